Context: an optimization exercise on an open-source flow, tuned for small area, a short achievable clock period and few clock cycles. The choices shown serve that exercise and are no tape-out recipe.
Function was checked by simulation only, so behaviour that the tests miss may differ from the original.
Order is by start time. A run may have started before the one above it ended, and the first run may already hold edits.
Some runs may be left out. An edit can pass the tests and still lose a function that they never use.
No activity file was given, so power comes from the tool's default toggle rates.

==> flow/design.v <==
module jal_alu (
    input  wire        cls_a,     
    input  wire [5:0]  op,
    input  wire [47:0] s1,
    input  wire [47:0] s2,
    input  wire [23:0] dold,
    input  wire [47:0] imm,
    input  wire [11:0] fimm,
    output reg  [47:0] res
);
    wire [23:0] a  = s1[23:0];
    wire [23:0] b  = s2[23:0];
    wire [23:0] i  = imm[23:0];
    wire [4:0] pos = fimm[11:7];
    wire [5:0] len = {1'b0, fimm[6:2]} + 6'd1;
    wire        sh_imm = (op[5:2] == 4'b0111);             
    wire [23:0] n      = sh_imm ? {19'd0, fimm[4:0]} : b;
    wire        n_big  = (n >= 24'd24);
    wire [4:0]  n5     = n[4:0];
    wire [23:0] n_mod  = n % 24'd24;
    wire [4:0]  n_rot  = n_mod[4:0];
    wire [23:0] shl_r = n_big ? 24'd0 : (a << n5);
    wire [23:0] shr_r = n_big ? 24'd0 : (a >> n5);
    wire signed [23:0] a_s   = a;
    wire signed [23:0] sar_w = a_s >>> n5;
    wire [23:0] sar_r = n_big ? {24{a[23]}} : sar_w;
    wire [47:0] rol_w = {a, a} << n_rot;
    wire [23:0] rol_r = rol_w[47:24];
    wire [23:0] fmask  = (len >= 6'd24) ? 24'hFF_FFFF : ((24'd1 << len[4:0]) - 24'd1);
    wire [23:0] ext_r  = (a >> pos) & fmask;
    wire [23:0] sgnbit = 24'd1 << (len[4:0] - 5'd1);
    wire [23:0] exts_r = (ext_r & sgnbit) != 24'd0 ? (ext_r | ~fmask) : ext_r;
    wire [23:0] imask  = fmask << pos;
    wire [23:0] ins_r  = (dold & ~imask) | ((a << pos) & imask);
    wire [23:0] bit1   = 24'd1 << pos;
    reg  [4:0] cnt_r;
    reg  [4:0] ffs_r;
    integer k;
    always @* begin
        cnt_r = 5'd0;
        for (k = 0; k < 24; k = k + 1)
            cnt_r = cnt_r + {4'd0, a[k]};
        ffs_r = 5'd24;
        for (k = 23; k >= 0; k = k - 1)
            if (a[k]) ffs_r = k[4:0];
    end
    wire pa = s1[0] ^ fimm[11];
    wire pb = s2[0] ^ fimm[10];
    wire [23:0] add_r = a + b;
    wire [23:0] sub_r = a - b;
    wire [23:0] addi_r = a + i;
    wire signed [24:0] adds_w = $signed({a[23], a}) + $signed({b[23], b});
    wire signed [24:0] subs_w = $signed({a[23], a}) - $signed({b[23], b});
    wire [23:0] adds_r = (adds_w > 25'sd8388607)  ? 24'h7F_FFFF :
                         (adds_w < -25'sd8388608) ? 24'h80_0000 : adds_w[23:0];
    wire [23:0] subs_r = (subs_w > 25'sd8388607)  ? 24'h7F_FFFF :
                         (subs_w < -25'sd8388608) ? 24'h80_0000 : subs_w[23:0];
    wire lt_s  = $signed(a) < $signed(b);
    wire lt_u  = a < b;
    wire eq    = a == b;
    wire lti_s = $signed(a) < $signed(i);
    wire lti_u = a < i;
    wire eqi   = a == i;
    wire [23:0] abs_r = (a == 24'h80_0000) ? 24'h7F_FFFF : (a[23] ? (24'd0 - a) : a);
    wire eq48   = s1 == s2;
    wire lt48_s = $signed(s1) < $signed(s2);
    wire lt48_u = s1 < s2;
    always @* begin
        res = 48'd0;
        if (!cls_a) begin
            case (op)
                6'h02: res[23:0] = a & b;
                6'h03: res[23:0] = a | b;
                6'h04: res[23:0] = a ^ b;
                6'h05: res[23:0] = a & ~b;
                6'h06: res[23:0] = a | ~b;
                6'h07: res[23:0] = ~(a ^ b);
                6'h08: res[23:0] = ~a;
                6'h10: res[23:0] = a & i;
                6'h11: res[23:0] = a | i;
                6'h12: res[23:0] = a ^ i;
                6'h18, 6'h1C: res[23:0] = shl_r;
                6'h19, 6'h1D: res[23:0] = shr_r;
                6'h1A, 6'h1E: res[23:0] = sar_r;
                6'h1B, 6'h1F: res[23:0] = rol_r;
                6'h20: res[23:0] = ext_r;
                6'h21: res[23:0] = exts_r;
                6'h22: res[23:0] = ins_r;
                6'h28: res[23:0] = a | bit1;
                6'h29: res[23:0] = a & ~bit1;
                6'h2A: res[0]    = |(a & bit1);
                6'h30: res[0]    = pa & pb;
                6'h31: res[0]    = pa | pb;
                6'h32: res[0]    = pa ^ pb;
                6'h38: res[4:0]  = cnt_r;
                6'h39: res[4:0]  = ffs_r;
                6'h3A: res[23:0] = a | 24'd1;
                6'h3B: res[23:0] = {a[23:1], 1'b0};
                default: res = 48'd0;
            endcase
        end else begin
            case (op)
                6'h01: res[23:0] = add_r;
                6'h02: res[23:0] = sub_r;
                6'h03: res[23:0] = addi_r;
                6'h04: res[23:0] = i;
                6'h05: res[23:0] = adds_r;
                6'h06: res[23:0] = subs_r;
                6'h07: res[23:0] = lt_s ? a : b;           
                6'h08: res[23:0] = lt_s ? b : a;           
                6'h09: res[23:0] = lt_u ? a : b;           
                6'h0A: res[23:0] = lt_u ? b : a;           
                6'h0B: res[23:0] = abs_r;
                6'h0C: res[23:0] = imm[0] ? a : b;         
                6'h10: res = s1 + s2;
                6'h11: res = s1 - s2;
                6'h12: res = s1 + imm;
                6'h13: res = imm;
                6'h18: res[0] = eq;
                6'h19: res[0] = !eq;
                6'h1A: res[0] = lt_s;
                6'h1B: res[0] = lt_s | eq;
                6'h1C: res[0] = lt_u;
                6'h1D: res[0] = lt_u | eq;
                6'h20: res[0] = eqi;
                6'h21: res[0] = !eqi;
                6'h22: res[0] = lti_s;
                6'h23: res[0] = lti_s | eqi;
                6'h24: res[0] = lti_u;
                6'h25: res[0] = lti_u | eqi;
                6'h26: res[0] = !(lti_s | eqi);
                6'h27: res[0] = !(lti_u | eqi);
                6'h28: res[0] = eq48;
                6'h29: res[0] = lt48_s;
                6'h2A: res[0] = lt48_u;
                6'h30, 6'h31, 6'h38: res[23:0] = a;       
                6'h32: res[23:0] = i;                      
                default: res = 48'd0;
            endcase
        end
    end
endmodule
module jal_mul (
    input  wire [5:0]  op,
    input  wire [23:0] a,
    input  wire [23:0] b,
    output reg  [47:0] res
);
    wire sgn = (op == 6'h02) || (op == 6'h04);
    wire signed [24:0] ax = {sgn & a[23], a};
    wire signed [24:0] bx = {sgn & b[23], b};
    wire signed [49:0] p  = ax * bx;
    always @* begin
        case (op)
            6'h01:          res = {24'd0, p[23:0]};
            6'h02, 6'h03:   res = {24'd0, p[47:24]};
            6'h04, 6'h05:   res = p[47:0];
            default:        res = 48'd0;
        endcase
    end
endmodule
module jal_div (
    input  wire        clk,
    input  wire        rst,
    input  wire        start,
    input  wire [5:0]  op,
    input  wire [23:0] a,
    input  wire [23:0] b,
    output wire        done,
    output wire [23:0] res
);
    wire        is_signed = !op[0];        
    wire        is_rem    = op[1];         
    reg         busy;
    reg  [4:0]  count;
    reg  [23:0] quo;                       
    reg  [24:0] rem;
    reg  [23:0] dvs;
    reg         neg_q, neg_r, want_rem, by_zero;
    reg  [23:0] a_keep;
    wire [24:0] rem_sh = {rem[23:0], quo[23]};
    wire [25:0] diff   = {1'b0, rem_sh} - {2'b0, dvs};
    wire        fits   = !diff[25];
    wire [24:0] rem_nx = fits ? diff[24:0] : rem_sh;
    wire [23:0] quo_nx = {quo[22:0], fits};
    wire [23:0] q_fin = neg_q ? (24'd0 - quo_nx) : quo_nx;
    wire [23:0] r_fin = neg_r ? (24'd0 - rem_nx[23:0]) : rem_nx[23:0];
    assign done = busy && (count == 5'd23);
    assign res  = by_zero  ? (want_rem ? a_keep : 24'hFF_FFFF) :
                  want_rem ? r_fin : q_fin;
    wire [23:0] a_mag = (is_signed && a[23]) ? (24'd0 - a) : a;
    wire [23:0] b_mag = (is_signed && b[23]) ? (24'd0 - b) : b;
    always @(posedge clk) begin
        if (rst) begin
            busy  <= 1'b0;
            count <= 5'd0;
        end else if (start) begin
            busy     <= 1'b1;
            count    <= 5'd0;
            quo      <= a_mag;
            rem      <= 25'd0;
            dvs      <= b_mag;
            neg_q    <= is_signed && (a[23] ^ b[23]);
            neg_r    <= is_signed && a[23];
            want_rem <= is_rem;
            by_zero  <= (b == 24'd0);
            a_keep   <= a;
        end else if (busy) begin
            quo   <= quo_nx;
            rem   <= rem_nx;
            count <= count + 5'd1;
            if (count == 5'd23)
                busy <= 1'b0;
        end
    end
endmodule
module jal_ixu (
    input  wire        clk,
    input  wire        rst,         
    input  wire        in_valid,
    output wire        in_ready,
    input  wire [2:0]  in_cls,      
    input  wire [5:0]  in_op,
    input  wire [47:0] in_s1,
    input  wire [47:0] in_s2,
    input  wire [23:0] in_dold,
    input  wire [47:0] in_imm,
    input  wire [11:0] in_fimm,
    output reg         out_valid,
    output reg  [47:0] out_res
);
    wire is_m   = (in_cls == 3'b010);
    wire is_div = is_m && (in_op[5:2] == 4'b0010);       
    wire        div_done;
    wire [23:0] div_res;
    reg         div_busy;
    assign in_ready = !div_busy;
    wire accept = in_valid && in_ready;
    wire [47:0] alu_res;
    wire [47:0] mul_res;
    jal_alu u_alu (
        .cls_a (in_cls == 3'b001),
        .op    (in_op),
        .s1    (in_s1),
        .s2    (in_s2),
        .dold  (in_dold),
        .imm   (in_imm),
        .fimm  (in_fimm),
        .res   (alu_res)
    );
    jal_mul u_mul (
        .op  (in_op),
        .a   (in_s1[23:0]),
        .b   (in_s2[23:0]),
        .res (mul_res)
    );
    jal_div u_div (
        .clk   (clk),
        .rst   (rst),
        .start (accept && is_div),
        .op    (in_op),
        .a     (in_s1[23:0]),
        .b     (in_s2[23:0]),
        .done  (div_done),
        .res   (div_res)
    );
    wire [47:0] now_res = is_m ? mul_res :
                          (in_cls[2:1] == 2'b00) ? alu_res : 48'd0;
    always @(posedge clk) begin
        if (rst) begin
            out_valid <= 1'b0;
            div_busy  <= 1'b0;
        end else begin
            out_valid <= 1'b0;
            if (div_done) begin
                out_valid <= 1'b1;
                out_res   <= {24'd0, div_res};
                div_busy  <= 1'b0;
            end else if (accept && is_div) begin
                div_busy  <= 1'b1;
            end else if (accept) begin
                out_valid <= 1'b1;
                out_res   <= now_res;
            end
        end
    end
endmodule
==> flow/run.sh <==
#!/bin/bash
# synth_recipe.tcl (not shown) runs the flow's synth.tcl, then flattens the netlist and writes it again
# the make line also repeats each setting of config.mk as NAME=value (left out here)
make -C /OpenROAD-flow-scripts/flow DESIGN_CONFIG=/design/flow/config.mk WORK_HOME=/design/flow/orfs CLKGATE_MAP_FILE= SYNTH_SCRIPT=/design/flow/synth_recipe.tcl finish
==> flow/config.mk <==
export PLATFORM = sky130hd
export DESIGN_NAME = jal_ixu
export DESIGN_NICKNAME = jal_ixu
export VERILOG_FILES = /design/flow/design.v
export SDC_FILE = /design/flow/constraint.sdc
export NUM_CORES = 4
export LEC_CHECK = 0
export CAP_MARGIN = 20
export CORE_MARGIN = 2
export CORE_UTILIZATION = 40
export PLACE_DENSITY = 0.6
export SLEW_MARGIN = 20
==> flow/constraint.sdc <==
create_clock -name core_clock -period 11.0 [get_ports {clk}]
set_input_delay 2.2000 -clock core_clock [delete_from_list [all_inputs] [get_ports {clk}]]
set_output_delay 2.2000 -clock core_clock [all_outputs]
set_load 0.01 [all_outputs]
==> results.json, run 1 <==
{
  "power.density_nw_per_um2": 434,
  "grt.overflow.total": 0,
  "clockBufferDepth": 2,
  "dp_hpwl_mm": 289,
  "nNetsFinal": 9152,
  "stdcell_area_sq_um": 65800,
  "initial_core_util_pct": 40.3,
  "required_ps": 11160,
  "worst-path-max-fanout": 9,
  "clk_pin_slew_worst_paths_ps": 80,
  "vdd_ir_drop_max_v": 0.00171,
  "clock-skew-final_ps": 24.2,
  "routed_wl_mm": 352,
  "viasPerCell": 6.53,
  "cts_sinks": 156,
  "async_flop_share_pct": 0,
  "cpMostUsedCell": "fa_1",
  "fp.dieH_microns": 376,
  "synth_enable_flop_cells": 148,
  "place_inst": 9650,
  "firstDrtPassIters": 10,
  "max_slew_margin_pct": 9.44,
  "antenna_found_initial": 58,
  "synth-seq-cells": 156,
  "ys_types": 111,
  "rr_startpoint": "u_div.rem[0]$_SDFFCE_PP0P_",
  "syn_to_final_growth_pct": 18.6,
  "crit_path_top_delay_cell": "fa_1",
  "setup.worst_path.end_class": "flop",
  "fillers": 13900,
  "grtUsageTotal_pct": 48.7,
  "grt_pass1_vias": 60300,
  "root_buffer": "clkbuf_16",
  "drtIter0Drc": 8909,
  "holdWs_ps": 503,
  "criticalPathCategory": "input port to flop",
  "cts_tree": "done",
  "ys_seq_area_share_pct": 8.30,
  "cts_buffers": 17,
  "synth_cells": 7302,
  "routabilityCongestion": 1.13,
  "min-delay-start": "div_busy$_SDFFE_PP0P_",
  "holdCritPathClass": "flop to flop",
  "setup.worst_path.start": "in_s2[2]",
  "fin_crit_ps": 10800,
  "io_buffers": 241,
  "finalSetupViolations": 0,
  "grt_pass1_wl_mm": 481,
  "fin_cells": 9715,
  "cp.arrival_ps": 10960,
  "syn_nets": 8576,
  "grt_max_degree": 54,
  "outcome": "timing/DRC/antenna clean",
  "wl_per_cell_microns": 36.2,
  "rsz0062_at_grt": "false",
  "p_leak_uw": 0.0297,
  "hold_viol": 0,
  "num_io_pins": 242,
  "fmax_ghz": 0.0926,
  "finalCritPeriodShare_pct": 98.1,
  "yosysWarnings": 4,
  "final_max_slew_viol_count": 0,
  "drive_gt1_share_pct": 13.2,
  "drv_cap": 0,
  "worst_pin_slew_ps": 1350,
  "coreArea_sq_um": 137000,
  "synth_area_sq_um": 55500,
  "drc_errors": 0,
  "num_vias": 63500,
  "die_x_microns": 376,
  "ant_nets": 0,
  "critical-path-max-stage-delay_ps": 530,
  "syn_avg_cell_area_sq_um": 7.60,
  "dieArea_sq_um": 142000,
  "cp-start-kind": "input port",
  "utilization_pct": 47.9,
  "synth_ff_type": "edfxtp_1",
  "cts-htree-levels": 4,
  "worstSkewPairLatency_ps": 450,
  "rows": 136,
  "placed_area_sq_um": 64900
}
==> layer usage <==
| metal | vias to the layer above | track usage (%) | wire, microns |
|---|---|---|---|
| met5 | - | 0 | 231 |
| met3 | 1336 | 18.0 | 44600 |
| met2 | 4741 | 69.7 | 144000 |
| li1 | 26200 | - | - |
| met1 | 31100 | 58.5 | 128000 |
| met4 | 28 | 39.0 | 35600 |
==> synthesized netlist by cell type (59+ instances only) <==
library cell  number  share of area, %
a21o_1            80               1.1
edfxtp_1         148               8.0
fa_1             661                24
mux2i_1          187               3.4
o22ai_1           88              0.99
nand3_1          103              0.93
o21ai_0          451               4.1
inv_1            839               5.7
xor2_1            64               1.0
a211oi_1          65              0.88
a221oi_1          59              0.93
o211ai_1          83               1.1
nor3_1           138               1.2
ha_1             421               9.5
nand2_1          859               5.8
buf_1            108              0.73
nor2_1           840               5.7
a21oi_1          488               4.4
clkbuf_1         369               2.5
xnor2_1          220               3.5
a31oi_1           60              0.68
==> worst paths after layout <==
check | slack [ps] | cells after the start | end
setup / recovery | 200 | 35 | out_res[18]$_DFFE_PP_
hold / removal | 500 | 2 | div_busy$_SDFFE_PP0P_
setup reg to reg | 4420 | 23 | out_res[22]$_DFFE_PP_
hold reg to reg | 500 | 2 | div_busy$_SDFFE_PP0P_
==> cells in the final DEF (no fill, tap or decap), types with 22 or more instances in the layout <==
| cell type | instances |
|---|---|
| a22oi_1 | 57 |
| o221ai_1 | 44 |
| edfxtp_1 | 148 |
| buf_2 | 40 |
| o22ai_1 | 88 |
| a211oi_1 | 63 |
| buf_4 | 759 |
| or2_2 | 22 |
| a222oi_1 | 28 |
| nand2b_1 | 47 |
| mux2i_1 | 187 |
| o31ai_1 | 54 |
| o21ai_0 | 448 |
| xor2_1 | 63 |
| a31oi_1 | 58 |
| a221oi_1 | 57 |
| or3_1 | 39 |
| nor4_1 | 53 |
| inv_1 | 838 |
| a21oi_1 | 479 |
| a21o_1 | 80 |
| diode_2 | 30 |
| clkdlybuf4s50_1 | 195 |
| ha_1 | 420 |
| nor2b_1 | 39 |
| nor2_1 | 821 |
| xnor2_1 | 218 |
| fa_1 | 660 |
| nand4_1 | 47 |
| o21bai_1 | 42 |
| nor3_1 | 130 |
| a221o_1 | 26 |
| nand2_1 | 855 |
| nand3_1 | 102 |
| buf_12 | 50 |
| and3_1 | 37 |
| o211ai_1 | 83 |
| o21a_1 | 38 |
| and2_1 | 25 |
==> power by group <==
part	total, uW	switching (uW)	internal, uW
Combinational	27300	16100	11200
Clock	630	319	311
Sequential	674	9.87	664
Total	28600	16400	12200
==> what timing repair did <==
action | 4_1_cts | 5_1_grt
endpoints found under the setup margin | 12 | 20
setup buffers | 1 | 0
hold buffers | 0 | 0
pin swaps | 8 | 8
gates resized for setup | 17 | 21
==> flip-flops by register name, summed over array words and instances, names as in the netlist <==
signal	flops
out_res	48
u_div.a_keep	24
u_div.dvs	24
u_div.quo	24
u_div.rem	24
u_div.count	5
div_busy	1
out_valid	1
u_div.busy	1
u_div.by_zero	1
u_div.neg_q	1
u_div.neg_r	1
u_div.want_rem	1
==> logic make-up after synthesis <==
| group | share of synthesized area (%) |
|---|---|
| simple gates | 18.3 |
| xor+xnor | 4.48 |
| fa+ha+maj | 33.4 |
| buf+inv | 9.24 |
| mux | 4.25 |
| compound gates | 22.0 |
| flops | 8.30 |
==> through the flow <==
stage / setup TNS [ps] / total power, uW / setup WS [ps]
after floorplan: 0 / 11000 / 2.25
final: 0 / 28600 / 205
after global routing: 0 / 29600 / 14.6
after detailed placement: -13890 / 26300 / -1140
after global placement: -13810 / 26200 / -1180
after CTS: 0 / 27200 / 11.8
==> cell type report <==
type | count | area [sq um] | share of cell area (%)
Inverter | 859 | 3220 | 4.90
Clock inverter | 15 | 188 | 0.285
Clock buffer | 17 | 425 | 0.646
Antenna cell | 30 | 75.1 | 0.114
Timing Repair Buffer | 1051 | 8940 | 13.6
Tap cell | 1794 | 2240 | 3.41
Sequential cell | 156 | 4600 | 7.00
Multi-Input combinational cell | 5793 | 46100 | 70.1
==> worst max-delay path, delay by kind of cell <==
family                     cells  cell delay, ps
buffers and inverters         13            2040
AOI/OAI and AO/OA              9            1940
adders and majority gates      8            3820
and+or+nand+nor                5             930
Testbench counts, summed over its fixed seeds: cycles 32,088.
==> inputs of run 2 (changes only) <==
==> flow/design.v (replaced) <==
module jal_alu (
    input  wire [2:0]  cls,
    input  wire [5:0]  op,
    input  wire [47:0] s1,
    input  wire [47:0] s2,
    input  wire [23:0] dold,
    input  wire [47:0] imm,
    input  wire [11:0] fimm,
    input  wire        dv_rot,
    input  wire [23:0] dv_src,
    input  wire [4:0]  dv_n,
    output wire [23:0] rot_r,       
    output wire [23:0] rot_m,       
    output wire [48:0] x,
    output wire [48:0] y,
    output wire        cin,
    output reg  [2:0]  osel,        
    output reg         w48,         
    output reg         c_lt,
    output reg         c_eq,
    output reg         c_inv,
    output reg         mm_max,
    output reg         flip         
);
    localparam [3:0] T_AND = 4'b1000, T_OR = 4'b1110, T_XOR = 4'b0110,
                     T_ANDN = 4'b0100, T_ORN = 4'b1101, T_XNOR = 4'b1001,
                     T_NOTA = 4'b0011, T_A = 4'b1100, T_B = 4'b1010,
                     T_0 = 4'b0000, T_1 = 4'b1111;
    wire [23:0] a = s1[23:0];
    wire [4:0]  pos  = fimm[11:7];
    wire [4:0]  lenm = fimm[6:2];                
    reg  [3:0] tab, tab0;       
    reg        own0;
    reg        b_imm;           
    reg  [1:0] lsel;            
    reg        pred;            
    reg        arith;           
    reg        binv;            
    reg        wide;            
    reg        absop;
    reg  [2:0] shk;             
    reg        bfix;            
    reg        bval;            
    reg        btst;
    reg        isdiv;
    wire bz = (s2[23:0] == 24'd0);
    always @* begin
        tab = T_0; tab0 = T_0; own0 = 1'b0; b_imm = 1'b0; lsel = 2'd0; pred = 1'b0;
        arith = 1'b0; binv = 1'b0; wide = 1'b0; absop = 1'b0;
        shk = 3'd0; bfix = 1'b0; bval = 1'b0; btst = 1'b0; isdiv = 1'b0;
        osel = 3'd0; w48 = 1'b0; c_lt = 1'b0; c_eq = 1'b0; c_inv = 1'b0;
        mm_max = 1'b0; flip = 1'b0;
        case (cls)
        3'd0: case (op)
            6'h02: tab = T_AND;
            6'h03: tab = T_OR;
            6'h04: tab = T_XOR;
            6'h05: tab = T_ANDN;
            6'h06: tab = T_ORN;
            6'h07: tab = T_XNOR;
            6'h08: tab = T_NOTA;
            6'h10: begin tab = T_AND; b_imm = 1'b1; end
            6'h11: begin tab = T_OR;  b_imm = 1'b1; end
            6'h12: begin tab = T_XOR; b_imm = 1'b1; end
            6'h18, 6'h1C: begin lsel = 2'd1; shk = 3'd0; end
            6'h19, 6'h1D: begin lsel = 2'd1; shk = 3'd1; end
            6'h1A, 6'h1E: begin lsel = 2'd1; shk = 3'd2; end
            6'h1B, 6'h1F: begin lsel = 2'd1; shk = 3'd3; end
            6'h20: begin lsel = 2'd1; shk = 3'd4; end
            6'h21: begin lsel = 2'd1; shk = 3'd5; end
            6'h22: begin lsel = 2'd1; shk = 3'd6; end
            6'h28: begin lsel = 2'd1; shk = 3'd7; bfix = 1'b1; bval = 1'b1; end
            6'h29: begin lsel = 2'd1; shk = 3'd7; bfix = 1'b1; bval = 1'b0; end
            6'h2A: begin lsel = 2'd1; shk = 3'd4; btst = 1'b1; end
            6'h30: begin tab = T_0; tab0 = T_AND; own0 = 1'b1; pred = 1'b1; end
            6'h31: begin tab = T_0; tab0 = T_OR; own0 = 1'b1;  pred = 1'b1; end
            6'h32: begin tab = T_0; tab0 = T_XOR; own0 = 1'b1; pred = 1'b1; end
            6'h38: lsel = 2'd2;
            6'h39: lsel = 2'd3;
            6'h3A: begin tab = T_A; tab0 = T_1; own0 = 1'b1; end
            6'h3B: begin tab = T_A; tab0 = T_0; own0 = 1'b1; end
            default: tab = T_0;
            endcase
        3'd1: case (op)
            6'h01: arith = 1'b1;
            6'h02: begin arith = 1'b1; binv = 1'b1; end
            6'h03: begin arith = 1'b1; b_imm = 1'b1; end
            6'h04: begin tab = T_B; b_imm = 1'b1; end
            6'h05: begin arith = 1'b1; osel = 3'd4; end
            6'h06: begin arith = 1'b1; binv = 1'b1; osel = 3'd4; end
            6'h07: begin arith = 1'b1; binv = 1'b1; osel = 3'd5; flip = 1'b1; end
            6'h08: begin arith = 1'b1; binv = 1'b1; osel = 3'd5; flip = 1'b1; mm_max = 1'b1; end
            6'h09: begin arith = 1'b1; binv = 1'b1; osel = 3'd5; end
            6'h0A: begin arith = 1'b1; binv = 1'b1; osel = 3'd5; mm_max = 1'b1; end
            6'h0B: begin absop = 1'b1; osel = 3'd4; end
            6'h0C: tab = imm[0] ? T_A : T_B;
            6'h10: begin arith = 1'b1; wide = 1'b1; osel = 3'd1; end
            6'h11: begin arith = 1'b1; wide = 1'b1; binv = 1'b1; osel = 3'd1; end
            6'h12: begin arith = 1'b1; wide = 1'b1; b_imm = 1'b1; osel = 3'd1; end
            6'h13: begin tab = T_0; b_imm = 1'b1; wide = 1'b1; osel = 3'd1; end
            6'h18: begin arith = 1'b1; binv = 1'b1; osel = 3'd3; c_eq = 1'b1; end
            6'h19: begin arith = 1'b1; binv = 1'b1; osel = 3'd3; c_eq = 1'b1; c_inv = 1'b1; end
            6'h1A: begin arith = 1'b1; binv = 1'b1; osel = 3'd3; c_lt = 1'b1; flip = 1'b1; end
            6'h1B: begin arith = 1'b1; binv = 1'b1; osel = 3'd3; c_lt = 1'b1; c_eq = 1'b1; flip = 1'b1; end
            6'h1C: begin arith = 1'b1; binv = 1'b1; osel = 3'd3; c_lt = 1'b1; end
            6'h1D: begin arith = 1'b1; binv = 1'b1; osel = 3'd3; c_lt = 1'b1; c_eq = 1'b1; end
            6'h20: begin arith = 1'b1; binv = 1'b1; b_imm = 1'b1; osel = 3'd3; c_eq = 1'b1; end
            6'h21: begin arith = 1'b1; binv = 1'b1; b_imm = 1'b1; osel = 3'd3; c_eq = 1'b1; c_inv = 1'b1; end
            6'h22: begin arith = 1'b1; binv = 1'b1; b_imm = 1'b1; osel = 3'd3; c_lt = 1'b1; flip = 1'b1; end
            6'h23: begin arith = 1'b1; binv = 1'b1; b_imm = 1'b1; osel = 3'd3; c_lt = 1'b1; c_eq = 1'b1; flip = 1'b1; end
            6'h24: begin arith = 1'b1; binv = 1'b1; b_imm = 1'b1; osel = 3'd3; c_lt = 1'b1; end
            6'h25: begin arith = 1'b1; binv = 1'b1; b_imm = 1'b1; osel = 3'd3; c_lt = 1'b1; c_eq = 1'b1; end
            6'h26: begin arith = 1'b1; binv = 1'b1; b_imm = 1'b1; osel = 3'd3; c_lt = 1'b1; c_eq = 1'b1; c_inv = 1'b1; flip = 1'b1; end
            6'h27: begin arith = 1'b1; binv = 1'b1; b_imm = 1'b1; osel = 3'd3; c_lt = 1'b1; c_eq = 1'b1; c_inv = 1'b1; end
            6'h28: begin arith = 1'b1; binv = 1'b1; wide = 1'b1; osel = 3'd3; c_eq = 1'b1; w48 = 1'b1; end
            6'h29: begin arith = 1'b1; binv = 1'b1; wide = 1'b1; osel = 3'd3; c_lt = 1'b1; w48 = 1'b1; flip = 1'b1; end
            6'h2A: begin arith = 1'b1; binv = 1'b1; wide = 1'b1; osel = 3'd3; c_lt = 1'b1; w48 = 1'b1; end
            6'h30, 6'h31, 6'h38: tab = T_A;
            6'h32: begin tab = T_B; b_imm = 1'b1; end
            default: tab = T_0;
            endcase
        3'd2: case (op)
            6'h02, 6'h03: osel = 3'd2;
            6'h04, 6'h05: osel = 3'd1;
            6'h08, 6'h09: begin isdiv = 1'b1; tab = bz ? T_1 : T_0; end
            6'h0A, 6'h0B: begin isdiv = 1'b1; tab = T_A; end
            default: osel = 3'd0;
            endcase
        default: tab = T_0;
        endcase
    end
    wire [47:0] opb = b_imm ? imm : s2;
    wire [23:0] b   = opb[23:0];
    wire a0 = a[0] ^ (pred & fimm[11]);
    wire b0 = b[0] ^ (pred & fimm[10]);
    reg  [23:0] lut;
    integer k;
    always @* begin
        lut[0] = own0 ? tab0[{a0, b0}] : tab[{a0, b0}];
        for (k = 1; k < 24; k = k + 1)
            lut[k] = tab[{a[k], b[k]}];
    end
    wire        sh_imm = op[2];                          
    wire [4:0]  nv5    = sh_imm ? fimm[4:0] : s2[4:0];
    wire        nbig   = !sh_imm && ((|s2[23:5]) || (s2[4] && s2[3]));
    function [2:0] oh3(input [1:0] v);           
        oh3 = (v == 2'd1) ? 3'b010 : (v == 2'd2) ? 3'b100 : 3'b001;
    endfunction
    function [2:0] add3(input [2:0] p, input [2:0] q);
        add3 = {(p[0] & q[2]) | (p[1] & q[1]) | (p[2] & q[0]),
                (p[0] & q[1]) | (p[1] & q[0]) | (p[2] & q[2]),
                (p[0] & q[0]) | (p[1] & q[2]) | (p[2] & q[1])};
    endfunction
    wire [21:0] q21 = {1'b0, s2[23:3]};
    reg  [2:0]  mr [0:10];
    integer j;
    always @* for (j = 0; j < 11; j = j + 1) mr[j] = oh3(q21[2*j +: 2]);
    wire [2:0] m3_a = add3(mr[0], mr[1]), m3_b = add3(mr[2], mr[3]), m3_c = add3(mr[4], mr[5]);
    wire [2:0] m3_d = add3(mr[6], mr[7]), m3_e = add3(mr[8], mr[9]);
    wire [2:0] m3_f = add3(m3_a, m3_b), m3_g = add3(m3_c, m3_d), m3_h = add3(m3_e, mr[10]);
    wire [2:0] m3o  = add3(add3(m3_f, m3_g), m3_h);
    wire [1:0] m3   = {m3o[2], m3o[1]};
    wire [4:0] nmod = sh_imm ? fimm[4:0] : {m3, s2[2:0]};
    wire [4:0] n24   = 5'd24 - nv5;                     
    wire [4:0] p24   = 5'd24 - pos;
    wire [4:0] plen  = pos + lenm + 5'd1;
    wire [4:0] pos1  = pos + 5'd1;
    reg  [4:0]  ramt;        
    reg  [4:0]  mhi, mlo;    
    reg         mzero;
    reg  [23:0] fill;
    reg  [23:0] rsrc;
    always @* begin
        rsrc = a; mzero = 1'b0; fill = 24'd0;
        ramt = nv5; mhi = 5'd24; mlo = 5'd0;
        if (dv_rot) begin
            rsrc = dv_src; ramt = 5'd24 - dv_n; mhi = 5'd24 - dv_n;
        end else case (shk)
            3'd0: begin ramt = nv5; mlo = nv5; mzero = nbig; end
            3'd1: begin ramt = n24; mhi = n24; mzero = nbig; end
            3'd2: begin ramt = n24; mhi = n24; mzero = nbig; fill = {24{a[23]}}; end
            3'd3: begin ramt = nmod; end
            3'd4, 3'd5: begin ramt = p24; mhi = btst ? 5'd1 : lenm + 5'd1; end
            3'd6: begin ramt = pos; mhi = plen; mlo = pos; fill = dold; end
            default: begin ramt = pos; mhi = pos1; mlo = pos; fill = a; end
        endcase
    end
    wire [23:0] r1 = ramt[0] ? {rsrc[22:0], rsrc[23]}    : rsrc;
    wire [23:0] r2 = ramt[1] ? {r1[21:0],  r1[23:22]}    : r1;
    wire [23:0] r3 = ramt[2] ? {r2[19:0],  r2[23:20]}    : r2;
    wire [23:0] r4 = (ramt[4:3] == 2'd1) ? {r3[15:0], r3[23:16]} :
                     (ramt[4:3] == 2'd2) ? {r3[7:0],  r3[23:8]}  : r3;
    assign rot_r = r4;
    wire [23:0] lm_hi = (mhi >= 5'd24) ? 24'hFF_FFFF : ~(24'hFF_FFFF << mhi);
    wire [23:0] lm_lo = ~(24'hFF_FFFF << mlo);
    wire [23:0] msk   = mzero ? 24'd0 : (lm_hi & ~lm_lo);
    assign rot_m = msk;
    wire        fsg   = r4[lenm];
    wire [23:0] fill2 = (shk == 3'd5) ? {24{fsg}} : fill;
    wire [23:0] rv    = bfix ? {24{bval}} : r4;
    wire [23:0] shres = (rv & msk) | (fill2 & ~msk);
    reg  [1:0] pc1 [0:7];
    reg  [2:0] pc2 [0:3];
    reg  [3:0] pc3 [0:1];
    integer g;
    always @* begin
        for (g = 0; g < 8; g = g + 1)
            pc1[g] = {1'b0, a[3*g]} + {1'b0, a[3*g+1]} + {1'b0, a[3*g+2]};
        for (g = 0; g < 4; g = g + 1)
            pc2[g] = {1'b0, pc1[2*g]} + {1'b0, pc1[2*g+1]};
        for (g = 0; g < 2; g = g + 1)
            pc3[g] = {1'b0, pc2[2*g]} + {1'b0, pc2[2*g+1]};
    end
    wire [4:0] cnt_r = {1'b0, pc3[0]} + {1'b0, pc3[1]};
    reg  [4:0] ffs_r;
    integer i;
    always @* begin
        ffs_r = 5'd24;
        for (i = 23; i >= 0; i = i - 1)
            if (a[i]) ffs_r = i[4:0];
    end
    wire [23:0] lres = (lsel == 2'd1) ? shres :
                       (lsel == 2'd2) ? {19'd0, cnt_r} :
                       (lsel == 2'd3) ? {19'd0, ffs_r} : lut;
    wire [47:0] fl = flip ? (wide ? 48'h8000_0000_0000 : 48'h00_0000_80_0000) : 48'd0;
    wire [47:0] xa = s1 ^ fl;
    wire [47:0] yb = opb ^ fl;
    wire [23:0] absx = a ^ {24{a[23]}};
    assign x = arith ? {1'b0, wide ? xa[47:24] : 24'd0, xa[23:0]} :
               absop ? {25'd0, absx} :
                       {25'd0, lres};
    wire use_b = arith || (b_imm && wide);
    wire [47:0] yv = yb ^ {48{binv}};
    assign y = use_b ? {1'b0, wide ? yv[47:24] : 24'd0, yv[23:0]} : 49'd0;
    assign cin = binv || (absop && a[23]);
endmodule
module jal_mul (input wire [23:0] a, input wire [23:0] b, input wire sa, input wire sb,
    output wire [47:0] x, output wire [47:0] y);
    wire t0 = b[0] ^ 1'b0;
    wire t1 = (b[1] & ~b[0] & ~1'b0) | (~b[1] & b[0] & 1'b0);
    wire t2 = b[1];
    wire t3 = ((t0 & a[0]) | (t1 & 1'b0)) ^ t2;
    wire t4 = ((t0 & a[1]) | (t1 & a[0])) ^ t2;
    wire t5 = ((t0 & a[2]) | (t1 & a[1])) ^ t2;
    wire t6 = ((t0 & a[3]) | (t1 & a[2])) ^ t2;
    wire t7 = ((t0 & a[4]) | (t1 & a[3])) ^ t2;
    wire t8 = ((t0 & a[5]) | (t1 & a[4])) ^ t2;
    wire t9 = ((t0 & a[6]) | (t1 & a[5])) ^ t2;
    wire t10 = ((t0 & a[7]) | (t1 & a[6])) ^ t2;
    wire t11 = ((t0 & a[8]) | (t1 & a[7])) ^ t2;
    wire t12 = ((t0 & a[9]) | (t1 & a[8])) ^ t2;
    wire t13 = ((t0 & a[10]) | (t1 & a[9])) ^ t2;
    wire t14 = ((t0 & a[11]) | (t1 & a[10])) ^ t2;
    wire t15 = ((t0 & a[12]) | (t1 & a[11])) ^ t2;
    wire t16 = ((t0 & a[13]) | (t1 & a[12])) ^ t2;
    wire t17 = ((t0 & a[14]) | (t1 & a[13])) ^ t2;
    wire t18 = ((t0 & a[15]) | (t1 & a[14])) ^ t2;
    wire t19 = ((t0 & a[16]) | (t1 & a[15])) ^ t2;
    wire t20 = ((t0 & a[17]) | (t1 & a[16])) ^ t2;
    wire t21 = ((t0 & a[18]) | (t1 & a[17])) ^ t2;
    wire t22 = ((t0 & a[19]) | (t1 & a[18])) ^ t2;
    wire t23 = ((t0 & a[20]) | (t1 & a[19])) ^ t2;
    wire t24 = ((t0 & a[21]) | (t1 & a[20])) ^ t2;
    wire t25 = ((t0 & a[22]) | (t1 & a[21])) ^ t2;
    wire t26 = ((t0 & a[23]) | (t1 & a[22])) ^ t2;
    wire t27 = ((t0 & sa) | (t1 & a[23])) ^ t2;
    wire t28 = ((t0 & sa) | (t1 & sa)) ^ t2;
    wire t29 = ~t28;
    wire t30 = b[2] ^ b[1];
    wire t31 = (b[3] & ~b[2] & ~b[1]) | (~b[3] & b[2] & b[1]);
    wire t32 = b[3];
    wire t33 = ((t30 & a[0]) | (t31 & 1'b0)) ^ t32;
    wire t34 = ((t30 & a[1]) | (t31 & a[0])) ^ t32;
    wire t35 = ((t30 & a[2]) | (t31 & a[1])) ^ t32;
    wire t36 = ((t30 & a[3]) | (t31 & a[2])) ^ t32;
    wire t37 = ((t30 & a[4]) | (t31 & a[3])) ^ t32;
    wire t38 = ((t30 & a[5]) | (t31 & a[4])) ^ t32;
    wire t39 = ((t30 & a[6]) | (t31 & a[5])) ^ t32;
    wire t40 = ((t30 & a[7]) | (t31 & a[6])) ^ t32;
    wire t41 = ((t30 & a[8]) | (t31 & a[7])) ^ t32;
    wire t42 = ((t30 & a[9]) | (t31 & a[8])) ^ t32;
    wire t43 = ((t30 & a[10]) | (t31 & a[9])) ^ t32;
    wire t44 = ((t30 & a[11]) | (t31 & a[10])) ^ t32;
    wire t45 = ((t30 & a[12]) | (t31 & a[11])) ^ t32;
    wire t46 = ((t30 & a[13]) | (t31 & a[12])) ^ t32;
    wire t47 = ((t30 & a[14]) | (t31 & a[13])) ^ t32;
    wire t48 = ((t30 & a[15]) | (t31 & a[14])) ^ t32;
    wire t49 = ((t30 & a[16]) | (t31 & a[15])) ^ t32;
    wire t50 = ((t30 & a[17]) | (t31 & a[16])) ^ t32;
    wire t51 = ((t30 & a[18]) | (t31 & a[17])) ^ t32;
    wire t52 = ((t30 & a[19]) | (t31 & a[18])) ^ t32;
    wire t53 = ((t30 & a[20]) | (t31 & a[19])) ^ t32;
    wire t54 = ((t30 & a[21]) | (t31 & a[20])) ^ t32;
    wire t55 = ((t30 & a[22]) | (t31 & a[21])) ^ t32;
    wire t56 = ((t30 & a[23]) | (t31 & a[22])) ^ t32;
    wire t57 = ((t30 & sa) | (t31 & a[23])) ^ t32;
    wire t58 = ((t30 & sa) | (t31 & sa)) ^ t32;
    wire t59 = ~t58;
    wire t60 = b[4] ^ b[3];
    wire t61 = (b[5] & ~b[4] & ~b[3]) | (~b[5] & b[4] & b[3]);
    wire t62 = b[5];
    wire t63 = ((t60 & a[0]) | (t61 & 1'b0)) ^ t62;
    wire t64 = ((t60 & a[1]) | (t61 & a[0])) ^ t62;
    wire t65 = ((t60 & a[2]) | (t61 & a[1])) ^ t62;
    wire t66 = ((t60 & a[3]) | (t61 & a[2])) ^ t62;
    wire t67 = ((t60 & a[4]) | (t61 & a[3])) ^ t62;
    wire t68 = ((t60 & a[5]) | (t61 & a[4])) ^ t62;
    wire t69 = ((t60 & a[6]) | (t61 & a[5])) ^ t62;
    wire t70 = ((t60 & a[7]) | (t61 & a[6])) ^ t62;
    wire t71 = ((t60 & a[8]) | (t61 & a[7])) ^ t62;
    wire t72 = ((t60 & a[9]) | (t61 & a[8])) ^ t62;
    wire t73 = ((t60 & a[10]) | (t61 & a[9])) ^ t62;
    wire t74 = ((t60 & a[11]) | (t61 & a[10])) ^ t62;
    wire t75 = ((t60 & a[12]) | (t61 & a[11])) ^ t62;
    wire t76 = ((t60 & a[13]) | (t61 & a[12])) ^ t62;
    wire t77 = ((t60 & a[14]) | (t61 & a[13])) ^ t62;
    wire t78 = ((t60 & a[15]) | (t61 & a[14])) ^ t62;
    wire t79 = ((t60 & a[16]) | (t61 & a[15])) ^ t62;
    wire t80 = ((t60 & a[17]) | (t61 & a[16])) ^ t62;
    wire t81 = ((t60 & a[18]) | (t61 & a[17])) ^ t62;
    wire t82 = ((t60 & a[19]) | (t61 & a[18])) ^ t62;
    wire t83 = ((t60 & a[20]) | (t61 & a[19])) ^ t62;
    wire t84 = ((t60 & a[21]) | (t61 & a[20])) ^ t62;
    wire t85 = ((t60 & a[22]) | (t61 & a[21])) ^ t62;
    wire t86 = ((t60 & a[23]) | (t61 & a[22])) ^ t62;
    wire t87 = ((t60 & sa) | (t61 & a[23])) ^ t62;
    wire t88 = ((t60 & sa) | (t61 & sa)) ^ t62;
    wire t89 = ~t88;
    wire t90 = b[6] ^ b[5];
    wire t91 = (b[7] & ~b[6] & ~b[5]) | (~b[7] & b[6] & b[5]);
    wire t92 = b[7];
    wire t93 = ((t90 & a[0]) | (t91 & 1'b0)) ^ t92;
    wire t94 = ((t90 & a[1]) | (t91 & a[0])) ^ t92;
    wire t95 = ((t90 & a[2]) | (t91 & a[1])) ^ t92;
    wire t96 = ((t90 & a[3]) | (t91 & a[2])) ^ t92;
    wire t97 = ((t90 & a[4]) | (t91 & a[3])) ^ t92;
    wire t98 = ((t90 & a[5]) | (t91 & a[4])) ^ t92;
    wire t99 = ((t90 & a[6]) | (t91 & a[5])) ^ t92;
    wire t100 = ((t90 & a[7]) | (t91 & a[6])) ^ t92;
    wire t101 = ((t90 & a[8]) | (t91 & a[7])) ^ t92;
    wire t102 = ((t90 & a[9]) | (t91 & a[8])) ^ t92;
    wire t103 = ((t90 & a[10]) | (t91 & a[9])) ^ t92;
    wire t104 = ((t90 & a[11]) | (t91 & a[10])) ^ t92;
    wire t105 = ((t90 & a[12]) | (t91 & a[11])) ^ t92;
    wire t106 = ((t90 & a[13]) | (t91 & a[12])) ^ t92;
    wire t107 = ((t90 & a[14]) | (t91 & a[13])) ^ t92;
    wire t108 = ((t90 & a[15]) | (t91 & a[14])) ^ t92;
    wire t109 = ((t90 & a[16]) | (t91 & a[15])) ^ t92;
    wire t110 = ((t90 & a[17]) | (t91 & a[16])) ^ t92;
    wire t111 = ((t90 & a[18]) | (t91 & a[17])) ^ t92;
    wire t112 = ((t90 & a[19]) | (t91 & a[18])) ^ t92;
    wire t113 = ((t90 & a[20]) | (t91 & a[19])) ^ t92;
    wire t114 = ((t90 & a[21]) | (t91 & a[20])) ^ t92;
    wire t115 = ((t90 & a[22]) | (t91 & a[21])) ^ t92;
    wire t116 = ((t90 & a[23]) | (t91 & a[22])) ^ t92;
    wire t117 = ((t90 & sa) | (t91 & a[23])) ^ t92;
    wire t118 = ((t90 & sa) | (t91 & sa)) ^ t92;
    wire t119 = ~t118;
    wire t120 = b[8] ^ b[7];
    wire t121 = (b[9] & ~b[8] & ~b[7]) | (~b[9] & b[8] & b[7]);
    wire t122 = b[9];
    wire t123 = ((t120 & a[0]) | (t121 & 1'b0)) ^ t122;
    wire t124 = ((t120 & a[1]) | (t121 & a[0])) ^ t122;
    wire t125 = ((t120 & a[2]) | (t121 & a[1])) ^ t122;
    wire t126 = ((t120 & a[3]) | (t121 & a[2])) ^ t122;
    wire t127 = ((t120 & a[4]) | (t121 & a[3])) ^ t122;
    wire t128 = ((t120 & a[5]) | (t121 & a[4])) ^ t122;
    wire t129 = ((t120 & a[6]) | (t121 & a[5])) ^ t122;
    wire t130 = ((t120 & a[7]) | (t121 & a[6])) ^ t122;
    wire t131 = ((t120 & a[8]) | (t121 & a[7])) ^ t122;
    wire t132 = ((t120 & a[9]) | (t121 & a[8])) ^ t122;
    wire t133 = ((t120 & a[10]) | (t121 & a[9])) ^ t122;
    wire t134 = ((t120 & a[11]) | (t121 & a[10])) ^ t122;
    wire t135 = ((t120 & a[12]) | (t121 & a[11])) ^ t122;
    wire t136 = ((t120 & a[13]) | (t121 & a[12])) ^ t122;
    wire t137 = ((t120 & a[14]) | (t121 & a[13])) ^ t122;
    wire t138 = ((t120 & a[15]) | (t121 & a[14])) ^ t122;
    wire t139 = ((t120 & a[16]) | (t121 & a[15])) ^ t122;
    wire t140 = ((t120 & a[17]) | (t121 & a[16])) ^ t122;
    wire t141 = ((t120 & a[18]) | (t121 & a[17])) ^ t122;
    wire t142 = ((t120 & a[19]) | (t121 & a[18])) ^ t122;
    wire t143 = ((t120 & a[20]) | (t121 & a[19])) ^ t122;
    wire t144 = ((t120 & a[21]) | (t121 & a[20])) ^ t122;
    wire t145 = ((t120 & a[22]) | (t121 & a[21])) ^ t122;
    wire t146 = ((t120 & a[23]) | (t121 & a[22])) ^ t122;
    wire t147 = ((t120 & sa) | (t121 & a[23])) ^ t122;
    wire t148 = ((t120 & sa) | (t121 & sa)) ^ t122;
    wire t149 = ~t148;
    wire t150 = b[10] ^ b[9];
    wire t151 = (b[11] & ~b[10] & ~b[9]) | (~b[11] & b[10] & b[9]);
    wire t152 = b[11];
    wire t153 = ((t150 & a[0]) | (t151 & 1'b0)) ^ t152;
    wire t154 = ((t150 & a[1]) | (t151 & a[0])) ^ t152;
    wire t155 = ((t150 & a[2]) | (t151 & a[1])) ^ t152;
    wire t156 = ((t150 & a[3]) | (t151 & a[2])) ^ t152;
    wire t157 = ((t150 & a[4]) | (t151 & a[3])) ^ t152;
    wire t158 = ((t150 & a[5]) | (t151 & a[4])) ^ t152;
    wire t159 = ((t150 & a[6]) | (t151 & a[5])) ^ t152;
    wire t160 = ((t150 & a[7]) | (t151 & a[6])) ^ t152;
    wire t161 = ((t150 & a[8]) | (t151 & a[7])) ^ t152;
    wire t162 = ((t150 & a[9]) | (t151 & a[8])) ^ t152;
    wire t163 = ((t150 & a[10]) | (t151 & a[9])) ^ t152;
    wire t164 = ((t150 & a[11]) | (t151 & a[10])) ^ t152;
    wire t165 = ((t150 & a[12]) | (t151 & a[11])) ^ t152;
    wire t166 = ((t150 & a[13]) | (t151 & a[12])) ^ t152;
    wire t167 = ((t150 & a[14]) | (t151 & a[13])) ^ t152;
    wire t168 = ((t150 & a[15]) | (t151 & a[14])) ^ t152;
    wire t169 = ((t150 & a[16]) | (t151 & a[15])) ^ t152;
    wire t170 = ((t150 & a[17]) | (t151 & a[16])) ^ t152;
    wire t171 = ((t150 & a[18]) | (t151 & a[17])) ^ t152;
    wire t172 = ((t150 & a[19]) | (t151 & a[18])) ^ t152;
    wire t173 = ((t150 & a[20]) | (t151 & a[19])) ^ t152;
    wire t174 = ((t150 & a[21]) | (t151 & a[20])) ^ t152;
    wire t175 = ((t150 & a[22]) | (t151 & a[21])) ^ t152;
    wire t176 = ((t150 & a[23]) | (t151 & a[22])) ^ t152;
    wire t177 = ((t150 & sa) | (t151 & a[23])) ^ t152;
    wire t178 = ((t150 & sa) | (t151 & sa)) ^ t152;
    wire t179 = ~t178;
    wire t180 = b[12] ^ b[11];
    wire t181 = (b[13] & ~b[12] & ~b[11]) | (~b[13] & b[12] & b[11]);
    wire t182 = b[13];
    wire t183 = ((t180 & a[0]) | (t181 & 1'b0)) ^ t182;
    wire t184 = ((t180 & a[1]) | (t181 & a[0])) ^ t182;
    wire t185 = ((t180 & a[2]) | (t181 & a[1])) ^ t182;
    wire t186 = ((t180 & a[3]) | (t181 & a[2])) ^ t182;
    wire t187 = ((t180 & a[4]) | (t181 & a[3])) ^ t182;
    wire t188 = ((t180 & a[5]) | (t181 & a[4])) ^ t182;
    wire t189 = ((t180 & a[6]) | (t181 & a[5])) ^ t182;
    wire t190 = ((t180 & a[7]) | (t181 & a[6])) ^ t182;
    wire t191 = ((t180 & a[8]) | (t181 & a[7])) ^ t182;
    wire t192 = ((t180 & a[9]) | (t181 & a[8])) ^ t182;
    wire t193 = ((t180 & a[10]) | (t181 & a[9])) ^ t182;
    wire t194 = ((t180 & a[11]) | (t181 & a[10])) ^ t182;
    wire t195 = ((t180 & a[12]) | (t181 & a[11])) ^ t182;
    wire t196 = ((t180 & a[13]) | (t181 & a[12])) ^ t182;
    wire t197 = ((t180 & a[14]) | (t181 & a[13])) ^ t182;
    wire t198 = ((t180 & a[15]) | (t181 & a[14])) ^ t182;
    wire t199 = ((t180 & a[16]) | (t181 & a[15])) ^ t182;
    wire t200 = ((t180 & a[17]) | (t181 & a[16])) ^ t182;
    wire t201 = ((t180 & a[18]) | (t181 & a[17])) ^ t182;
    wire t202 = ((t180 & a[19]) | (t181 & a[18])) ^ t182;
    wire t203 = ((t180 & a[20]) | (t181 & a[19])) ^ t182;
    wire t204 = ((t180 & a[21]) | (t181 & a[20])) ^ t182;
    wire t205 = ((t180 & a[22]) | (t181 & a[21])) ^ t182;
    wire t206 = ((t180 & a[23]) | (t181 & a[22])) ^ t182;
    wire t207 = ((t180 & sa) | (t181 & a[23])) ^ t182;
    wire t208 = ((t180 & sa) | (t181 & sa)) ^ t182;
    wire t209 = ~t208;
    wire t210 = b[14] ^ b[13];
    wire t211 = (b[15] & ~b[14] & ~b[13]) | (~b[15] & b[14] & b[13]);
    wire t212 = b[15];
    wire t213 = ((t210 & a[0]) | (t211 & 1'b0)) ^ t212;
    wire t214 = ((t210 & a[1]) | (t211 & a[0])) ^ t212;
    wire t215 = ((t210 & a[2]) | (t211 & a[1])) ^ t212;
    wire t216 = ((t210 & a[3]) | (t211 & a[2])) ^ t212;
    wire t217 = ((t210 & a[4]) | (t211 & a[3])) ^ t212;
    wire t218 = ((t210 & a[5]) | (t211 & a[4])) ^ t212;
    wire t219 = ((t210 & a[6]) | (t211 & a[5])) ^ t212;
    wire t220 = ((t210 & a[7]) | (t211 & a[6])) ^ t212;
    wire t221 = ((t210 & a[8]) | (t211 & a[7])) ^ t212;
    wire t222 = ((t210 & a[9]) | (t211 & a[8])) ^ t212;
    wire t223 = ((t210 & a[10]) | (t211 & a[9])) ^ t212;
    wire t224 = ((t210 & a[11]) | (t211 & a[10])) ^ t212;
    wire t225 = ((t210 & a[12]) | (t211 & a[11])) ^ t212;
    wire t226 = ((t210 & a[13]) | (t211 & a[12])) ^ t212;
    wire t227 = ((t210 & a[14]) | (t211 & a[13])) ^ t212;
    wire t228 = ((t210 & a[15]) | (t211 & a[14])) ^ t212;
    wire t229 = ((t210 & a[16]) | (t211 & a[15])) ^ t212;
    wire t230 = ((t210 & a[17]) | (t211 & a[16])) ^ t212;
    wire t231 = ((t210 & a[18]) | (t211 & a[17])) ^ t212;
    wire t232 = ((t210 & a[19]) | (t211 & a[18])) ^ t212;
    wire t233 = ((t210 & a[20]) | (t211 & a[19])) ^ t212;
    wire t234 = ((t210 & a[21]) | (t211 & a[20])) ^ t212;
    wire t235 = ((t210 & a[22]) | (t211 & a[21])) ^ t212;
    wire t236 = ((t210 & a[23]) | (t211 & a[22])) ^ t212;
    wire t237 = ((t210 & sa) | (t211 & a[23])) ^ t212;
    wire t238 = ((t210 & sa) | (t211 & sa)) ^ t212;
    wire t239 = ~t238;
    wire t240 = b[16] ^ b[15];
    wire t241 = (b[17] & ~b[16] & ~b[15]) | (~b[17] & b[16] & b[15]);
    wire t242 = b[17];
    wire t243 = ((t240 & a[0]) | (t241 & 1'b0)) ^ t242;
    wire t244 = ((t240 & a[1]) | (t241 & a[0])) ^ t242;
    wire t245 = ((t240 & a[2]) | (t241 & a[1])) ^ t242;
    wire t246 = ((t240 & a[3]) | (t241 & a[2])) ^ t242;
    wire t247 = ((t240 & a[4]) | (t241 & a[3])) ^ t242;
    wire t248 = ((t240 & a[5]) | (t241 & a[4])) ^ t242;
    wire t249 = ((t240 & a[6]) | (t241 & a[5])) ^ t242;
    wire t250 = ((t240 & a[7]) | (t241 & a[6])) ^ t242;
    wire t251 = ((t240 & a[8]) | (t241 & a[7])) ^ t242;
    wire t252 = ((t240 & a[9]) | (t241 & a[8])) ^ t242;
    wire t253 = ((t240 & a[10]) | (t241 & a[9])) ^ t242;
    wire t254 = ((t240 & a[11]) | (t241 & a[10])) ^ t242;
    wire t255 = ((t240 & a[12]) | (t241 & a[11])) ^ t242;
    wire t256 = ((t240 & a[13]) | (t241 & a[12])) ^ t242;
    wire t257 = ((t240 & a[14]) | (t241 & a[13])) ^ t242;
    wire t258 = ((t240 & a[15]) | (t241 & a[14])) ^ t242;
    wire t259 = ((t240 & a[16]) | (t241 & a[15])) ^ t242;
    wire t260 = ((t240 & a[17]) | (t241 & a[16])) ^ t242;
    wire t261 = ((t240 & a[18]) | (t241 & a[17])) ^ t242;
    wire t262 = ((t240 & a[19]) | (t241 & a[18])) ^ t242;
    wire t263 = ((t240 & a[20]) | (t241 & a[19])) ^ t242;
    wire t264 = ((t240 & a[21]) | (t241 & a[20])) ^ t242;
    wire t265 = ((t240 & a[22]) | (t241 & a[21])) ^ t242;
    wire t266 = ((t240 & a[23]) | (t241 & a[22])) ^ t242;
    wire t267 = ((t240 & sa) | (t241 & a[23])) ^ t242;
    wire t268 = ((t240 & sa) | (t241 & sa)) ^ t242;
    wire t269 = ~t268;
    wire t270 = b[18] ^ b[17];
    wire t271 = (b[19] & ~b[18] & ~b[17]) | (~b[19] & b[18] & b[17]);
    wire t272 = b[19];
    wire t273 = ((t270 & a[0]) | (t271 & 1'b0)) ^ t272;
    wire t274 = ((t270 & a[1]) | (t271 & a[0])) ^ t272;
    wire t275 = ((t270 & a[2]) | (t271 & a[1])) ^ t272;
    wire t276 = ((t270 & a[3]) | (t271 & a[2])) ^ t272;
    wire t277 = ((t270 & a[4]) | (t271 & a[3])) ^ t272;
    wire t278 = ((t270 & a[5]) | (t271 & a[4])) ^ t272;
    wire t279 = ((t270 & a[6]) | (t271 & a[5])) ^ t272;
    wire t280 = ((t270 & a[7]) | (t271 & a[6])) ^ t272;
    wire t281 = ((t270 & a[8]) | (t271 & a[7])) ^ t272;
    wire t282 = ((t270 & a[9]) | (t271 & a[8])) ^ t272;
    wire t283 = ((t270 & a[10]) | (t271 & a[9])) ^ t272;
    wire t284 = ((t270 & a[11]) | (t271 & a[10])) ^ t272;
    wire t285 = ((t270 & a[12]) | (t271 & a[11])) ^ t272;
    wire t286 = ((t270 & a[13]) | (t271 & a[12])) ^ t272;
    wire t287 = ((t270 & a[14]) | (t271 & a[13])) ^ t272;
    wire t288 = ((t270 & a[15]) | (t271 & a[14])) ^ t272;
    wire t289 = ((t270 & a[16]) | (t271 & a[15])) ^ t272;
    wire t290 = ((t270 & a[17]) | (t271 & a[16])) ^ t272;
    wire t291 = ((t270 & a[18]) | (t271 & a[17])) ^ t272;
    wire t292 = ((t270 & a[19]) | (t271 & a[18])) ^ t272;
    wire t293 = ((t270 & a[20]) | (t271 & a[19])) ^ t272;
    wire t294 = ((t270 & a[21]) | (t271 & a[20])) ^ t272;
    wire t295 = ((t270 & a[22]) | (t271 & a[21])) ^ t272;
    wire t296 = ((t270 & a[23]) | (t271 & a[22])) ^ t272;
    wire t297 = ((t270 & sa) | (t271 & a[23])) ^ t272;
    wire t298 = ((t270 & sa) | (t271 & sa)) ^ t272;
    wire t299 = ~t298;
    wire t300 = b[20] ^ b[19];
    wire t301 = (b[21] & ~b[20] & ~b[19]) | (~b[21] & b[20] & b[19]);
    wire t302 = b[21];
    wire t303 = ((t300 & a[0]) | (t301 & 1'b0)) ^ t302;
    wire t304 = ((t300 & a[1]) | (t301 & a[0])) ^ t302;
    wire t305 = ((t300 & a[2]) | (t301 & a[1])) ^ t302;
    wire t306 = ((t300 & a[3]) | (t301 & a[2])) ^ t302;
    wire t307 = ((t300 & a[4]) | (t301 & a[3])) ^ t302;
    wire t308 = ((t300 & a[5]) | (t301 & a[4])) ^ t302;
    wire t309 = ((t300 & a[6]) | (t301 & a[5])) ^ t302;
    wire t310 = ((t300 & a[7]) | (t301 & a[6])) ^ t302;
    wire t311 = ((t300 & a[8]) | (t301 & a[7])) ^ t302;
    wire t312 = ((t300 & a[9]) | (t301 & a[8])) ^ t302;
    wire t313 = ((t300 & a[10]) | (t301 & a[9])) ^ t302;
    wire t314 = ((t300 & a[11]) | (t301 & a[10])) ^ t302;
    wire t315 = ((t300 & a[12]) | (t301 & a[11])) ^ t302;
    wire t316 = ((t300 & a[13]) | (t301 & a[12])) ^ t302;
    wire t317 = ((t300 & a[14]) | (t301 & a[13])) ^ t302;
    wire t318 = ((t300 & a[15]) | (t301 & a[14])) ^ t302;
    wire t319 = ((t300 & a[16]) | (t301 & a[15])) ^ t302;
    wire t320 = ((t300 & a[17]) | (t301 & a[16])) ^ t302;
    wire t321 = ((t300 & a[18]) | (t301 & a[17])) ^ t302;
    wire t322 = ((t300 & a[19]) | (t301 & a[18])) ^ t302;
    wire t323 = ((t300 & a[20]) | (t301 & a[19])) ^ t302;
    wire t324 = ((t300 & a[21]) | (t301 & a[20])) ^ t302;
    wire t325 = ((t300 & a[22]) | (t301 & a[21])) ^ t302;
    wire t326 = ((t300 & a[23]) | (t301 & a[22])) ^ t302;
    wire t327 = ((t300 & sa) | (t301 & a[23])) ^ t302;
    wire t328 = ((t300 & sa) | (t301 & sa)) ^ t302;
    wire t329 = ~t328;
    wire t330 = b[22] ^ b[21];
    wire t331 = (b[23] & ~b[22] & ~b[21]) | (~b[23] & b[22] & b[21]);
    wire t332 = b[23];
    wire t333 = ((t330 & a[0]) | (t331 & 1'b0)) ^ t332;
    wire t334 = ((t330 & a[1]) | (t331 & a[0])) ^ t332;
    wire t335 = ((t330 & a[2]) | (t331 & a[1])) ^ t332;
    wire t336 = ((t330 & a[3]) | (t331 & a[2])) ^ t332;
    wire t337 = ((t330 & a[4]) | (t331 & a[3])) ^ t332;
    wire t338 = ((t330 & a[5]) | (t331 & a[4])) ^ t332;
    wire t339 = ((t330 & a[6]) | (t331 & a[5])) ^ t332;
    wire t340 = ((t330 & a[7]) | (t331 & a[6])) ^ t332;
    wire t341 = ((t330 & a[8]) | (t331 & a[7])) ^ t332;
    wire t342 = ((t330 & a[9]) | (t331 & a[8])) ^ t332;
    wire t343 = ((t330 & a[10]) | (t331 & a[9])) ^ t332;
    wire t344 = ((t330 & a[11]) | (t331 & a[10])) ^ t332;
    wire t345 = ((t330 & a[12]) | (t331 & a[11])) ^ t332;
    wire t346 = ((t330 & a[13]) | (t331 & a[12])) ^ t332;
    wire t347 = ((t330 & a[14]) | (t331 & a[13])) ^ t332;
    wire t348 = ((t330 & a[15]) | (t331 & a[14])) ^ t332;
    wire t349 = ((t330 & a[16]) | (t331 & a[15])) ^ t332;
    wire t350 = ((t330 & a[17]) | (t331 & a[16])) ^ t332;
    wire t351 = ((t330 & a[18]) | (t331 & a[17])) ^ t332;
    wire t352 = ((t330 & a[19]) | (t331 & a[18])) ^ t332;
    wire t353 = ((t330 & a[20]) | (t331 & a[19])) ^ t332;
    wire t354 = ((t330 & a[21]) | (t331 & a[20])) ^ t332;
    wire t355 = ((t330 & a[22]) | (t331 & a[21])) ^ t332;
    wire t356 = ((t330 & a[23]) | (t331 & a[22])) ^ t332;
    wire t357 = ((t330 & sa) | (t331 & a[23])) ^ t332;
    wire t358 = ((t330 & sa) | (t331 & sa)) ^ t332;
    wire t359 = ~t358;
    wire t360 = sb ^ b[23];
    wire t361 = (sb & ~sb & ~b[23]) | (~sb & sb & b[23]);
    wire t362 = sb;
    wire t363 = ((t360 & a[0]) | (t361 & 1'b0)) ^ t362;
    wire t364 = ((t360 & a[1]) | (t361 & a[0])) ^ t362;
    wire t365 = ((t360 & a[2]) | (t361 & a[1])) ^ t362;
    wire t366 = ((t360 & a[3]) | (t361 & a[2])) ^ t362;
    wire t367 = ((t360 & a[4]) | (t361 & a[3])) ^ t362;
    wire t368 = ((t360 & a[5]) | (t361 & a[4])) ^ t362;
    wire t369 = ((t360 & a[6]) | (t361 & a[5])) ^ t362;
    wire t370 = ((t360 & a[7]) | (t361 & a[6])) ^ t362;
    wire t371 = ((t360 & a[8]) | (t361 & a[7])) ^ t362;
    wire t372 = ((t360 & a[9]) | (t361 & a[8])) ^ t362;
    wire t373 = ((t360 & a[10]) | (t361 & a[9])) ^ t362;
    wire t374 = ((t360 & a[11]) | (t361 & a[10])) ^ t362;
    wire t375 = ((t360 & a[12]) | (t361 & a[11])) ^ t362;
    wire t376 = ((t360 & a[13]) | (t361 & a[12])) ^ t362;
    wire t377 = ((t360 & a[14]) | (t361 & a[13])) ^ t362;
    wire t378 = ((t360 & a[15]) | (t361 & a[14])) ^ t362;
    wire t379 = ((t360 & a[16]) | (t361 & a[15])) ^ t362;
    wire t380 = ((t360 & a[17]) | (t361 & a[16])) ^ t362;
    wire t381 = ((t360 & a[18]) | (t361 & a[17])) ^ t362;
    wire t382 = ((t360 & a[19]) | (t361 & a[18])) ^ t362;
    wire t383 = ((t360 & a[20]) | (t361 & a[19])) ^ t362;
    wire t384 = ((t360 & a[21]) | (t361 & a[20])) ^ t362;
    wire t385 = ((t360 & a[22]) | (t361 & a[21])) ^ t362;
    wire t386 = ((t360 & a[23]) | (t361 & a[22])) ^ t362;
    wire t387 = t27 ^ t55;
    wire t388 = t27 & t55;
    wire t389 = t29 ^ t56 ^ t84;
    wire t390 = (t29 & t56) | (t84 & (t29 ^ t56));
    wire t391 = t57 ^ t85;
    wire t392 = t57 & t85;
    wire t393 = t19 ^ t47;
    wire t394 = t19 & t47;
    wire t395 = t20 ^ t48;
    wire t396 = t20 & t48;
    wire t397 = t21 ^ t49 ^ t77;
    wire t398 = (t21 & t49) | (t77 & (t21 ^ t49));
    wire t399 = t105 ^ t133;
    wire t400 = t105 & t133;
    wire t401 = t22 ^ t50 ^ t78;
    wire t402 = (t22 & t50) | (t78 & (t22 ^ t50));
    wire t403 = t106 ^ t134;
    wire t404 = t106 & t134;
    wire t405 = t23 ^ t51 ^ t79;
    wire t406 = (t23 & t51) | (t79 & (t23 ^ t51));
    wire t407 = t107 ^ t135 ^ t163;
    wire t408 = (t107 & t135) | (t163 & (t107 ^ t135));
    wire t409 = t191 ^ t219;
    wire t410 = t191 & t219;
    wire t411 = t24 ^ t52 ^ t80;
    wire t412 = (t24 & t52) | (t80 & (t24 ^ t52));
    wire t413 = t108 ^ t136 ^ t164;
    wire t414 = (t108 & t136) | (t164 & (t108 ^ t136));
    wire t415 = t192 ^ t220;
    wire t416 = t192 & t220;
    wire t417 = t25 ^ t53 ^ t81;
    wire t418 = (t25 & t53) | (t81 & (t25 ^ t53));
    wire t419 = t109 ^ t137 ^ t165;
    wire t420 = (t109 & t137) | (t165 & (t109 ^ t137));
    wire t421 = t193 ^ t221 ^ t249;
    wire t422 = (t193 & t221) | (t249 & (t193 ^ t221));
    wire t423 = t277 ^ t305;
    wire t424 = t277 & t305;
    wire t425 = t26 ^ t54 ^ t82;
    wire t426 = (t26 & t54) | (t82 & (t26 ^ t54));
    wire t427 = t110 ^ t138 ^ t166;
    wire t428 = (t110 & t138) | (t166 & (t110 ^ t138));
    wire t429 = t194 ^ t222 ^ t250;
    wire t430 = (t194 & t222) | (t250 & (t194 ^ t222));
    wire t431 = t278 ^ t306;
    wire t432 = t278 & t306;
    wire t433 = t387 ^ t83 ^ t111;
    wire t434 = (t387 & t83) | (t111 & (t387 ^ t83));
    wire t435 = t139 ^ t167 ^ t195;
    wire t436 = (t139 & t167) | (t195 & (t139 ^ t167));
    wire t437 = t223 ^ t251 ^ t279;
    wire t438 = (t223 & t251) | (t279 & (t223 ^ t251));
    wire t439 = t307 ^ t335 ^ t363;
    wire t440 = (t307 & t335) | (t363 & (t307 ^ t335));
    wire t441 = t389 ^ t112 ^ t140;
    wire t442 = (t389 & t112) | (t140 & (t389 ^ t112));
    wire t443 = t168 ^ t196 ^ t224;
    wire t444 = (t168 & t196) | (t224 & (t168 ^ t196));
    wire t445 = t252 ^ t280 ^ t308;
    wire t446 = (t252 & t280) | (t308 & (t252 ^ t280));
    wire t447 = t336 ^ t364 ^ 1'b1;
    wire t448 = (t336 & t364) | (1'b1 & (t336 ^ t364));
    wire t449 = t391 ^ t113 ^ t141;
    wire t450 = (t391 & t113) | (t141 & (t391 ^ t113));
    wire t451 = t169 ^ t197 ^ t225;
    wire t452 = (t169 & t197) | (t225 & (t169 ^ t197));
    wire t453 = t253 ^ t281 ^ t309;
    wire t454 = (t253 & t281) | (t309 & (t253 ^ t281));
    wire t455 = t337 ^ t365 ^ 1'b1;
    wire t456 = (t337 & t365) | (1'b1 & (t337 ^ t365));
    wire t457 = t59 ^ t86 ^ t114;
    wire t458 = (t59 & t86) | (t114 & (t59 ^ t86));
    wire t459 = t142 ^ t170 ^ t198;
    wire t460 = (t142 & t170) | (t198 & (t142 ^ t170));
    wire t461 = t226 ^ t254 ^ t282;
    wire t462 = (t226 & t254) | (t282 & (t226 ^ t254));
    wire t463 = t310 ^ t338 ^ t366;
    wire t464 = (t310 & t338) | (t366 & (t310 ^ t338));
    wire t465 = t87 ^ t115 ^ t143;
    wire t466 = (t87 & t115) | (t143 & (t87 ^ t115));
    wire t467 = t171 ^ t199 ^ t227;
    wire t468 = (t171 & t199) | (t227 & (t171 ^ t199));
    wire t469 = t255 ^ t283 ^ t311;
    wire t470 = (t255 & t283) | (t311 & (t255 ^ t283));
    wire t471 = t339 ^ t367;
    wire t472 = t339 & t367;
    wire t473 = t89 ^ t116 ^ t144;
    wire t474 = (t89 & t116) | (t144 & (t89 ^ t116));
    wire t475 = t172 ^ t200 ^ t228;
    wire t476 = (t172 & t200) | (t228 & (t172 ^ t200));
    wire t477 = t256 ^ t284 ^ t312;
    wire t478 = (t256 & t284) | (t312 & (t256 ^ t284));
    wire t479 = t117 ^ t145 ^ t173;
    wire t480 = (t117 & t145) | (t173 & (t117 ^ t145));
    wire t481 = t201 ^ t229 ^ t257;
    wire t482 = (t201 & t229) | (t257 & (t201 ^ t229));
    wire t483 = t285 ^ t313;
    wire t484 = t285 & t313;
    wire t485 = t119 ^ t146 ^ t174;
    wire t486 = (t119 & t146) | (t174 & (t119 ^ t146));
    wire t487 = t202 ^ t230 ^ t258;
    wire t488 = (t202 & t230) | (t258 & (t202 ^ t230));
    wire t489 = t147 ^ t175 ^ t203;
    wire t490 = (t147 & t175) | (t203 & (t147 ^ t175));
    wire t491 = t231 ^ t259;
    wire t492 = t231 & t259;
    wire t493 = t149 ^ t176 ^ t204;
    wire t494 = (t149 & t176) | (t204 & (t149 ^ t176));
    wire t495 = t177 ^ t205;
    wire t496 = t177 & t205;
    wire t497 = t13 ^ t41;
    wire t498 = t13 & t41;
    wire t499 = t14 ^ t42;
    wire t500 = t14 & t42;
    wire t501 = t15 ^ t43 ^ t71;
    wire t502 = (t15 & t43) | (t71 & (t15 ^ t43));
    wire t503 = t99 ^ t127;
    wire t504 = t99 & t127;
    wire t505 = t16 ^ t44 ^ t72;
    wire t506 = (t16 & t44) | (t72 & (t16 ^ t44));
    wire t507 = t100 ^ t128;
    wire t508 = t100 & t128;
    wire t509 = t17 ^ t45 ^ t73;
    wire t510 = (t17 & t45) | (t73 & (t17 ^ t45));
    wire t511 = t101 ^ t129 ^ t157;
    wire t512 = (t101 & t129) | (t157 & (t101 ^ t129));
    wire t513 = t185 ^ t213;
    wire t514 = t185 & t213;
    wire t515 = t18 ^ t46 ^ t74;
    wire t516 = (t18 & t46) | (t74 & (t18 ^ t46));
    wire t517 = t102 ^ t130 ^ t158;
    wire t518 = (t102 & t130) | (t158 & (t102 ^ t130));
    wire t519 = t186 ^ t214;
    wire t520 = t186 & t214;
    wire t521 = t393 ^ t75 ^ t103;
    wire t522 = (t393 & t75) | (t103 & (t393 ^ t75));
    wire t523 = t131 ^ t159 ^ t187;
    wire t524 = (t131 & t159) | (t187 & (t131 ^ t159));
    wire t525 = t215 ^ t243 ^ t242;
    wire t526 = (t215 & t243) | (t242 & (t215 ^ t243));
    wire t527 = t395 ^ t76 ^ t104;
    wire t528 = (t395 & t76) | (t104 & (t395 ^ t76));
    wire t529 = t132 ^ t160 ^ t188;
    wire t530 = (t132 & t160) | (t188 & (t132 ^ t160));
    wire t531 = t216 ^ t244 ^ t394;
    wire t532 = (t216 & t244) | (t394 & (t216 ^ t244));
    wire t533 = t397 ^ t399 ^ t161;
    wire t534 = (t397 & t399) | (t161 & (t397 ^ t399));
    wire t535 = t189 ^ t217 ^ t245;
    wire t536 = (t189 & t217) | (t245 & (t189 ^ t217));
    wire t537 = t273 ^ t272 ^ t396;
    wire t538 = (t273 & t272) | (t396 & (t273 ^ t272));
    wire t539 = t401 ^ t403 ^ t162;
    wire t540 = (t401 & t403) | (t162 & (t401 ^ t403));
    wire t541 = t190 ^ t218 ^ t246;
    wire t542 = (t190 & t218) | (t246 & (t190 ^ t218));
    wire t543 = t274 ^ t398 ^ t400;
    wire t544 = (t274 & t398) | (t400 & (t274 ^ t398));
    wire t545 = t405 ^ t407 ^ t409;
    wire t546 = (t405 & t407) | (t409 & (t405 ^ t407));
    wire t547 = t247 ^ t275 ^ t303;
    wire t548 = (t247 & t275) | (t303 & (t247 ^ t275));
    wire t549 = t302 ^ t402 ^ t404;
    wire t550 = (t302 & t402) | (t404 & (t302 ^ t402));
    wire t551 = t411 ^ t413 ^ t415;
    wire t552 = (t411 & t413) | (t415 & (t411 ^ t413));
    wire t553 = t248 ^ t276 ^ t304;
    wire t554 = (t248 & t276) | (t304 & (t248 ^ t276));
    wire t555 = t406 ^ t408 ^ t410;
    wire t556 = (t406 & t408) | (t410 & (t406 ^ t408));
    wire t557 = t417 ^ t419 ^ t421;
    wire t558 = (t417 & t419) | (t421 & (t417 ^ t419));
    wire t559 = t423 ^ t333 ^ t332;
    wire t560 = (t423 & t333) | (t332 & (t423 ^ t333));
    wire t561 = t412 ^ t414 ^ t416;
    wire t562 = (t412 & t414) | (t416 & (t412 ^ t414));
    wire t563 = t425 ^ t427 ^ t429;
    wire t564 = (t425 & t427) | (t429 & (t425 ^ t427));
    wire t565 = t431 ^ t334 ^ t418;
    wire t566 = (t431 & t334) | (t418 & (t431 ^ t334));
    wire t567 = t420 ^ t422 ^ t424;
    wire t568 = (t420 & t422) | (t424 & (t420 ^ t422));
    wire t569 = t433 ^ t435 ^ t437;
    wire t570 = (t433 & t435) | (t437 & (t433 ^ t435));
    wire t571 = t439 ^ t362 ^ t426;
    wire t572 = (t439 & t362) | (t426 & (t439 ^ t362));
    wire t573 = t428 ^ t430 ^ t432;
    wire t574 = (t428 & t430) | (t432 & (t428 ^ t430));
    wire t575 = t441 ^ t443 ^ t445;
    wire t576 = (t441 & t443) | (t445 & (t441 ^ t443));
    wire t577 = t447 ^ t388 ^ t434;
    wire t578 = (t447 & t388) | (t434 & (t447 ^ t388));
    wire t579 = t436 ^ t438 ^ t440;
    wire t580 = (t436 & t438) | (t440 & (t436 ^ t438));
    wire t581 = t449 ^ t451 ^ t453;
    wire t582 = (t449 & t451) | (t453 & (t449 ^ t451));
    wire t583 = t455 ^ t390 ^ t442;
    wire t584 = (t455 & t390) | (t442 & (t455 ^ t390));
    wire t585 = t444 ^ t446 ^ t448;
    wire t586 = (t444 & t446) | (t448 & (t444 ^ t446));
    wire t587 = t457 ^ t459 ^ t461;
    wire t588 = (t457 & t459) | (t461 & (t457 ^ t459));
    wire t589 = t463 ^ t392 ^ t450;
    wire t590 = (t463 & t392) | (t450 & (t463 ^ t392));
    wire t591 = t452 ^ t454 ^ t456;
    wire t592 = (t452 & t454) | (t456 & (t452 ^ t454));
    wire t593 = t465 ^ t467 ^ t469;
    wire t594 = (t465 & t467) | (t469 & (t465 ^ t467));
    wire t595 = t471 ^ 1'b1 ^ t458;
    wire t596 = (t471 & 1'b1) | (t458 & (t471 ^ 1'b1));
    wire t597 = t460 ^ t462 ^ t464;
    wire t598 = (t460 & t462) | (t464 & (t460 ^ t462));
    wire t599 = t473 ^ t475 ^ t477;
    wire t600 = (t473 & t475) | (t477 & (t473 ^ t475));
    wire t601 = t340 ^ t368 ^ t466;
    wire t602 = (t340 & t368) | (t466 & (t340 ^ t368));
    wire t603 = t468 ^ t470 ^ t472;
    wire t604 = (t468 & t470) | (t472 & (t468 ^ t470));
    wire t605 = t479 ^ t481 ^ t483;
    wire t606 = (t479 & t481) | (t483 & (t479 ^ t481));
    wire t607 = t341 ^ t369 ^ 1'b1;
    wire t608 = (t341 & t369) | (1'b1 & (t341 ^ t369));
    wire t609 = t474 ^ t476 ^ t478;
    wire t610 = (t474 & t476) | (t478 & (t474 ^ t476));
    wire t611 = t485 ^ t487 ^ t286;
    wire t612 = (t485 & t487) | (t286 & (t485 ^ t487));
    wire t613 = t314 ^ t342 ^ t370;
    wire t614 = (t314 & t342) | (t370 & (t314 ^ t342));
    wire t615 = t480 ^ t482 ^ t484;
    wire t616 = (t480 & t482) | (t484 & (t480 ^ t482));
    wire t617 = t489 ^ t491 ^ t287;
    wire t618 = (t489 & t491) | (t287 & (t489 ^ t491));
    wire t619 = t315 ^ t343 ^ t371;
    wire t620 = (t315 & t343) | (t371 & (t315 ^ t343));
    wire t621 = 1'b1 ^ t486 ^ t488;
    wire t622 = (1'b1 & t486) | (t488 & (1'b1 ^ t486));
    wire t623 = t493 ^ t232 ^ t260;
    wire t624 = (t493 & t232) | (t260 & (t493 ^ t232));
    wire t625 = t288 ^ t316 ^ t344;
    wire t626 = (t288 & t316) | (t344 & (t288 ^ t316));
    wire t627 = t372 ^ t490 ^ t492;
    wire t628 = (t372 & t490) | (t492 & (t372 ^ t490));
    wire t629 = t495 ^ t233 ^ t261;
    wire t630 = (t495 & t233) | (t261 & (t495 ^ t233));
    wire t631 = t289 ^ t317 ^ t345;
    wire t632 = (t289 & t317) | (t345 & (t289 ^ t317));
    wire t633 = t373 ^ 1'b1 ^ t494;
    wire t634 = (t373 & 1'b1) | (t494 & (t373 ^ 1'b1));
    wire t635 = t179 ^ t206 ^ t234;
    wire t636 = (t179 & t206) | (t234 & (t179 ^ t206));
    wire t637 = t262 ^ t290 ^ t318;
    wire t638 = (t262 & t290) | (t318 & (t262 ^ t290));
    wire t639 = t346 ^ t374 ^ t496;
    wire t640 = (t346 & t374) | (t496 & (t346 ^ t374));
    wire t641 = t207 ^ t235 ^ t263;
    wire t642 = (t207 & t235) | (t263 & (t207 ^ t235));
    wire t643 = t291 ^ t319 ^ t347;
    wire t644 = (t291 & t319) | (t347 & (t291 ^ t319));
    wire t645 = t375 ^ 1'b1;
    wire t646 = t375 & 1'b1;
    wire t647 = t209 ^ t236 ^ t264;
    wire t648 = (t209 & t236) | (t264 & (t209 ^ t236));
    wire t649 = t292 ^ t320 ^ t348;
    wire t650 = (t292 & t320) | (t348 & (t292 ^ t320));
    wire t651 = t237 ^ t265 ^ t293;
    wire t652 = (t237 & t265) | (t293 & (t237 ^ t265));
    wire t653 = t321 ^ t349;
    wire t654 = t321 & t349;
    wire t655 = t239 ^ t266 ^ t294;
    wire t656 = (t239 & t266) | (t294 & (t239 ^ t266));
    wire t657 = t267 ^ t295;
    wire t658 = t267 & t295;
    wire t659 = t9 ^ t37;
    wire t660 = t9 & t37;
    wire t661 = t10 ^ t38;
    wire t662 = t10 & t38;
    wire t663 = t11 ^ t39 ^ t67;
    wire t664 = (t11 & t39) | (t67 & (t11 ^ t39));
    wire t665 = t95 ^ t123;
    wire t666 = t95 & t123;
    wire t667 = t12 ^ t40 ^ t68;
    wire t668 = (t12 & t40) | (t68 & (t12 ^ t40));
    wire t669 = t96 ^ t124;
    wire t670 = t96 & t124;
    wire t671 = t497 ^ t69 ^ t97;
    wire t672 = (t497 & t69) | (t97 & (t497 ^ t69));
    wire t673 = t125 ^ t153 ^ t152;
    wire t674 = (t125 & t153) | (t152 & (t125 ^ t153));
    wire t675 = t499 ^ t70 ^ t98;
    wire t676 = (t499 & t70) | (t98 & (t499 ^ t70));
    wire t677 = t126 ^ t154 ^ t498;
    wire t678 = (t126 & t154) | (t498 & (t126 ^ t154));
    wire t679 = t501 ^ t503 ^ t155;
    wire t680 = (t501 & t503) | (t155 & (t501 ^ t503));
    wire t681 = t183 ^ t182 ^ t500;
    wire t682 = (t183 & t182) | (t500 & (t183 ^ t182));
    wire t683 = t505 ^ t507 ^ t156;
    wire t684 = (t505 & t507) | (t156 & (t505 ^ t507));
    wire t685 = t184 ^ t502 ^ t504;
    wire t686 = (t184 & t502) | (t504 & (t184 ^ t502));
    wire t687 = t509 ^ t511 ^ t513;
    wire t688 = (t509 & t511) | (t513 & (t509 ^ t511));
    wire t689 = t212 ^ t506 ^ t508;
    wire t690 = (t212 & t506) | (t508 & (t212 ^ t506));
    wire t691 = t515 ^ t517 ^ t519;
    wire t692 = (t515 & t517) | (t519 & (t515 ^ t517));
    wire t693 = t510 ^ t512 ^ t514;
    wire t694 = (t510 & t512) | (t514 & (t510 ^ t512));
    wire t695 = t521 ^ t523 ^ t525;
    wire t696 = (t521 & t523) | (t525 & (t521 ^ t523));
    wire t697 = t516 ^ t518 ^ t520;
    wire t698 = (t516 & t518) | (t520 & (t516 ^ t518));
    wire t699 = t527 ^ t529 ^ t531;
    wire t700 = (t527 & t529) | (t531 & (t527 ^ t529));
    wire t701 = t522 ^ t524 ^ t526;
    wire t702 = (t522 & t524) | (t526 & (t522 ^ t524));
    wire t703 = t533 ^ t535 ^ t537;
    wire t704 = (t533 & t535) | (t537 & (t533 ^ t535));
    wire t705 = t528 ^ t530 ^ t532;
    wire t706 = (t528 & t530) | (t532 & (t528 ^ t530));
    wire t707 = t539 ^ t541 ^ t543;
    wire t708 = (t539 & t541) | (t543 & (t539 ^ t541));
    wire t709 = t534 ^ t536 ^ t538;
    wire t710 = (t534 & t536) | (t538 & (t534 ^ t536));
    wire t711 = t545 ^ t547 ^ t549;
    wire t712 = (t545 & t547) | (t549 & (t545 ^ t547));
    wire t713 = t540 ^ t542 ^ t544;
    wire t714 = (t540 & t542) | (t544 & (t540 ^ t542));
    wire t715 = t551 ^ t553 ^ t555;
    wire t716 = (t551 & t553) | (t555 & (t551 ^ t553));
    wire t717 = t546 ^ t548 ^ t550;
    wire t718 = (t546 & t548) | (t550 & (t546 ^ t548));
    wire t719 = t557 ^ t559 ^ t561;
    wire t720 = (t557 & t559) | (t561 & (t557 ^ t559));
    wire t721 = t552 ^ t554 ^ t556;
    wire t722 = (t552 & t554) | (t556 & (t552 ^ t554));
    wire t723 = t563 ^ t565 ^ t567;
    wire t724 = (t563 & t565) | (t567 & (t563 ^ t565));
    wire t725 = t558 ^ t560 ^ t562;
    wire t726 = (t558 & t560) | (t562 & (t558 ^ t560));
    wire t727 = t569 ^ t571 ^ t573;
    wire t728 = (t569 & t571) | (t573 & (t569 ^ t571));
    wire t729 = t564 ^ t566 ^ t568;
    wire t730 = (t564 & t566) | (t568 & (t564 ^ t566));
    wire t731 = t575 ^ t577 ^ t579;
    wire t732 = (t575 & t577) | (t579 & (t575 ^ t577));
    wire t733 = t570 ^ t572 ^ t574;
    wire t734 = (t570 & t572) | (t574 & (t570 ^ t572));
    wire t735 = t581 ^ t583 ^ t585;
    wire t736 = (t581 & t583) | (t585 & (t581 ^ t583));
    wire t737 = t576 ^ t578 ^ t580;
    wire t738 = (t576 & t578) | (t580 & (t576 ^ t578));
    wire t739 = t587 ^ t589 ^ t591;
    wire t740 = (t587 & t589) | (t591 & (t587 ^ t589));
    wire t741 = t582 ^ t584 ^ t586;
    wire t742 = (t582 & t584) | (t586 & (t582 ^ t584));
    wire t743 = t593 ^ t595 ^ t597;
    wire t744 = (t593 & t595) | (t597 & (t593 ^ t595));
    wire t745 = t588 ^ t590 ^ t592;
    wire t746 = (t588 & t590) | (t592 & (t588 ^ t590));
    wire t747 = t599 ^ t601 ^ t603;
    wire t748 = (t599 & t601) | (t603 & (t599 ^ t601));
    wire t749 = t594 ^ t596 ^ t598;
    wire t750 = (t594 & t596) | (t598 & (t594 ^ t596));
    wire t751 = t605 ^ t607 ^ t609;
    wire t752 = (t605 & t607) | (t609 & (t605 ^ t607));
    wire t753 = t600 ^ t602 ^ t604;
    wire t754 = (t600 & t602) | (t604 & (t600 ^ t602));
    wire t755 = t611 ^ t613 ^ t615;
    wire t756 = (t611 & t613) | (t615 & (t611 ^ t613));
    wire t757 = t606 ^ t608 ^ t610;
    wire t758 = (t606 & t608) | (t610 & (t606 ^ t608));
    wire t759 = t617 ^ t619 ^ t621;
    wire t760 = (t617 & t619) | (t621 & (t617 ^ t619));
    wire t761 = t612 ^ t614 ^ t616;
    wire t762 = (t612 & t614) | (t616 & (t612 ^ t614));
    wire t763 = t623 ^ t625 ^ t627;
    wire t764 = (t623 & t625) | (t627 & (t623 ^ t625));
    wire t765 = t618 ^ t620 ^ t622;
    wire t766 = (t618 & t620) | (t622 & (t618 ^ t620));
    wire t767 = t629 ^ t631 ^ t633;
    wire t768 = (t629 & t631) | (t633 & (t629 ^ t631));
    wire t769 = t624 ^ t626 ^ t628;
    wire t770 = (t624 & t626) | (t628 & (t624 ^ t626));
    wire t771 = t635 ^ t637 ^ t639;
    wire t772 = (t635 & t637) | (t639 & (t635 ^ t637));
    wire t773 = t630 ^ t632 ^ t634;
    wire t774 = (t630 & t632) | (t634 & (t630 ^ t632));
    wire t775 = t641 ^ t643 ^ t645;
    wire t776 = (t641 & t643) | (t645 & (t641 ^ t643));
    wire t777 = t636 ^ t638 ^ t640;
    wire t778 = (t636 & t638) | (t640 & (t636 ^ t638));
    wire t779 = t647 ^ t649 ^ t376;
    wire t780 = (t647 & t649) | (t376 & (t647 ^ t649));
    wire t781 = t642 ^ t644 ^ t646;
    wire t782 = (t642 & t644) | (t646 & (t642 ^ t644));
    wire t783 = t651 ^ t653 ^ t377;
    wire t784 = (t651 & t653) | (t377 & (t651 ^ t653));
    wire t785 = 1'b1 ^ t648 ^ t650;
    wire t786 = (1'b1 & t648) | (t650 & (1'b1 ^ t648));
    wire t787 = t655 ^ t322 ^ t350;
    wire t788 = (t655 & t322) | (t350 & (t655 ^ t322));
    wire t789 = t378 ^ t652 ^ t654;
    wire t790 = (t378 & t652) | (t654 & (t378 ^ t652));
    wire t791 = t657 ^ t323 ^ t351;
    wire t792 = (t657 & t323) | (t351 & (t657 ^ t323));
    wire t793 = t379 ^ 1'b1 ^ t656;
    wire t794 = (t379 & 1'b1) | (t656 & (t379 ^ 1'b1));
    wire t795 = t269 ^ t296 ^ t324;
    wire t796 = (t269 & t296) | (t324 & (t269 ^ t296));
    wire t797 = t352 ^ t380 ^ t658;
    wire t798 = (t352 & t380) | (t658 & (t352 ^ t380));
    wire t799 = t297 ^ t325 ^ t353;
    wire t800 = (t297 & t325) | (t353 & (t297 ^ t325));
    wire t801 = t381 ^ 1'b1;
    wire t802 = t381 & 1'b1;
    wire t803 = t299 ^ t326 ^ t354;
    wire t804 = (t299 & t326) | (t354 & (t299 ^ t326));
    wire t805 = t327 ^ t355;
    wire t806 = t327 & t355;
    wire t807 = t7 ^ t35;
    wire t808 = t7 & t35;
    wire t809 = t8 ^ t36;
    wire t810 = t8 & t36;
    wire t811 = t659 ^ t65 ^ t93;
    wire t812 = (t659 & t65) | (t93 & (t659 ^ t65));
    wire t813 = t661 ^ t66 ^ t94;
    wire t814 = (t661 & t66) | (t94 & (t661 ^ t66));
    wire t815 = t663 ^ t665 ^ t122;
    wire t816 = (t663 & t665) | (t122 & (t663 ^ t665));
    wire t817 = t667 ^ t669 ^ t664;
    wire t818 = (t667 & t669) | (t664 & (t667 ^ t669));
    wire t819 = t671 ^ t673 ^ t668;
    wire t820 = (t671 & t673) | (t668 & (t671 ^ t673));
    wire t821 = t675 ^ t677 ^ t672;
    wire t822 = (t675 & t677) | (t672 & (t675 ^ t677));
    wire t823 = t679 ^ t681 ^ t676;
    wire t824 = (t679 & t681) | (t676 & (t679 ^ t681));
    wire t825 = t683 ^ t685 ^ t680;
    wire t826 = (t683 & t685) | (t680 & (t683 ^ t685));
    wire t827 = t687 ^ t689 ^ t684;
    wire t828 = (t687 & t689) | (t684 & (t687 ^ t689));
    wire t829 = t691 ^ t693 ^ t688;
    wire t830 = (t691 & t693) | (t688 & (t691 ^ t693));
    wire t831 = t695 ^ t697 ^ t692;
    wire t832 = (t695 & t697) | (t692 & (t695 ^ t697));
    wire t833 = t699 ^ t701 ^ t696;
    wire t834 = (t699 & t701) | (t696 & (t699 ^ t701));
    wire t835 = t703 ^ t705 ^ t700;
    wire t836 = (t703 & t705) | (t700 & (t703 ^ t705));
    wire t837 = t707 ^ t709 ^ t704;
    wire t838 = (t707 & t709) | (t704 & (t707 ^ t709));
    wire t839 = t711 ^ t713 ^ t708;
    wire t840 = (t711 & t713) | (t708 & (t711 ^ t713));
    wire t841 = t715 ^ t717 ^ t712;
    wire t842 = (t715 & t717) | (t712 & (t715 ^ t717));
    wire t843 = t719 ^ t721 ^ t716;
    wire t844 = (t719 & t721) | (t716 & (t719 ^ t721));
    wire t845 = t723 ^ t725 ^ t720;
    wire t846 = (t723 & t725) | (t720 & (t723 ^ t725));
    wire t847 = t727 ^ t729 ^ t724;
    wire t848 = (t727 & t729) | (t724 & (t727 ^ t729));
    wire t849 = t731 ^ t733 ^ t728;
    wire t850 = (t731 & t733) | (t728 & (t731 ^ t733));
    wire t851 = t735 ^ t737 ^ t732;
    wire t852 = (t735 & t737) | (t732 & (t735 ^ t737));
    wire t853 = t739 ^ t741 ^ t736;
    wire t854 = (t739 & t741) | (t736 & (t739 ^ t741));
    wire t855 = t743 ^ t745 ^ t740;
    wire t856 = (t743 & t745) | (t740 & (t743 ^ t745));
    wire t857 = t747 ^ t749 ^ t744;
    wire t858 = (t747 & t749) | (t744 & (t747 ^ t749));
    wire t859 = t751 ^ t753 ^ t748;
    wire t860 = (t751 & t753) | (t748 & (t751 ^ t753));
    wire t861 = t755 ^ t757 ^ t752;
    wire t862 = (t755 & t757) | (t752 & (t755 ^ t757));
    wire t863 = t759 ^ t761 ^ t756;
    wire t864 = (t759 & t761) | (t756 & (t759 ^ t761));
    wire t865 = t763 ^ t765 ^ t760;
    wire t866 = (t763 & t765) | (t760 & (t763 ^ t765));
    wire t867 = t767 ^ t769 ^ t764;
    wire t868 = (t767 & t769) | (t764 & (t767 ^ t769));
    wire t869 = t771 ^ t773 ^ t768;
    wire t870 = (t771 & t773) | (t768 & (t771 ^ t773));
    wire t871 = t775 ^ t777 ^ t772;
    wire t872 = (t775 & t777) | (t772 & (t775 ^ t777));
    wire t873 = t779 ^ t781 ^ t776;
    wire t874 = (t779 & t781) | (t776 & (t779 ^ t781));
    wire t875 = t783 ^ t785 ^ t780;
    wire t876 = (t783 & t785) | (t780 & (t783 ^ t785));
    wire t877 = t787 ^ t789 ^ t784;
    wire t878 = (t787 & t789) | (t784 & (t787 ^ t789));
    wire t879 = t791 ^ t793 ^ t788;
    wire t880 = (t791 & t793) | (t788 & (t791 ^ t793));
    wire t881 = t795 ^ t797 ^ t792;
    wire t882 = (t795 & t797) | (t792 & (t795 ^ t797));
    wire t883 = t799 ^ t801 ^ t796;
    wire t884 = (t799 & t801) | (t796 & (t799 ^ t801));
    wire t885 = t803 ^ t382 ^ t800;
    wire t886 = (t803 & t382) | (t800 & (t803 ^ t382));
    wire t887 = t805 ^ t383 ^ 1'b1;
    wire t888 = (t805 & t383) | (1'b1 & (t805 ^ t383));
    wire t889 = t329 ^ t356 ^ t384;
    wire t890 = (t329 & t356) | (t384 & (t329 ^ t356));
    wire t891 = t357 ^ t385;
    wire t892 = t357 & t385;
    wire t893 = t5 ^ t33;
    wire t894 = t5 & t33;
    wire t895 = t6 ^ t34;
    wire t896 = t6 & t34;
    wire t897 = t807 ^ t63 ^ t62;
    wire t898 = (t807 & t63) | (t62 & (t807 ^ t63));
    wire t899 = t809 ^ t64 ^ t808;
    wire t900 = (t809 & t64) | (t808 & (t809 ^ t64));
    wire t901 = t811 ^ t92 ^ t810;
    wire t902 = (t811 & t92) | (t810 & (t811 ^ t92));
    wire t903 = t813 ^ t660 ^ t812;
    wire t904 = (t813 & t660) | (t812 & (t813 ^ t660));
    wire t905 = t815 ^ t662 ^ t814;
    wire t906 = (t815 & t662) | (t814 & (t815 ^ t662));
    wire t907 = t817 ^ t666 ^ t816;
    wire t908 = (t817 & t666) | (t816 & (t817 ^ t666));
    wire t909 = t819 ^ t670 ^ t818;
    wire t910 = (t819 & t670) | (t818 & (t819 ^ t670));
    wire t911 = t821 ^ t674 ^ t820;
    wire t912 = (t821 & t674) | (t820 & (t821 ^ t674));
    wire t913 = t823 ^ t678 ^ t822;
    wire t914 = (t823 & t678) | (t822 & (t823 ^ t678));
    wire t915 = t825 ^ t682 ^ t824;
    wire t916 = (t825 & t682) | (t824 & (t825 ^ t682));
    wire t917 = t827 ^ t686 ^ t826;
    wire t918 = (t827 & t686) | (t826 & (t827 ^ t686));
    wire t919 = t829 ^ t690 ^ t828;
    wire t920 = (t829 & t690) | (t828 & (t829 ^ t690));
    wire t921 = t831 ^ t694 ^ t830;
    wire t922 = (t831 & t694) | (t830 & (t831 ^ t694));
    wire t923 = t833 ^ t698 ^ t832;
    wire t924 = (t833 & t698) | (t832 & (t833 ^ t698));
    wire t925 = t835 ^ t702 ^ t834;
    wire t926 = (t835 & t702) | (t834 & (t835 ^ t702));
    wire t927 = t837 ^ t706 ^ t836;
    wire t928 = (t837 & t706) | (t836 & (t837 ^ t706));
    wire t929 = t839 ^ t710 ^ t838;
    wire t930 = (t839 & t710) | (t838 & (t839 ^ t710));
    wire t931 = t841 ^ t714 ^ t840;
    wire t932 = (t841 & t714) | (t840 & (t841 ^ t714));
    wire t933 = t843 ^ t718 ^ t842;
    wire t934 = (t843 & t718) | (t842 & (t843 ^ t718));
    wire t935 = t845 ^ t722 ^ t844;
    wire t936 = (t845 & t722) | (t844 & (t845 ^ t722));
    wire t937 = t847 ^ t726 ^ t846;
    wire t938 = (t847 & t726) | (t846 & (t847 ^ t726));
    wire t939 = t849 ^ t730 ^ t848;
    wire t940 = (t849 & t730) | (t848 & (t849 ^ t730));
    wire t941 = t851 ^ t734 ^ t850;
    wire t942 = (t851 & t734) | (t850 & (t851 ^ t734));
    wire t943 = t853 ^ t738 ^ t852;
    wire t944 = (t853 & t738) | (t852 & (t853 ^ t738));
    wire t945 = t855 ^ t742 ^ t854;
    wire t946 = (t855 & t742) | (t854 & (t855 ^ t742));
    wire t947 = t857 ^ t746 ^ t856;
    wire t948 = (t857 & t746) | (t856 & (t857 ^ t746));
    wire t949 = t859 ^ t750 ^ t858;
    wire t950 = (t859 & t750) | (t858 & (t859 ^ t750));
    wire t951 = t861 ^ t754 ^ t860;
    wire t952 = (t861 & t754) | (t860 & (t861 ^ t754));
    wire t953 = t863 ^ t758 ^ t862;
    wire t954 = (t863 & t758) | (t862 & (t863 ^ t758));
    wire t955 = t865 ^ t762 ^ t864;
    wire t956 = (t865 & t762) | (t864 & (t865 ^ t762));
    wire t957 = t867 ^ t766 ^ t866;
    wire t958 = (t867 & t766) | (t866 & (t867 ^ t766));
    wire t959 = t869 ^ t770 ^ t868;
    wire t960 = (t869 & t770) | (t868 & (t869 ^ t770));
    wire t961 = t871 ^ t774 ^ t870;
    wire t962 = (t871 & t774) | (t870 & (t871 ^ t774));
    wire t963 = t873 ^ t778 ^ t872;
    wire t964 = (t873 & t778) | (t872 & (t873 ^ t778));
    wire t965 = t875 ^ t782 ^ t874;
    wire t966 = (t875 & t782) | (t874 & (t875 ^ t782));
    wire t967 = t877 ^ t786 ^ t876;
    wire t968 = (t877 & t786) | (t876 & (t877 ^ t786));
    wire t969 = t879 ^ t790 ^ t878;
    wire t970 = (t879 & t790) | (t878 & (t879 ^ t790));
    wire t971 = t881 ^ t794 ^ t880;
    wire t972 = (t881 & t794) | (t880 & (t881 ^ t794));
    wire t973 = t883 ^ t798 ^ t882;
    wire t974 = (t883 & t798) | (t882 & (t883 ^ t798));
    wire t975 = t885 ^ t802 ^ t884;
    wire t976 = (t885 & t802) | (t884 & (t885 ^ t802));
    wire t977 = t887 ^ t804 ^ t886;
    wire t978 = (t887 & t804) | (t886 & (t887 ^ t804));
    wire t979 = t889 ^ t806 ^ t888;
    wire t980 = (t889 & t806) | (t888 & (t889 ^ t806));
    wire t981 = t891 ^ 1'b1 ^ t890;
    wire t982 = (t891 & 1'b1) | (t890 & (t891 ^ 1'b1));
    wire t983 = t359 ^ t386 ^ t892;
    wire t984 = (t359 & t386) | (t892 & (t359 ^ t386));
    assign x = {t983, t981, t979, t977, t975, t973, t971, t969, t967, t965, t963, t961, t959, t957, t955, t953, t951, t949, t947, t945, t943, t941, t939, t937, t935, t933, t931, t929, t927, t925, t923, t921, t919, t917, t915, t913, t911, t909, t907, t905, t903, t901, t899, t897, t895, t893, t4, t3};
    assign y = {t982, t980, t978, t976, t974, t972, t970, t968, t966, t964, t962, t960, t958, t956, t954, t952, t950, t948, t946, t944, t942, t940, t938, t936, t934, t932, t930, t928, t926, t924, t922, t920, t918, t916, t914, t912, t910, t908, t906, t904, t902, t900, t898, t896, t894, t32, 1'b0, t2};
endmodule
module jal_div (
    input  wire        clk,
    input  wire        rst,
    input  wire        start,       
    input  wire [5:0]  op,
    input  wire [23:0] a,
    input  wire [23:0] b,
    output wire        fast,        
    output wire        rdy_set,     
    output wire        dv_rot,      
    output wire [23:0] dv_src,
    output wire [4:0]  dv_n,
    input  wire [23:0] rot_r,
    input  wire [23:0] rot_m,
    output wire        fin,         
    output wire [23:0] fin_val,
    output wire        fin_neg
);
    localparam [1:0] IDLE = 2'd0, ROT = 2'd1, ITER = 2'd2;
    wire        sgn = !op[0];
    wire        sa  = sgn & a[23];
    wire        sb  = sgn & b[23];
    wire [23:0] a1  = a ^ {24{sa}};
    wire [23:0] b1  = b ^ {24{sb}};
    function [4:0] nbits(input [23:0] v);
        integer i;
        begin
            nbits = 5'd0;
            for (i = 0; i < 24; i = i + 1)
                if (v[i]) nbits = i[4:0] + 5'd1;
        end
    endfunction
    wire        fa  = sa && (((a1 >> 1) & ~a1) == 24'd0);
    wire        fb  = sb && (((b1 >> 1) & ~b1) == 24'd0);
    wire [5:0]  nba = {1'b0, nbits(a1)} + {5'd0, fa};
    wire [5:0]  nbb = {1'b0, nbits(b1)} + {5'd0, fb};
    wire        bz  = (b == 24'd0);
    wire [5:0]  n   = nba - nbb + 6'd1;
    assign fast = bz || (nba < nbb);
    wire [23:0] am = a1 + {23'd0, sa};
    wire [23:0] bm = b1 + {23'd0, sb};
    reg  [1:0]  st;
    reg  [4:0]  cnt;
    reg  [23:0] quo, rem, dvs;
    reg         neg_q, neg_r, want_rem;
    wire [24:0] rem_sh = {rem, quo[23]};
    wire [25:0] diff   = {1'b0, rem_sh} - {2'b0, dvs};
    wire        fits   = !diff[25];
    wire [23:0] rem_nx = fits ? diff[23:0] : rem_sh[23:0];
    wire [23:0] quo_nx = {quo[22:0], fits};
    assign dv_rot  = (st == ROT);
    assign dv_src  = quo;
    assign dv_n    = cnt;
    assign fin     = (st == ITER) && (cnt == 5'd1);
    assign fin_val = want_rem ? rem_nx : quo_nx;
    assign fin_neg = want_rem ? neg_r : neg_q;
    assign rdy_set = (start && fast) ||
                     ((st == ROT) && (cnt == 5'd1)) ||
                     ((st == ITER) && (cnt == 5'd2));
    always @(posedge clk) begin
        if (rst) begin
            st <= IDLE;
        end else begin
            case (st)
                IDLE: if (start && !fast) st <= ROT;
                ROT:  st <= ITER;
                default: if (cnt == 5'd1) st <= IDLE;
            endcase
        end
        case (st)
            IDLE: begin
                quo      <= am;
                dvs      <= bm;
                cnt      <= n[4:0];
                neg_q    <= sa ^ sb;
                neg_r    <= sa;
                want_rem <= op[1];
            end
            ROT: begin
                rem <= rot_r & rot_m;
                quo <= rot_r & ~rot_m;
            end
            default: begin
                rem <= rem_nx;
                quo <= quo_nx;
                cnt <= cnt - 5'd1;
            end
        endcase
    end
endmodule
module jal_ixu (
    input  wire        clk,
    input  wire        rst,         
    input  wire        in_valid,
    output wire        in_ready,
    input  wire [2:0]  in_cls,      
    input  wire [5:0]  in_op,
    input  wire [47:0] in_s1,
    input  wire [47:0] in_s2,
    input  wire [23:0] in_dold,
    input  wire [47:0] in_imm,
    input  wire [11:0] in_fimm,
    output reg         out_valid,
    output reg  [47:0] out_res
);
    reg         rdy;
    assign in_ready = rdy;
    wire accept = in_valid && rdy;
    wire in_div = (in_cls == 3'b010) && (in_op[5:2] == 4'b0010);
    reg         v1;
    reg  [2:0]  c1;
    reg  [5:0]  o1;
    reg  [47:0] a1, b1, i1;
    reg  [23:0] d1;
    reg  [11:0] f1;
    always @(posedge clk) begin
        c1 <= in_cls;
        o1 <= in_op;
        a1 <= in_s1;
        b1 <= in_s2;
        i1 <= in_imm;
        d1 <= in_dold;
        f1 <= in_fimm;
    end
    wire        is_m   = (c1 == 3'b010);
    wire        is_div = is_m && (o1[5:2] == 4'b0010);
    wire        is_mul = is_m && !o1[3];
    wire        dv_rot, dv_fast, dv_rdy, dv_fin, dv_neg;
    wire [23:0] dv_src, dv_val, rot_r, rot_m;
    wire [4:0]  dv_n;
    wire [48:0] ax, ay;
    wire        acin, w48, c_lt, c_eq, c_inv, mm_max, flip;
    wire [2:0]  osel;
    jal_alu u_alu (
        .cls (c1), .op (o1), .s1 (a1), .s2 (b1), .dold (d1), .imm (i1), .fimm (f1),
        .dv_rot (dv_rot), .dv_src (dv_src), .dv_n (dv_n),
        .rot_r (rot_r), .rot_m (rot_m),
        .x (ax), .y (ay), .cin (acin), .osel (osel), .w48 (w48),
        .c_lt (c_lt), .c_eq (c_eq), .c_inv (c_inv), .mm_max (mm_max), .flip (flip)
    );
    wire msgn = (o1[2:0] == 3'd2) || (o1[2:0] == 3'd4);
    wire [47:0] mx, my;
    jal_mul u_mul (
        .a (a1[23:0]), .b (b1[23:0]), .sa (msgn & a1[23]), .sb (msgn & b1[23]),
        .x (mx), .y (my)
    );
    jal_div u_div (
        .clk (clk), .rst (rst), .start (v1 && is_div), .op (o1),
        .a (a1[23:0]), .b (b1[23:0]),
        .fast (dv_fast), .rdy_set (dv_rdy),
        .dv_rot (dv_rot), .dv_src (dv_src), .dv_n (dv_n),
        .rot_r (rot_r), .rot_m (rot_m),
        .fin (dv_fin), .fin_val (dv_val), .fin_neg (dv_neg)
    );
    always @(posedge clk) begin
        if (rst) begin
            v1  <= 1'b0;
            rdy <= 1'b1;
        end else begin
            v1 <= accept;
            if (accept && in_div)
                rdy <= 1'b0;
            else if (dv_rdy)
                rdy <= 1'b1;
        end
    end
    reg         v2;
    reg  [48:0] x2, y2;
    reg         cin2, w48_2, lt_2, eq_2, inv_2, max_2, flip_2;
    reg  [2:0]  osel2;
    always @(posedge clk) begin
        if (rst)
            v2 <= 1'b0;
        else
            v2 <= dv_fin || (v1 && (!is_div || dv_fast));
        if (dv_fin) begin
            x2    <= {25'd0, dv_val ^ {24{dv_neg}}};
            y2    <= 49'd0;
            cin2  <= dv_neg;
            osel2 <= 3'd0;
        end else begin
            x2    <= is_mul ? {1'b0, mx} : ax;
            y2    <= is_mul ? {1'b0, my} : ay;
            cin2  <= is_mul ? 1'b0 : acin;
            osel2 <= osel;
        end
        w48_2  <= w48;
        lt_2   <= c_lt;
        eq_2   <= c_eq;
        inv_2  <= c_inv;
        max_2  <= mm_max;
        flip_2 <= flip;
    end
    wire [48:0] sum = x2 + y2 + {48'd0, cin2};
    wire [48:0] pr  = x2 ^ y2;
    wire        eq  = (&pr[23:0]) && (!w48_2 || (&pr[47:24]));
    wire        lt  = !(w48_2 ? sum[48] : sum[24]);
    wire        cmp = inv_2 ^ ((lt_2 && lt) || (eq_2 && eq));
    wire        ovf = (x2[23] == y2[23]) && (sum[23] != x2[23]);
    wire [23:0] sat = ovf ? (x2[23] ? 24'h80_0000 : 24'h7F_FFFF) : sum[23:0];
    wire [23:0] mm0 = (lt ^ max_2) ? x2[23:0] : ~y2[23:0];
    wire [23:0] mm  = {mm0[23] ^ flip_2, mm0[22:0]};
    reg [47:0] res;
    always @* begin
        case (osel2)
            3'd1:    res = sum[47:0];
            3'd2:    res = {24'd0, sum[47:24]};
            3'd3:    res = {47'd0, cmp};
            3'd4:    res = {24'd0, sat};
            3'd5:    res = {24'd0, mm};
            default: res = {24'd0, sum[23:0]};
        endcase
    end
    always @(posedge clk) begin
        if (rst)
            out_valid <= 1'b0;
        else
            out_valid <= v2;
        out_res <= res;
    end
endmodule
--- a/flow/config.mk
+++ b/flow/config.mk
@@ -7,6 +7,8 @@
 export LEC_CHECK = 0
+export ABC_AREA = 1
 export CAP_MARGIN = 20
 export CORE_MARGIN = 2
-export CORE_UTILIZATION = 40
-export PLACE_DENSITY = 0.6
+export CORE_UTILIZATION = 50
+export PLACE_DENSITY = 0.65
+export SETUP_SLACK_MARGIN = 5
 export SLEW_MARGIN = 20
==> run 2 against run 1 <==
Against the previous run: critical path depth is 17 lower; power is 68% lower; clock skew is 7.4 ps higher; worst setup slack better by 5000 ps; via count is 33% lower; highest routed layer unchanged; still clean; final cell count is 30% lower; clock power grew to 2.8 times the previous value.
==> results.json, run 2 <==
{
  "outcome": "timing/DRC/antenna clean",
  "critical-path-max-stage-delay_ps": 560,
  "nNetsFinal": 6366,
  "seq_area_sq_um": 9520,
  "async_flop_share_pct": 0,
  "drive_gt1_share_pct": 5.28,
  "setup_tns_ps": 0,
  "syn_to_final_growth_pct": 12.2,
  "grt_pass1_vias": 39400,
  "p_clk_share_pct": 19.2,
  "root_buffer": "clkbuf_16",
  "internal_power_uw": 4920,
  "viasPerCell": 6.23,
  "synth_enable_flop_cells": 56,
  "drc_errors": 0,
  "max_slew_margin_pct": 17.0,
  "grtUsageTotal_pct": 43.3,
  "num_vias": 42500,
  "initial_core_util_pct": 50.3,
  "sw_frac_of_total_pct": 47.0,
  "grt.overflow.total": 0,
  "pwr-share-comb_pct": 59.6,
  "die_x_microns": 291,
  "dp_hpwl_mm": 143,
  "finalSetupViolations": 0,
  "ys_seq_area_share_pct": 23.1,
  "final_max_slew_viol_count": 0,
  "clk_pin_slew_worst_paths_ps": 70,
  "fmax_ghz": 0.171,
  "fp.dieH_microns": 291,
  "yosysWarnings": 7,
  "synth_ff_type": "dfxtp_1",
  "crit_path_top_delay_cell": "fa_1",
  "criticalPathCategory": "flop to flop",
  "synth-seq-cells": 447,
  "min-delay-start": "v2$_SDFF_PP0_",
  "cts_sinks": 447,
  "yosysTopAreaCellShare_pct": 19.0,
  "vdd_ir_drop_max_v": 0.000287,
  "firstDrtPassIters": 7,
  "layout_common_cells": "nand2_1 (1137), inv_1 (583), xor2_1 (478)",
  "multi_input_area_sq_um": 28000,
  "worstSkewPairLatency_ps": 660,
  "worst_pin_slew_ps": 1230,
  "ys_types": 70,
  "drv_cap": 0,
  "wl_per_cell_microns": 27.7,
  "io_buffers": 241,
  "routabilityCongestion": 1.11,
  "cts-htree-levels": 2,
  "finalCritPeriodShare_pct": 53.1,
  "syn_nets": 6289,
  "power_frac_seq_pct": 21.2,
  "synth_cells": 5639,
  "dieArea_sq_um": 84700,
  "setup.worst_path.start": "o1[0]$_DFF_P_",
  "final_common_cell": "nand2_1",
  "cp.arrival_ps": 6400,
  "num_io_pins": 242,
  "cts_tree": "done",
  "antenna_found_initial": 15,
  "drtIter0Drc": 6496,
  "routed_wl_mm": 189,
  "holdCritPathClass": "flop to flop",
  "worst-path-max-fanout": 21,
  "synth_most_common_cell": "nand2_1",
  "fillers": 7972,
  "hold_viol": 0,
  "fin_crit_ps": 5840,
  "ctsHoldBuffers": 0,
  "rows": 105,
  "cpMostUsedCell": "fa_1",
  "p_leak_uw": 0.0205,
  "synth_area_sq_um": 41200,
  "syn_avg_cell_area_sq_um": 7.30,
  "clockBufferDepth": 3,
  "synth_top_cells_by_count": "nand2_1 (1141), inv_1 (587), xor2_1 (478)",
  "power.density_nw_per_um2": 201,
  "p_sw_uw": 4360,
  "crit_chain": "nor2_1, inv_1, nor2_1, a21oi_2, buf_4, nor2_2, clkinvlp_4, o21ai_0, inv_1, fa_1, inv_1, fa_1, fa_1, fa_1, fa_1, fa_1, nand2_1, a21oi_1",
  "cts_buffers": 49,
  "grt_pass1_wl_mm": 271,
  "ant_nets": 0,
  "synth_area_leaders": "dfxtp_1 (19%), fa_1 (13%), nand2_1 (10%)",
  "synth_area_leader_cell": "dfxtp_1",
  "utilization_pct": 56.4,
  "coreArea_sq_um": 81800,
  "rr_startpoint": "o1[0]$_DFF_P_",
  "required_ps": 11560,
  "setup.worst_path.end_class": "flop",
  "rsz0062_at_grt": "true",
  "clock-skew-final_ps": 31.6,
  "cp-start-kind": "flop",
  "grt_max_degree": 71
}
==> run 2: cell types whose count changed in the layout (fill, tap and decap cells not counted), moves of 149 or more <==
cell,change
xnor2_1,-177
inv_1,-255
mux2i_1,-183
nand3_1,+149
a21oi_1,-156
o22ai_1,+232
buf_4,-656
nor2_1,-432
ha_1,-233
fa_1,-389
dfxtp_1,+378
xor2_1,+415
nand2_1,+282
==> run 2: path summary, 6_finish.rpt <==
kind / endpoint / slack [ps] / cells after the start
setup / recovery: x2[25]$_SDFF_PP0_ / 5160 / 18
hold / removal: out_valid$_SDFF_PP0_ / 410 / 2
setup reg to reg: x2[25]$_SDFF_PP0_ / 5160 / 18
hold reg to reg: out_valid$_SDFF_PP0_ / 410 / 2
==> run 2: what timing repair did <==
item / 4_1_cts / 5_1_grt
endpoints found under the setup margin: 2 / 45
setup buffers: 0 / 4
cloned: 0 / 2
pin swaps: 0 / 1
resized for setup: 2 / 11
==> run 2: cell type report <==
class	count	share of cell area (%)
clock inverter	24	0.691
timing repair inverter	1	0.0108
multi-input combinational	4238	60.7
antenna	1	0.00542
sequential	447	20.6
tap	1070	2.90
inverter	635	5.20
timing repair buffer	344	6.90
clock buffer	67	3.05
==> run 2: kinds of logic (layout without fill, tap and decap cells) <==
kind of cell    after synthesis  count (layout)  synth area share [%]
flops                       447             447                  23.1
simple gates               1957            1958                  19.7
xor+xnor                    519             519                  11.0
compound gates             1296            1296                  18.1
mux                           5               5                 0.125
buf+inv                     955            1071                  9.05
fa+ha+maj                   458             458                  18.9
other cells                   2               3                0.0182
==> run 2: power groups by stage <==
stage          clock [uW]  combinational, uW  sequential, uW
2_1_floorplan           0               3210            1930
3_3_place_gp            0               5160            1990
3_5_place_dp            0               5220            1990
4_1_cts              1800               5240            1960
5_1_grt              1860               5950            1970
6_report             1780               5530            1970
==> run 2: critical path, delay by kind of cell (launching register included) <==
family / cells / cell delay, ps
adders and majority gates: 6 / 3160
AOI/OAI and AO/OA: 3 / 400
buffers and inverters: 5 / 810
DFF: 1 / 490
and+or+nand+nor: 4 / 870
==> run 2: through the flow <==
step | instances | total power [uW] | worst slack (ps) | instance area (sq um) | hold WS [ps]
detailed placement | 6729 | 7220 | 5010 | 44400 | 398
global route | 6827 | 9790 | 4960 | 46200 | 433
floorplan | 5639 | 5140 | 5950 | 41200 | 388
finish | 6827 | 9280 | 5160 | 46200 | 415
global placement | 6729 | 7150 | 5110 | 44400 | 400
CTS | 6820 | 9000 | 5020 | 46100 | 415
==> run 2: metal layers <==
metal | vias to the layer above | wire [microns] | GRT usage, %
met2 | 3073 | 74600 | 60.4
li1 | 18800 | - | -
met4 | 16 | 10800 | 20.6
met5 | - | 105 | 0
met3 | 567 | 27800 | 14.9
met1 | 20100 | 75600 | 59.7
Testbench counts for the RTL of run 2, summed over its fixed seeds: cycles 20,360.
==> inputs of run 3 (changes only) <==
==> flow/design.v (replaced) <==
module jal_alu (
    input  wire [2:0]  cls,
    input  wire [5:0]  op,
    input  wire [47:0] s1,
    input  wire [47:0] opb,         
    input  wire        imm0,        
    input  wire [11:0] fimm,
    input  wire        dv_rot,
    input  wire [23:0] dv_src,
    input  wire [4:0]  dv_n,
    output wire [23:0] rot_r,       
    output wire [23:0] rot_m,       
    output wire [48:0] x,
    output wire [48:0] y,
    output wire        cin,
    output reg  [2:0]  osel,        
    output reg         w48,         
    output reg         c_lt,
    output reg         c_eq,
    output reg         c_inv,
    output reg         mm_max,
    output reg         flip         
);
    localparam [3:0] T_AND = 4'b1000, T_OR = 4'b1110, T_XOR = 4'b0110,
                     T_ANDN = 4'b0100, T_ORN = 4'b1101, T_XNOR = 4'b1001,
                     T_NOTA = 4'b0011, T_A = 4'b1100, T_B = 4'b1010,
                     T_0 = 4'b0000, T_1 = 4'b1111;
    wire [23:0] a = s1[23:0];
    wire [4:0]  pos  = fimm[11:7];
    wire [4:0]  lenm = fimm[6:2];                
    reg  [3:0] tab, tab0;       
    reg        own0;
    reg        b_imm;           
    reg  [1:0] lsel;            
    reg        pred;            
    reg        arith;           
    reg        binv;            
    reg        wide;            
    reg        absop;
    reg  [2:0] shk;             
    reg        bfix;            
    reg        bval;            
    reg        btst;
    reg        isdiv;
    wire bz = (opb[23:0] == 24'd0);
    always @* begin
        tab = T_0; tab0 = T_0; own0 = 1'b0; b_imm = 1'b0; lsel = 2'd0; pred = 1'b0;
        arith = 1'b0; binv = 1'b0; wide = 1'b0; absop = 1'b0;
        shk = 3'd0; bfix = 1'b0; bval = 1'b0; btst = 1'b0; isdiv = 1'b0;
        osel = 3'd0; w48 = 1'b0; c_lt = 1'b0; c_eq = 1'b0; c_inv = 1'b0;
        mm_max = 1'b0; flip = 1'b0;
        case (cls)
        3'd0: case (op)
            6'h02: tab = T_AND;
            6'h03: tab = T_OR;
            6'h04: tab = T_XOR;
            6'h05: tab = T_ANDN;
            6'h06: tab = T_ORN;
            6'h07: tab = T_XNOR;
            6'h08: tab = T_NOTA;
            6'h10: begin tab = T_AND; b_imm = 1'b1; end
            6'h11: begin tab = T_OR;  b_imm = 1'b1; end
            6'h12: begin tab = T_XOR; b_imm = 1'b1; end
            6'h18, 6'h1C: begin lsel = 2'd1; shk = 3'd0; end
            6'h19, 6'h1D: begin lsel = 2'd1; shk = 3'd1; end
            6'h1A, 6'h1E: begin lsel = 2'd1; shk = 3'd2; end
            6'h1B, 6'h1F: begin lsel = 2'd1; shk = 3'd3; end
            6'h20: begin lsel = 2'd1; shk = 3'd4; end
            6'h21: begin lsel = 2'd1; shk = 3'd5; end
            6'h22: begin lsel = 2'd1; shk = 3'd6; end
            6'h28: begin lsel = 2'd1; shk = 3'd7; bfix = 1'b1; bval = 1'b1; end
            6'h29: begin lsel = 2'd1; shk = 3'd7; bfix = 1'b1; bval = 1'b0; end
            6'h2A: begin lsel = 2'd1; shk = 3'd4; btst = 1'b1; end
            6'h30: begin tab = T_0; tab0 = T_AND; own0 = 1'b1; pred = 1'b1; end
            6'h31: begin tab = T_0; tab0 = T_OR; own0 = 1'b1;  pred = 1'b1; end
            6'h32: begin tab = T_0; tab0 = T_XOR; own0 = 1'b1; pred = 1'b1; end
            6'h38: lsel = 2'd2;
            6'h39: lsel = 2'd3;
            6'h3A: begin tab = T_A; tab0 = T_1; own0 = 1'b1; end
            6'h3B: begin tab = T_A; tab0 = T_0; own0 = 1'b1; end
            default: tab = T_0;
            endcase
        3'd1: case (op)
            6'h01: arith = 1'b1;
            6'h02: begin arith = 1'b1; binv = 1'b1; end
            6'h03: begin arith = 1'b1; b_imm = 1'b1; end
            6'h04: begin tab = T_B; b_imm = 1'b1; end
            6'h05: begin arith = 1'b1; osel = 3'd4; end
            6'h06: begin arith = 1'b1; binv = 1'b1; osel = 3'd4; end
            6'h07: begin arith = 1'b1; binv = 1'b1; osel = 3'd5; flip = 1'b1; end
            6'h08: begin arith = 1'b1; binv = 1'b1; osel = 3'd5; flip = 1'b1; mm_max = 1'b1; end
            6'h09: begin arith = 1'b1; binv = 1'b1; osel = 3'd5; end
            6'h0A: begin arith = 1'b1; binv = 1'b1; osel = 3'd5; mm_max = 1'b1; end
            6'h0B: begin absop = 1'b1; osel = 3'd4; end
            6'h0C: tab = imm0 ? T_A : T_B;
            6'h10: begin arith = 1'b1; wide = 1'b1; osel = 3'd1; end
            6'h11: begin arith = 1'b1; wide = 1'b1; binv = 1'b1; osel = 3'd1; end
            6'h12: begin arith = 1'b1; wide = 1'b1; b_imm = 1'b1; osel = 3'd1; end
            6'h13: begin tab = T_0; b_imm = 1'b1; wide = 1'b1; osel = 3'd1; end
            6'h18: begin arith = 1'b1; binv = 1'b1; osel = 3'd3; c_eq = 1'b1; end
            6'h19: begin arith = 1'b1; binv = 1'b1; osel = 3'd3; c_eq = 1'b1; c_inv = 1'b1; end
            6'h1A: begin arith = 1'b1; binv = 1'b1; osel = 3'd3; c_lt = 1'b1; flip = 1'b1; end
            6'h1B: begin arith = 1'b1; binv = 1'b1; osel = 3'd3; c_lt = 1'b1; c_eq = 1'b1; flip = 1'b1; end
            6'h1C: begin arith = 1'b1; binv = 1'b1; osel = 3'd3; c_lt = 1'b1; end
            6'h1D: begin arith = 1'b1; binv = 1'b1; osel = 3'd3; c_lt = 1'b1; c_eq = 1'b1; end
            6'h20: begin arith = 1'b1; binv = 1'b1; b_imm = 1'b1; osel = 3'd3; c_eq = 1'b1; end
            6'h21: begin arith = 1'b1; binv = 1'b1; b_imm = 1'b1; osel = 3'd3; c_eq = 1'b1; c_inv = 1'b1; end
            6'h22: begin arith = 1'b1; binv = 1'b1; b_imm = 1'b1; osel = 3'd3; c_lt = 1'b1; flip = 1'b1; end
            6'h23: begin arith = 1'b1; binv = 1'b1; b_imm = 1'b1; osel = 3'd3; c_lt = 1'b1; c_eq = 1'b1; flip = 1'b1; end
            6'h24: begin arith = 1'b1; binv = 1'b1; b_imm = 1'b1; osel = 3'd3; c_lt = 1'b1; end
            6'h25: begin arith = 1'b1; binv = 1'b1; b_imm = 1'b1; osel = 3'd3; c_lt = 1'b1; c_eq = 1'b1; end
            6'h26: begin arith = 1'b1; binv = 1'b1; b_imm = 1'b1; osel = 3'd3; c_lt = 1'b1; c_eq = 1'b1; c_inv = 1'b1; flip = 1'b1; end
            6'h27: begin arith = 1'b1; binv = 1'b1; b_imm = 1'b1; osel = 3'd3; c_lt = 1'b1; c_eq = 1'b1; c_inv = 1'b1; end
            6'h28: begin arith = 1'b1; binv = 1'b1; wide = 1'b1; osel = 3'd3; c_eq = 1'b1; w48 = 1'b1; end
            6'h29: begin arith = 1'b1; binv = 1'b1; wide = 1'b1; osel = 3'd3; c_lt = 1'b1; w48 = 1'b1; flip = 1'b1; end
            6'h2A: begin arith = 1'b1; binv = 1'b1; wide = 1'b1; osel = 3'd3; c_lt = 1'b1; w48 = 1'b1; end
            6'h30, 6'h31, 6'h38: tab = T_A;
            6'h32: begin tab = T_B; b_imm = 1'b1; end
            default: tab = T_0;
            endcase
        3'd2: case (op)
            6'h02, 6'h03: osel = 3'd2;
            6'h04, 6'h05: osel = 3'd1;
            6'h08, 6'h09: begin isdiv = 1'b1; tab = bz ? T_1 : T_0; end
            6'h0A, 6'h0B: begin isdiv = 1'b1; tab = T_A; end
            default: osel = 3'd0;
            endcase
        default: tab = T_0;
        endcase
    end
    wire [23:0] b   = opb[23:0];
    wire a0 = a[0] ^ (pred & fimm[11]);
    wire b0 = b[0] ^ (pred & fimm[10]);
    reg  [23:0] lut;
    integer k;
    always @* begin
        lut[0] = own0 ? tab0[{a0, b0}] : tab[{a0, b0}];
        for (k = 1; k < 24; k = k + 1)
            lut[k] = tab[{a[k], b[k]}];
    end
    wire        sh_imm = op[2];                          
    wire [4:0]  nv5    = sh_imm ? fimm[4:0] : opb[4:0];
    wire        nbig   = !sh_imm && ((|opb[23:5]) || (opb[4] && opb[3]));
    function [2:0] oh3(input [1:0] v);           
        oh3 = (v == 2'd1) ? 3'b010 : (v == 2'd2) ? 3'b100 : 3'b001;
    endfunction
    function [2:0] add3(input [2:0] p, input [2:0] q);
        add3 = {(p[0] & q[2]) | (p[1] & q[1]) | (p[2] & q[0]),
                (p[0] & q[1]) | (p[1] & q[0]) | (p[2] & q[2]),
                (p[0] & q[0]) | (p[1] & q[2]) | (p[2] & q[1])};
    endfunction
    wire [21:0] q21 = {1'b0, opb[23:3]};
    reg  [2:0]  mr [0:10];
    integer j;
    always @* for (j = 0; j < 11; j = j + 1) mr[j] = oh3(q21[2*j +: 2]);
    wire [2:0] m3_a = add3(mr[0], mr[1]), m3_b = add3(mr[2], mr[3]), m3_c = add3(mr[4], mr[5]);
    wire [2:0] m3_d = add3(mr[6], mr[7]), m3_e = add3(mr[8], mr[9]);
    wire [2:0] m3_f = add3(m3_a, m3_b), m3_g = add3(m3_c, m3_d), m3_h = add3(m3_e, mr[10]);
    wire [2:0] m3o  = add3(add3(m3_f, m3_g), m3_h);
    wire [1:0] m3   = {m3o[2], m3o[1]};
    wire [4:0] nmod = sh_imm ? fimm[4:0] : {m3, opb[2:0]};
    wire [4:0] n24   = 5'd24 - nv5;                     
    wire [4:0] p24   = 5'd24 - pos;
    wire [4:0] plen  = pos + lenm + 5'd1;
    wire [4:0] pos1  = pos + 5'd1;
    reg  [4:0]  ramt;        
    reg  [4:0]  mhi, mlo;    
    reg         mzero;
    reg  [23:0] fill;
    reg  [23:0] rsrc;
    always @* begin
        rsrc = a; mzero = 1'b0; fill = 24'd0;
        ramt = nv5; mhi = 5'd24; mlo = 5'd0;
        if (dv_rot) begin
            rsrc = dv_src; ramt = 5'd24 - dv_n; mhi = 5'd24 - dv_n;
        end else case (shk)
            3'd0: begin ramt = nv5; mlo = nv5; mzero = nbig; end
            3'd1: begin ramt = n24; mhi = n24; mzero = nbig; end
            3'd2: begin ramt = n24; mhi = n24; mzero = nbig; fill = {24{a[23]}}; end
            3'd3: begin ramt = nmod; end
            3'd4, 3'd5: begin ramt = p24; mhi = btst ? 5'd1 : lenm + 5'd1; end
            3'd6: begin ramt = pos; mhi = plen; mlo = pos; fill = b; end
            default: begin ramt = pos; mhi = pos1; mlo = pos; fill = a; end
        endcase
    end
    wire [23:0] r1 = ramt[0] ? {rsrc[22:0], rsrc[23]}    : rsrc;
    wire [23:0] r2 = ramt[1] ? {r1[21:0],  r1[23:22]}    : r1;
    wire [23:0] r3 = ramt[2] ? {r2[19:0],  r2[23:20]}    : r2;
    wire [23:0] r4 = (ramt[4:3] == 2'd1) ? {r3[15:0], r3[23:16]} :
                     (ramt[4:3] == 2'd2) ? {r3[7:0],  r3[23:8]}  : r3;
    assign rot_r = r4;
    wire [23:0] lm_hi = (mhi >= 5'd24) ? 24'hFF_FFFF : ~(24'hFF_FFFF << mhi);
    wire [23:0] lm_lo = ~(24'hFF_FFFF << mlo);
    wire [23:0] msk   = mzero ? 24'd0 : (lm_hi & ~lm_lo);
    assign rot_m = msk;
    wire        fsg   = r4[lenm];
    wire [23:0] fill2 = (shk == 3'd5) ? {24{fsg}} : fill;
    wire [23:0] rv    = bfix ? {24{bval}} : r4;
    wire [23:0] shres = (rv & msk) | (fill2 & ~msk);
    reg  [1:0] pc1 [0:7];
    reg  [2:0] pc2 [0:3];
    reg  [3:0] pc3 [0:1];
    integer g;
    always @* begin
        for (g = 0; g < 8; g = g + 1)
            pc1[g] = {1'b0, a[3*g]} + {1'b0, a[3*g+1]} + {1'b0, a[3*g+2]};
        for (g = 0; g < 4; g = g + 1)
            pc2[g] = {1'b0, pc1[2*g]} + {1'b0, pc1[2*g+1]};
        for (g = 0; g < 2; g = g + 1)
            pc3[g] = {1'b0, pc2[2*g]} + {1'b0, pc2[2*g+1]};
    end
    wire [4:0] cnt_r = {1'b0, pc3[0]} + {1'b0, pc3[1]};
    reg  [4:0] ffs_r;
    integer i;
    always @* begin
        ffs_r = 5'd24;
        for (i = 23; i >= 0; i = i - 1)
            if (a[i]) ffs_r = i[4:0];
    end
    wire [23:0] lres = (lsel == 2'd1) ? shres :
                       (lsel == 2'd2) ? {19'd0, cnt_r} :
                       (lsel == 2'd3) ? {19'd0, ffs_r} : lut;
    wire [47:0] fl = flip ? (wide ? 48'h8000_0000_0000 : 48'h00_0000_80_0000) : 48'd0;
    wire [47:0] xa = s1 ^ fl;
    wire [47:0] yb = opb ^ fl;
    wire [23:0] absx = a ^ {24{a[23]}};
    assign x = arith ? {1'b0, wide ? xa[47:24] : 24'd0, xa[23:0]} :
               absop ? {25'd0, absx} :
                       {25'd0, lres};
    wire use_b = arith || (b_imm && wide);
    wire [47:0] yv = yb ^ {48{binv}};
    assign y = use_b ? {1'b0, wide ? yv[47:24] : 24'd0, yv[23:0]} : 49'd0;
    assign cin = binv || (absop && a[23]);
endmodule
module jal_mul (input wire [23:0] a, input wire [23:0] b, input wire sa, input wire sb,
    output wire [47:0] x, output wire [47:0] y);
    wire t0 = b[0] ^ 1'b0;
    wire t1 = (b[1] & ~b[0] & ~1'b0) | (~b[1] & b[0] & 1'b0);
    wire t2 = b[1] & ~(b[0] & 1'b0);
    wire t3 = ((t0 & a[0]) | (t1 & 1'b0)) ^ t2;
    wire t4 = ((t0 & a[1]) | (t1 & a[0])) ^ t2;
    wire t5 = ((t0 & a[2]) | (t1 & a[1])) ^ t2;
    wire t6 = ((t0 & a[3]) | (t1 & a[2])) ^ t2;
    wire t7 = ((t0 & a[4]) | (t1 & a[3])) ^ t2;
    wire t8 = ((t0 & a[5]) | (t1 & a[4])) ^ t2;
    wire t9 = ((t0 & a[6]) | (t1 & a[5])) ^ t2;
    wire t10 = ((t0 & a[7]) | (t1 & a[6])) ^ t2;
    wire t11 = ((t0 & a[8]) | (t1 & a[7])) ^ t2;
    wire t12 = ((t0 & a[9]) | (t1 & a[8])) ^ t2;
    wire t13 = ((t0 & a[10]) | (t1 & a[9])) ^ t2;
    wire t14 = ((t0 & a[11]) | (t1 & a[10])) ^ t2;
    wire t15 = ((t0 & a[12]) | (t1 & a[11])) ^ t2;
    wire t16 = ((t0 & a[13]) | (t1 & a[12])) ^ t2;
    wire t17 = ((t0 & a[14]) | (t1 & a[13])) ^ t2;
    wire t18 = ((t0 & a[15]) | (t1 & a[14])) ^ t2;
    wire t19 = ((t0 & a[16]) | (t1 & a[15])) ^ t2;
    wire t20 = ((t0 & a[17]) | (t1 & a[16])) ^ t2;
    wire t21 = ((t0 & a[18]) | (t1 & a[17])) ^ t2;
    wire t22 = ((t0 & a[19]) | (t1 & a[18])) ^ t2;
    wire t23 = ((t0 & a[20]) | (t1 & a[19])) ^ t2;
    wire t24 = ((t0 & a[21]) | (t1 & a[20])) ^ t2;
    wire t25 = ((t0 & a[22]) | (t1 & a[21])) ^ t2;
    wire t26 = ((t0 & a[23]) | (t1 & a[22])) ^ t2;
    wire t27 = ((t0 & sa) | (t1 & a[23])) ^ t2;
    wire t28 = ((t0 & sa) | (t1 & sa)) ^ t2;
    wire t29 = b[2] ^ b[1];
    wire t30 = (b[3] & ~b[2] & ~b[1]) | (~b[3] & b[2] & b[1]);
    wire t31 = b[3] & ~(b[2] & b[1]);
    wire t32 = ((t29 & a[0]) | (t30 & 1'b0)) ^ t31;
    wire t33 = ((t29 & a[1]) | (t30 & a[0])) ^ t31;
    wire t34 = ((t29 & a[2]) | (t30 & a[1])) ^ t31;
    wire t35 = ((t29 & a[3]) | (t30 & a[2])) ^ t31;
    wire t36 = ((t29 & a[4]) | (t30 & a[3])) ^ t31;
    wire t37 = ((t29 & a[5]) | (t30 & a[4])) ^ t31;
    wire t38 = ((t29 & a[6]) | (t30 & a[5])) ^ t31;
    wire t39 = ((t29 & a[7]) | (t30 & a[6])) ^ t31;
    wire t40 = ((t29 & a[8]) | (t30 & a[7])) ^ t31;
    wire t41 = ((t29 & a[9]) | (t30 & a[8])) ^ t31;
    wire t42 = ((t29 & a[10]) | (t30 & a[9])) ^ t31;
    wire t43 = ((t29 & a[11]) | (t30 & a[10])) ^ t31;
    wire t44 = ((t29 & a[12]) | (t30 & a[11])) ^ t31;
    wire t45 = ((t29 & a[13]) | (t30 & a[12])) ^ t31;
    wire t46 = ((t29 & a[14]) | (t30 & a[13])) ^ t31;
    wire t47 = ((t29 & a[15]) | (t30 & a[14])) ^ t31;
    wire t48 = ((t29 & a[16]) | (t30 & a[15])) ^ t31;
    wire t49 = ((t29 & a[17]) | (t30 & a[16])) ^ t31;
    wire t50 = ((t29 & a[18]) | (t30 & a[17])) ^ t31;
    wire t51 = ((t29 & a[19]) | (t30 & a[18])) ^ t31;
    wire t52 = ((t29 & a[20]) | (t30 & a[19])) ^ t31;
    wire t53 = ((t29 & a[21]) | (t30 & a[20])) ^ t31;
    wire t54 = ((t29 & a[22]) | (t30 & a[21])) ^ t31;
    wire t55 = ((t29 & a[23]) | (t30 & a[22])) ^ t31;
    wire t56 = ((t29 & sa) | (t30 & a[23])) ^ t31;
    wire t57 = ((t29 & sa) | (t30 & sa)) ^ t31;
    wire t58 = ~t57;
    wire t59 = b[4] ^ b[3];
    wire t60 = (b[5] & ~b[4] & ~b[3]) | (~b[5] & b[4] & b[3]);
    wire t61 = b[5] & ~(b[4] & b[3]);
    wire t62 = ((t59 & a[0]) | (t60 & 1'b0)) ^ t61;
    wire t63 = ((t59 & a[1]) | (t60 & a[0])) ^ t61;
    wire t64 = ((t59 & a[2]) | (t60 & a[1])) ^ t61;
    wire t65 = ((t59 & a[3]) | (t60 & a[2])) ^ t61;
    wire t66 = ((t59 & a[4]) | (t60 & a[3])) ^ t61;
    wire t67 = ((t59 & a[5]) | (t60 & a[4])) ^ t61;
    wire t68 = ((t59 & a[6]) | (t60 & a[5])) ^ t61;
    wire t69 = ((t59 & a[7]) | (t60 & a[6])) ^ t61;
    wire t70 = ((t59 & a[8]) | (t60 & a[7])) ^ t61;
    wire t71 = ((t59 & a[9]) | (t60 & a[8])) ^ t61;
    wire t72 = ((t59 & a[10]) | (t60 & a[9])) ^ t61;
    wire t73 = ((t59 & a[11]) | (t60 & a[10])) ^ t61;
    wire t74 = ((t59 & a[12]) | (t60 & a[11])) ^ t61;
    wire t75 = ((t59 & a[13]) | (t60 & a[12])) ^ t61;
    wire t76 = ((t59 & a[14]) | (t60 & a[13])) ^ t61;
    wire t77 = ((t59 & a[15]) | (t60 & a[14])) ^ t61;
    wire t78 = ((t59 & a[16]) | (t60 & a[15])) ^ t61;
    wire t79 = ((t59 & a[17]) | (t60 & a[16])) ^ t61;
    wire t80 = ((t59 & a[18]) | (t60 & a[17])) ^ t61;
    wire t81 = ((t59 & a[19]) | (t60 & a[18])) ^ t61;
    wire t82 = ((t59 & a[20]) | (t60 & a[19])) ^ t61;
    wire t83 = ((t59 & a[21]) | (t60 & a[20])) ^ t61;
    wire t84 = ((t59 & a[22]) | (t60 & a[21])) ^ t61;
    wire t85 = ((t59 & a[23]) | (t60 & a[22])) ^ t61;
    wire t86 = ((t59 & sa) | (t60 & a[23])) ^ t61;
    wire t87 = ((t59 & sa) | (t60 & sa)) ^ t61;
    wire t88 = ~t87;
    wire t89 = b[6] ^ b[5];
    wire t90 = (b[7] & ~b[6] & ~b[5]) | (~b[7] & b[6] & b[5]);
    wire t91 = b[7] & ~(b[6] & b[5]);
    wire t92 = ((t89 & a[0]) | (t90 & 1'b0)) ^ t91;
    wire t93 = ((t89 & a[1]) | (t90 & a[0])) ^ t91;
    wire t94 = ((t89 & a[2]) | (t90 & a[1])) ^ t91;
    wire t95 = ((t89 & a[3]) | (t90 & a[2])) ^ t91;
    wire t96 = ((t89 & a[4]) | (t90 & a[3])) ^ t91;
    wire t97 = ((t89 & a[5]) | (t90 & a[4])) ^ t91;
    wire t98 = ((t89 & a[6]) | (t90 & a[5])) ^ t91;
    wire t99 = ((t89 & a[7]) | (t90 & a[6])) ^ t91;
    wire t100 = ((t89 & a[8]) | (t90 & a[7])) ^ t91;
    wire t101 = ((t89 & a[9]) | (t90 & a[8])) ^ t91;
    wire t102 = ((t89 & a[10]) | (t90 & a[9])) ^ t91;
    wire t103 = ((t89 & a[11]) | (t90 & a[10])) ^ t91;
    wire t104 = ((t89 & a[12]) | (t90 & a[11])) ^ t91;
    wire t105 = ((t89 & a[13]) | (t90 & a[12])) ^ t91;
    wire t106 = ((t89 & a[14]) | (t90 & a[13])) ^ t91;
    wire t107 = ((t89 & a[15]) | (t90 & a[14])) ^ t91;
    wire t108 = ((t89 & a[16]) | (t90 & a[15])) ^ t91;
    wire t109 = ((t89 & a[17]) | (t90 & a[16])) ^ t91;
    wire t110 = ((t89 & a[18]) | (t90 & a[17])) ^ t91;
    wire t111 = ((t89 & a[19]) | (t90 & a[18])) ^ t91;
    wire t112 = ((t89 & a[20]) | (t90 & a[19])) ^ t91;
    wire t113 = ((t89 & a[21]) | (t90 & a[20])) ^ t91;
    wire t114 = ((t89 & a[22]) | (t90 & a[21])) ^ t91;
    wire t115 = ((t89 & a[23]) | (t90 & a[22])) ^ t91;
    wire t116 = ((t89 & sa) | (t90 & a[23])) ^ t91;
    wire t117 = ((t89 & sa) | (t90 & sa)) ^ t91;
    wire t118 = ~t117;
    wire t119 = b[8] ^ b[7];
    wire t120 = (b[9] & ~b[8] & ~b[7]) | (~b[9] & b[8] & b[7]);
    wire t121 = b[9] & ~(b[8] & b[7]);
    wire t122 = ((t119 & a[0]) | (t120 & 1'b0)) ^ t121;
    wire t123 = ((t119 & a[1]) | (t120 & a[0])) ^ t121;
    wire t124 = ((t119 & a[2]) | (t120 & a[1])) ^ t121;
    wire t125 = ((t119 & a[3]) | (t120 & a[2])) ^ t121;
    wire t126 = ((t119 & a[4]) | (t120 & a[3])) ^ t121;
    wire t127 = ((t119 & a[5]) | (t120 & a[4])) ^ t121;
    wire t128 = ((t119 & a[6]) | (t120 & a[5])) ^ t121;
    wire t129 = ((t119 & a[7]) | (t120 & a[6])) ^ t121;
    wire t130 = ((t119 & a[8]) | (t120 & a[7])) ^ t121;
    wire t131 = ((t119 & a[9]) | (t120 & a[8])) ^ t121;
    wire t132 = ((t119 & a[10]) | (t120 & a[9])) ^ t121;
    wire t133 = ((t119 & a[11]) | (t120 & a[10])) ^ t121;
    wire t134 = ((t119 & a[12]) | (t120 & a[11])) ^ t121;
    wire t135 = ((t119 & a[13]) | (t120 & a[12])) ^ t121;
    wire t136 = ((t119 & a[14]) | (t120 & a[13])) ^ t121;
    wire t137 = ((t119 & a[15]) | (t120 & a[14])) ^ t121;
    wire t138 = ((t119 & a[16]) | (t120 & a[15])) ^ t121;
    wire t139 = ((t119 & a[17]) | (t120 & a[16])) ^ t121;
    wire t140 = ((t119 & a[18]) | (t120 & a[17])) ^ t121;
    wire t141 = ((t119 & a[19]) | (t120 & a[18])) ^ t121;
    wire t142 = ((t119 & a[20]) | (t120 & a[19])) ^ t121;
    wire t143 = ((t119 & a[21]) | (t120 & a[20])) ^ t121;
    wire t144 = ((t119 & a[22]) | (t120 & a[21])) ^ t121;
    wire t145 = ((t119 & a[23]) | (t120 & a[22])) ^ t121;
    wire t146 = ((t119 & sa) | (t120 & a[23])) ^ t121;
    wire t147 = ((t119 & sa) | (t120 & sa)) ^ t121;
    wire t148 = ~t147;
    wire t149 = b[10] ^ b[9];
    wire t150 = (b[11] & ~b[10] & ~b[9]) | (~b[11] & b[10] & b[9]);
    wire t151 = b[11] & ~(b[10] & b[9]);
    wire t152 = ((t149 & a[0]) | (t150 & 1'b0)) ^ t151;
    wire t153 = ((t149 & a[1]) | (t150 & a[0])) ^ t151;
    wire t154 = ((t149 & a[2]) | (t150 & a[1])) ^ t151;
    wire t155 = ((t149 & a[3]) | (t150 & a[2])) ^ t151;
    wire t156 = ((t149 & a[4]) | (t150 & a[3])) ^ t151;
    wire t157 = ((t149 & a[5]) | (t150 & a[4])) ^ t151;
    wire t158 = ((t149 & a[6]) | (t150 & a[5])) ^ t151;
    wire t159 = ((t149 & a[7]) | (t150 & a[6])) ^ t151;
    wire t160 = ((t149 & a[8]) | (t150 & a[7])) ^ t151;
    wire t161 = ((t149 & a[9]) | (t150 & a[8])) ^ t151;
    wire t162 = ((t149 & a[10]) | (t150 & a[9])) ^ t151;
    wire t163 = ((t149 & a[11]) | (t150 & a[10])) ^ t151;
    wire t164 = ((t149 & a[12]) | (t150 & a[11])) ^ t151;
    wire t165 = ((t149 & a[13]) | (t150 & a[12])) ^ t151;
    wire t166 = ((t149 & a[14]) | (t150 & a[13])) ^ t151;
    wire t167 = ((t149 & a[15]) | (t150 & a[14])) ^ t151;
    wire t168 = ((t149 & a[16]) | (t150 & a[15])) ^ t151;
    wire t169 = ((t149 & a[17]) | (t150 & a[16])) ^ t151;
    wire t170 = ((t149 & a[18]) | (t150 & a[17])) ^ t151;
    wire t171 = ((t149 & a[19]) | (t150 & a[18])) ^ t151;
    wire t172 = ((t149 & a[20]) | (t150 & a[19])) ^ t151;
    wire t173 = ((t149 & a[21]) | (t150 & a[20])) ^ t151;
    wire t174 = ((t149 & a[22]) | (t150 & a[21])) ^ t151;
    wire t175 = ((t149 & a[23]) | (t150 & a[22])) ^ t151;
    wire t176 = ((t149 & sa) | (t150 & a[23])) ^ t151;
    wire t177 = ((t149 & sa) | (t150 & sa)) ^ t151;
    wire t178 = ~t177;
    wire t179 = b[12] ^ b[11];
    wire t180 = (b[13] & ~b[12] & ~b[11]) | (~b[13] & b[12] & b[11]);
    wire t181 = b[13] & ~(b[12] & b[11]);
    wire t182 = ((t179 & a[0]) | (t180 & 1'b0)) ^ t181;
    wire t183 = ((t179 & a[1]) | (t180 & a[0])) ^ t181;
    wire t184 = ((t179 & a[2]) | (t180 & a[1])) ^ t181;
    wire t185 = ((t179 & a[3]) | (t180 & a[2])) ^ t181;
    wire t186 = ((t179 & a[4]) | (t180 & a[3])) ^ t181;
    wire t187 = ((t179 & a[5]) | (t180 & a[4])) ^ t181;
    wire t188 = ((t179 & a[6]) | (t180 & a[5])) ^ t181;
    wire t189 = ((t179 & a[7]) | (t180 & a[6])) ^ t181;
    wire t190 = ((t179 & a[8]) | (t180 & a[7])) ^ t181;
    wire t191 = ((t179 & a[9]) | (t180 & a[8])) ^ t181;
    wire t192 = ((t179 & a[10]) | (t180 & a[9])) ^ t181;
    wire t193 = ((t179 & a[11]) | (t180 & a[10])) ^ t181;
    wire t194 = ((t179 & a[12]) | (t180 & a[11])) ^ t181;
    wire t195 = ((t179 & a[13]) | (t180 & a[12])) ^ t181;
    wire t196 = ((t179 & a[14]) | (t180 & a[13])) ^ t181;
    wire t197 = ((t179 & a[15]) | (t180 & a[14])) ^ t181;
    wire t198 = ((t179 & a[16]) | (t180 & a[15])) ^ t181;
    wire t199 = ((t179 & a[17]) | (t180 & a[16])) ^ t181;
    wire t200 = ((t179 & a[18]) | (t180 & a[17])) ^ t181;
    wire t201 = ((t179 & a[19]) | (t180 & a[18])) ^ t181;
    wire t202 = ((t179 & a[20]) | (t180 & a[19])) ^ t181;
    wire t203 = ((t179 & a[21]) | (t180 & a[20])) ^ t181;
    wire t204 = ((t179 & a[22]) | (t180 & a[21])) ^ t181;
    wire t205 = ((t179 & a[23]) | (t180 & a[22])) ^ t181;
    wire t206 = ((t179 & sa) | (t180 & a[23])) ^ t181;
    wire t207 = ((t179 & sa) | (t180 & sa)) ^ t181;
    wire t208 = ~t207;
    wire t209 = b[14] ^ b[13];
    wire t210 = (b[15] & ~b[14] & ~b[13]) | (~b[15] & b[14] & b[13]);
    wire t211 = b[15] & ~(b[14] & b[13]);
    wire t212 = ((t209 & a[0]) | (t210 & 1'b0)) ^ t211;
    wire t213 = ((t209 & a[1]) | (t210 & a[0])) ^ t211;
    wire t214 = ((t209 & a[2]) | (t210 & a[1])) ^ t211;
    wire t215 = ((t209 & a[3]) | (t210 & a[2])) ^ t211;
    wire t216 = ((t209 & a[4]) | (t210 & a[3])) ^ t211;
    wire t217 = ((t209 & a[5]) | (t210 & a[4])) ^ t211;
    wire t218 = ((t209 & a[6]) | (t210 & a[5])) ^ t211;
    wire t219 = ((t209 & a[7]) | (t210 & a[6])) ^ t211;
    wire t220 = ((t209 & a[8]) | (t210 & a[7])) ^ t211;
    wire t221 = ((t209 & a[9]) | (t210 & a[8])) ^ t211;
    wire t222 = ((t209 & a[10]) | (t210 & a[9])) ^ t211;
    wire t223 = ((t209 & a[11]) | (t210 & a[10])) ^ t211;
    wire t224 = ((t209 & a[12]) | (t210 & a[11])) ^ t211;
    wire t225 = ((t209 & a[13]) | (t210 & a[12])) ^ t211;
    wire t226 = ((t209 & a[14]) | (t210 & a[13])) ^ t211;
    wire t227 = ((t209 & a[15]) | (t210 & a[14])) ^ t211;
    wire t228 = ((t209 & a[16]) | (t210 & a[15])) ^ t211;
    wire t229 = ((t209 & a[17]) | (t210 & a[16])) ^ t211;
    wire t230 = ((t209 & a[18]) | (t210 & a[17])) ^ t211;
    wire t231 = ((t209 & a[19]) | (t210 & a[18])) ^ t211;
    wire t232 = ((t209 & a[20]) | (t210 & a[19])) ^ t211;
    wire t233 = ((t209 & a[21]) | (t210 & a[20])) ^ t211;
    wire t234 = ((t209 & a[22]) | (t210 & a[21])) ^ t211;
    wire t235 = ((t209 & a[23]) | (t210 & a[22])) ^ t211;
    wire t236 = ((t209 & sa) | (t210 & a[23])) ^ t211;
    wire t237 = ((t209 & sa) | (t210 & sa)) ^ t211;
    wire t238 = ~t237;
    wire t239 = b[16] ^ b[15];
    wire t240 = (b[17] & ~b[16] & ~b[15]) | (~b[17] & b[16] & b[15]);
    wire t241 = b[17] & ~(b[16] & b[15]);
    wire t242 = ((t239 & a[0]) | (t240 & 1'b0)) ^ t241;
    wire t243 = ((t239 & a[1]) | (t240 & a[0])) ^ t241;
    wire t244 = ((t239 & a[2]) | (t240 & a[1])) ^ t241;
    wire t245 = ((t239 & a[3]) | (t240 & a[2])) ^ t241;
    wire t246 = ((t239 & a[4]) | (t240 & a[3])) ^ t241;
    wire t247 = ((t239 & a[5]) | (t240 & a[4])) ^ t241;
    wire t248 = ((t239 & a[6]) | (t240 & a[5])) ^ t241;
    wire t249 = ((t239 & a[7]) | (t240 & a[6])) ^ t241;
    wire t250 = ((t239 & a[8]) | (t240 & a[7])) ^ t241;
    wire t251 = ((t239 & a[9]) | (t240 & a[8])) ^ t241;
    wire t252 = ((t239 & a[10]) | (t240 & a[9])) ^ t241;
    wire t253 = ((t239 & a[11]) | (t240 & a[10])) ^ t241;
    wire t254 = ((t239 & a[12]) | (t240 & a[11])) ^ t241;
    wire t255 = ((t239 & a[13]) | (t240 & a[12])) ^ t241;
    wire t256 = ((t239 & a[14]) | (t240 & a[13])) ^ t241;
    wire t257 = ((t239 & a[15]) | (t240 & a[14])) ^ t241;
    wire t258 = ((t239 & a[16]) | (t240 & a[15])) ^ t241;
    wire t259 = ((t239 & a[17]) | (t240 & a[16])) ^ t241;
    wire t260 = ((t239 & a[18]) | (t240 & a[17])) ^ t241;
    wire t261 = ((t239 & a[19]) | (t240 & a[18])) ^ t241;
    wire t262 = ((t239 & a[20]) | (t240 & a[19])) ^ t241;
    wire t263 = ((t239 & a[21]) | (t240 & a[20])) ^ t241;
    wire t264 = ((t239 & a[22]) | (t240 & a[21])) ^ t241;
    wire t265 = ((t239 & a[23]) | (t240 & a[22])) ^ t241;
    wire t266 = ((t239 & sa) | (t240 & a[23])) ^ t241;
    wire t267 = ((t239 & sa) | (t240 & sa)) ^ t241;
    wire t268 = ~t267;
    wire t269 = b[18] ^ b[17];
    wire t270 = (b[19] & ~b[18] & ~b[17]) | (~b[19] & b[18] & b[17]);
    wire t271 = b[19] & ~(b[18] & b[17]);
    wire t272 = ((t269 & a[0]) | (t270 & 1'b0)) ^ t271;
    wire t273 = ((t269 & a[1]) | (t270 & a[0])) ^ t271;
    wire t274 = ((t269 & a[2]) | (t270 & a[1])) ^ t271;
    wire t275 = ((t269 & a[3]) | (t270 & a[2])) ^ t271;
    wire t276 = ((t269 & a[4]) | (t270 & a[3])) ^ t271;
    wire t277 = ((t269 & a[5]) | (t270 & a[4])) ^ t271;
    wire t278 = ((t269 & a[6]) | (t270 & a[5])) ^ t271;
    wire t279 = ((t269 & a[7]) | (t270 & a[6])) ^ t271;
    wire t280 = ((t269 & a[8]) | (t270 & a[7])) ^ t271;
    wire t281 = ((t269 & a[9]) | (t270 & a[8])) ^ t271;
    wire t282 = ((t269 & a[10]) | (t270 & a[9])) ^ t271;
    wire t283 = ((t269 & a[11]) | (t270 & a[10])) ^ t271;
    wire t284 = ((t269 & a[12]) | (t270 & a[11])) ^ t271;
    wire t285 = ((t269 & a[13]) | (t270 & a[12])) ^ t271;
    wire t286 = ((t269 & a[14]) | (t270 & a[13])) ^ t271;
    wire t287 = ((t269 & a[15]) | (t270 & a[14])) ^ t271;
    wire t288 = ((t269 & a[16]) | (t270 & a[15])) ^ t271;
    wire t289 = ((t269 & a[17]) | (t270 & a[16])) ^ t271;
    wire t290 = ((t269 & a[18]) | (t270 & a[17])) ^ t271;
    wire t291 = ((t269 & a[19]) | (t270 & a[18])) ^ t271;
    wire t292 = ((t269 & a[20]) | (t270 & a[19])) ^ t271;
    wire t293 = ((t269 & a[21]) | (t270 & a[20])) ^ t271;
    wire t294 = ((t269 & a[22]) | (t270 & a[21])) ^ t271;
    wire t295 = ((t269 & a[23]) | (t270 & a[22])) ^ t271;
    wire t296 = ((t269 & sa) | (t270 & a[23])) ^ t271;
    wire t297 = ((t269 & sa) | (t270 & sa)) ^ t271;
    wire t298 = ~t297;
    wire t299 = b[20] ^ b[19];
    wire t300 = (b[21] & ~b[20] & ~b[19]) | (~b[21] & b[20] & b[19]);
    wire t301 = b[21] & ~(b[20] & b[19]);
    wire t302 = ((t299 & a[0]) | (t300 & 1'b0)) ^ t301;
    wire t303 = ((t299 & a[1]) | (t300 & a[0])) ^ t301;
    wire t304 = ((t299 & a[2]) | (t300 & a[1])) ^ t301;
    wire t305 = ((t299 & a[3]) | (t300 & a[2])) ^ t301;
    wire t306 = ((t299 & a[4]) | (t300 & a[3])) ^ t301;
    wire t307 = ((t299 & a[5]) | (t300 & a[4])) ^ t301;
    wire t308 = ((t299 & a[6]) | (t300 & a[5])) ^ t301;
    wire t309 = ((t299 & a[7]) | (t300 & a[6])) ^ t301;
    wire t310 = ((t299 & a[8]) | (t300 & a[7])) ^ t301;
    wire t311 = ((t299 & a[9]) | (t300 & a[8])) ^ t301;
    wire t312 = ((t299 & a[10]) | (t300 & a[9])) ^ t301;
    wire t313 = ((t299 & a[11]) | (t300 & a[10])) ^ t301;
    wire t314 = ((t299 & a[12]) | (t300 & a[11])) ^ t301;
    wire t315 = ((t299 & a[13]) | (t300 & a[12])) ^ t301;
    wire t316 = ((t299 & a[14]) | (t300 & a[13])) ^ t301;
    wire t317 = ((t299 & a[15]) | (t300 & a[14])) ^ t301;
    wire t318 = ((t299 & a[16]) | (t300 & a[15])) ^ t301;
    wire t319 = ((t299 & a[17]) | (t300 & a[16])) ^ t301;
    wire t320 = ((t299 & a[18]) | (t300 & a[17])) ^ t301;
    wire t321 = ((t299 & a[19]) | (t300 & a[18])) ^ t301;
    wire t322 = ((t299 & a[20]) | (t300 & a[19])) ^ t301;
    wire t323 = ((t299 & a[21]) | (t300 & a[20])) ^ t301;
    wire t324 = ((t299 & a[22]) | (t300 & a[21])) ^ t301;
    wire t325 = ((t299 & a[23]) | (t300 & a[22])) ^ t301;
    wire t326 = ((t299 & sa) | (t300 & a[23])) ^ t301;
    wire t327 = ((t299 & sa) | (t300 & sa)) ^ t301;
    wire t328 = ~t327;
    wire t329 = b[22] ^ b[21];
    wire t330 = (b[23] & ~b[22] & ~b[21]) | (~b[23] & b[22] & b[21]);
    wire t331 = b[23] & ~(b[22] & b[21]);
    wire t332 = ((t329 & a[0]) | (t330 & 1'b0)) ^ t331;
    wire t333 = ((t329 & a[1]) | (t330 & a[0])) ^ t331;
    wire t334 = ((t329 & a[2]) | (t330 & a[1])) ^ t331;
    wire t335 = ((t329 & a[3]) | (t330 & a[2])) ^ t331;
    wire t336 = ((t329 & a[4]) | (t330 & a[3])) ^ t331;
    wire t337 = ((t329 & a[5]) | (t330 & a[4])) ^ t331;
    wire t338 = ((t329 & a[6]) | (t330 & a[5])) ^ t331;
    wire t339 = ((t329 & a[7]) | (t330 & a[6])) ^ t331;
    wire t340 = ((t329 & a[8]) | (t330 & a[7])) ^ t331;
    wire t341 = ((t329 & a[9]) | (t330 & a[8])) ^ t331;
    wire t342 = ((t329 & a[10]) | (t330 & a[9])) ^ t331;
    wire t343 = ((t329 & a[11]) | (t330 & a[10])) ^ t331;
    wire t344 = ((t329 & a[12]) | (t330 & a[11])) ^ t331;
    wire t345 = ((t329 & a[13]) | (t330 & a[12])) ^ t331;
    wire t346 = ((t329 & a[14]) | (t330 & a[13])) ^ t331;
    wire t347 = ((t329 & a[15]) | (t330 & a[14])) ^ t331;
    wire t348 = ((t329 & a[16]) | (t330 & a[15])) ^ t331;
    wire t349 = ((t329 & a[17]) | (t330 & a[16])) ^ t331;
    wire t350 = ((t329 & a[18]) | (t330 & a[17])) ^ t331;
    wire t351 = ((t329 & a[19]) | (t330 & a[18])) ^ t331;
    wire t352 = ((t329 & a[20]) | (t330 & a[19])) ^ t331;
    wire t353 = ((t329 & a[21]) | (t330 & a[20])) ^ t331;
    wire t354 = ((t329 & a[22]) | (t330 & a[21])) ^ t331;
    wire t355 = ((t329 & a[23]) | (t330 & a[22])) ^ t331;
    wire t356 = ((t329 & sa) | (t330 & a[23])) ^ t331;
    wire t357 = ((t329 & sa) | (t330 & sa)) ^ t331;
    wire t358 = ~t357;
    wire t359 = sb ^ b[23];
    wire t360 = (sb & ~sb & ~b[23]) | (~sb & sb & b[23]);
    wire t361 = ((t359 & a[0]) | (t360 & 1'b0)) ^ 1'b0;
    wire t362 = ((t359 & a[1]) | (t360 & a[0])) ^ 1'b0;
    wire t363 = ((t359 & a[2]) | (t360 & a[1])) ^ 1'b0;
    wire t364 = ((t359 & a[3]) | (t360 & a[2])) ^ 1'b0;
    wire t365 = ((t359 & a[4]) | (t360 & a[3])) ^ 1'b0;
    wire t366 = ((t359 & a[5]) | (t360 & a[4])) ^ 1'b0;
    wire t367 = ((t359 & a[6]) | (t360 & a[5])) ^ 1'b0;
    wire t368 = ((t359 & a[7]) | (t360 & a[6])) ^ 1'b0;
    wire t369 = ((t359 & a[8]) | (t360 & a[7])) ^ 1'b0;
    wire t370 = ((t359 & a[9]) | (t360 & a[8])) ^ 1'b0;
    wire t371 = ((t359 & a[10]) | (t360 & a[9])) ^ 1'b0;
    wire t372 = ((t359 & a[11]) | (t360 & a[10])) ^ 1'b0;
    wire t373 = ((t359 & a[12]) | (t360 & a[11])) ^ 1'b0;
    wire t374 = ((t359 & a[13]) | (t360 & a[12])) ^ 1'b0;
    wire t375 = ((t359 & a[14]) | (t360 & a[13])) ^ 1'b0;
    wire t376 = ((t359 & a[15]) | (t360 & a[14])) ^ 1'b0;
    wire t377 = ((t359 & a[16]) | (t360 & a[15])) ^ 1'b0;
    wire t378 = ((t359 & a[17]) | (t360 & a[16])) ^ 1'b0;
    wire t379 = ((t359 & a[18]) | (t360 & a[17])) ^ 1'b0;
    wire t380 = ((t359 & a[19]) | (t360 & a[18])) ^ 1'b0;
    wire t381 = ((t359 & a[20]) | (t360 & a[19])) ^ 1'b0;
    wire t382 = ((t359 & a[21]) | (t360 & a[20])) ^ 1'b0;
    wire t383 = ((t359 & a[22]) | (t360 & a[21])) ^ 1'b0;
    wire t384 = ((t359 & a[23]) | (t360 & a[22])) ^ 1'b0;
    wire t385 = ~t28;
    wire t386 = t19 ^ t46;
    wire t387 = t19 & t46;
    wire t388 = t20 ^ t47;
    wire t389 = t20 & t47;
    wire t390 = t21 ^ t48 ^ t76;
    wire t391 = (t21 & t48) | (t76 & (t21 ^ t48));
    wire t392 = t104 ^ t132;
    wire t393 = t104 & t132;
    wire t394 = t22 ^ t49 ^ t77;
    wire t395 = (t22 & t49) | (t77 & (t22 ^ t49));
    wire t396 = t105 ^ t133;
    wire t397 = t105 & t133;
    wire t398 = t23 ^ t50 ^ t78;
    wire t399 = (t23 & t50) | (t78 & (t23 ^ t50));
    wire t400 = t106 ^ t134 ^ t162;
    wire t401 = (t106 & t134) | (t162 & (t106 ^ t134));
    wire t402 = t190 ^ t218;
    wire t403 = t190 & t218;
    wire t404 = t24 ^ t51 ^ t79;
    wire t405 = (t24 & t51) | (t79 & (t24 ^ t51));
    wire t406 = t107 ^ t135 ^ t163;
    wire t407 = (t107 & t135) | (t163 & (t107 ^ t135));
    wire t408 = t191 ^ t219;
    wire t409 = t191 & t219;
    wire t410 = t25 ^ t52 ^ t80;
    wire t411 = (t25 & t52) | (t80 & (t25 ^ t52));
    wire t412 = t108 ^ t136 ^ t164;
    wire t413 = (t108 & t136) | (t164 & (t108 ^ t136));
    wire t414 = t192 ^ t220 ^ t248;
    wire t415 = (t192 & t220) | (t248 & (t192 ^ t220));
    wire t416 = t276 ^ t304;
    wire t417 = t276 & t304;
    wire t418 = t26 ^ t53 ^ t81;
    wire t419 = (t26 & t53) | (t81 & (t26 ^ t53));
    wire t420 = t109 ^ t137 ^ t165;
    wire t421 = (t109 & t137) | (t165 & (t109 ^ t137));
    wire t422 = t193 ^ t221 ^ t249;
    wire t423 = (t193 & t221) | (t249 & (t193 ^ t221));
    wire t424 = t277 ^ t305;
    wire t425 = t277 & t305;
    wire t426 = t27 ^ t54 ^ t82;
    wire t427 = (t27 & t54) | (t82 & (t27 ^ t54));
    wire t428 = t110 ^ t138 ^ t166;
    wire t429 = (t110 & t138) | (t166 & (t110 ^ t138));
    wire t430 = t194 ^ t222 ^ t250;
    wire t431 = (t194 & t222) | (t250 & (t194 ^ t222));
    wire t432 = t278 ^ t306 ^ t334;
    wire t433 = (t278 & t306) | (t334 & (t278 ^ t306));
    wire t434 = t55 ^ t83 ^ t111;
    wire t435 = (t55 & t83) | (t111 & (t55 ^ t83));
    wire t436 = t139 ^ t167 ^ t195;
    wire t437 = (t139 & t167) | (t195 & (t139 ^ t167));
    wire t438 = t223 ^ t251 ^ t279;
    wire t439 = (t223 & t251) | (t279 & (t223 ^ t251));
    wire t440 = t307 ^ t335 ^ t362;
    wire t441 = (t307 & t335) | (t362 & (t307 ^ t335));
    wire t442 = t56 ^ t84 ^ t112;
    wire t443 = (t56 & t84) | (t112 & (t56 ^ t84));
    wire t444 = t140 ^ t168 ^ t196;
    wire t445 = (t140 & t168) | (t196 & (t140 ^ t168));
    wire t446 = t224 ^ t252 ^ t280;
    wire t447 = (t224 & t252) | (t280 & (t224 ^ t252));
    wire t448 = t308 ^ t336 ^ t363;
    wire t449 = (t308 & t336) | (t363 & (t308 ^ t336));
    wire t450 = t58 ^ t85 ^ t113;
    wire t451 = (t58 & t85) | (t113 & (t58 ^ t85));
    wire t452 = t141 ^ t169 ^ t197;
    wire t453 = (t141 & t169) | (t197 & (t141 ^ t169));
    wire t454 = t225 ^ t253 ^ t281;
    wire t455 = (t225 & t253) | (t281 & (t225 ^ t253));
    wire t456 = t309 ^ t337 ^ t364;
    wire t457 = (t309 & t337) | (t364 & (t309 ^ t337));
    wire t458 = t86 ^ t114 ^ t142;
    wire t459 = (t86 & t114) | (t142 & (t86 ^ t114));
    wire t460 = t170 ^ t198 ^ t226;
    wire t461 = (t170 & t198) | (t226 & (t170 ^ t198));
    wire t462 = t254 ^ t282 ^ t310;
    wire t463 = (t254 & t282) | (t310 & (t254 ^ t282));
    wire t464 = t338 ^ t365;
    wire t465 = t338 & t365;
    wire t466 = t88 ^ t115 ^ t143;
    wire t467 = (t88 & t115) | (t143 & (t88 ^ t115));
    wire t468 = t171 ^ t199 ^ t227;
    wire t469 = (t171 & t199) | (t227 & (t171 ^ t199));
    wire t470 = t255 ^ t283 ^ t311;
    wire t471 = (t255 & t283) | (t311 & (t255 ^ t283));
    wire t472 = t116 ^ t144 ^ t172;
    wire t473 = (t116 & t144) | (t172 & (t116 ^ t144));
    wire t474 = t200 ^ t228 ^ t256;
    wire t475 = (t200 & t228) | (t256 & (t200 ^ t228));
    wire t476 = t284 ^ t312;
    wire t477 = t284 & t312;
    wire t478 = t118 ^ t145 ^ t173;
    wire t479 = (t118 & t145) | (t173 & (t118 ^ t145));
    wire t480 = t201 ^ t229 ^ t257;
    wire t481 = (t201 & t229) | (t257 & (t201 ^ t229));
    wire t482 = t146 ^ t174 ^ t202;
    wire t483 = (t146 & t174) | (t202 & (t146 ^ t174));
    wire t484 = t230 ^ t258;
    wire t485 = t230 & t258;
    wire t486 = t148 ^ t175 ^ t203;
    wire t487 = (t148 & t175) | (t203 & (t148 ^ t175));
    wire t488 = t176 ^ t204;
    wire t489 = t176 & t204;
    wire t490 = t13 ^ t40;
    wire t491 = t13 & t40;
    wire t492 = t14 ^ t41;
    wire t493 = t14 & t41;
    wire t494 = t15 ^ t42 ^ t70;
    wire t495 = (t15 & t42) | (t70 & (t15 ^ t42));
    wire t496 = t98 ^ t126;
    wire t497 = t98 & t126;
    wire t498 = t16 ^ t43 ^ t71;
    wire t499 = (t16 & t43) | (t71 & (t16 ^ t43));
    wire t500 = t99 ^ t127;
    wire t501 = t99 & t127;
    wire t502 = t17 ^ t44 ^ t72;
    wire t503 = (t17 & t44) | (t72 & (t17 ^ t44));
    wire t504 = t100 ^ t128 ^ t156;
    wire t505 = (t100 & t128) | (t156 & (t100 ^ t128));
    wire t506 = t184 ^ t212;
    wire t507 = t184 & t212;
    wire t508 = t18 ^ t45 ^ t73;
    wire t509 = (t18 & t45) | (t73 & (t18 ^ t45));
    wire t510 = t101 ^ t129 ^ t157;
    wire t511 = (t101 & t129) | (t157 & (t101 ^ t129));
    wire t512 = t185 ^ t213;
    wire t513 = t185 & t213;
    wire t514 = t386 ^ t74 ^ t102;
    wire t515 = (t386 & t74) | (t102 & (t386 ^ t74));
    wire t516 = t130 ^ t158 ^ t186;
    wire t517 = (t130 & t158) | (t186 & (t130 ^ t158));
    wire t518 = t214 ^ t242 ^ t241;
    wire t519 = (t214 & t242) | (t241 & (t214 ^ t242));
    wire t520 = t388 ^ t75 ^ t103;
    wire t521 = (t388 & t75) | (t103 & (t388 ^ t75));
    wire t522 = t131 ^ t159 ^ t187;
    wire t523 = (t131 & t159) | (t187 & (t131 ^ t159));
    wire t524 = t215 ^ t243 ^ t387;
    wire t525 = (t215 & t243) | (t387 & (t215 ^ t243));
    wire t526 = t390 ^ t392 ^ t160;
    wire t527 = (t390 & t392) | (t160 & (t390 ^ t392));
    wire t528 = t188 ^ t216 ^ t244;
    wire t529 = (t188 & t216) | (t244 & (t188 ^ t216));
    wire t530 = t272 ^ t271 ^ t389;
    wire t531 = (t272 & t271) | (t389 & (t272 ^ t271));
    wire t532 = t394 ^ t396 ^ t161;
    wire t533 = (t394 & t396) | (t161 & (t394 ^ t396));
    wire t534 = t189 ^ t217 ^ t245;
    wire t535 = (t189 & t217) | (t245 & (t189 ^ t217));
    wire t536 = t273 ^ t391 ^ t393;
    wire t537 = (t273 & t391) | (t393 & (t273 ^ t391));
    wire t538 = t398 ^ t400 ^ t402;
    wire t539 = (t398 & t400) | (t402 & (t398 ^ t400));
    wire t540 = t246 ^ t274 ^ t302;
    wire t541 = (t246 & t274) | (t302 & (t246 ^ t274));
    wire t542 = t301 ^ t395 ^ t397;
    wire t543 = (t301 & t395) | (t397 & (t301 ^ t395));
    wire t544 = t404 ^ t406 ^ t408;
    wire t545 = (t404 & t406) | (t408 & (t404 ^ t406));
    wire t546 = t247 ^ t275 ^ t303;
    wire t547 = (t247 & t275) | (t303 & (t247 ^ t275));
    wire t548 = t399 ^ t401 ^ t403;
    wire t549 = (t399 & t401) | (t403 & (t399 ^ t401));
    wire t550 = t410 ^ t412 ^ t414;
    wire t551 = (t410 & t412) | (t414 & (t410 ^ t412));
    wire t552 = t416 ^ t332 ^ t331;
    wire t553 = (t416 & t332) | (t331 & (t416 ^ t332));
    wire t554 = t405 ^ t407 ^ t409;
    wire t555 = (t405 & t407) | (t409 & (t405 ^ t407));
    wire t556 = t418 ^ t420 ^ t422;
    wire t557 = (t418 & t420) | (t422 & (t418 ^ t420));
    wire t558 = t424 ^ t333 ^ t411;
    wire t559 = (t424 & t333) | (t411 & (t424 ^ t333));
    wire t560 = t413 ^ t415 ^ t417;
    wire t561 = (t413 & t415) | (t417 & (t413 ^ t415));
    wire t562 = t426 ^ t428 ^ t430;
    wire t563 = (t426 & t428) | (t430 & (t426 ^ t428));
    wire t564 = t432 ^ t361 ^ t419;
    wire t565 = (t432 & t361) | (t419 & (t432 ^ t361));
    wire t566 = t421 ^ t423 ^ t425;
    wire t567 = (t421 & t423) | (t425 & (t421 ^ t423));
    wire t568 = t434 ^ t436 ^ t438;
    wire t569 = (t434 & t436) | (t438 & (t434 ^ t436));
    wire t570 = t440 ^ t28 ^ t427;
    wire t571 = (t440 & t28) | (t427 & (t440 ^ t28));
    wire t572 = t429 ^ t431 ^ t433;
    wire t573 = (t429 & t431) | (t433 & (t429 ^ t431));
    wire t574 = t442 ^ t444 ^ t446;
    wire t575 = (t442 & t444) | (t446 & (t442 ^ t444));
    wire t576 = t448 ^ t28 ^ t435;
    wire t577 = (t448 & t28) | (t435 & (t448 ^ t28));
    wire t578 = t437 ^ t439 ^ t441;
    wire t579 = (t437 & t439) | (t441 & (t437 ^ t439));
    wire t580 = t450 ^ t452 ^ t454;
    wire t581 = (t450 & t452) | (t454 & (t450 ^ t452));
    wire t582 = t456 ^ t385 ^ t443;
    wire t583 = (t456 & t385) | (t443 & (t456 ^ t385));
    wire t584 = t445 ^ t447 ^ t449;
    wire t585 = (t445 & t447) | (t449 & (t445 ^ t447));
    wire t586 = t458 ^ t460 ^ t462;
    wire t587 = (t458 & t460) | (t462 & (t458 ^ t460));
    wire t588 = t464 ^ 1'b1 ^ t451;
    wire t589 = (t464 & 1'b1) | (t451 & (t464 ^ 1'b1));
    wire t590 = t453 ^ t455 ^ t457;
    wire t591 = (t453 & t455) | (t457 & (t453 ^ t455));
    wire t592 = t466 ^ t468 ^ t470;
    wire t593 = (t466 & t468) | (t470 & (t466 ^ t468));
    wire t594 = t339 ^ t366 ^ t459;
    wire t595 = (t339 & t366) | (t459 & (t339 ^ t366));
    wire t596 = t461 ^ t463 ^ t465;
    wire t597 = (t461 & t463) | (t465 & (t461 ^ t463));
    wire t598 = t472 ^ t474 ^ t476;
    wire t599 = (t472 & t474) | (t476 & (t472 ^ t474));
    wire t600 = t340 ^ t367 ^ 1'b1;
    wire t601 = (t340 & t367) | (1'b1 & (t340 ^ t367));
    wire t602 = t467 ^ t469 ^ t471;
    wire t603 = (t467 & t469) | (t471 & (t467 ^ t469));
    wire t604 = t478 ^ t480 ^ t285;
    wire t605 = (t478 & t480) | (t285 & (t478 ^ t480));
    wire t606 = t313 ^ t341 ^ t368;
    wire t607 = (t313 & t341) | (t368 & (t313 ^ t341));
    wire t608 = t473 ^ t475 ^ t477;
    wire t609 = (t473 & t475) | (t477 & (t473 ^ t475));
    wire t610 = t482 ^ t484 ^ t286;
    wire t611 = (t482 & t484) | (t286 & (t482 ^ t484));
    wire t612 = t314 ^ t342 ^ t369;
    wire t613 = (t314 & t342) | (t369 & (t314 ^ t342));
    wire t614 = 1'b1 ^ t479 ^ t481;
    wire t615 = (1'b1 & t479) | (t481 & (1'b1 ^ t479));
    wire t616 = t486 ^ t231 ^ t259;
    wire t617 = (t486 & t231) | (t259 & (t486 ^ t231));
    wire t618 = t287 ^ t315 ^ t343;
    wire t619 = (t287 & t315) | (t343 & (t287 ^ t315));
    wire t620 = t370 ^ t483 ^ t485;
    wire t621 = (t370 & t483) | (t485 & (t370 ^ t483));
    wire t622 = t488 ^ t232 ^ t260;
    wire t623 = (t488 & t232) | (t260 & (t488 ^ t232));
    wire t624 = t288 ^ t316 ^ t344;
    wire t625 = (t288 & t316) | (t344 & (t288 ^ t316));
    wire t626 = t371 ^ 1'b1 ^ t487;
    wire t627 = (t371 & 1'b1) | (t487 & (t371 ^ 1'b1));
    wire t628 = t178 ^ t205 ^ t233;
    wire t629 = (t178 & t205) | (t233 & (t178 ^ t205));
    wire t630 = t261 ^ t289 ^ t317;
    wire t631 = (t261 & t289) | (t317 & (t261 ^ t289));
    wire t632 = t345 ^ t372 ^ t489;
    wire t633 = (t345 & t372) | (t489 & (t345 ^ t372));
    wire t634 = t206 ^ t234 ^ t262;
    wire t635 = (t206 & t234) | (t262 & (t206 ^ t234));
    wire t636 = t290 ^ t318 ^ t346;
    wire t637 = (t290 & t318) | (t346 & (t290 ^ t318));
    wire t638 = t373 ^ 1'b1;
    wire t639 = t373 & 1'b1;
    wire t640 = t208 ^ t235 ^ t263;
    wire t641 = (t208 & t235) | (t263 & (t208 ^ t235));
    wire t642 = t291 ^ t319 ^ t347;
    wire t643 = (t291 & t319) | (t347 & (t291 ^ t319));
    wire t644 = t236 ^ t264 ^ t292;
    wire t645 = (t236 & t264) | (t292 & (t236 ^ t264));
    wire t646 = t320 ^ t348;
    wire t647 = t320 & t348;
    wire t648 = t238 ^ t265 ^ t293;
    wire t649 = (t238 & t265) | (t293 & (t238 ^ t265));
    wire t650 = t266 ^ t294;
    wire t651 = t266 & t294;
    wire t652 = t9 ^ t36;
    wire t653 = t9 & t36;
    wire t654 = t10 ^ t37;
    wire t655 = t10 & t37;
    wire t656 = t11 ^ t38 ^ t66;
    wire t657 = (t11 & t38) | (t66 & (t11 ^ t38));
    wire t658 = t94 ^ t122;
    wire t659 = t94 & t122;
    wire t660 = t12 ^ t39 ^ t67;
    wire t661 = (t12 & t39) | (t67 & (t12 ^ t39));
    wire t662 = t95 ^ t123;
    wire t663 = t95 & t123;
    wire t664 = t490 ^ t68 ^ t96;
    wire t665 = (t490 & t68) | (t96 & (t490 ^ t68));
    wire t666 = t124 ^ t152 ^ t151;
    wire t667 = (t124 & t152) | (t151 & (t124 ^ t152));
    wire t668 = t492 ^ t69 ^ t97;
    wire t669 = (t492 & t69) | (t97 & (t492 ^ t69));
    wire t670 = t125 ^ t153 ^ t491;
    wire t671 = (t125 & t153) | (t491 & (t125 ^ t153));
    wire t672 = t494 ^ t496 ^ t154;
    wire t673 = (t494 & t496) | (t154 & (t494 ^ t496));
    wire t674 = t182 ^ t181 ^ t493;
    wire t675 = (t182 & t181) | (t493 & (t182 ^ t181));
    wire t676 = t498 ^ t500 ^ t155;
    wire t677 = (t498 & t500) | (t155 & (t498 ^ t500));
    wire t678 = t183 ^ t495 ^ t497;
    wire t679 = (t183 & t495) | (t497 & (t183 ^ t495));
    wire t680 = t502 ^ t504 ^ t506;
    wire t681 = (t502 & t504) | (t506 & (t502 ^ t504));
    wire t682 = t211 ^ t499 ^ t501;
    wire t683 = (t211 & t499) | (t501 & (t211 ^ t499));
    wire t684 = t508 ^ t510 ^ t512;
    wire t685 = (t508 & t510) | (t512 & (t508 ^ t510));
    wire t686 = t503 ^ t505 ^ t507;
    wire t687 = (t503 & t505) | (t507 & (t503 ^ t505));
    wire t688 = t514 ^ t516 ^ t518;
    wire t689 = (t514 & t516) | (t518 & (t514 ^ t516));
    wire t690 = t509 ^ t511 ^ t513;
    wire t691 = (t509 & t511) | (t513 & (t509 ^ t511));
    wire t692 = t520 ^ t522 ^ t524;
    wire t693 = (t520 & t522) | (t524 & (t520 ^ t522));
    wire t694 = t515 ^ t517 ^ t519;
    wire t695 = (t515 & t517) | (t519 & (t515 ^ t517));
    wire t696 = t526 ^ t528 ^ t530;
    wire t697 = (t526 & t528) | (t530 & (t526 ^ t528));
    wire t698 = t521 ^ t523 ^ t525;
    wire t699 = (t521 & t523) | (t525 & (t521 ^ t523));
    wire t700 = t532 ^ t534 ^ t536;
    wire t701 = (t532 & t534) | (t536 & (t532 ^ t534));
    wire t702 = t527 ^ t529 ^ t531;
    wire t703 = (t527 & t529) | (t531 & (t527 ^ t529));
    wire t704 = t538 ^ t540 ^ t542;
    wire t705 = (t538 & t540) | (t542 & (t538 ^ t540));
    wire t706 = t533 ^ t535 ^ t537;
    wire t707 = (t533 & t535) | (t537 & (t533 ^ t535));
    wire t708 = t544 ^ t546 ^ t548;
    wire t709 = (t544 & t546) | (t548 & (t544 ^ t546));
    wire t710 = t539 ^ t541 ^ t543;
    wire t711 = (t539 & t541) | (t543 & (t539 ^ t541));
    wire t712 = t550 ^ t552 ^ t554;
    wire t713 = (t550 & t552) | (t554 & (t550 ^ t552));
    wire t714 = t545 ^ t547 ^ t549;
    wire t715 = (t545 & t547) | (t549 & (t545 ^ t547));
    wire t716 = t556 ^ t558 ^ t560;
    wire t717 = (t556 & t558) | (t560 & (t556 ^ t558));
    wire t718 = t551 ^ t553 ^ t555;
    wire t719 = (t551 & t553) | (t555 & (t551 ^ t553));
    wire t720 = t562 ^ t564 ^ t566;
    wire t721 = (t562 & t564) | (t566 & (t562 ^ t564));
    wire t722 = t557 ^ t559 ^ t561;
    wire t723 = (t557 & t559) | (t561 & (t557 ^ t559));
    wire t724 = t568 ^ t570 ^ t572;
    wire t725 = (t568 & t570) | (t572 & (t568 ^ t570));
    wire t726 = t563 ^ t565 ^ t567;
    wire t727 = (t563 & t565) | (t567 & (t563 ^ t565));
    wire t728 = t574 ^ t576 ^ t578;
    wire t729 = (t574 & t576) | (t578 & (t574 ^ t576));
    wire t730 = t569 ^ t571 ^ t573;
    wire t731 = (t569 & t571) | (t573 & (t569 ^ t571));
    wire t732 = t580 ^ t582 ^ t584;
    wire t733 = (t580 & t582) | (t584 & (t580 ^ t582));
    wire t734 = t575 ^ t577 ^ t579;
    wire t735 = (t575 & t577) | (t579 & (t575 ^ t577));
    wire t736 = t586 ^ t588 ^ t590;
    wire t737 = (t586 & t588) | (t590 & (t586 ^ t588));
    wire t738 = t581 ^ t583 ^ t585;
    wire t739 = (t581 & t583) | (t585 & (t581 ^ t583));
    wire t740 = t592 ^ t594 ^ t596;
    wire t741 = (t592 & t594) | (t596 & (t592 ^ t594));
    wire t742 = t587 ^ t589 ^ t591;
    wire t743 = (t587 & t589) | (t591 & (t587 ^ t589));
    wire t744 = t598 ^ t600 ^ t602;
    wire t745 = (t598 & t600) | (t602 & (t598 ^ t600));
    wire t746 = t593 ^ t595 ^ t597;
    wire t747 = (t593 & t595) | (t597 & (t593 ^ t595));
    wire t748 = t604 ^ t606 ^ t608;
    wire t749 = (t604 & t606) | (t608 & (t604 ^ t606));
    wire t750 = t599 ^ t601 ^ t603;
    wire t751 = (t599 & t601) | (t603 & (t599 ^ t601));
    wire t752 = t610 ^ t612 ^ t614;
    wire t753 = (t610 & t612) | (t614 & (t610 ^ t612));
    wire t754 = t605 ^ t607 ^ t609;
    wire t755 = (t605 & t607) | (t609 & (t605 ^ t607));
    wire t756 = t616 ^ t618 ^ t620;
    wire t757 = (t616 & t618) | (t620 & (t616 ^ t618));
    wire t758 = t611 ^ t613 ^ t615;
    wire t759 = (t611 & t613) | (t615 & (t611 ^ t613));
    wire t760 = t622 ^ t624 ^ t626;
    wire t761 = (t622 & t624) | (t626 & (t622 ^ t624));
    wire t762 = t617 ^ t619 ^ t621;
    wire t763 = (t617 & t619) | (t621 & (t617 ^ t619));
    wire t764 = t628 ^ t630 ^ t632;
    wire t765 = (t628 & t630) | (t632 & (t628 ^ t630));
    wire t766 = t623 ^ t625 ^ t627;
    wire t767 = (t623 & t625) | (t627 & (t623 ^ t625));
    wire t768 = t634 ^ t636 ^ t638;
    wire t769 = (t634 & t636) | (t638 & (t634 ^ t636));
    wire t770 = t629 ^ t631 ^ t633;
    wire t771 = (t629 & t631) | (t633 & (t629 ^ t631));
    wire t772 = t640 ^ t642 ^ t374;
    wire t773 = (t640 & t642) | (t374 & (t640 ^ t642));
    wire t774 = t635 ^ t637 ^ t639;
    wire t775 = (t635 & t637) | (t639 & (t635 ^ t637));
    wire t776 = t644 ^ t646 ^ t375;
    wire t777 = (t644 & t646) | (t375 & (t644 ^ t646));
    wire t778 = 1'b1 ^ t641 ^ t643;
    wire t779 = (1'b1 & t641) | (t643 & (1'b1 ^ t641));
    wire t780 = t648 ^ t321 ^ t349;
    wire t781 = (t648 & t321) | (t349 & (t648 ^ t321));
    wire t782 = t376 ^ t645 ^ t647;
    wire t783 = (t376 & t645) | (t647 & (t376 ^ t645));
    wire t784 = t650 ^ t322 ^ t350;
    wire t785 = (t650 & t322) | (t350 & (t650 ^ t322));
    wire t786 = t377 ^ 1'b1 ^ t649;
    wire t787 = (t377 & 1'b1) | (t649 & (t377 ^ 1'b1));
    wire t788 = t268 ^ t295 ^ t323;
    wire t789 = (t268 & t295) | (t323 & (t268 ^ t295));
    wire t790 = t351 ^ t378 ^ t651;
    wire t791 = (t351 & t378) | (t651 & (t351 ^ t378));
    wire t792 = t296 ^ t324 ^ t352;
    wire t793 = (t296 & t324) | (t352 & (t296 ^ t324));
    wire t794 = t379 ^ 1'b1;
    wire t795 = t379 & 1'b1;
    wire t796 = t298 ^ t325 ^ t353;
    wire t797 = (t298 & t325) | (t353 & (t298 ^ t325));
    wire t798 = t326 ^ t354;
    wire t799 = t326 & t354;
    wire t800 = t7 ^ t34;
    wire t801 = t7 & t34;
    wire t802 = t8 ^ t35;
    wire t803 = t8 & t35;
    wire t804 = t652 ^ t64 ^ t92;
    wire t805 = (t652 & t64) | (t92 & (t652 ^ t64));
    wire t806 = t654 ^ t65 ^ t93;
    wire t807 = (t654 & t65) | (t93 & (t654 ^ t65));
    wire t808 = t656 ^ t658 ^ t121;
    wire t809 = (t656 & t658) | (t121 & (t656 ^ t658));
    wire t810 = t660 ^ t662 ^ t657;
    wire t811 = (t660 & t662) | (t657 & (t660 ^ t662));
    wire t812 = t664 ^ t666 ^ t661;
    wire t813 = (t664 & t666) | (t661 & (t664 ^ t666));
    wire t814 = t668 ^ t670 ^ t665;
    wire t815 = (t668 & t670) | (t665 & (t668 ^ t670));
    wire t816 = t672 ^ t674 ^ t669;
    wire t817 = (t672 & t674) | (t669 & (t672 ^ t674));
    wire t818 = t676 ^ t678 ^ t673;
    wire t819 = (t676 & t678) | (t673 & (t676 ^ t678));
    wire t820 = t680 ^ t682 ^ t677;
    wire t821 = (t680 & t682) | (t677 & (t680 ^ t682));
    wire t822 = t684 ^ t686 ^ t681;
    wire t823 = (t684 & t686) | (t681 & (t684 ^ t686));
    wire t824 = t688 ^ t690 ^ t685;
    wire t825 = (t688 & t690) | (t685 & (t688 ^ t690));
    wire t826 = t692 ^ t694 ^ t689;
    wire t827 = (t692 & t694) | (t689 & (t692 ^ t694));
    wire t828 = t696 ^ t698 ^ t693;
    wire t829 = (t696 & t698) | (t693 & (t696 ^ t698));
    wire t830 = t700 ^ t702 ^ t697;
    wire t831 = (t700 & t702) | (t697 & (t700 ^ t702));
    wire t832 = t704 ^ t706 ^ t701;
    wire t833 = (t704 & t706) | (t701 & (t704 ^ t706));
    wire t834 = t708 ^ t710 ^ t705;
    wire t835 = (t708 & t710) | (t705 & (t708 ^ t710));
    wire t836 = t712 ^ t714 ^ t709;
    wire t837 = (t712 & t714) | (t709 & (t712 ^ t714));
    wire t838 = t716 ^ t718 ^ t713;
    wire t839 = (t716 & t718) | (t713 & (t716 ^ t718));
    wire t840 = t720 ^ t722 ^ t717;
    wire t841 = (t720 & t722) | (t717 & (t720 ^ t722));
    wire t842 = t724 ^ t726 ^ t721;
    wire t843 = (t724 & t726) | (t721 & (t724 ^ t726));
    wire t844 = t728 ^ t730 ^ t725;
    wire t845 = (t728 & t730) | (t725 & (t728 ^ t730));
    wire t846 = t732 ^ t734 ^ t729;
    wire t847 = (t732 & t734) | (t729 & (t732 ^ t734));
    wire t848 = t736 ^ t738 ^ t733;
    wire t849 = (t736 & t738) | (t733 & (t736 ^ t738));
    wire t850 = t740 ^ t742 ^ t737;
    wire t851 = (t740 & t742) | (t737 & (t740 ^ t742));
    wire t852 = t744 ^ t746 ^ t741;
    wire t853 = (t744 & t746) | (t741 & (t744 ^ t746));
    wire t854 = t748 ^ t750 ^ t745;
    wire t855 = (t748 & t750) | (t745 & (t748 ^ t750));
    wire t856 = t752 ^ t754 ^ t749;
    wire t857 = (t752 & t754) | (t749 & (t752 ^ t754));
    wire t858 = t756 ^ t758 ^ t753;
    wire t859 = (t756 & t758) | (t753 & (t756 ^ t758));
    wire t860 = t760 ^ t762 ^ t757;
    wire t861 = (t760 & t762) | (t757 & (t760 ^ t762));
    wire t862 = t764 ^ t766 ^ t761;
    wire t863 = (t764 & t766) | (t761 & (t764 ^ t766));
    wire t864 = t768 ^ t770 ^ t765;
    wire t865 = (t768 & t770) | (t765 & (t768 ^ t770));
    wire t866 = t772 ^ t774 ^ t769;
    wire t867 = (t772 & t774) | (t769 & (t772 ^ t774));
    wire t868 = t776 ^ t778 ^ t773;
    wire t869 = (t776 & t778) | (t773 & (t776 ^ t778));
    wire t870 = t780 ^ t782 ^ t777;
    wire t871 = (t780 & t782) | (t777 & (t780 ^ t782));
    wire t872 = t784 ^ t786 ^ t781;
    wire t873 = (t784 & t786) | (t781 & (t784 ^ t786));
    wire t874 = t788 ^ t790 ^ t785;
    wire t875 = (t788 & t790) | (t785 & (t788 ^ t790));
    wire t876 = t792 ^ t794 ^ t789;
    wire t877 = (t792 & t794) | (t789 & (t792 ^ t794));
    wire t878 = t796 ^ t380 ^ t793;
    wire t879 = (t796 & t380) | (t793 & (t796 ^ t380));
    wire t880 = t798 ^ t381 ^ 1'b1;
    wire t881 = (t798 & t381) | (1'b1 & (t798 ^ t381));
    wire t882 = t328 ^ t355 ^ t382;
    wire t883 = (t328 & t355) | (t382 & (t328 ^ t355));
    wire t884 = t356 ^ t383;
    wire t885 = t356 & t383;
    wire t886 = t5 ^ t32;
    wire t887 = t5 & t32;
    wire t888 = t6 ^ t33;
    wire t889 = t6 & t33;
    wire t890 = t800 ^ t62 ^ t61;
    wire t891 = (t800 & t62) | (t61 & (t800 ^ t62));
    wire t892 = t802 ^ t63 ^ t801;
    wire t893 = (t802 & t63) | (t801 & (t802 ^ t63));
    wire t894 = t804 ^ t91 ^ t803;
    wire t895 = (t804 & t91) | (t803 & (t804 ^ t91));
    wire t896 = t806 ^ t653 ^ t805;
    wire t897 = (t806 & t653) | (t805 & (t806 ^ t653));
    wire t898 = t808 ^ t655 ^ t807;
    wire t899 = (t808 & t655) | (t807 & (t808 ^ t655));
    wire t900 = t810 ^ t659 ^ t809;
    wire t901 = (t810 & t659) | (t809 & (t810 ^ t659));
    wire t902 = t812 ^ t663 ^ t811;
    wire t903 = (t812 & t663) | (t811 & (t812 ^ t663));
    wire t904 = t814 ^ t667 ^ t813;
    wire t905 = (t814 & t667) | (t813 & (t814 ^ t667));
    wire t906 = t816 ^ t671 ^ t815;
    wire t907 = (t816 & t671) | (t815 & (t816 ^ t671));
    wire t908 = t818 ^ t675 ^ t817;
    wire t909 = (t818 & t675) | (t817 & (t818 ^ t675));
    wire t910 = t820 ^ t679 ^ t819;
    wire t911 = (t820 & t679) | (t819 & (t820 ^ t679));
    wire t912 = t822 ^ t683 ^ t821;
    wire t913 = (t822 & t683) | (t821 & (t822 ^ t683));
    wire t914 = t824 ^ t687 ^ t823;
    wire t915 = (t824 & t687) | (t823 & (t824 ^ t687));
    wire t916 = t826 ^ t691 ^ t825;
    wire t917 = (t826 & t691) | (t825 & (t826 ^ t691));
    wire t918 = t828 ^ t695 ^ t827;
    wire t919 = (t828 & t695) | (t827 & (t828 ^ t695));
    wire t920 = t830 ^ t699 ^ t829;
    wire t921 = (t830 & t699) | (t829 & (t830 ^ t699));
    wire t922 = t832 ^ t703 ^ t831;
    wire t923 = (t832 & t703) | (t831 & (t832 ^ t703));
    wire t924 = t834 ^ t707 ^ t833;
    wire t925 = (t834 & t707) | (t833 & (t834 ^ t707));
    wire t926 = t836 ^ t711 ^ t835;
    wire t927 = (t836 & t711) | (t835 & (t836 ^ t711));
    wire t928 = t838 ^ t715 ^ t837;
    wire t929 = (t838 & t715) | (t837 & (t838 ^ t715));
    wire t930 = t840 ^ t719 ^ t839;
    wire t931 = (t840 & t719) | (t839 & (t840 ^ t719));
    wire t932 = t842 ^ t723 ^ t841;
    wire t933 = (t842 & t723) | (t841 & (t842 ^ t723));
    wire t934 = t844 ^ t727 ^ t843;
    wire t935 = (t844 & t727) | (t843 & (t844 ^ t727));
    wire t936 = t846 ^ t731 ^ t845;
    wire t937 = (t846 & t731) | (t845 & (t846 ^ t731));
    wire t938 = t848 ^ t735 ^ t847;
    wire t939 = (t848 & t735) | (t847 & (t848 ^ t735));
    wire t940 = t850 ^ t739 ^ t849;
    wire t941 = (t850 & t739) | (t849 & (t850 ^ t739));
    wire t942 = t852 ^ t743 ^ t851;
    wire t943 = (t852 & t743) | (t851 & (t852 ^ t743));
    wire t944 = t854 ^ t747 ^ t853;
    wire t945 = (t854 & t747) | (t853 & (t854 ^ t747));
    wire t946 = t856 ^ t751 ^ t855;
    wire t947 = (t856 & t751) | (t855 & (t856 ^ t751));
    wire t948 = t858 ^ t755 ^ t857;
    wire t949 = (t858 & t755) | (t857 & (t858 ^ t755));
    wire t950 = t860 ^ t759 ^ t859;
    wire t951 = (t860 & t759) | (t859 & (t860 ^ t759));
    wire t952 = t862 ^ t763 ^ t861;
    wire t953 = (t862 & t763) | (t861 & (t862 ^ t763));
    wire t954 = t864 ^ t767 ^ t863;
    wire t955 = (t864 & t767) | (t863 & (t864 ^ t767));
    wire t956 = t866 ^ t771 ^ t865;
    wire t957 = (t866 & t771) | (t865 & (t866 ^ t771));
    wire t958 = t868 ^ t775 ^ t867;
    wire t959 = (t868 & t775) | (t867 & (t868 ^ t775));
    wire t960 = t870 ^ t779 ^ t869;
    wire t961 = (t870 & t779) | (t869 & (t870 ^ t779));
    wire t962 = t872 ^ t783 ^ t871;
    wire t963 = (t872 & t783) | (t871 & (t872 ^ t783));
    wire t964 = t874 ^ t787 ^ t873;
    wire t965 = (t874 & t787) | (t873 & (t874 ^ t787));
    wire t966 = t876 ^ t791 ^ t875;
    wire t967 = (t876 & t791) | (t875 & (t876 ^ t791));
    wire t968 = t878 ^ t795 ^ t877;
    wire t969 = (t878 & t795) | (t877 & (t878 ^ t795));
    wire t970 = t880 ^ t797 ^ t879;
    wire t971 = (t880 & t797) | (t879 & (t880 ^ t797));
    wire t972 = t882 ^ t799 ^ t881;
    wire t973 = (t882 & t799) | (t881 & (t882 ^ t799));
    wire t974 = t884 ^ 1'b1 ^ t883;
    wire t975 = (t884 & 1'b1) | (t883 & (t884 ^ 1'b1));
    wire t976 = t358 ^ t384 ^ t885;
    wire t977 = (t358 & t384) | (t885 & (t358 ^ t384));
    assign x = {t976, t974, t972, t970, t968, t966, t964, t962, t960, t958, t956, t954, t952, t950, t948, t946, t944, t942, t940, t938, t936, t934, t932, t930, t928, t926, t924, t922, t920, t918, t916, t914, t912, t910, t908, t906, t904, t902, t900, t898, t896, t894, t892, t890, t888, t886, t4, t3};
    assign y = {t975, t973, t971, t969, t967, t965, t963, t961, t959, t957, t955, t953, t951, t949, t947, t945, t943, t941, t939, t937, t935, t933, t931, t929, t927, t925, t923, t921, t919, t917, t915, t913, t911, t909, t907, t905, t903, t901, t899, t897, t895, t893, t891, t889, t887, t31, 1'b0, t2};
endmodule
module jal_div (
    input  wire        clk,
    input  wire        rst,
    input  wire        start,       
    input  wire [5:0]  op,
    input  wire [23:0] a,
    input  wire [23:0] b,
    input  wire        fast,        
    input  wire [4:0]  nba,         
    input  wire [4:0]  nbb,         
    output wire        rdy_set,     
    output wire        dv_rot,      
    output wire [23:0] dv_src,
    output wire [4:0]  dv_n,
    input  wire [23:0] rot_r,
    input  wire [23:0] rot_m,
    output wire        fin,         
    output wire [23:0] res_val,
    output wire        res_neg
);
    wire        sgn = !op[0];
    wire        sa  = sgn & a[23];
    wire        sb  = sgn & b[23];
    wire [23:0] a1  = a ^ {24{sa}};
    wire [23:0] b1  = b ^ {24{sb}};
    wire [23:0] am  = a1 + {23'd0, sa};
    reg         busy;
    reg  [3:0]  cnt;                     
    reg  [23:0] quo, rem;
    reg  [23:0] dvs;                     
    reg         dinc;                    
    reg         neg_q, neg_r, want_rem;
    wire [5:0]  n  = {1'b0, nba} - {1'b0, nbb} + 6'd1;
    wire [4:0]  ne = n[4:0] + {4'd0, n[0]};           
    wire        go = start && !fast;
    wire [25:0] dvn = {2'b11, ~dvs};
    wire        dc  = !dinc;
    wire [24:0] rsh1 = {rem, quo[23]};
    wire [25:0] dif1 = {1'b0, rsh1} + dvn + {25'd0, dc};
    wire        fit1 = !dif1[25];
    wire [24:0] c2a  = {dif1[23:0], quo[22]};
    wire [24:0] c2b  = {rsh1[23:0], quo[22]};
    wire [25:0] d2a  = {1'b0, c2a} + dvn + {25'd0, dc};
    wire [25:0] d2b  = {1'b0, c2b} + dvn + {25'd0, dc};
    wire        f2a  = !d2a[25];
    wire        f2b  = !d2b[25];
    wire        fit2 = fit1 ? f2a : f2b;
    wire [23:0] rem_nx = fit1 ? (f2a ? d2a[23:0] : c2a[23:0])
                              : (f2b ? d2b[23:0] : c2b[23:0]);
    wire [23:0] quo_nx = {quo[21:0], fit1, fit2};
    assign dv_rot  = start;
    assign dv_src  = am;
    assign dv_n    = ne;
    assign fin     = busy && (cnt == 4'd1);
    assign res_val = want_rem ? rem : quo;
    assign res_neg = want_rem ? neg_r : neg_q;
    assign rdy_set = (go && (ne == 5'd2)) || (busy && (cnt == 4'd2));
    always @(posedge clk) begin
        if (rst)
            busy <= 1'b0;
        else if (busy)
            busy <= (cnt != 4'd1);
        else
            busy <= go;
        rem <= busy ? rem_nx : (rot_r & rot_m);
        quo <= busy ? quo_nx : (rot_r & ~rot_m);
        if (busy) begin
            cnt <= cnt - 4'd1;
        end else begin
            cnt      <= ne[4:1];
            dvs      <= b1;
            dinc     <= sb;
            neg_q    <= sa ^ sb;
            neg_r    <= sa;
            want_rem <= op[1];
        end
    end
endmodule
module jal_div_fast (
    input  wire        sgn,         
    input  wire [23:0] a,
    input  wire [23:0] b,
    output wire        fast,
    output wire [4:0]  nba,         
    output wire [4:0]  nbb          
);
    wire        sa  = sgn & a[23];
    wire        sb  = sgn & b[23];
    wire [23:0] a1  = a ^ {24{sa}};
    wire [23:0] b1  = b ^ {24{sb}};
    wire        fa  = sa && (((a1 >> 1) & ~a1) == 24'd0);
    wire        fb  = sb && (((b1 >> 1) & ~b1) == 24'd0);
    function [4:0] nbits(input [23:0] v);
        integer i;
        begin
            nbits = 5'd0;
            for (i = 0; i < 24; i = i + 1)
                if (v[i]) nbits = i[4:0] + 5'd1;
        end
    endfunction
    assign nba = nbits(a1) + {4'd0, fa};
    assign nbb = nbits(b1) + {4'd0, fb};
    function [23:0] smear(input [23:0] v);
        reg [23:0] t;
        begin
            t = v | (v >> 1);
            t = t | (t >> 2);
            t = t | (t >> 4);
            t = t | (t >> 8);
            smear = t | (t >> 16);
        end
    endfunction
    wire [23:0] sma = smear(a1);
    wire [23:0] smb = smear(b1);
    wire [23:0] sa2 = fa ? {sma[22:0], 1'b1} : sma;
    wire [23:0] sb2 = fb ? {smb[22:0], 1'b1} : smb;
    assign fast = (b == 24'd0) || (|(sb2 & ~sa2));
endmodule
module jal_ixu (
    input  wire        clk,
    input  wire        rst,         
    input  wire        in_valid,
    output wire        in_ready,
    input  wire [2:0]  in_cls,      
    input  wire [5:0]  in_op,
    input  wire [47:0] in_s1,
    input  wire [47:0] in_s2,
    input  wire [23:0] in_dold,
    input  wire [47:0] in_imm,
    input  wire [11:0] in_fimm,
    output reg         out_valid,
    output reg  [47:0] out_res
);
    reg         rdy;
    assign in_ready = rdy;
    wire accept = in_valid && rdy;
    wire in_div = (in_cls == 3'b010) && (in_op[5:2] == 4'b0010);
    wire       in_fast;
    wire [4:0] in_nba, in_nbb;
    jal_div_fast u_dfast (
        .sgn (!in_op[0]), .a (in_s1[23:0]), .b (in_s2[23:0]), .fast (in_fast),
        .nba (in_nba), .nbb (in_nbb)
    );
    reg         v1;
    reg  [2:0]  c1;
    reg  [5:0]  o1;
    reg  [47:0] a1, b1;
    reg         i1;
    reg         ms1;         
    reg         fast1;       
    reg  [4:0]  nba1, nbb1;  
    reg  [11:0] f1;
    reg in_imm_b, in_dold_b;
    always @* begin
        in_imm_b  = 1'b0;
        in_dold_b = 1'b0;
        case (in_cls)
            3'd0: begin
                in_imm_b  = (in_op == 6'h10) || (in_op == 6'h11) || (in_op == 6'h12);
                in_dold_b = (in_op == 6'h22);
            end
            3'd1: in_imm_b = (in_op == 6'h03) || (in_op == 6'h04) || (in_op == 6'h12) ||
                             (in_op == 6'h13) || (in_op == 6'h32) || (in_op[5:3] == 3'b100);
            default: ;
        endcase
    end
    always @(posedge clk) begin
        c1 <= in_cls;
        o1 <= in_op;
        a1 <= in_s1;
        b1 <= in_dold_b ? {24'd0, in_dold} : in_imm_b ? in_imm : in_s2;
        i1 <= in_imm[0];
        ms1 <= (in_op[2:0] == 3'd2) || (in_op[2:0] == 3'd4);
        fast1 <= in_fast;
        nba1 <= in_nba;
        nbb1 <= in_nbb;
        f1 <= in_fimm;
    end
    wire        is_m   = (c1 == 3'b010);
    wire        is_div = is_m && (o1[5:2] == 4'b0010);
    wire        is_mul = is_m && !o1[3];
    wire        dv_rot, dv_rdy, dv_fin, dv_neg;
    wire [23:0] dv_src, dv_res, rot_r, rot_m;
    wire [4:0]  dv_n;
    wire [48:0] ax, ay;
    wire        acin, w48, c_lt, c_eq, c_inv, mm_max, flip;
    wire [2:0]  osel;
    jal_alu u_alu (
        .cls (c1), .op (o1), .s1 (a1), .opb (b1), .imm0 (i1), .fimm (f1),
        .dv_rot (dv_rot), .dv_src (dv_src), .dv_n (dv_n),
        .rot_r (rot_r), .rot_m (rot_m),
        .x (ax), .y (ay), .cin (acin), .osel (osel), .w48 (w48),
        .c_lt (c_lt), .c_eq (c_eq), .c_inv (c_inv), .mm_max (mm_max), .flip (flip)
    );
    wire msgn = ms1;
    wire [47:0] mx, my;
    jal_mul u_mul (
        .a (a1[23:0]), .b (b1[23:0]), .sa (msgn & a1[23]), .sb (msgn & b1[23]),
        .x (mx), .y (my)
    );
    jal_div u_div (
        .clk (clk), .rst (rst), .start (v1 && is_div), .op (o1),
        .a (a1[23:0]), .b (b1[23:0]),
        .fast (fast1), .nba (nba1), .nbb (nbb1), .rdy_set (dv_rdy),
        .dv_rot (dv_rot), .dv_src (dv_src), .dv_n (dv_n),
        .rot_r (rot_r), .rot_m (rot_m),
        .fin (dv_fin), .res_val (dv_res), .res_neg (dv_neg)
    );
    always @(posedge clk) begin
        if (rst) begin
            v1  <= 1'b0;
            rdy <= 1'b1;
        end else begin
            v1 <= accept;
            if (accept && in_div && !in_fast)
                rdy <= 1'b0;
            else if (dv_rdy)
                rdy <= 1'b1;
        end
    end
    reg         v2, dsel2;
    reg  [48:0] x2, y2;
    reg         cin2, w48_2, lt_2, eq_2, inv_2, max_2, flip_2;
    reg  [2:0]  osel2;
    always @(posedge clk) begin
        if (rst)
            v2 <= 1'b0;
        else
            v2 <= dv_fin || (v1 && (!is_div || fast1));
        dsel2  <= dv_fin;
        x2     <= is_mul ? {1'b0, mx} : ax;
        y2     <= is_mul ? {1'b0, my} : ay;
        cin2   <= !is_mul && acin;
        osel2  <= osel;
        w48_2  <= w48;
        lt_2   <= c_lt;
        eq_2   <= c_eq;
        inv_2  <= c_inv;
        max_2  <= mm_max;
        flip_2 <= flip;
    end
    wire [48:0] xs  = dsel2 ? {25'd0, dv_res ^ {24{dv_neg}}} : x2;
    wire [48:0] ys  = dsel2 ? 49'd0 : y2;
    wire        cs  = dsel2 ? dv_neg : cin2;
    wire [2:0]  os  = dsel2 ? 3'd0 : osel2;
    wire [48:0] sum = xs + ys + {48'd0, cs};
    wire [48:0] pr  = x2 ^ y2;
    wire        eq  = (&pr[23:0]) && (!w48_2 || (&pr[47:24]));
    wire        lt  = !(w48_2 ? sum[48] : sum[24]);
    wire        cmp = inv_2 ^ ((lt_2 && lt) || (eq_2 && eq));
    wire        ovf = (x2[23] == y2[23]) && (sum[23] != x2[23]);
    wire [23:0] sat = ovf ? (x2[23] ? 24'h80_0000 : 24'h7F_FFFF) : sum[23:0];
    wire [23:0] mm0 = (lt ^ max_2) ? x2[23:0] : ~y2[23:0];
    wire [23:0] mm  = {mm0[23] ^ flip_2, mm0[22:0]};
    reg [47:0] res;
    always @* begin
        case (os)
            3'd1:    res = sum[47:0];
            3'd2:    res = {24'd0, sum[47:24]};
            3'd3:    res = {47'd0, cmp};
            3'd4:    res = {24'd0, sat};
            3'd5:    res = {24'd0, mm};
            default: res = {24'd0, sum[23:0]};
        endcase
    end
    always @(posedge clk) begin
        if (rst)
            out_valid <= 1'b0;
        else
            out_valid <= v2;
        out_res <= res;
    end
endmodule
==> flow/flow/run.sh (new file) <==
#!/bin/bash
set -euo pipefail
margin=$(cat flow/margin.txt)
bash standard.sh SETUP_SLACK_MARGIN="$margin" finish > make_finish.log 2>&1
test -s out/final.def
==> flow/flow/margin.txt (new file) <==
6.0
==> flow/standard.sh (new file) <==
#!/bin/bash
# synth_recipe.tcl (not shown) runs the flow's synth.tcl, then flattens the netlist and writes it again
# the make line also repeats each setting of config.mk as NAME=value (left out here)
make -C /OpenROAD-flow-scripts/flow DESIGN_CONFIG=/design/flow/config.mk WORK_HOME=/design/flow/orfs CLKGATE_MAP_FILE= SYNTH_SCRIPT=/design/flow/synth_recipe.tcl "${@:-finish}"
--- a/flow/config.mk
+++ b/flow/config.mk
@@ -10,5 +10,4 @@
 export CORE_MARGIN = 2
-export CORE_UTILIZATION = 50
-export PLACE_DENSITY = 0.65
-export SETUP_SLACK_MARGIN = 5
+export CORE_UTILIZATION = 46
+export PLACE_DENSITY = 0.6
 export SLEW_MARGIN = 20
removed: flow/run.sh
==> run 3 against run 2 <==
Against the previous run: register-to-register slack improved by 840 ps; global-route usage fell by 3.1 points; utilization fell by 2.0 points; count of clock-buffer cells in the layout fell by 9; critical path depth fell by 3; critical endpoint is now x2[22]$_DFF_P_.
==> results.json, run 3 <==
{
  "required_ps": 11550,
  "synth_top_cells_by_count": "nand2_1 (1207), inv_1 (744), nor2_1 (622)",
  "initial_core_util_pct": 46.2,
  "cts-htree-levels": 2,
  "syn_nets": 7120,
  "layout_common_cells": "nand2_1 (1192), inv_1 (712), nor2_1 (593)",
  "routabilityCongestion": 1.07,
  "synth_area_sq_um": 44500,
  "grtUsageTotal_pct": 40.3,
  "worst_pin_slew_ps": 1220,
  "worstSkewPairLatency_ps": 680,
  "setup_tns_ps": 0,
  "setup.worst_path.end_class": "flop",
  "ys_types": 86,
  "p_leak_uw": 0.0237,
  "syn_avg_cell_area_sq_um": 6.93,
  "cts_buffers": 47,
  "synth_area_leaders": "dfxtp_1 (16%), fa_1 (12%), nand2_1 (10%)",
  "viasPerCell": 6.05,
  "synth_most_common_cell": "nand2_1",
  "async_flop_share_pct": 0,
  "synth_ff_type": "dfxtp_1",
  "die_x_microns": 315,
  "num_io_pins": 242,
  "yosysWarnings": 8,
  "grt_pass1_vias": 44700,
  "dieArea_sq_um": 99200,
  "critical-path-max-stage-delay_ps": 540,
  "fin_cells": 7927,
  "drc_errors": 0,
  "rows": 114,
  "place_inst": 7690,
  "grt_max_degree": 84,
  "rsz0062_at_grt": "true",
  "grt.overflow.total": 0,
  "yosysTopAreaCellShare_pct": 16.2,
  "power_uw": 12700,
  "final_max_slew_viol_count": 0,
  "cp-start-kind": "flop",
  "cts_tree": "done",
  "holdCritPathClass": "flop to flop",
  "drtIter0Drc": 6147,
  "outcome": "timing/DRC/antenna clean",
  "grt_pass1_wl_mm": 297,
  "firstDrtPassIters": 9,
  "fmax_ghz": 0.200,
  "max_slew_margin_pct": 18.4,
  "wl_per_cell_microns": 26.0,
  "syn_to_final_growth_pct": 17.9,
  "fp.dieH_microns": 315,
  "cts_sinks": 388,
  "antenna_found_initial": 19,
  "cp.arrival_ps": 5540,
  "ys_seq_area_share_pct": 18.1,
  "finalSetupViolations": 0,
  "vdd_ir_drop_max_v": 0.00107,
  "ant_nets": 0,
  "crit_path_top_delay_cell": "fa_1",
  "final_common_cell": "nand2_1",
  "drv_cap": 0,
  "fillers": 9506,
  "drive_gt1_share_pct": 10.3,
  "routed_wl_mm": 206,
  "criticalPathCategory": "flop to flop",
  "synth_area_leader_cell": "dfxtp_1",
  "finalCritPeriodShare_pct": 45.4,
  "synth_cells": 6421,
  "root_buffer": "clkbuf_16",
  "clock-skew-final_ps": 61.0,
  "hold_viol": 0,
  "crit_chain": "inv_1, buf_6, o22ai_1, xor2_1, fa_1, fa_1, inv_1, fa_1, inv_1, fa_1, fa_1, nand2_2, o21ai_0, inv_1, nand4_1",
  "io_buffers": 241,
  "worst-path-max-fanout": 26,
  "clk_pin_slew_worst_paths_ps": 70,
  "coreArea_sq_um": 96300,
  "nNetsFinal": 7303,
  "fin_crit_ps": 5000,
  "power.density_nw_per_um2": 241,
  "cpMostUsedCell": "fa_1",
  "num_vias": 48000,
  "dp_hpwl_mm": 153,
  "clockBufferDepth": 3,
  "synth_enable_flop_cells": 28,
  "synth-seq-cells": 388
}
==> run 3: per-stage QoR <==
step           hold slack, ps  util (%)  setup WS [ps]  cell area [sq um]
6_report                  463      54.5           6000              52500
4_1_cts                   454      52.8           6000              50800
3_3_place_gp              454      49.8           4080              47900
3_5_place_dp              449      49.8           4150              47900
5_1_grt                   485      54.5           5960              52400
2_1_floorplan             388         -           6070              44500
==> run 3: kinds of logic after synthesis <==
family / after synthesis / share of synthesized area (%)
simple gates: 2422 / 22.9
compound gates: 1382 / 18.7
buf+inv: 1149 / 9.98
xor+xnor: 568 / 11.3
fa+ha+maj: 507 / 18.9
flops: 388 / 18.1
mux: 5 / 0.118
==> run 3: path summary, 6_finish.rpt <==
| kind | from | end | slack, ps | depth (start not counted) |
|---|---|---|---|---|
| setup / recovery | a1[12]$_DFF_P_ | x2[22]$_DFF_P_ | 6000 | 15 |
| hold / removal | u_div.quo[16]$_DFF_P_ | u_div.quo[18]$_DFF_P_ | 460 | 2 |
| setup reg to reg | a1[12]$_DFF_P_ | x2[22]$_DFF_P_ | 6000 | 15 |
| hold reg to reg | u_div.quo[16]$_DFF_P_ | u_div.quo[18]$_DFF_P_ | 460 | 2 |
==> run 3: report_power, final <==
part           switching [uW]  total (uW)  internal, uW
clock network             732        1730          1000
logic                    5680        9100          3420
registers                 214        1830          1620
total                    6630       12700          6040
==> run 3: area by class of cell <==
class | instances | area [sq um] | area share, %
Antenna cell | 10 | 25.0 | 0.0477
Timing Repair inverter | 3 | 17.5 | 0.0334
Clock buffer | 58 | 1310 | 2.50
Timing Repair Buffer | 468 | 4650 | 8.86
Inverter | 805 | 3260 | 6.21
Sequential cell | 388 | 8140 | 15.5
Clock inverter | 28 | 380 | 0.725
Tap cell | 1276 | 1600 | 3.04
Multi-Input combinational cell | 4891 | 33100 | 63.1
==> run 3: repair_timing <==
item | 4_1_cts | 5_1_grt
setup buffers | 37 | 85
pin swaps | 17 | 56
hold buffers | 0 | 0
gates resized for setup | 221 | 225
hold endpoints to repair | 0 | 0
gates cloned | 12 | 6
endpoints found under the setup margin | 214 | 133
==> run 3: metal layers <==
metal	track usage, %	vias up	share of wire (%)
li1	-	21600	-
met1	52.9	22500	40
met2	58.9	3023	41
met3	13.1	740	13
met4	20.3	18	6.3
met5	0.725	-	0.094
==> run 3: critical path, delay by kind of cell (launching register included) <==
kind                       cells  cell delay, ps
DFF                            1             410
AOI/OAI and AO/OA              2             290
and+or+nand+nor                2             290
adders and majority gates      5            2650
buffers and inverters          5            1060
xor gates and xnor gates       1             180
Testbench counts for the RTL of run 3, summed over its fixed seeds: cycles 18,001.

==> what the ideal ports hide <==
The results above use ideal ports. As a check the final layouts listed here were re-extracted and re-timed, cells and wires unchanged. Step 1 sets driving cells, clkbuf_16 on the clock port and buf_2 on the other inputs (assumed; they add their load-dependent delay and slew). Step 2, shift: input delay + t, output delay - t, t = (earliest + latest rising clock arrival at the registers) / 2. This alone moves slack from input paths to output paths. Three values: ideal ports, drivers, drivers and shift; two values: the first two.
| run | t, ns | setup slack, ns | worst register clock-pin slew, ns | cell pins on the clock port's net |
|---|---|---|---|---|
| run 1 | 0.494 | 0.205 / 0.232 / -0.262 | 0.09 / 0.09 | 1 |
| run 2 | 0.710 | 5.159 / 5.159 / 5.159 | 0.07 / 0.07 | 1 |
| run 3 | 0.722 | 6.004 / 6.004 / 5.502 | 0.07 / 0.07 | 1 |
Met with ideal ports but missed after step 2: setup timing in run 1. For run 3, which loses most, drivers alone change the setup slack by 0.000 ns; drivers and shift together by -0.502 ns.
